Background: an optimization exercise with open tools, aiming at small area, a short achievable clock period and few clock cycles. Do not read the settings as production practice. In this exercise RTL edits were held to simulation tests only and were not proved equivalent to the original. Order is by start time. A run may have started before the one above it ended, and the first run may already hold edits. The series may have gaps, and a smaller design here may also do less where the tests do not look.

File: config.mk
export PLATFORM = sky130hd
export DESIGN_NAME = xq_pathvel
export DESIGN_NICKNAME = xq_pathvel
export VERILOG_FILES = /design/flow/design.v
export SDC_FILE = /design/flow/constraint.sdc
export NUM_CORES = 4
export LEC_CHECK = 0
export CAP_MARGIN = 20
export CORE_MARGIN = 2
export CORE_UTILIZATION = 40
export SLEW_MARGIN = 20
File: constraint.sdc
create_clock -name core_clock -period 20.0 [get_ports {clk}]
set_input_delay 4.0000 -clock core_clock [delete_from_list [all_inputs] [get_ports {clk}]]
set_output_delay 4.0000 -clock core_clock [all_outputs]
set_load 0.01 [all_outputs]
File: design.v
module xq_pathvel (
    input  wire        clk,
    input  wire        rst,
    input  wire        in_valid,
    output wire        in_ready,
    input  wire [31:0] in_tau_up,      
    input  wire [31:0] in_tau_down,    
    input  wire [31:0] in_zero_off,    
    input  wire [31:0] in_k,           
    input  wire [31:0] in_len,         
    output reg         out_valid,
    output reg         out_ok,
    output reg  [31:0] out_vel,        
    output reg  [31:0] out_sos         
);
    localparam [40:0] VEL_K = 41'd2097152000000;
    localparam [29:0] SOS_K = 30'd1048576000;
    localparam NUMW = 108;    
    localparam DENW = 64;     
    localparam [2:0] S_IDLE = 3'd0,
                     S_MUL1 = 3'd1,
                     S_MUL2 = 3'd2,
                     S_DIVV = 3'd3,
                     S_DIVC = 3'd4,
                     S_DONE = 3'd5;
    reg [2:0] state;
    reg signed [31:0] tu, td, zo;
    reg        [31:0] kf, len;
    reg signed [65:0] p_kdt;     
    reg        [64:0] p_ls;      
    reg        [63:0] den;       
    reg               ok;
    reg  [NUMW-1:0] dq;          
    reg  [DENW:0]   dr;          
    reg  [6:0]      dcnt;
    reg             v_neg;       
    reg  [NUMW-1:0] v_quo;
    reg             v_rnz;       
    assign in_ready = (state == S_IDLE);
    wire signed [33:0] dt    = $signed({{2{td[31]}}, td}) - $signed({{2{tu[31]}}, tu})
                             - $signed({{2{zo[31]}}, zo});
    wire        [32:0] tsum  = {1'b0, tu} + {1'b0, td};
    wire signed [NUMW:0] v_num2 = ($signed({{(NUMW-66){p_kdt[65]}}, p_kdt, 1'b0})
                                   * $signed({1'b0, VEL_K}))
                                  + $signed({{(NUMW-63){1'b0}}, den});
    wire        [NUMW-1:0] c_num2 = ({{(NUMW-66){1'b0}}, p_ls, 1'b0} * {{(NUMW-30){1'b0}}, SOS_K})
                                    + {{(NUMW-64){1'b0}}, den};
    wire        [NUMW-1:0] v_mag  = v_num2[NUMW] ? -v_num2[NUMW-1:0] : v_num2[NUMW-1:0];
    reg  [NUMW-1:0] c_arg;
    wire [DENW:0]   divisor = {den, 1'b0};
    wire [DENW+1:0] trial   = {dr, dq[NUMW-1]};
    wire            take    = trial >= {1'b0, divisor};
    wire [DENW:0]   diff    = trial[DENW:0] - divisor;    
    wire [DENW:0]   dr_next = take ? diff : trial[DENW:0];
    wire [NUMW-1:0] q_next  = {dq[NUMW-2:0], take};
    wire [NUMW:0]   v_floor_mag = {1'b0, v_quo} + {{NUMW{1'b0}}, (v_neg & v_rnz)};
    reg  [31:0]     vel_clamped;
    always @* begin
        if (!v_neg) begin
            if (v_quo > {{(NUMW-31){1'b0}}, 31'h7FFFFFFF}) vel_clamped = 32'h7FFFFFFF;
            else                                           vel_clamped = v_quo[31:0];
        end else begin
            if (v_floor_mag > {{(NUMW-31){1'b0}}, 32'h80000000}) vel_clamped = 32'h80000000;
            else                                                  vel_clamped = -v_floor_mag[31:0];
        end
    end
    always @(posedge clk) begin
        if (rst) begin
            state     <= S_IDLE;
            out_valid <= 1'b0;
        end else begin
            out_valid <= 1'b0;
            case (state)
                S_IDLE: begin
                    if (in_valid) begin
                        tu    <= in_tau_up;
                        td    <= in_tau_down;
                        zo    <= in_zero_off;
                        kf    <= in_k;
                        len   <= in_len;
                        state <= S_MUL1;
                    end
                end
                S_MUL1: begin
                    ok    <= (tu > 0) && (td > 0);
                    p_kdt <= $signed({1'b0, kf}) * dt;
                    p_ls  <= len * tsum;
                    den   <= tu * td;
                    state <= S_MUL2;
                end
                S_MUL2: begin
                    v_neg <= v_num2[NUMW];
                    c_arg <= c_num2;
                    dq    <= v_mag;
                    dr    <= {(DENW+1){1'b0}};
                    dcnt  <= NUMW;
                    state <= ok ? S_DIVV : S_DONE;
                end
                S_DIVV, S_DIVC: begin
                    dq   <= q_next;
                    dr   <= dr_next;
                    dcnt <= dcnt - 7'd1;
                    if (dcnt == 7'd1) begin
                        if (state == S_DIVV) begin
                            v_quo <= q_next;
                            v_rnz <= (dr_next != {(DENW+1){1'b0}});
                            dq    <= c_arg;
                            dr    <= {(DENW+1){1'b0}};
                            dcnt  <= NUMW;
                            state <= S_DIVC;
                        end else begin
                            out_sos <= (q_next > {{(NUMW-32){1'b0}}, 32'hFFFFFFFF}) ? 32'hFFFFFFFF
                                                                                      : q_next[31:0];
                            state   <= S_DONE;
                        end
                    end
                end
                S_DONE: begin
                    out_valid <= 1'b1;
                    out_ok    <= ok;
                    out_vel   <= vel_clamped;
                    if (!ok) out_sos <= 32'd0;
                    state     <= S_IDLE;
                end
                default: state <= S_IDLE;
            endcase
        end
    end
endmodule
File: run.sh
#!/bin/bash
# synth_recipe.tcl (not shown) runs the flow's synth.tcl, then flattens the netlist and writes it again
# the make line also repeats each setting of config.mk as NAME=value (left out here)
make -C /OpenROAD-flow-scripts/flow DESIGN_CONFIG=/design/flow/config.mk WORK_HOME=/design/flow/orfs CLKGATE_MAP_FILE= SYNTH_SCRIPT=/design/flow/synth_recipe.tcl finish
==> impl_metrics.env, run 1 <==
export IMPL_required_ps=20560
export IMPL_status="no timing/DRC/antenna violations"
export IMPL_core_area_um2=452000
export IMPL_vias=132000
export IMPL_synth_area_leaders="fa_1, edfxtp_1, ha_1"
export IMPL_dieArea_um2=460000
export IMPL_cts_resized_gates=0
export IMPL_path_buf_inv=8
export IMPL_nets=24300
export IMPL_final_area_um2=195000
export IMPL_avgViaCountPerCell=5.27
export IMPL_fin_crit_sh_pct=76.4
export IMPL_crit_family="compound AO/OA/AOI/OAI gates"
export IMPL_clk_pin_slew_worst_paths_ps=70
export IMPL_cts_hold_buf=0
export IMPL_slew_viol_final=0
export IMPL_clock_sinks=812
export IMPL_yosys_warnings=1
export IMPL_grt_pass1_wl_um=842000
export IMPL_antenna_found_initial=38
export IMPL_cts_setup_buffers=0
export IMPL_async_flop_share_pct=0
export IMPL_synth_edf_count=808
export IMPL_htreeDepth=3
export IMPL_cp_common_cell="fa_1"
export IMPL_synthCells=19200
export IMPL_synth_seq_area_share_pct=13.4
export IMPL_gp_congestion=0.959
export IMPL_end_kind="flip-flop"
export IMPL_area_delta_synth_final_pct=7.17
export IMPL_cts_tree="built"
export IMPL_worstRegToRegCells=52
export IMPL_setup_viol=0
export IMPL_hold_viol_final=0
export IMPL_portBuffers=229
export IMPL_fp_dieH_um=678
export IMPL_max_slew_margin_pct=28.1
export IMPL_grt_setup_unrepaired="no"
export IMPL_cts_root_buf="clkbuf_16"
export IMPL_num_io_pins=230
export IMPL_clock_latency_ps=900
export IMPL_tns_ps=0
export IMPL_die_w_um=678
export IMPL_syn_nets=24500
export IMPL_min_from="dq[6]"
export IMPL_postRouteAntennaNets=0
export IMPL_ys_types=119
export IMPL_final_common_cell="inv_1"
export IMPL_wirelength_um=546000
export IMPL_cts_buffers=109
export IMPL_crit_path_max_incr_delay_ps=810
export IMPL_regToRegStartpoint="td[0]"
export IMPL_max_freq_mhz=65.5
export IMPL_finClkSkew_ps=83.9
export IMPL_start_util_pct=40.2
export IMPL_layout_common_cells="inv_1, fa_1, nand2_1"
export IMPL_clockBufferDepth=4
export IMPL_cp_arrival_ps=15830
export IMPL_synth_top_area_share_pct=41.0
export IMPL_worst_pin_slew_ps=1070
export IMPL_synth_top_flop_cell="edfxtp_1"
export IMPL_first_iter_violations=10000
export IMPL_yosys_area_top_type="fa_1"
export IMPL_dp_hpwl_um=438000
export IMPL_grt_max_degree=154
export IMPL_grt_util_all_layers_pct=23.9
export IMPL_whs_path_depth=0
export IMPL_critPathSlowestCell="o31ai_1"
export IMPL_hold_path_class="reg -> reg"
export IMPL_fin_crit_ps=15270
export IMPL_post_drt_wl_per_cell_um=21.8
export IMPL_start_kind="flip-flop"
export IMPL_worstReg2RegEnd="p_kdt[62]"
export IMPL_crit_type="reg -> reg"
export IMPL_overflow=0
export IMPL_synth_area_per_cell_um2=9.46
export IMPL_syn_area_um2=182000
export IMPL_hold_ws_ps=481
export IMPL_drtPass1Iterations=6
export IMPL_rows=247
export IMPL_synth_seq_cells=812
export IMPL_drive_above_1_share_pct=3.35
export IMPL_min_delay_worst_endpoint="v_quo[7]"
export IMPL_postPlaceCellArea_um2=191000
export IMPL_r2r_slack_ps=4730
export IMPL_grt_pass1_vias=138000
export IMPL_drcViolationCount=0
export IMPL_crit_path_max_fanout=32
export IMPL_drv_cap=0
## logic make-up (layout without fill, tap and decap cells)
logic type	Yosys count	after routing	share of synthesized area, %
other	0	11	0
buffers and inverters	5102	5003	10.6
AND/OR/NAND/NOR	5255	5255	13.9
AO/OA/AOI/OAI	2144	2144	7.66
multiplexers	41	41	0.234
flip-flops	812	812	13.4
adder cells (fa/ha/maj)	5125	5125	50.7
XOR/XNOR	736	736	3.56
## area by class of cell
class                           count  area [um2]
Tap cell                         5976        7480
Sequential cell                   812       24300
Timing Repair Buffer              487        4280
Clock inverter                     72         815
Multi-Input combinational cell  13300      139000
Fill cell                       44000      258000
Antenna cell                       11        27.5
Inverter                         4317       16200
Clock buffer                      127        2870
## how the worst max path moves through the flow
stage,from,end,slack (ps),cells after the start
2_1_floorplan,rst,dcnt[0],660,3
3_3_place_gp,td[0],p_kdt[62],5020,52
3_5_place_dp,td[0],p_kdt[62],4950,52
4_1_cts,td[0],p_kdt[62],4880,52
5_1_grt,td[0],p_kdt[62],4100,52
6_report,td[0],p_kdt[62],4730,52
## cell usage after synthesis (52+ instances only)
master,number
a22oi_1,104
fa_1,3723
nand2b_1,105
nand4_1,124
ha_1,1395
xnor2_1,495
nor4_1,108
a21o_1,304
and2_1,1212
and3_1,68
o21ai_1,90
nand3_1,207
clkbuf_1,740
edfxtp_1,808
a211oi_1,52
nand2_1,2508
o21a_1,107
xor2_1,239
nor3_1,158
a21oi_1,606
inv_1,4315
nor2_1,505
o21bai_1,85
nor2b_1,69
a31oi_1,85
o21ai_0,329
## flip-flops by register name, indices dropped and copies added (netlist names)
signal / count
dq: 108
out_ok: 1
state: 3
p_kdt: 66
dr: 65
c_arg: 97
out_vel: 32
v_quo: 108
dcnt: 7
den: 64
out_sos: 32
p_ls: 65
out_valid: 1
v_rnz: 1
v_neg: 1
kf: 32
ok: 1
tu: 32
td: 32
zo: 32
len: 32
## metrics by stage
stage	worst slack (ps)	util, %	cells
2_1_floorplan	665	-	19200
3_5_place_dp	4950	42.2	24900
3_3_place_gp	5020	42.2	24900
5_1_grt	4100	43.0	25100
6_report	4730	43.0	25100
4_1_cts	4880	43.0	25100
## layer usage
layer / track usage (%) / wire [um] / vias to the layer above
li1: - / - / 58800
met2: 38.2 / 248000 / 4630
met3: 4.94 / 46500 / 870
met1: 32.6 / 231000 / 67900
met4: 7.69 / 20700 / 32
met5: 0 / 215 / -
Testbench counts, summed over its fixed seeds: cycles 352,000.
Power of run 1 is left out: the tool's default activity adds up to more than one toggle a clock period on the data nets, which glitch-free logic cannot reach.
## Run 2: large edit since run 1, in outline
design.v: 129 -> 8669 lines; modules unchanged: 0
  xq_pathvel: edited, 129 -> 8669 lines, shown in part
==> module xq_pathvel, changes in run 2, first 47 of 8777 lines <==
@@ -5,123 +5,8663 @@
     output wire        in_ready,
-    input  wire [31:0] in_tau_up,      
-    input  wire [31:0] in_tau_down,    
-    input  wire [31:0] in_zero_off,    
-    input  wire [31:0] in_k,           
-    input  wire [31:0] in_len,         
+    input  wire [31:0] in_tau_up,
+    input  wire [31:0] in_tau_down,
+    input  wire [31:0] in_zero_off,
+    input  wire [31:0] in_k,
+    input  wire [31:0] in_len,
     output reg         out_valid,
     output reg         out_ok,
-    output reg  [31:0] out_vel,        
-    output reg  [31:0] out_sos         
+    output reg  [31:0] out_vel,
+    output reg  [31:0] out_sos
 );
-    localparam [40:0] VEL_K = 41'd2097152000000;
-    localparam [29:0] SOS_K = 30'd1048576000;
-    localparam NUMW = 108;    
-    localparam DENW = 64;     
-    localparam [2:0] S_IDLE = 3'd0,
-                     S_MUL1 = 3'd1,
-                     S_MUL2 = 3'd2,
-                     S_DIVV = 3'd3,
-                     S_DIVC = 3'd4,
-                     S_DONE = 3'd5;
-    reg [2:0] state;
-    reg signed [31:0] tu, td, zo;
-    reg        [31:0] kf, len;
-    reg signed [65:0] p_kdt;     
-    reg        [64:0] p_ls;      
-    reg        [63:0] den;       
-    reg               ok;
-    reg  [NUMW-1:0] dq;          
-    reg  [DENW:0]   dr;          
-    reg  [6:0]      dcnt;
-    reg             v_neg;       
-    reg  [NUMW-1:0] v_quo;
-    reg             v_rnz;       
-    assign in_ready = (state == S_IDLE);
-    wire signed [33:0] dt    = $signed({{2{td[31]}}, td}) - $signed({{2{tu[31]}}, tu})
-                             - $signed({{2{zo[31]}}, zo});
-    wire        [32:0] tsum  = {1'b0, tu} + {1'b0, td};
-    wire signed [NUMW:0] v_num2 = ($signed({{(NUMW-66){p_kdt[65]}}, p_kdt, 1'b0})
--- a/config.mk
+++ b/config.mk
@@ -7,2 +7,3 @@
 export LEC_CHECK = 0
+export ABC_CLOCK_PERIOD_IN_PS = 5000
 export CAP_MARGIN = 20
==> run 2 against run 1 <==
Still clean on timing, DRC and antenna; area after synthesis rose by 150%; first-iteration DRC count rose by 91%; design area rose to 2.5 times the previous value; critical path depth fell by 32; clock skew rose by 19 ps; flip-flop and latch count rose by 5278; register-to-register slack improved by 8000 ps; setup slack improved by 8000 ps; core utilization rose by 0.68 points; via count rose by 120%; critical path type unchanged; largest cell class unchanged.
==> impl_metrics.env, run 2 <==
export IMPL_min_from="s11_cqp[18]"
export IMPL_first_iter_violations=19100
export IMPL_synth_most_common_cell="inv_1"
export IMPL_place_ws_ps=12940
export IMPL_portBuffers=229
export IMPL_cts_hold_buf=0
export IMPL_grt_setup_unrepaired="no"
export IMPL_yosys_warnings=1
export IMPL_htreeDepth=6
export IMPL_rows=388
export IMPL_regToRegStartpoint="r0_tu[27]"
export IMPL_synth_fa_ha_area_share_pct=38.6
export IMPL_post_drt_wl_per_cell_um=21.3
export IMPL_hold_viol_final=0
export IMPL_crit_path_max_fanout=33
export IMPL_crit_type="reg -> reg"
export IMPL_fp_dieH_um=1060
export IMPL_synth_mux_area_share_pct=2.37
export IMPL_reg_top3="s3_s (71), s4_y (71)"
export IMPL_synth_commonest_cells="inv_1, fa_1, dfxtp_1, nand2_1, and2_1"
export IMPL_synth_top_area_share_pct=32.8
export IMPL_avgViaCountPerCell=4.88
export IMPL_synth_compound_area_share_pct=8.55
export IMPL_cts_resized_gates=0
export IMPL_worst_pin_slew_ps=1300
export IMPL_tns_ps=0
export IMPL_dp_hpwl_um=987000
export IMPL_critPathLaunch="r0_tu[27]"
export IMPL_overflow=0
export IMPL_start_util_pct=40.1
export IMPL_drv_cap=0
export IMPL_synth_comb_area_leader="adder cells"
export IMPL_cts_root_buf="clkbuf_16"
export IMPL_synth_seq_cells=6090
export IMPL_setup_viol=0
export IMPL_syn_area_um2=447000
export IMPL_dieArea_um2=1130000
export IMPL_antenna_found_initial=87
export IMPL_synth_top_flop_cell="dfxtp_1"
export IMPL_wirelength_um=1290000
export IMPL_slew_viol_final=0
export IMPL_synth_area_per_cell_um2=9.63
export IMPL_cp_arrival_ps=8260
export IMPL_max_slew_margin_pct=12.5
export IMPL_hold_path_class="reg -> reg"
export IMPL_num_io_pins=230
export IMPL_grt_util_all_layers_pct=23.0
export IMPL_synth_simple_area_share_pct=10.2
export IMPL_final_common_cell="inv_1"
export IMPL_ys_types=113
export IMPL_fin_crit_ps=7220
export IMPL_grt_pass1_wl_um=1990000
export IMPL_drive_above_1_share_pct=5.43
export IMPL_synthCells=46400
export IMPL_fin_ws_ps=12780
export IMPL_layout_common_cells="inv_1, fa_1, dfxtp_1"
export IMPL_status="no timing/DRC/antenna violations"
export IMPL_worstRegToRegCells=20
export IMPL_vias=297000
export IMPL_end_kind="flip-flop"
export IMPL_drtPass1Iterations=6
export IMPL_grt_pass1_vias=317000
export IMPL_fin_crit_sh_pct=36.1
export IMPL_grt_max_degree=85
export IMPL_async_flop_share_pct=0
export IMPL_postRouteAntennaNets=0
export IMPL_clock_sinks=6090
export IMPL_clock_latency_ps=1160
export IMPL_start_kind="flip-flop"
export IMPL_cts_setup_buffers=0
export IMPL_area_delta_synth_final_pct=9.02
export IMPL_clk_pin_slew_worst_paths_ps=70
export IMPL_yosys_area_top_type="fa_1"
export IMPL_max_freq_mhz=138
export IMPL_yosys_area_share_xor_xnor_pct=2.50
export IMPL_die_w_um=1060
export IMPL_synth_edf_count=0
export IMPL_syn_nets=56000
export IMPL_clockBufferDepth=5
export IMPL_finClkSkew_ps=103
export IMPL_synth_seq_area_share_pct=27.3
export IMPL_core_area_um2=1120000
export IMPL_gp_congestion=0.926
export IMPL_drcViolationCount=0
export IMPL_required_ps=21040
export IMPL_cts_buffers=689
export IMPL_whs_path_depth=0
export IMPL_nets=54800
export IMPL_cts_tree="built"
export IMPL_synth_area_leaders="fa_1, dfxtp_1, inv_1"
[run 2: path summary, 6_finish.rpt]
check / slack [ps] / end
worst max-delay path: 12780 / s1_ab[4]
worst min-delay path: 250 / s12_cqp[21]
worst max register to register: 12780 / s1_ab[4]
worst min register to register: 250 / s12_cqp[21]
[run 2: logic make-up (layout without fill, tap and decap cells)]
logic type / count (synthesis) / count (layout)
buffers and inverters: 12500 / 11800
and+or+nand+nor: 9500 / 9500
adders and majority gates: 9408 / 9408
AOI/OAI and AO/OA: 6736 / 6736
DFF: 6090 / 6090
xor gates and xnor gates: 1274 / 1274
muxes: 933 / 933
other: 0 / 146
[run 2: worst max-delay path: stages (launching register included)]
cell	delay (ps)
dfxtp_1	370
nor4_1	350
nand4_1	170
nand2b_1	460
inv_2	440
a21oi_1	160
nand2_1	510
inv_2	390
a21oi_1	600
nand3_1	180
buf_4	290
o221a_2	360
o21ai_2	310
clkinv_1	1070
ha_1	600
inv_1	90
fa_1	220
inv_1	50
a21o_1	150
a21oi_1	160
xnor2_1	130
[run 2: stage by stage]
stage	util [%]	area, um2	hold slack, ps	cells
after floorplan	-	447000	310	46400
after global placement	41.5	463000	310	59400
after detailed placement	41.5	463000	312	59400
after CTS	43.7	487000	241	60600
after global routing	43.7	487000	263	60700
final	43.7	488000	254	60800
[run 2: metal layers]
metal | part of all wire [%] | vias to the layer above | global-route usage (%)
met2 | 49 | 7800 | 40.0
li1 | - | 138000 | -
met5 | 0.018 | - | 0
met3 | 5.1 | 2165 | 2.87
met1 | 42 | 149000 | 29.4
met4 | 4.2 | 36 | 8.23
[run 2: layout make-up]
type	count	area (um2)
flip-flops and latches	6090	122000
fillers	107000	628000
clock buffers	915	19600
multi-input cells	27900	279000
clock inverters	336	4740
repair buffers	615	5190
diodes	146	365
inverters	9982	37500
well taps	14800	18500
Testbench counts for the RTL of run 2, summed over its fixed seeds: cycles 1,752.
Power of run 2 is left out for the same reason.
==> run 3: too many edits to list; what changed since run 2 <==
design.v: 8669 -> 5756 lines; modules unchanged: 0
  xq_pathvel: edited, 8669 -> 5756 lines, shown in part
==> module xq_pathvel, changes in run 3, first 33 of 14055 lines <==
@@ -36,2 +36,268 @@
     wire [31:0] tsum1 = r0_tu + r0_td;
+    wire k15s1 = r0_k[2] ^ r0_k[7];
+    wire k15c2 = r0_k[2] & r0_k[7];
+    wire k15s3 = r0_k[3] ^ r0_k[8];
+    wire k15c4 = r0_k[3] & r0_k[8];
+    wire k15s5 = r0_k[4] ^ r0_k[9];
+    wire k15c6 = r0_k[4] & r0_k[9];
+    wire k15s7 = r0_k[5] ^ r0_k[10];
+    wire k15c8 = r0_k[5] & r0_k[10];
+    wire k15s9 = r0_k[0] ^ r0_k[6] ^ r0_k[11];
+    wire k15c10 = (r0_k[0] & r0_k[6]) | (r0_k[11] & (r0_k[0] ^ r0_k[6]));
+    wire k15s11 = r0_k[1] ^ r0_k[7] ^ r0_k[12];
+    wire k15c12 = (r0_k[1] & r0_k[7]) | (r0_k[12] & (r0_k[1] ^ r0_k[7]));
+    wire k15s13 = r0_k[2] ^ r0_k[8] ^ r0_k[13];
+    wire k15c14 = (r0_k[2] & r0_k[8]) | (r0_k[13] & (r0_k[2] ^ r0_k[8]));
+    wire k15s15 = r0_k[3] ^ r0_k[9] ^ r0_k[14];
+    wire k15c16 = (r0_k[3] & r0_k[9]) | (r0_k[14] & (r0_k[3] ^ r0_k[9]));
+    wire k15s17 = r0_k[4] ^ r0_k[10] ^ r0_k[15];
+    wire k15c18 = (r0_k[4] & r0_k[10]) | (r0_k[15] & (r0_k[4] ^ r0_k[10]));
+    wire k15s19 = r0_k[5] ^ r0_k[11] ^ r0_k[16];
+    wire k15c20 = (r0_k[5] & r0_k[11]) | (r0_k[16] & (r0_k[5] ^ r0_k[11]));
+    wire k15s21 = r0_k[6] ^ r0_k[12] ^ r0_k[17];
+    wire k15c22 = (r0_k[6] & r0_k[12]) | (r0_k[17] & (r0_k[6] ^ r0_k[12]));
+    wire k15s23 = r0_k[7] ^ r0_k[13] ^ r0_k[18];
+    wire k15c24 = (r0_k[7] & r0_k[13]) | (r0_k[18] & (r0_k[7] ^ r0_k[13]));
+    wire k15s25 = r0_k[8] ^ r0_k[14] ^ r0_k[19];
+    wire k15c26 = (r0_k[8] & r0_k[14]) | (r0_k[19] & (r0_k[8] ^ r0_k[14]));
+    wire k15s27 = r0_k[9] ^ r0_k[15] ^ r0_k[20];
+    wire k15c28 = (r0_k[9] & r0_k[15]) | (r0_k[20] & (r0_k[9] ^ r0_k[15]));
+    wire k15s29 = r0_k[10] ^ r0_k[16] ^ r0_k[21];
+    wire k15c30 = (r0_k[10] & r0_k[16]) | (r0_k[21] & (r0_k[10] ^ r0_k[16]));
+    wire k15s31 = r0_k[11] ^ r0_k[17] ^ r0_k[22];
removed: run.sh
==> flow/run.sh (new file) <==
#!/bin/bash
# The standard layout (standard.sh: ORFS on the design's clock period and
# constraints), with the timing repair asked to leave more setup slack than the default, so
# that the resizer also works on paths well inside the 20 ns period.
set -euo pipefail
bash standard.sh SETUP_SLACK_MARGIN=14.5 finish > flow_make.log 2>&1
==> standard.sh (new file) <==
#!/bin/bash
# synth_recipe.tcl (not shown) runs the flow's synth.tcl, then flattens the netlist and writes it again
# the make line also repeats each setting of config.mk as NAME=value (left out here)
make -C /OpenROAD-flow-scripts/flow DESIGN_CONFIG=/design/flow/config.mk WORK_HOME=/design/flow/orfs CLKGATE_MAP_FILE= SYNTH_SCRIPT=/design/flow/synth_recipe.tcl "${@:-finish}"
--- a/config.mk
+++ b/config.mk
@@ -7,3 +7,2 @@
 export LEC_CHECK = 0
-export ABC_CLOCK_PERIOD_IN_PS = 5000
 export CAP_MARGIN = 20
@@ -11,2 +10,3 @@
 export CORE_UTILIZATION = 40
+export CTS_CLUSTER_SIZE = 30
 export SLEW_MARGIN = 20
==> run 3 against run 2 <==
Still clean on timing, DRC and antenna; setup slack better by 1500 ps; global-route usage up 3.9 points; cell count down 11%; critical path depth down 19; area after synthesis down 13%; via count down 1.4%; highest routed layer unchanged.
==> impl_metrics.env, run 3 <==
export IMPL_status="no timing/DRC/antenna violations"
export IMPL_cp_arrival_ps=1750
export IMPL_grt_pass1_vias=305000
export IMPL_required_ps=16000
export IMPL_drtPass1Iterations=7
export IMPL_clock_sinks=6105
export IMPL_min_from="s3_y[0]"
export IMPL_yosys_area_top_type="dfxtp_1"
export IMPL_overflow=0
export IMPL_max_slew_margin_pct=12.2
export IMPL_synth_seq_cells=6105
export IMPL_path_buf_inv=1
export IMPL_start_util_pct=40.2
export IMPL_synth_top_area_share_pct=31.3
export IMPL_synth_most_common_cell="inv_1"
export IMPL_r2r_slack_ps=14450
export IMPL_synth_compound_area_share_pct=13.4
export IMPL_area_delta_synth_final_pct=12.1
export IMPL_rows=362
export IMPL_start_kind="flip-flop"
export IMPL_grt_max_degree=103
export IMPL_layout_common_cells="inv_1, dfxtp_1, fa_1"
export IMPL_critPathSlowestCell="dfxtp_4"
export IMPL_nFillCells=91600
export IMPL_regToRegStartpoint="s1_m[5]"
export IMPL_antenna_found_initial=49
export IMPL_grt_util_all_layers_pct=26.8
export IMPL_ys_types=105
export IMPL_cts_tree="built"
export IMPL_die_w_um=992
export IMPL_min_delay_worst_endpoint="s4_cz[0]"
export IMPL_postPlaceCellArea_um2=403000
export IMPL_gp_congestion=0.970
export IMPL_num_io_pins=230
export IMPL_yosys_warnings=1
export IMPL_avgViaCountPerCell=5.44
export IMPL_setup_viol=0
export IMPL_hold_path_class="reg -> reg"
export IMPL_reg_top3="s2_pa (78), s2_pb (78)"
export IMPL_synth_area_leaders="dfxtp_1, fa_1, inv_1"
export IMPL_busiest_layer="met2"
export IMPL_met3_usage_pct=5.27
export IMPL_synth_edf_count=0
export IMPL_synth_simple_area_share_pct=7.16
export IMPL_first_iter_violations=26400
export IMPL_hold_viol_final=0
export IMPL_synth_fa_ha_area_share_pct=26.8
export IMPL_yosys_area_share_xor_xnor_pct=5.94
export IMPL_synth_area_per_cell_um2=9.43
export IMPL_worstReg2RegEnd="s2_pa[37]"
export IMPL_dieArea_um2=984000
export IMPL_place_ws_ps=13220
export IMPL_synth_comb_area_leader="adder cells"
export IMPL_syn_area_um2=390000
export IMPL_tns_ps=0
export IMPL_dp_hpwl_um=944000
export IMPL_drcViolationCount=0
export IMPL_postRouteAntennaNets=0
export IMPL_core_area_um2=972000
export IMPL_portBuffers=229
export IMPL_fin_crit_sh_pct=28.7
export IMPL_synth_mux_area_share_pct=5.04
export IMPL_drv_cap=0
export IMPL_worstRegToRegCells=14
export IMPL_crit_path_max_incr_delay_ps=430
export IMPL_drive_above_1_share_pct=8.45
export IMPL_max_freq_mhz=174
export IMPL_cts_root_buf="clkbuf_16"
export IMPL_crit_type="reg -> out"
export IMPL_clk_pin_slew_worst_paths_ps=60
export IMPL_final_common_cell="inv_1"
export IMPL_clock_latency_ps=1190
export IMPL_htreeDepth=6
export IMPL_worst_pin_slew_ps=1320
export IMPL_cp_cell_sequence="buf_6"
export IMPL_grt_setup_unrepaired="yes"
export IMPL_final_area_um2=438000
export IMPL_finClkSkew_ps=184
export IMPL_synth_top_flop_cell="dfxtp_1"
export IMPL_crit_family="flip-flops"
export IMPL_synth_commonest_cells="inv_1, dfxtp_1, fa_1, clkbuf_1, nand2_1"
export IMPL_end_kind="primary output"
export IMPL_post_drt_wl_per_cell_um=25.6
export IMPL_fin_ws_ps=14250
export IMPL_synth_seq_area_share_pct=31.3
export IMPL_syn_nets=47600
export IMPL_vias=293000
export IMPL_fp_dieH_um=992
export IMPL_synthCells=41400
export IMPL_wirelength_um=1380000
export IMPL_fin_crit_ps=5750
export IMPL_clockBufferDepth=5
export IMPL_slew_viol_final=0
export IMPL_grt_pass1_wl_um=2000000
export IMPL_nets=46500
export IMPL_whs_path_depth=0
export IMPL_async_flop_share_pct=0
export IMPL_crit_path_max_fanout=1
export IMPL_use_met1_pct=32.6
export IMPL_cts_buffers=700
export IMPL_grtUsageMet2_pct=44.4
## run 3: changes by cell type after synthesis, sizes merged, moves of 793 or more
cell    previous run  this run
a22oi             35      1898
o221ai            42       933
nand2           3435      2642
fa              7321      3910
o21ai           2948      1036
mux2i            404      1730
and2            2861       171
inv             9963      7681
## run 3: metrics by stage
| step | cells | hold WS (ps) | util (%) |
|---|---|---|---|
| after floorplan | 41400 | 310 | - |
| after global placement | 52000 | 310 | 41.5 |
| after detailed placement | 52000 | 312 | 41.5 |
| after CTS | 53500 | 255 | 44.5 |
| after global routing | 53800 | 266 | 45.0 |
| final | 53800 | 261 | 45.0 |
## run 3: how the worst max path moves through the flow
stage                 from     endpoint  slack (ps)  cells past startpoint
2_1_floorplan   c13_rs[56]    s12_cq[2]       14510                     27
3_3_place_gp     c4_rs[56]     s6_cq[2]       13150                     26
3_5_place_dp     c4_rs[56]     s6_cq[2]       13220                     26
4_1_cts        out_sos[29]  out_sos[29]       14160                      1
5_1_grt        out_sos[29]  out_sos[29]       14200                      1
6_report       out_sos[29]  out_sos[29]       14250                      1
## run 3: repair_timing
item | 4_1_cts | 5_1_grt
pin swaps | 85 | 246
gates cloned | 62 | 34
setup endpoints to repair | 1877 | 1414
hold buffers | 0 | 0
gates resized for setup | 1069 | 607
setup buffers | 204 | 226
## run 3: area by class of cell
cell class	count	area, um2	share of cell area (%)
inverters	7685	28900	6.60
multi-input cells	24600	233000	53.2
well taps	12900	16200	3.69
repair inverters	2	12.5	0.00286
repair buffers	1235	13600	3.11
diodes	40	100	0.0229
flip-flops and latches	6105	123000	28.0
clock buffers	919	19700	4.49
clock inverters	307	3900	0.891
## run 3: metal layers
| layer | wire, um | vias up |
|---|---|---|
| li1 | - | 131000 |
| met1 | 534000 | 144000 |
| met2 | 636000 | 13500 |
| met3 | 104000 | 4067 |
| met4 | 103000 | 26 |
| met5 | 190 | - |
## run 3: logic make-up after synthesis
group | count (synthesis)
compound gates | 7817
xor+xnor | 2647
fa+ha+maj | 6022
buf+inv | 10700
flops | 6105
mux | 1888
simple gates | 6189
Testbench counts for the RTL of run 3, summed over its fixed seeds: cycles 1,744.
Power of run 3 is left out for the same reason.
==> run 4: changes to the inputs <==
--- a/design.v
+++ b/design.v
@@ -4481,3 +4481,3 @@
     reg [64:0] s4_vrs, s4_vrc;
-    reg [1:0] s4_vqp, s4_vqn;
+    reg [2:0] s4_vqd;    
     reg [5:0] s4_vz;
@@ -4485,3 +4485,3 @@
     reg [64:0] s4_crs, s4_crc;
-    reg [1:0] s4_cqp, s4_cqn;
+    reg [2:0] s4_cqd;    
     reg [9:0] s4_cz;
@@ -4496,4 +4496,3 @@
         s4_vrc <= v1_nc;
-        s4_vqp <= {v1_p2, v1_p1};
-        s4_vqn <= {v1_n2, v1_n1};
+        s4_vqd <= {v1_n2 | v1_n1, v1_p2 | v1_n2, v1_p1 | v1_n1};
         s4_vz <= {s3_x[5], s3_x[4], s3_x[3], s3_x[2], s3_x[1], s3_x[0]};
@@ -4502,4 +4501,3 @@
         s4_crc <= c1_nc;
-        s4_cqp <= {c1_p2, c1_p1};
-        s4_cqn <= {c1_n2, c1_n1};
+        s4_cqd <= {c1_n2 | c1_n1, c1_p2 | c1_n2, c1_p1 | c1_n1};
         s4_cz <= {s3_y[9], s3_y[8], s3_y[7], s3_y[6], s3_y[5], s3_y[4], s3_y[3], s3_y[2], s3_y[1], s3_y[0]};
@@ -4596,6 +4594,6 @@
     reg [64:0] s5_vrs, s5_vrc;
-    reg [5:0] s5_vqp, s5_vqn;
+    reg [8:0] s5_vqd;    
     reg [1:0] s5_vz;
     reg [64:0] s5_crs, s5_crc;
-    reg [5:0] s5_cqp, s5_cqn;
+    reg [8:0] s5_cqd;    
     reg [5:0] s5_cz;
@@ -4609,4 +4607,3 @@
         s5_vrc <= v3_nc;
-        s5_vqp <= {s4_vqp[1], s4_vqp[0], v2_p2, v2_p1, v3_p2, v3_p1};
-        s5_vqn <= {s4_vqn[1], s4_vqn[0], v2_n2, v2_n1, v3_n2, v3_n1};
+        s5_vqd <= {s4_vqd[2], s4_vqd[1], s4_vqd[0], v2_n2 | v2_n1, v2_p2 | v2_n2, v2_p1 | v2_n1, v3_n2 | v3_n1, v3_p2 | v3_n2, v3_p1 | v3_n1};
         s5_vz <= {s4_vz[1], s4_vz[0]};
@@ -4614,4 +4611,3 @@
         s5_crc <= c3_nc;
-        s5_cqp <= {s4_cqp[1], s4_cqp[0], c2_p2, c2_p1, c3_p2, c3_p1};
-        s5_cqn <= {s4_cqn[1], s4_cqn[0], c2_n2, c2_n1, c3_n2, c3_n1};
+        s5_cqd <= {s4_cqd[2], s4_cqd[1], s4_cqd[0], c2_n2 | c2_n1, c2_p2 | c2_n2, c2_p1 | c2_n1, c3_n2 | c3_n1, c3_p2 | c3_n2, c3_p1 | c3_n1};
         s5_cz <= {s4_cz[5], s4_cz[4], s4_cz[3], s4_cz[2], s4_cz[1], s4_cz[0]};
@@ -4705,6 +4701,6 @@
     reg [64:0] s6_vrs, s6_vrc;
-    reg [7:0] s6_vqp, s6_vqn;
+    reg [11:0] s6_vqd;    
     reg [3:0]  s6_vq;
     reg [64:0] s6_crs, s6_crc;
-    reg [7:0] s6_cqp, s6_cqn;
+    reg [11:0] s6_cqd;    
     reg [3:0] s6_cz;
@@ -4719,4 +4715,3 @@
         s6_vrc <= v4_nc;
-        s6_vqp <= {s5_vqp[5], s5_vqp[4], s5_vqp[3], s5_vqp[2], s5_vqp[1], s5_vqp[0], v4_p2, v4_p1};
-        s6_vqn <= {s5_vqn[5], s5_vqn[4], s5_vqn[3], s5_vqn[2], s5_vqn[1], s5_vqn[0], v4_n2, v4_n1};
+        s6_vqd <= {s5_vqd[8], s5_vqd[7], s5_vqd[6], s5_vqd[5], s5_vqd[4], s5_vqd[3], s5_vqd[2], s5_vqd[1], s5_vqd[0], v4_n2 | v4_n1, v4_p2 | v4_n2, v4_p1 | v4_n1};
         s6_vq <= {v5_d_p2, v5_d_p1, v5_d_n1, v5_d_n2};
@@ -4724,4 +4719,3 @@
         s6_crc <= c4_nc;
-        s6_cqp <= {s5_cqp[5], s5_cqp[4], s5_cqp[3], s5_cqp[2], s5_cqp[1], s5_cqp[0], c4_p2, c4_p1};
-        s6_cqn <= {s5_cqn[5], s5_cqn[4], s5_cqn[3], s5_cqn[2], s5_cqn[1], s5_cqn[0], c4_n2, c4_n1};
+        s6_cqd <= {s5_cqd[8], s5_cqd[7], s5_cqd[6], s5_cqd[5], s5_cqd[4], s5_cqd[3], s5_cqd[2], s5_cqd[1], s5_cqd[0], c4_n2 | c4_n1, c4_p2 | c4_n2, c4_p1 | c4_n1};
         s6_cz <= {s5_cz[3], s5_cz[2], s5_cz[1], s5_cz[0]};
@@ -4818,5 +4812,5 @@
     reg [64:0] s7_vrs, s7_vrc;
-    reg [11:0] s7_vqp, s7_vqn;
+    reg [17:0] s7_vqd;    
     reg [64:0] s7_crs, s7_crc;
-    reg [11:0] s7_cqp, s7_cqn;
+    reg [17:0] s7_cqd;    
     always @(posedge clk) begin
@@ -4829,8 +4823,6 @@
         s7_vrc <= v6_nc;
-        s7_vqp <= {s6_vqp[7], s6_vqp[6], s6_vqp[5], s6_vqp[4], s6_vqp[3], s6_vqp[2], s6_vqp[1], s6_vqp[0], v5_p2, v5_p1, v6_p2, v6_p1};
-        s7_vqn <= {s6_vqn[7], s6_vqn[6], s6_vqn[5], s6_vqn[4], s6_vqn[3], s6_vqn[2], s6_vqn[1], s6_vqn[0], v5_n2, v5_n1, v6_n2, v6_n1};
+        s7_vqd <= {s6_vqd[11], s6_vqd[10], s6_vqd[9], s6_vqd[8], s6_vqd[7], s6_vqd[6], s6_vqd[5], s6_vqd[4], s6_vqd[3], s6_vqd[2], s6_vqd[1], s6_vqd[0], v5_n2 | v5_n1, v5_p2 | v5_n2, v5_p1 | v5_n1, v6_n2 | v6_n1, v6_p2 | v6_n2, v6_p1 | v6_n1};
         s7_crs <= c6_ns;
         s7_crc <= c6_nc;
-        s7_cqp <= {s6_cqp[7], s6_cqp[6], s6_cqp[5], s6_cqp[4], s6_cqp[3], s6_cqp[2], s6_cqp[1], s6_cqp[0], c5_p2, c5_p1, c6_p2, c6_p1};
-        s7_cqn <= {s6_cqn[7], s6_cqn[6], s6_cqn[5], s6_cqn[4], s6_cqn[3], s6_cqn[2], s6_cqn[1], s6_cqn[0], c5_n2, c5_n1, c6_n2, c6_n1};
+        s7_cqd <= {s6_cqd[11], s6_cqd[10], s6_cqd[9], s6_cqd[8], s6_cqd[7], s6_cqd[6], s6_cqd[5], s6_cqd[4], s6_cqd[3], s6_cqd[2], s6_cqd[1], s6_cqd[0], c5_n2 | c5_n1, c5_p2 | c5_n2, c5_p1 | c5_n1, c6_n2 | c6_n1, c6_p2 | c6_n2, c6_p1 | c6_n1};
     end
@@ -4923,6 +4915,6 @@
     reg [64:0] s8_vrs, s8_vrc;
-    reg [13:0] s8_vqp, s8_vqn;
+    reg [20:0] s8_vqd;    
     reg [3:0]  s8_vq;
     reg [64:0] s8_crs, s8_crc;
-    reg [13:0] s8_cqp, s8_cqn;
+    reg [20:0] s8_cqd;    
     reg [3:0]  s8_cq;
@@ -4936,4 +4928,3 @@
         s8_vrc <= v7_nc;
-        s8_vqp <= {s7_vqp[11], s7_vqp[10], s7_vqp[9], s7_vqp[8], s7_vqp[7], s7_vqp[6], s7_vqp[5], s7_vqp[4], s7_vqp[3], s7_vqp[2], s7_vqp[1], s7_vqp[0], v7_p2, v7_p1};
-        s8_vqn <= {s7_vqn[11], s7_vqn[10], s7_vqn[9], s7_vqn[8], s7_vqn[7], s7_vqn[6], s7_vqn[5], s7_vqn[4], s7_vqn[3], s7_vqn[2], s7_vqn[1], s7_vqn[0], v7_n2, v7_n1};
+        s8_vqd <= {s7_vqd[17], s7_vqd[16], s7_vqd[15], s7_vqd[14], s7_vqd[13], s7_vqd[12], s7_vqd[11], s7_vqd[10], s7_vqd[9], s7_vqd[8], s7_vqd[7], s7_vqd[6], s7_vqd[5], s7_vqd[4], s7_vqd[3], s7_vqd[2], s7_vqd[1], s7_vqd[0], v7_n2 | v7_n1, v7_p2 | v7_n2, v7_p1 | v7_n1};
         s8_vq <= {v8_d_p2, v8_d_p1, v8_d_n1, v8_d_n2};
@@ -4941,4 +4932,3 @@
         s8_crc <= c7_nc;
-        s8_cqp <= {s7_cqp[11], s7_cqp[10], s7_cqp[9], s7_cqp[8], s7_cqp[7], s7_cqp[6], s7_cqp[5], s7_cqp[4], s7_cqp[3], s7_cqp[2], s7_cqp[1], s7_cqp[0], c7_p2, c7_p1};
-        s8_cqn <= {s7_cqn[11], s7_cqn[10], s7_cqn[9], s7_cqn[8], s7_cqn[7], s7_cqn[6], s7_cqn[5], s7_cqn[4], s7_cqn[3], s7_cqn[2], s7_cqn[1], s7_cqn[0], c7_n2, c7_n1};
+        s8_cqd <= {s7_cqd[17], s7_cqd[16], s7_cqd[15], s7_cqd[14], s7_cqd[13], s7_cqd[12], s7_cqd[11], s7_cqd[10], s7_cqd[9], s7_cqd[8], s7_cqd[7], s7_cqd[6], s7_cqd[5], s7_cqd[4], s7_cqd[3], s7_cqd[2], s7_cqd[1], s7_cqd[0], c7_n2 | c7_n1, c7_p2 | c7_n2, c7_p1 | c7_n1};
         s8_cq <= {c8_d_p2, c8_d_p1, c8_d_n1, c8_d_n2};
@@ -5034,5 +5024,5 @@
     reg [64:0] s9_vrs, s9_vrc;
-    reg [17:0] s9_vqp, s9_vqn;
+    reg [26:0] s9_vqd;    
     reg [64:0] s9_crs, s9_crc;
-    reg [17:0] s9_cqp, s9_cqn;
+    reg [26:0] s9_cqd;    
     always @(posedge clk) begin
@@ -5045,8 +5035,6 @@
         s9_vrc <= v9_nc;
-        s9_vqp <= {s8_vqp[13], s8_vqp[12], s8_vqp[11], s8_vqp[10], s8_vqp[9], s8_vqp[8], s8_vqp[7], s8_vqp[6], s8_vqp[5], s8_vqp[4], s8_vqp[3], s8_vqp[2], s8_vqp[1], s8_vqp[0], v8_p2, v8_p1, v9_p2, v9_p1};
-        s9_vqn <= {s8_vqn[13], s8_vqn[12], s8_vqn[11], s8_vqn[10], s8_vqn[9], s8_vqn[8], s8_vqn[7], s8_vqn[6], s8_vqn[5], s8_vqn[4], s8_vqn[3], s8_vqn[2], s8_vqn[1], s8_vqn[0], v8_n2, v8_n1, v9_n2, v9_n1};
+        s9_vqd <= {s8_vqd[20], s8_vqd[19], s8_vqd[18], s8_vqd[17], s8_vqd[16], s8_vqd[15], s8_vqd[14], s8_vqd[13], s8_vqd[12], s8_vqd[11], s8_vqd[10], s8_vqd[9], s8_vqd[8], s8_vqd[7], s8_vqd[6], s8_vqd[5], s8_vqd[4], s8_vqd[3], s8_vqd[2], s8_vqd[1], s8_vqd[0], v8_n2 | v8_n1, v8_p2 | v8_n2, v8_p1 | v8_n1, v9_n2 | v9_n1, v9_p2 | v9_n2, v9_p1 | v9_n1};
         s9_crs <= c9_ns;
         s9_crc <= c9_nc;
-        s9_cqp <= {s8_cqp[13], s8_cqp[12], s8_cqp[11], s8_cqp[10], s8_cqp[9], s8_cqp[8], s8_cqp[7], s8_cqp[6], s8_cqp[5], s8_cqp[4], s8_cqp[3], s8_cqp[2], s8_cqp[1], s8_cqp[0], c8_p2, c8_p1, c9_p2, c9_p1};
-        s9_cqn <= {s8_cqn[13], s8_cqn[12], s8_cqn[11], s8_cqn[10], s8_cqn[9], s8_cqn[8], s8_cqn[7], s8_cqn[6], s8_cqn[5], s8_cqn[4], s8_cqn[3], s8_cqn[2], s8_cqn[1], s8_cqn[0], c8_n2, c8_n1, c9_n2, c9_n1};
+        s9_cqd <= {s8_cqd[20], s8_cqd[19], s8_cqd[18], s8_cqd[17], s8_cqd[16], s8_cqd[15], s8_cqd[14], s8_cqd[13], s8_cqd[12], s8_cqd[11], s8_cqd[10], s8_cqd[9], s8_cqd[8], s8_cqd[7], s8_cqd[6], s8_cqd[5], s8_cqd[4], s8_cqd[3], s8_cqd[2], s8_cqd[1], s8_cqd[0], c8_n2 | c8_n1, c8_p2 | c8_n2, c8_p1 | c8_n1, c9_n2 | c9_n1, c9_p2 | c9_n2, c9_p1 | c9_n1};
     end
@@ -5139,6 +5127,6 @@
     reg [64:0] s10_vrs, s10_vrc;
-    reg [19:0] s10_vqp, s10_vqn;
+    reg [29:0] s10_vqd;    
     reg [3:0]  s10_vq;
     reg [64:0] s10_crs, s10_crc;
-    reg [19:0] s10_cqp, s10_cqn;
+    reg [29:0] s10_cqd;    
     reg [3:0]  s10_cq;
@@ -5152,4 +5140,3 @@
         s10_vrc <= v10_nc;
-        s10_vqp <= {s9_vqp[17], s9_vqp[16], s9_vqp[15], s9_vqp[14], s9_vqp[13], s9_vqp[12], s9_vqp[11], s9_vqp[10], s9_vqp[9], s9_vqp[8], s9_vqp[7], s9_vqp[6], s9_vqp[5], s9_vqp[4], s9_vqp[3], s9_vqp[2], s9_vqp[1], s9_vqp[0], v10_p2, v10_p1};
-        s10_vqn <= {s9_vqn[17], s9_vqn[16], s9_vqn[15], s9_vqn[14], s9_vqn[13], s9_vqn[12], s9_vqn[11], s9_vqn[10], s9_vqn[9], s9_vqn[8], s9_vqn[7], s9_vqn[6], s9_vqn[5], s9_vqn[4], s9_vqn[3], s9_vqn[2], s9_vqn[1], s9_vqn[0], v10_n2, v10_n1};
+        s10_vqd <= {s9_vqd[26], s9_vqd[25], s9_vqd[24], s9_vqd[23], s9_vqd[22], s9_vqd[21], s9_vqd[20], s9_vqd[19], s9_vqd[18], s9_vqd[17], s9_vqd[16], s9_vqd[15], s9_vqd[14], s9_vqd[13], s9_vqd[12], s9_vqd[11], s9_vqd[10], s9_vqd[9], s9_vqd[8], s9_vqd[7], s9_vqd[6], s9_vqd[5], s9_vqd[4], s9_vqd[3], s9_vqd[2], s9_vqd[1], s9_vqd[0], v10_n2 | v10_n1, v10_p2 | v10_n2, v10_p1 | v10_n1};
         s10_vq <= {v11_d_p2, v11_d_p1, v11_d_n1, v11_d_n2};
@@ -5157,4 +5144,3 @@
         s10_crc <= c10_nc;
-        s10_cqp <= {s9_cqp[17], s9_cqp[16], s9_cqp[15], s9_cqp[14], s9_cqp[13], s9_cqp[12], s9_cqp[11], s9_cqp[10], s9_cqp[9], s9_cqp[8], s9_cqp[7], s9_cqp[6], s9_cqp[5], s9_cqp[4], s9_cqp[3], s9_cqp[2], s9_cqp[1], s9_cqp[0], c10_p2, c10_p1};
-        s10_cqn <= {s9_cqn[17], s9_cqn[16], s9_cqn[15], s9_cqn[14], s9_cqn[13], s9_cqn[12], s9_cqn[11], s9_cqn[10], s9_cqn[9], s9_cqn[8], s9_cqn[7], s9_cqn[6], s9_cqn[5], s9_cqn[4], s9_cqn[3], s9_cqn[2], s9_cqn[1], s9_cqn[0], c10_n2, c10_n1};
+        s10_cqd <= {s9_cqd[26], s9_cqd[25], s9_cqd[24], s9_cqd[23], s9_cqd[22], s9_cqd[21], s9_cqd[20], s9_cqd[19], s9_cqd[18], s9_cqd[17], s9_cqd[16], s9_cqd[15], s9_cqd[14], s9_cqd[13], s9_cqd[12], s9_cqd[11], s9_cqd[10], s9_cqd[9], s9_cqd[8], s9_cqd[7], s9_cqd[6], s9_cqd[5], s9_cqd[4], s9_cqd[3], s9_cqd[2], s9_cqd[1], s9_cqd[0], c10_n2 | c10_n1, c10_p2 | c10_n2, c10_p1 | c10_n1};
         s10_cq <= {c11_d_p2, c11_d_p1, c11_d_n1, c11_d_n2};
@@ -5250,5 +5236,5 @@
     reg [64:0] s11_vrs, s11_vrc;
-    reg [23:0] s11_vqp, s11_vqn;
+    reg [35:0] s11_vqd;    
     reg [64:0] s11_crs, s11_crc;
-    reg [23:0] s11_cqp, s11_cqn;
+    reg [35:0] s11_cqd;    
     always @(posedge clk) begin
@@ -5261,8 +5247,6 @@
         s11_vrc <= v12_nc;
-        s11_vqp <= {s10_vqp[19], s10_vqp[18], s10_vqp[17], s10_vqp[16], s10_vqp[15], s10_vqp[14], s10_vqp[13], s10_vqp[12], s10_vqp[11], s10_vqp[10], s10_vqp[9], s10_vqp[8], s10_vqp[7], s10_vqp[6], s10_vqp[5], s10_vqp[4], s10_vqp[3], s10_vqp[2], s10_vqp[1], s10_vqp[0], v11_p2, v11_p1, v12_p2, v12_p1};
-        s11_vqn <= {s10_vqn[19], s10_vqn[18], s10_vqn[17], s10_vqn[16], s10_vqn[15], s10_vqn[14], s10_vqn[13], s10_vqn[12], s10_vqn[11], s10_vqn[10], s10_vqn[9], s10_vqn[8], s10_vqn[7], s10_vqn[6], s10_vqn[5], s10_vqn[4], s10_vqn[3], s10_vqn[2], s10_vqn[1], s10_vqn[0], v11_n2, v11_n1, v12_n2, v12_n1};
+        s11_vqd <= {s10_vqd[29], s10_vqd[28], s10_vqd[27], s10_vqd[26], s10_vqd[25], s10_vqd[24], s10_vqd[23], s10_vqd[22], s10_vqd[21], s10_vqd[20], s10_vqd[19], s10_vqd[18], s10_vqd[17], s10_vqd[16], s10_vqd[15], s10_vqd[14], s10_vqd[13], s10_vqd[12], s10_vqd[11], s10_vqd[10], s10_vqd[9], s10_vqd[8], s10_vqd[7], s10_vqd[6], s10_vqd[5], s10_vqd[4], s10_vqd[3], s10_vqd[2], s10_vqd[1], s10_vqd[0], v11_n2 | v11_n1, v11_p2 | v11_n2, v11_p1 | v11_n1, v12_n2 | v12_n1, v12_p2 | v12_n2, v12_p1 | v12_n1};
         s11_crs <= c12_ns;
         s11_crc <= c12_nc;
-        s11_cqp <= {s10_cqp[19], s10_cqp[18], s10_cqp[17], s10_cqp[16], s10_cqp[15], s10_cqp[14], s10_cqp[13], s10_cqp[12], s10_cqp[11], s10_cqp[10], s10_cqp[9], s10_cqp[8], s10_cqp[7], s10_cqp[6], s10_cqp[5], s10_cqp[4], s10_cqp[3], s10_cqp[2], s10_cqp[1], s10_cqp[0], c11_p2, c11_p1, c12_p2, c12_p1};
-        s11_cqn <= {s10_cqn[19], s10_cqn[18], s10_cqn[17], s10_cqn[16], s10_cqn[15], s10_cqn[14], s10_cqn[13], s10_cqn[12], s10_cqn[11], s10_cqn[10], s10_cqn[9], s10_cqn[8], s10_cqn[7], s10_cqn[6], s10_cqn[5], s10_cqn[4], s10_cqn[3], s10_cqn[2], s10_cqn[1], s10_cqn[0], c11_n2, c11_n1, c12_n2, c12_n1};
+        s11_cqd <= {s10_cqd[29], s10_cqd[28], s10_cqd[27], s10_cqd[26], s10_cqd[25], s10_cqd[24], s10_cqd[23], s10_cqd[22], s10_cqd[21], s10_cqd[20], s10_cqd[19], s10_cqd[18], s10_cqd[17], s10_cqd[16], s10_cqd[15], s10_cqd[14], s10_cqd[13], s10_cqd[12], s10_cqd[11], s10_cqd[10], s10_cqd[9], s10_cqd[8], s10_cqd[7], s10_cqd[6], s10_cqd[5], s10_cqd[4], s10_cqd[3], s10_cqd[2], s10_cqd[1], s10_cqd[0], c11_n2 | c11_n1, c11_p2 | c11_n2, c11_p1 | c11_n1, c12_n2 | c12_n1, c12_p2 | c12_n2, c12_p1 | c12_n1};
     end
@@ -5355,6 +5339,6 @@
     reg [64:0] s12_vrs, s12_vrc;
-    reg [25:0] s12_vqp, s12_vqn;
+    reg [38:0] s12_vqd;    
     reg [3:0]  s12_vq;
     reg [64:0] s12_crs, s12_crc;
-    reg [25:0] s12_cqp, s12_cqn;
+    reg [38:0] s12_cqd;    
     reg [3:0]  s12_cq;
@@ -5368,4 +5352,3 @@
         s12_vrc <= v13_nc;
-        s12_vqp <= {s11_vqp[23], s11_vqp[22], s11_vqp[21], s11_vqp[20], s11_vqp[19], s11_vqp[18], s11_vqp[17], s11_vqp[16], s11_vqp[15], s11_vqp[14], s11_vqp[13], s11_vqp[12], s11_vqp[11], s11_vqp[10], s11_vqp[9], s11_vqp[8], s11_vqp[7], s11_vqp[6], s11_vqp[5], s11_vqp[4], s11_vqp[3], s11_vqp[2], s11_vqp[1], s11_vqp[0], v13_p2, v13_p1};
-        s12_vqn <= {s11_vqn[23], s11_vqn[22], s11_vqn[21], s11_vqn[20], s11_vqn[19], s11_vqn[18], s11_vqn[17], s11_vqn[16], s11_vqn[15], s11_vqn[14], s11_vqn[13], s11_vqn[12], s11_vqn[11], s11_vqn[10], s11_vqn[9], s11_vqn[8], s11_vqn[7], s11_vqn[6], s11_vqn[5], s11_vqn[4], s11_vqn[3], s11_vqn[2], s11_vqn[1], s11_vqn[0], v13_n2, v13_n1};
+        s12_vqd <= {s11_vqd[35], s11_vqd[34], s11_vqd[33], s11_vqd[32], s11_vqd[31], s11_vqd[30], s11_vqd[29], s11_vqd[28], s11_vqd[27], s11_vqd[26], s11_vqd[25], s11_vqd[24], s11_vqd[23], s11_vqd[22], s11_vqd[21], s11_vqd[20], s11_vqd[19], s11_vqd[18], s11_vqd[17], s11_vqd[16], s11_vqd[15], s11_vqd[14], s11_vqd[13], s11_vqd[12], s11_vqd[11], s11_vqd[10], s11_vqd[9], s11_vqd[8], s11_vqd[7], s11_vqd[6], s11_vqd[5], s11_vqd[4], s11_vqd[3], s11_vqd[2], s11_vqd[1], s11_vqd[0], v13_n2 | v13_n1, v13_p2 | v13_n2, v13_p1 | v13_n1};
         s12_vq <= {v14_d_p2, v14_d_p1, v14_d_n1, v14_d_n2};
@@ -5373,4 +5356,3 @@
         s12_crc <= c13_nc;
-        s12_cqp <= {s11_cqp[23], s11_cqp[22], s11_cqp[21], s11_cqp[20], s11_cqp[19], s11_cqp[18], s11_cqp[17], s11_cqp[16], s11_cqp[15], s11_cqp[14], s11_cqp[13], s11_cqp[12], s11_cqp[11], s11_cqp[10], s11_cqp[9], s11_cqp[8], s11_cqp[7], s11_cqp[6], s11_cqp[5], s11_cqp[4], s11_cqp[3], s11_cqp[2], s11_cqp[1], s11_cqp[0], c13_p2, c13_p1};
-        s12_cqn <= {s11_cqn[23], s11_cqn[22], s11_cqn[21], s11_cqn[20], s11_cqn[19], s11_cqn[18], s11_cqn[17], s11_cqn[16], s11_cqn[15], s11_cqn[14], s11_cqn[13], s11_cqn[12], s11_cqn[11], s11_cqn[10], s11_cqn[9], s11_cqn[8], s11_cqn[7], s11_cqn[6], s11_cqn[5], s11_cqn[4], s11_cqn[3], s11_cqn[2], s11_cqn[1], s11_cqn[0], c13_n2, c13_n1};
+        s12_cqd <= {s11_cqd[35], s11_cqd[34], s11_cqd[33], s11_cqd[32], s11_cqd[31], s11_cqd[30], s11_cqd[29], s11_cqd[28], s11_cqd[27], s11_cqd[26], s11_cqd[25], s11_cqd[24], s11_cqd[23], s11_cqd[22], s11_cqd[21], s11_cqd[20], s11_cqd[19], s11_cqd[18], s11_cqd[17], s11_cqd[16], s11_cqd[15], s11_cqd[14], s11_cqd[13], s11_cqd[12], s11_cqd[11], s11_cqd[10], s11_cqd[9], s11_cqd[8], s11_cqd[7], s11_cqd[6], s11_cqd[5], s11_cqd[4], s11_cqd[3], s11_cqd[2], s11_cqd[1], s11_cqd[0], c13_n2 | c13_n1, c13_p2 | c13_n2, c13_p1 | c13_n1};
         s12_cq <= {c14_d_p2, c14_d_p1, c14_d_n1, c14_d_n2};
@@ -5466,5 +5448,5 @@
     reg [64:0] s13_vrs, s13_vrc;
-    reg [29:0] s13_vqp, s13_vqn;
+    reg [44:0] s13_vqd;    
     reg [64:0] s13_crs, s13_crc;
-    reg [29:0] s13_cqp, s13_cqn;
+    reg [44:0] s13_cqd;    
     always @(posedge clk) begin
@@ -5477,8 +5459,6 @@
         s13_vrc <= v15_nc;
-        s13_vqp <= {s12_vqp[25], s12_vqp[24], s12_vqp[23], s12_vqp[22], s12_vqp[21], s12_vqp[20], s12_vqp[19], s12_vqp[18], s12_vqp[17], s12_vqp[16], s12_vqp[15], s12_vqp[14], s12_vqp[13], s12_vqp[12], s12_vqp[11], s12_vqp[10], s12_vqp[9], s12_vqp[8], s12_vqp[7], s12_vqp[6], s12_vqp[5], s12_vqp[4], s12_vqp[3], s12_vqp[2], s12_vqp[1], s12_vqp[0], v14_p2, v14_p1, v15_p2, v15_p1};
-        s13_vqn <= {s12_vqn[25], s12_vqn[24], s12_vqn[23], s12_vqn[22], s12_vqn[21], s12_vqn[20], s12_vqn[19], s12_vqn[18], s12_vqn[17], s12_vqn[16], s12_vqn[15], s12_vqn[14], s12_vqn[13], s12_vqn[12], s12_vqn[11], s12_vqn[10], s12_vqn[9], s12_vqn[8], s12_vqn[7], s12_vqn[6], s12_vqn[5], s12_vqn[4], s12_vqn[3], s12_vqn[2], s12_vqn[1], s12_vqn[0], v14_n2, v14_n1, v15_n2, v15_n1};
+        s13_vqd <= {s12_vqd[38], s12_vqd[37], s12_vqd[36], s12_vqd[35], s12_vqd[34], s12_vqd[33], s12_vqd[32], s12_vqd[31], s12_vqd[30], s12_vqd[29], s12_vqd[28], s12_vqd[27], s12_vqd[26], s12_vqd[25], s12_vqd[24], s12_vqd[23], s12_vqd[22], s12_vqd[21], s12_vqd[20], s12_vqd[19], s12_vqd[18], s12_vqd[17], s12_vqd[16], s12_vqd[15], s12_vqd[14], s12_vqd[13], s12_vqd[12], s12_vqd[11], s12_vqd[10], s12_vqd[9], s12_vqd[8], s12_vqd[7], s12_vqd[6], s12_vqd[5], s12_vqd[4], s12_vqd[3], s12_vqd[2], s12_vqd[1], s12_vqd[0], v14_n2 | v14_n1, v14_p2 | v14_n2, v14_p1 | v14_n1, v15_n2 | v15_n1, v15_p2 | v15_n2, v15_p1 | v15_n1};
         s13_crs <= c15_ns;
         s13_crc <= c15_nc;
-        s13_cqp <= {s12_cqp[25], s12_cqp[24], s12_cqp[23], s12_cqp[22], s12_cqp[21], s12_cqp[20], s12_cqp[19], s12_cqp[18], s12_cqp[17], s12_cqp[16], s12_cqp[15], s12_cqp[14], s12_cqp[13], s12_cqp[12], s12_cqp[11], s12_cqp[10], s12_cqp[9], s12_cqp[8], s12_cqp[7], s12_cqp[6], s12_cqp[5], s12_cqp[4], s12_cqp[3], s12_cqp[2], s12_cqp[1], s12_cqp[0], c14_p2, c14_p1, c15_p2, c15_p1};
-        s13_cqn <= {s12_cqn[25], s12_cqn[24], s12_cqn[23], s12_cqn[22], s12_cqn[21], s12_cqn[20], s12_cqn[19], s12_cqn[18], s12_cqn[17], s12_cqn[16], s12_cqn[15], s12_cqn[14], s12_cqn[13], s12_cqn[12], s12_cqn[11], s12_cqn[10], s12_cqn[9], s12_cqn[8], s12_cqn[7], s12_cqn[6], s12_cqn[5], s12_cqn[4], s12_cqn[3], s12_cqn[2], s12_cqn[1], s12_cqn[0], c14_n2, c14_n1, c15_n2, c15_n1};
+        s13_cqd <= {s12_cqd[38], s12_cqd[37], s12_cqd[36], s12_cqd[35], s12_cqd[34], s12_cqd[33], s12_cqd[32], s12_cqd[31], s12_cqd[30], s12_cqd[29], s12_cqd[28], s12_cqd[27], s12_cqd[26], s12_cqd[25], s12_cqd[24], s12_cqd[23], s12_cqd[22], s12_cqd[21], s12_cqd[20], s12_cqd[19], s12_cqd[18], s12_cqd[17], s12_cqd[16], s12_cqd[15], s12_cqd[14], s12_cqd[13], s12_cqd[12], s12_cqd[11], s12_cqd[10], s12_cqd[9], s12_cqd[8], s12_cqd[7], s12_cqd[6], s12_cqd[5], s12_cqd[4], s12_cqd[3], s12_cqd[2], s12_cqd[1], s12_cqd[0], c14_n2 | c14_n1, c14_p2 | c14_n2, c14_p1 | c14_n1, c15_n2 | c15_n1, c15_p2 | c15_n2, c15_p1 | c15_n1};
     end
@@ -5571,6 +5551,6 @@
     reg [64:0] s14_vrs, s14_vrc;
-    reg [31:0] s14_vqp, s14_vqn;
+    reg [47:0] s14_vqd;    
     reg [3:0]  s14_vq;
     reg [64:0] s14_crs, s14_crc;
-    reg [31:0] s14_cqp, s14_cqn;
+    reg [47:0] s14_cqd;    
     reg [3:0]  s14_cq;
@@ -5584,4 +5564,3 @@
         s14_vrc <= v16_nc;
-        s14_vqp <= {s13_vqp[29], s13_vqp[28], s13_vqp[27], s13_vqp[26], s13_vqp[25], s13_vqp[24], s13_vqp[23], s13_vqp[22], s13_vqp[21], s13_vqp[20], s13_vqp[19], s13_vqp[18], s13_vqp[17], s13_vqp[16], s13_vqp[15], s13_vqp[14], s13_vqp[13], s13_vqp[12], s13_vqp[11], s13_vqp[10], s13_vqp[9], s13_vqp[8], s13_vqp[7], s13_vqp[6], s13_vqp[5], s13_vqp[4], s13_vqp[3], s13_vqp[2], s13_vqp[1], s13_vqp[0], v16_p2, v16_p1};
-        s14_vqn <= {s13_vqn[29], s13_vqn[28], s13_vqn[27], s13_vqn[26], s13_vqn[25], s13_vqn[24], s13_vqn[23], s13_vqn[22], s13_vqn[21], s13_vqn[20], s13_vqn[19], s13_vqn[18], s13_vqn[17], s13_vqn[16], s13_vqn[15], s13_vqn[14], s13_vqn[13], s13_vqn[12], s13_vqn[11], s13_vqn[10], s13_vqn[9], s13_vqn[8], s13_vqn[7], s13_vqn[6], s13_vqn[5], s13_vqn[4], s13_vqn[3], s13_vqn[2], s13_vqn[1], s13_vqn[0], v16_n2, v16_n1};
+        s14_vqd <= {s13_vqd[44], s13_vqd[43], s13_vqd[42], s13_vqd[41], s13_vqd[40], s13_vqd[39], s13_vqd[38], s13_vqd[37], s13_vqd[36], s13_vqd[35], s13_vqd[34], s13_vqd[33], s13_vqd[32], s13_vqd[31], s13_vqd[30], s13_vqd[29], s13_vqd[28], s13_vqd[27], s13_vqd[26], s13_vqd[25], s13_vqd[24], s13_vqd[23], s13_vqd[22], s13_vqd[21], s13_vqd[20], s13_vqd[19], s13_vqd[18], s13_vqd[17], s13_vqd[16], s13_vqd[15], s13_vqd[14], s13_vqd[13], s13_vqd[12], s13_vqd[11], s13_vqd[10], s13_vqd[9], s13_vqd[8], s13_vqd[7], s13_vqd[6], s13_vqd[5], s13_vqd[4], s13_vqd[3], s13_vqd[2], s13_vqd[1], s13_vqd[0], v16_n2 | v16_n1, v16_p2 | v16_n2, v16_p1 | v16_n1};
         s14_vq <= {v17_d_p2, v17_d_p1, v17_d_n1, v17_d_n2};
@@ -5589,4 +5568,3 @@
         s14_crc <= c16_nc;
-        s14_cqp <= {s13_cqp[29], s13_cqp[28], s13_cqp[27], s13_cqp[26], s13_cqp[25], s13_cqp[24], s13_cqp[23], s13_cqp[22], s13_cqp[21], s13_cqp[20], s13_cqp[19], s13_cqp[18], s13_cqp[17], s13_cqp[16], s13_cqp[15], s13_cqp[14], s13_cqp[13], s13_cqp[12], s13_cqp[11], s13_cqp[10], s13_cqp[9], s13_cqp[8], s13_cqp[7], s13_cqp[6], s13_cqp[5], s13_cqp[4], s13_cqp[3], s13_cqp[2], s13_cqp[1], s13_cqp[0], c16_p2, c16_p1};
-        s14_cqn <= {s13_cqn[29], s13_cqn[28], s13_cqn[27], s13_cqn[26], s13_cqn[25], s13_cqn[24], s13_cqn[23], s13_cqn[22], s13_cqn[21], s13_cqn[20], s13_cqn[19], s13_cqn[18], s13_cqn[17], s13_cqn[16], s13_cqn[15], s13_cqn[14], s13_cqn[13], s13_cqn[12], s13_cqn[11], s13_cqn[10], s13_cqn[9], s13_cqn[8], s13_cqn[7], s13_cqn[6], s13_cqn[5], s13_cqn[4], s13_cqn[3], s13_cqn[2], s13_cqn[1], s13_cqn[0], c16_n2, c16_n1};
+        s14_cqd <= {s13_cqd[44], s13_cqd[43], s13_cqd[42], s13_cqd[41], s13_cqd[40], s13_cqd[39], s13_cqd[38], s13_cqd[37], s13_cqd[36], s13_cqd[35], s13_cqd[34], s13_cqd[33], s13_cqd[32], s13_cqd[31], s13_cqd[30], s13_cqd[29], s13_cqd[28], s13_cqd[27], s13_cqd[26], s13_cqd[25], s13_cqd[24], s13_cqd[23], s13_cqd[22], s13_cqd[21], s13_cqd[20], s13_cqd[19], s13_cqd[18], s13_cqd[17], s13_cqd[16], s13_cqd[15], s13_cqd[14], s13_cqd[13], s13_cqd[12], s13_cqd[11], s13_cqd[10], s13_cqd[9], s13_cqd[8], s13_cqd[7], s13_cqd[6], s13_cqd[5], s13_cqd[4], s13_cqd[3], s13_cqd[2], s13_cqd[1], s13_cqd[0], c16_n2 | c16_n1, c16_p2 | c16_n2, c16_p1 | c16_n1};
         s14_cq <= {c17_d_p2, c17_d_p1, c17_d_n1, c17_d_n2};
@@ -5682,5 +5660,5 @@
     reg [64:0] s15_vrs, s15_vrc;
-    reg [35:0] s15_vqp, s15_vqn;
+    reg [53:0] s15_vqd;    
     reg [64:0] s15_crs, s15_crc;
-    reg [35:0] s15_cqp, s15_cqn;
+    reg [53:0] s15_cqd;    
     always @(posedge clk) begin
@@ -5693,8 +5671,6 @@
         s15_vrc <= v18_nc;
-        s15_vqp <= {s14_vqp[31], s14_vqp[30], s14_vqp[29], s14_vqp[28], s14_vqp[27], s14_vqp[26], s14_vqp[25], s14_vqp[24], s14_vqp[23], s14_vqp[22], s14_vqp[21], s14_vqp[20], s14_vqp[19], s14_vqp[18], s14_vqp[17], s14_vqp[16], s14_vqp[15], s14_vqp[14], s14_vqp[13], s14_vqp[12], s14_vqp[11], s14_vqp[10], s14_vqp[9], s14_vqp[8], s14_vqp[7], s14_vqp[6], s14_vqp[5], s14_vqp[4], s14_vqp[3], s14_vqp[2], s14_vqp[1], s14_vqp[0], v17_p2, v17_p1, v18_p2, v18_p1};
-        s15_vqn <= {s14_vqn[31], s14_vqn[30], s14_vqn[29], s14_vqn[28], s14_vqn[27], s14_vqn[26], s14_vqn[25], s14_vqn[24], s14_vqn[23], s14_vqn[22], s14_vqn[21], s14_vqn[20], s14_vqn[19], s14_vqn[18], s14_vqn[17], s14_vqn[16], s14_vqn[15], s14_vqn[14], s14_vqn[13], s14_vqn[12], s14_vqn[11], s14_vqn[10], s14_vqn[9], s14_vqn[8], s14_vqn[7], s14_vqn[6], s14_vqn[5], s14_vqn[4], s14_vqn[3], s14_vqn[2], s14_vqn[1], s14_vqn[0], v17_n2, v17_n1, v18_n2, v18_n1};
+        s15_vqd <= {s14_vqd[47], s14_vqd[46], s14_vqd[45], s14_vqd[44], s14_vqd[43], s14_vqd[42], s14_vqd[41], s14_vqd[40], s14_vqd[39], s14_vqd[38], s14_vqd[37], s14_vqd[36], s14_vqd[35], s14_vqd[34], s14_vqd[33], s14_vqd[32], s14_vqd[31], s14_vqd[30], s14_vqd[29], s14_vqd[28], s14_vqd[27], s14_vqd[26], s14_vqd[25], s14_vqd[24], s14_vqd[23], s14_vqd[22], s14_vqd[21], s14_vqd[20], s14_vqd[19], s14_vqd[18], s14_vqd[17], s14_vqd[16], s14_vqd[15], s14_vqd[14], s14_vqd[13], s14_vqd[12], s14_vqd[11], s14_vqd[10], s14_vqd[9], s14_vqd[8], s14_vqd[7], s14_vqd[6], s14_vqd[5], s14_vqd[4], s14_vqd[3], s14_vqd[2], s14_vqd[1], s14_vqd[0], v17_n2 | v17_n1, v17_p2 | v17_n2, v17_p1 | v17_n1, v18_n2 | v18_n1, v18_p2 | v18_n2, v18_p1 | v18_n1};
         s15_crs <= c18_ns;
         s15_crc <= c18_nc;
-        s15_cqp <= {s14_cqp[31], s14_cqp[30], s14_cqp[29], s14_cqp[28], s14_cqp[27], s14_cqp[26], s14_cqp[25], s14_cqp[24], s14_cqp[23], s14_cqp[22], s14_cqp[21], s14_cqp[20], s14_cqp[19], s14_cqp[18], s14_cqp[17], s14_cqp[16], s14_cqp[15], s14_cqp[14], s14_cqp[13], s14_cqp[12], s14_cqp[11], s14_cqp[10], s14_cqp[9], s14_cqp[8], s14_cqp[7], s14_cqp[6], s14_cqp[5], s14_cqp[4], s14_cqp[3], s14_cqp[2], s14_cqp[1], s14_cqp[0], c17_p2, c17_p1, c18_p2, c18_p1};
-        s15_cqn <= {s14_cqn[31], s14_cqn[30], s14_cqn[29], s14_cqn[28], s14_cqn[27], s14_cqn[26], s14_cqn[25], s14_cqn[24], s14_cqn[23], s14_cqn[22], s14_cqn[21], s14_cqn[20], s14_cqn[19], s14_cqn[18], s14_cqn[17], s14_cqn[16], s14_cqn[15], s14_cqn[14], s14_cqn[13], s14_cqn[12], s14_cqn[11], s14_cqn[10], s14_cqn[9], s14_cqn[8], s14_cqn[7], s14_cqn[6], s14_cqn[5], s14_cqn[4], s14_cqn[3], s14_cqn[2], s14_cqn[1], s14_cqn[0], c17_n2, c17_n1, c18_n2, c18_n1};
+        s15_cqd <= {s14_cqd[47], s14_cqd[46], s14_cqd[45], s14_cqd[44], s14_cqd[43], s14_cqd[42], s14_cqd[41], s14_cqd[40], s14_cqd[39], s14_cqd[38], s14_cqd[37], s14_cqd[36], s14_cqd[35], s14_cqd[34], s14_cqd[33], s14_cqd[32], s14_cqd[31], s14_cqd[30], s14_cqd[29], s14_cqd[28], s14_cqd[27], s14_cqd[26], s14_cqd[25], s14_cqd[24], s14_cqd[23], s14_cqd[22], s14_cqd[21], s14_cqd[20], s14_cqd[19], s14_cqd[18], s14_cqd[17], s14_cqd[16], s14_cqd[15], s14_cqd[14], s14_cqd[13], s14_cqd[12], s14_cqd[11], s14_cqd[10], s14_cqd[9], s14_cqd[8], s14_cqd[7], s14_cqd[6], s14_cqd[5], s14_cqd[4], s14_cqd[3], s14_cqd[2], s14_cqd[1], s14_cqd[0], c17_n2 | c17_n1, c17_p2 | c17_n2, c17_p1 | c17_n1, c18_n2 | c18_n1, c18_p2 | c18_n2, c18_p1 | c18_n1};
     end
@@ -5706,4 +5682,8 @@
     wire        f_vz1 = (f_t1s ^ f_t1c) == {f_t1s[63:0] | f_t1c[63:0], 1'b0};
-    wire [35:0] f_vq = s15_vqp - s15_vqn;
-    wire [35:0] f_cq = s15_cqp - s15_cqn;
+    wire [35:0] f_vqp = {s15_vqd[52] & ~s15_vqd[53], s15_vqd[51] & ~s15_vqd[53], s15_vqd[49] & ~s15_vqd[50], s15_vqd[48] & ~s15_vqd[50], s15_vqd[46] & ~s15_vqd[47], s15_vqd[45] & ~s15_vqd[47], s15_vqd[43] & ~s15_vqd[44], s15_vqd[42] & ~s15_vqd[44], s15_vqd[40] & ~s15_vqd[41], s15_vqd[39] & ~s15_vqd[41], s15_vqd[37] & ~s15_vqd[38], s15_vqd[36] & ~s15_vqd[38], s15_vqd[34] & ~s15_vqd[35], s15_vqd[33] & ~s15_vqd[35], s15_vqd[31] & ~s15_vqd[32], s15_vqd[30] & ~s15_vqd[32], s15_vqd[28] & ~s15_vqd[29], s15_vqd[27] & ~s15_vqd[29], s15_vqd[25] & ~s15_vqd[26], s15_vqd[24] & ~s15_vqd[26], s15_vqd[22] & ~s15_vqd[23], s15_vqd[21] & ~s15_vqd[23], s15_vqd[19] & ~s15_vqd[20], s15_vqd[18] & ~s15_vqd[20], s15_vqd[16] & ~s15_vqd[17], s15_vqd[15] & ~s15_vqd[17], s15_vqd[13] & ~s15_vqd[14], s15_vqd[12] & ~s15_vqd[14], s15_vqd[10] & ~s15_vqd[11], s15_vqd[9] & ~s15_vqd[11], s15_vqd[7] & ~s15_vqd[8], s15_vqd[6] & ~s15_vqd[8], s15_vqd[4] & ~s15_vqd[5], s15_vqd[3] & ~s15_vqd[5], s15_vqd[1] & ~s15_vqd[2], s15_vqd[0] & ~s15_vqd[2]};
+    wire [35:0] f_vqn = {s15_vqd[52] & s15_vqd[53], s15_vqd[51] & s15_vqd[53], s15_vqd[49] & s15_vqd[50], s15_vqd[48] & s15_vqd[50], s15_vqd[46] & s15_vqd[47], s15_vqd[45] & s15_vqd[47], s15_vqd[43] & s15_vqd[44], s15_vqd[42] & s15_vqd[44], s15_vqd[40] & s15_vqd[41], s15_vqd[39] & s15_vqd[41], s15_vqd[37] & s15_vqd[38], s15_vqd[36] & s15_vqd[38], s15_vqd[34] & s15_vqd[35], s15_vqd[33] & s15_vqd[35], s15_vqd[31] & s15_vqd[32], s15_vqd[30] & s15_vqd[32], s15_vqd[28] & s15_vqd[29], s15_vqd[27] & s15_vqd[29], s15_vqd[25] & s15_vqd[26], s15_vqd[24] & s15_vqd[26], s15_vqd[22] & s15_vqd[23], s15_vqd[21] & s15_vqd[23], s15_vqd[19] & s15_vqd[20], s15_vqd[18] & s15_vqd[20], s15_vqd[16] & s15_vqd[17], s15_vqd[15] & s15_vqd[17], s15_vqd[13] & s15_vqd[14], s15_vqd[12] & s15_vqd[14], s15_vqd[10] & s15_vqd[11], s15_vqd[9] & s15_vqd[11], s15_vqd[7] & s15_vqd[8], s15_vqd[6] & s15_vqd[8], s15_vqd[4] & s15_vqd[5], s15_vqd[3] & s15_vqd[5], s15_vqd[1] & s15_vqd[2], s15_vqd[0] & s15_vqd[2]};
+    wire [35:0] f_cqp = {s15_cqd[52] & ~s15_cqd[53], s15_cqd[51] & ~s15_cqd[53], s15_cqd[49] & ~s15_cqd[50], s15_cqd[48] & ~s15_cqd[50], s15_cqd[46] & ~s15_cqd[47], s15_cqd[45] & ~s15_cqd[47], s15_cqd[43] & ~s15_cqd[44], s15_cqd[42] & ~s15_cqd[44], s15_cqd[40] & ~s15_cqd[41], s15_cqd[39] & ~s15_cqd[41], s15_cqd[37] & ~s15_cqd[38], s15_cqd[36] & ~s15_cqd[38], s15_cqd[34] & ~s15_cqd[35], s15_cqd[33] & ~s15_cqd[35], s15_cqd[31] & ~s15_cqd[32], s15_cqd[30] & ~s15_cqd[32], s15_cqd[28] & ~s15_cqd[29], s15_cqd[27] & ~s15_cqd[29], s15_cqd[25] & ~s15_cqd[26], s15_cqd[24] & ~s15_cqd[26], s15_cqd[22] & ~s15_cqd[23], s15_cqd[21] & ~s15_cqd[23], s15_cqd[19] & ~s15_cqd[20], s15_cqd[18] & ~s15_cqd[20], s15_cqd[16] & ~s15_cqd[17], s15_cqd[15] & ~s15_cqd[17], s15_cqd[13] & ~s15_cqd[14], s15_cqd[12] & ~s15_cqd[14], s15_cqd[10] & ~s15_cqd[11], s15_cqd[9] & ~s15_cqd[11], s15_cqd[7] & ~s15_cqd[8], s15_cqd[6] & ~s15_cqd[8], s15_cqd[4] & ~s15_cqd[5], s15_cqd[3] & ~s15_cqd[5], s15_cqd[1] & ~s15_cqd[2], s15_cqd[0] & ~s15_cqd[2]};
+    wire [35:0] f_cqn = {s15_cqd[52] & s15_cqd[53], s15_cqd[51] & s15_cqd[53], s15_cqd[49] & s15_cqd[50], s15_cqd[48] & s15_cqd[50], s15_cqd[46] & s15_cqd[47], s15_cqd[45] & s15_cqd[47], s15_cqd[43] & s15_cqd[44], s15_cqd[42] & s15_cqd[44], s15_cqd[40] & s15_cqd[41], s15_cqd[39] & s15_cqd[41], s15_cqd[37] & s15_cqd[38], s15_cqd[36] & s15_cqd[38], s15_cqd[34] & s15_cqd[35], s15_cqd[33] & s15_cqd[35], s15_cqd[31] & s15_cqd[32], s15_cqd[30] & s15_cqd[32], s15_cqd[28] & s15_cqd[29], s15_cqd[27] & s15_cqd[29], s15_cqd[25] & s15_cqd[26], s15_cqd[24] & s15_cqd[26], s15_cqd[22] & s15_cqd[23], s15_cqd[21] & s15_cqd[23], s15_cqd[19] & s15_cqd[20], s15_cqd[18] & s15_cqd[20], s15_cqd[16] & s15_cqd[17], s15_cqd[15] & s15_cqd[17], s15_cqd[13] & s15_cqd[14], s15_cqd[12] & s15_cqd[14], s15_cqd[10] & s15_cqd[11], s15_cqd[9] & s15_cqd[11], s15_cqd[7] & s15_cqd[8], s15_cqd[6] & s15_cqd[8], s15_cqd[4] & s15_cqd[5], s15_cqd[3] & s15_cqd[5], s15_cqd[1] & s15_cqd[2], s15_cqd[0] & s15_cqd[2]};
+    wire [35:0] f_vq = f_vqp - f_vqn;
+    wire [35:0] f_cq = f_cqp - f_cqn;
     reg        s16_ok, s16_neg, s16_spv, s16_spc, s16_vn, s16_cn, s16_vz;
--- a/config.mk
+++ b/config.mk
@@ -9,4 +9,5 @@
 export CORE_MARGIN = 2
-export CORE_UTILIZATION = 40
+export CORE_UTILIZATION = 55
 export CTS_CLUSTER_SIZE = 30
+export PLACE_DENSITY = 0.65
 export SLEW_MARGIN = 20
==> run 4 against run 3 <==
Area after synthesis decreased by 0.94%; cell count decreased by 6.5%; worst hold slack improved by 45 ps; die area decreased by 28%; global-route usage increased by 6.5 points; setup slack improved by 150 ps; critical endpoint is now out_vel[3].
==> impl_metrics.env, run 4 <==
export IMPL_yosys_area_top_type="dfxtp_1"
export IMPL_synth_seq_area_share_pct=30.6
export IMPL_cp_cell_sequence="buf_2"
export IMPL_yosys_area_share_xor_xnor_pct=6.14
export IMPL_portBuffers=229
export IMPL_cp_depth=1
export IMPL_synth_area_leaders="dfxtp_1, fa_1, inv_1"
export IMPL_grt_pass1_vias=298000
export IMPL_wirelength_um=1230000
export IMPL_cp_arrival_ps=1600
export IMPL_clock_latency_ps=1180
export IMPL_layout_common_cells="inv_1, dfxtp_1, fa_1"
export IMPL_clk_pin_slew_worst_paths_ps=60
export IMPL_synth_seq_cells=5901
export IMPL_reg_top3="s2_pa (78), s2_pb (78)"
export IMPL_drv_cap=0
export IMPL_max_freq_mhz=179
export IMPL_synth_top_flop_cell="dfxtp_1"
export IMPL_status="no timing/DRC/antenna violations"
export IMPL_crit_type="reg -> out"
export IMPL_num_io_pins=230
export IMPL_rows=307
export IMPL_tns_ps=0
export IMPL_start_kind="flip-flop"
export IMPL_grt_max_degree=138
export IMPL_setup_viol=0
export IMPL_clockBufferDepth=4
export IMPL_cts_buffers=640
export IMPL_finClkSkew_ps=84.4
export IMPL_dp_hpwl_um=868000
export IMPL_end_kind="primary output"
export IMPL_synth_fa_ha_area_share_pct=26.8
export IMPL_dieArea_um2=710000
export IMPL_clock_sinks=5901
export IMPL_die_w_um=842
export IMPL_hold_path_class="reg -> reg"
export IMPL_overflow=0
export IMPL_yosys_warnings=1
export IMPL_synthCells=41700
export IMPL_postPlaceCellArea_um2=394000
export IMPL_crit_path_max_incr_delay_ps=310
export IMPL_worstRegToRegCells=24
export IMPL_synth_most_common_cell="inv_1"
export IMPL_nets=46500
export IMPL_first_iter_violations=27300
export IMPL_critPathSlowestCell="dfxtp_1"
export IMPL_synth_mux_area_share_pct=5.10
export IMPL_final_common_cell="inv_1"
export IMPL_required_ps=16000
export IMPL_drive_above_1_share_pct=8.29
export IMPL_grt_setup_unrepaired="yes"
export IMPL_path_buf_inv=1
export IMPL_worstReg2RegEnd="s12_cq[1]"
export IMPL_core_area_um2=700000
export IMPL_cts_root_buf="clkbuf_16"
export IMPL_fin_crit_ps=5600
export IMPL_fp_dieH_um=842
export IMPL_ys_types=111
export IMPL_cp_endpoint="out_vel[3]"
export IMPL_drtPass1Iterations=10
export IMPL_r2r_slack_ps=14460
export IMPL_synth_area_per_cell_um2=9.27
export IMPL_drcViolationCount=0
export IMPL_slew_viol_final=0
export IMPL_crit_path_max_fanout=1
export IMPL_synth_comb_area_leader="adder cells"
export IMPL_worst_pin_slew_ps=1260
export IMPL_critPathLaunch="out_vel[3]"
export IMPL_crit_family="flip-flops"
export IMPL_max_slew_margin_pct=15.8
export IMPL_regToRegStartpoint="c13_rs[56]"
export IMPL_finish_utilization_pct=60.9
export IMPL_synth_compound_area_share_pct=13.4
export IMPL_grt_util_all_layers_pct=33.4
export IMPL_async_flop_share_pct=0
export IMPL_final_area_um2=426000
export IMPL_synth_commonest_cells="inv_1, dfxtp_1, fa_1, clkbuf_1, nor2_1"
export IMPL_grt_pass1_wl_um=1850000
export IMPL_cts_tree="built"
export IMPL_htreeDepth=6
export IMPL_synth_top_area_share_pct=30.6
export IMPL_gp_congestion=0.970
export IMPL_synth_simple_area_share_pct=7.66
export IMPL_syn_nets=47800
export IMPL_fin_crit_sh_pct=28.0
export IMPL_post_drt_wl_per_cell_um=24.5
export IMPL_area_delta_synth_final_pct=10.2
export IMPL_hold_viol_final=0
export IMPL_synth_edf_count=0
export IMPL_avgViaCountPerCell=5.75
export IMPL_postRouteAntennaNets=0
export IMPL_antenna_found_initial=51
export IMPL_vias=289000
export IMPL_start_util_pct=55.2
export IMPL_syn_area_um2=387000
==> run 4: cell types whose count changed after synthesis, moves of 58 or more <==
cell,previous run,this run
a211oi_1,238,788
a221oi_1,111,27
clkbuf_1,2810,2668
clkbuf_2,5,79
dfxtp_1,6105,5901
ha_1,2112,2044
inv_1,7662,7549
nand2_1,2642,2254
nor2_1,1637,2440
o21ai_0,999,1591
o221a_2,2,120
o221ai_1,933,26
or2_2,61,119
xor2_1,1109,1200
==> run 4: metal layers <==
layer	global-route usage (%)	part of all wire, %	vias up
met3	5.90	8.0	3859
met4	18.1	6.8	26
met1	42.5	39	141000
li1	-	-	130000
met2	54.2	46	13900
met5	0.00666	0.014	-
==> run 4: worst min-delay path by stage <==
stage	start	endpoint	slack, ps	cells after the start
after floorplan	s17_ok	out_ok	310	0
after global placement	s11_cqd[22]	s12_cqd[25]	310	0
after detailed placement	s17_ok	out_ok	310	0
after CTS	s9_cqd[13]	s10_cqd[16]	290	0
after global routing	s8_cqd[4]	s9_cqd[10]	310	0
final	s8_cqd[4]	s9_cqd[10]	310	0
==> run 4: cell families after synthesis <==
logic type      Yosys count
xor+xnor               2708
mux                    1916
fa+ha+maj              5952
flops                  5901
compound gates         8046
simple gates           6622
buf+inv               10600
==> run 4: stage by stage <==
stage,instances,hold slack [ps],setup WS [ps]
floorplan,41700,310,14490
finish,50300,306,14400
global placement,48700,310,12750
global route,50300,310,14300
CTS,50000,291,14280
detailed placement,48700,312,12920
==> run 4: worst register-to-register path: cells and delay by family (launching register included) <==
kind                       cells  cell delay [ps]
adders and majority gates      7             2500
AOI/OAI and AO/OA             10             1890
buffers and inverters          4              400
DFF                            1              370
and+or+nand+nor                3              280
==> run 4: layout make-up <==
class                           instances  area, um2
Tap cell                             9270      11600
Clock buffer                          843      18100
Clock inverter                        327       4700
Fill cell                           59100     274000
Antenna cell                           62        155
Multi-Input combinational cell      25300     233000
Sequential cell                      5901     119000
Inverter                             7569      28500
Timing Repair Buffer                 1056      11300
Timing Repair inverter                  3       17.5
==> run 4: what timing repair did <==
action	CTS	global route
endpoints found under the setup margin	1845	1358
hold buffers	0	0
cloned	41	31
pin swaps	185	270
setup buffers	148	166
resized for setup	947	619
Testbench counts for the RTL of run 4, summed over its fixed seeds: cycles 1,744.
Power of run 4 is left out for the same reason.
==> run 5: changes to the inputs <==
--- a/design.v
+++ b/design.v
@@ -5686,6 +5686,7 @@
     wire [35:0] f_cqn = {s15_cqd[52] & s15_cqd[53], s15_cqd[51] & s15_cqd[53], s15_cqd[49] & s15_cqd[50], s15_cqd[48] & s15_cqd[50], s15_cqd[46] & s15_cqd[47], s15_cqd[45] & s15_cqd[47], s15_cqd[43] & s15_cqd[44], s15_cqd[42] & s15_cqd[44], s15_cqd[40] & s15_cqd[41], s15_cqd[39] & s15_cqd[41], s15_cqd[37] & s15_cqd[38], s15_cqd[36] & s15_cqd[38], s15_cqd[34] & s15_cqd[35], s15_cqd[33] & s15_cqd[35], s15_cqd[31] & s15_cqd[32], s15_cqd[30] & s15_cqd[32], s15_cqd[28] & s15_cqd[29], s15_cqd[27] & s15_cqd[29], s15_cqd[25] & s15_cqd[26], s15_cqd[24] & s15_cqd[26], s15_cqd[22] & s15_cqd[23], s15_cqd[21] & s15_cqd[23], s15_cqd[19] & s15_cqd[20], s15_cqd[18] & s15_cqd[20], s15_cqd[16] & s15_cqd[17], s15_cqd[15] & s15_cqd[17], s15_cqd[13] & s15_cqd[14], s15_cqd[12] & s15_cqd[14], s15_cqd[10] & s15_cqd[11], s15_cqd[9] & s15_cqd[11], s15_cqd[7] & s15_cqd[8], s15_cqd[6] & s15_cqd[8], s15_cqd[4] & s15_cqd[5], s15_cqd[3] & s15_cqd[5], s15_cqd[1] & s15_cqd[2], s15_cqd[0] & s15_cqd[2]};
-    wire [35:0] f_vq = f_vqp - f_vqn;
-    wire [35:0] f_cq = f_cqp - f_cqn;
+    wire [37:0] f_vb = {2'b00, f_vqp} - {2'b00, f_vqn} - {36'd0, s15_neg, 1'b0};
+    wire [36:0] f_cb = {1'b0, f_cqp} - {1'b0, f_cqn} + 37'd1;
     reg        s16_ok, s16_neg, s16_spv, s16_spc, s16_vn, s16_cn, s16_vz;
-    reg [35:0] s16_vq, s16_cq;
+    reg [37:0] s16_vb;
+    reg [36:0] s16_cb;
     always @(posedge clk) begin
@@ -5698,26 +5699,16 @@
         s16_vz  <= f_vz0 | f_vz1;
-        s16_vq  <= f_vq;
-        s16_cq  <= f_cq;
+        s16_vb  <= f_vb;
+        s16_cb  <= f_cb;
     end
-    wire [1:0]  g_inc = s16_neg ? {1'b0, ~s16_vz} : 2'd1;
-    wire signed [37:0] g_adj = $signed({36'd0, g_inc}) - $signed({37'd0, s16_vn}) - $signed({35'd0, s16_neg, 1'b0});
-    wire signed [37:0] g_t = $signed({2'b00, s16_vq}) + g_adj;
+    wire        g_inc = s16_neg ? ~s16_vz : 1'b1;
+    wire [1:0]  g_d = {~g_inc & s16_vn, g_inc ^ s16_vn};    
+    wire [37:0] g_t = s16_vb + {{36{g_d[1]}}, g_d};
     wire [36:0] g_u = g_t[37:1];
-    wire [36:0] g_ct = {1'b0, s16_cq} + 37'd1 - {36'd0, s16_cn};
-    reg        s17_ok, s17_neg, s17_spv, s17_spc;
-    reg [36:0] s17_u, s17_ct;
+    wire [36:0] g_ct = s16_cb - {36'd0, s16_cn};
+    wire        h_big = ~g_u[36] & (|g_u[35:31]);
+    wire [31:0] h_vel = s16_neg ? ((s16_spv | h_big) ? 32'h80000000 : ~g_u[31:0])
+                                : ((s16_spv | h_big) ? 32'h7FFFFFFF : g_u[31:0]);
+    wire [31:0] h_sos = (s16_spc | (|g_ct[36:33])) ? 32'hFFFFFFFF : g_ct[32:1];
     always @(posedge clk) begin
-        s17_ok  <= s16_ok;
-        s17_neg <= s16_neg;
-        s17_spv <= s16_spv;
-        s17_spc <= s16_spc;
-        s17_u   <= g_u;
-        s17_ct  <= g_ct;
-    end
-    wire        h_big = ~s17_u[36] & (|s17_u[35:31]);
-    wire [31:0] h_vel = s17_neg ? ((s17_spv | h_big) ? 32'h80000000 : ~s17_u[31:0])
-                                : ((s17_spv | h_big) ? 32'h7FFFFFFF : s17_u[31:0]);
-    wire [31:0] h_sos = (s17_spc | (|s17_ct[36:33])) ? 32'hFFFFFFFF : s17_ct[32:1];
-    always @(posedge clk) begin
-        out_ok  <= s17_ok;
+        out_ok  <= s16_ok;
         out_vel <= h_vel;
@@ -5725,10 +5716,10 @@
     end
-    reg [17:0] vld;
+    reg [16:0] vld;
     always @(posedge clk) begin
         if (rst) begin
-            vld       <= 18'd0;
+            vld       <= 17'd0;
             out_valid <= 1'b0;
         end else begin
-            vld       <= {vld[16:0], in_valid & rdy_r};
-            out_valid <= vld[17];
+            vld       <= {vld[15:0], in_valid & rdy_r};
+            out_valid <= vld[16];
         end
--- a/config.mk
+++ b/config.mk
@@ -9,5 +9,5 @@
 export CORE_MARGIN = 2
-export CORE_UTILIZATION = 55
+export CORE_UTILIZATION = 65
 export CTS_CLUSTER_SIZE = 30
-export PLACE_DENSITY = 0.65
+export PLACE_DENSITY = 0.72
 export SLEW_MARGIN = 20
==> run 5 against run 4 <==
Register-to-register slack got worse by 160 ps; worst hold slack got worse by 27 ps; clock skew rose by 17 ps; clock-buffer cell count fell by 47; routed wire length rose by 4.4%; flip-flop and latch count fell by 75; cell count fell by 2.3%; via count rose by 4.5%; fmax fell by 1.9%; largest cell class unchanged.
==> impl_metrics.env, run 5 <==
export IMPL_tns_ps=0
export IMPL_drive_above_1_share_pct=7.95
export IMPL_first_iter_violations=32700
export IMPL_postPlaceCellArea_um2=393000
export IMPL_syn_nets=48200
export IMPL_rows=283
export IMPL_gp_congestion=0.974
export IMPL_synth_commonest_cells="inv_1, dfxtp_1, fa_1, nor2_1, clkbuf_1"
export IMPL_clockBufferDepth=4
export IMPL_synth_seq_area_share_pct=30.1
export IMPL_min_delay_worst_endpoint="s15_cqd[17]"
export IMPL_portBuffers=229
export IMPL_clk_pin_slew_worst_paths_ps=60
export IMPL_grt_pass1_vias=309000
export IMPL_hold_viol_final=0
export IMPL_synth_top_area_share_pct=30.1
export IMPL_seq_area_um2=117000
export IMPL_yosys_warnings=1
export IMPL_clock_latency_ps=1170
export IMPL_worstRegToRegCells=26
export IMPL_post_drt_wl_per_cell_um=26.2
export IMPL_synth_edf_count=0
export IMPL_max_freq_mhz=175
export IMPL_setup_viol=0
export IMPL_num_io_pins=230
export IMPL_finClkSkew_ps=102
export IMPL_worst_pin_slew_ps=1390
export IMPL_synth_top_flop_cell="dfxtp_1"
export IMPL_clock_sinks=5826
export IMPL_nFillCells=44300
export IMPL_async_flop_share_pct=0
export IMPL_r2r_slack_ps=14300
export IMPL_overflow=0
export IMPL_fin_cells=49100
export IMPL_synth_most_common_cell="inv_1"
export IMPL_syn_area_um2=387000
export IMPL_synth_seq_cells=5826
export IMPL_multi_input_area_um2=235000
export IMPL_cts_tree="built"
export IMPL_avgViaCountPerCell=6.15
export IMPL_whs_path_depth=0
export IMPL_drv_cap=0
export IMPL_dp_hpwl_um=879000
export IMPL_start_util_pct=65.2
export IMPL_yosys_area_top_type="dfxtp_1"
export IMPL_final_common_cell="inv_1"
export IMPL_synthCells=42100
export IMPL_htreeDepth=6
export IMPL_nets=46800
export IMPL_cp_arrival_ps=6730
export IMPL_placed_cells=47600
export IMPL_ys_types=113
export IMPL_wirelength_um=1290000
export IMPL_cts_root_buf="clkbuf_16"
export IMPL_reg_top3="s2_pa (78), s2_pb (78)"
export IMPL_worstReg2RegEnd="s12_vq[2]"
export IMPL_area_delta_synth_final_pct=9.42
export IMPL_vias=302000
export IMPL_layout_common_cells="inv_1, dfxtp_1, fa_1"
export IMPL_crit_path_max_fanout=4
export IMPL_drcViolationCount=0
export IMPL_fin_crit_sh_pct=28.5
export IMPL_die_w_um=776
export IMPL_core_area_um2=594000
export IMPL_grt_util_all_layers_pct=41.0
export IMPL_slew_viol_final=0
export IMPL_drtPass1Iterations=14
export IMPL_fp_dieH_um=776
export IMPL_grt_max_degree=84
export IMPL_required_ps=21020
export IMPL_grt_setup_unrepaired="yes"
export IMPL_final_area_um2=424000
export IMPL_fin_crit_ps=5700
export IMPL_status="no timing/DRC/antenna violations"
export IMPL_synth_area_per_cell_um2=9.20
export IMPL_synth_area_leaders="dfxtp_1, fa_1, inv_1"
export IMPL_max_slew_margin_pct=7.42
export IMPL_regToRegStartpoint="s11_vrc[56]"
export IMPL_grt_pass1_wl_um=1900000
export IMPL_cts_buffers=618
export IMPL_hold_path_class="reg -> reg"
export IMPL_min_from="s14_cqd[11]"
export IMPL_crit_type="reg -> reg"
export IMPL_end_kind="flip-flop"
export IMPL_start_kind="flip-flop"
export IMPL_postRouteAntennaNets=0
export IMPL_dieArea_um2=602000
export IMPL_antenna_found_initial=59
run 5: changes by cell type after synthesis, moves of 33 or more:
cell	before	now
nor2_1	2440	2794
a211oi_1	788	925
o21ai_0	1591	1482
inv_1	7549	7465
dfxtp_1	5901	5826
clkbuf_2	79	149
o221a_2	120	68
o21a_1	73	122
xor2_1	1200	1155
clkbuf_1	2668	2633
ha_1	2044	2011
run 5: timing repair:
action / in CTS / in global routing
hold buffers: 0 / 0
setup buffers: 140 / 149
endpoints found under the setup margin: 1893 / 1399
pin swaps: 129 / 257
gates resized for setup: 949 / 603
cloned: 41 / 31
run 5: cell families after synthesis:
group	count (synthesis)	synth area share, %
XOR/XNOR	2662	6.02
AND/OR/NAND/NOR	7046	8.12
flip-flops	5826	30.1
multiplexers	1896	5.06
AO/OA/AOI/OAI	8234	13.8
adder cells (fa/ha/maj)	5919	26.7
buffers and inverters	10500	10.2
run 5: through the flow:
step	setup slack, ps	util [%]	hold slack [ps]
6_report	14300	71.4	278
5_1_grt	14110	71.4	280
4_1_cts	14310	70.6	266
3_5_place_dp	13080	66.1	312
3_3_place_gp	13120	66.1	310
2_1_floorplan	14480	-	310
run 5: critical path: stages, from the launching register on:
cell	delay, ps
dfxtp_4	380
ha_4	140
inv_2	40
fa_2	410
xnor2_4	210
buf_4	160
ha_4	190
a21o_1	200
a21oi_2	210
nor2b_4	50
o31a_4	320
or2_4	300
buf_16	150
nor2_4	80
a211oi_2	50
fa_1	540
inv_2	80
ha_4	170
fa_2	440
xor2_4	220
ha_1	330
nor2b_4	140
o21ai_2	150
nand2b_1	90
a211oi_2	290
o41ai_2	120
nor2_1	140
run 5: worst max path at each step:
stage | start | end | cells after the start
floorplan | s7_vrs[56] | s8_vq[1] | 24
global placement | s13_vrc[56] | s14_vq[2] | 21
detailed placement | s13_vrc[56] | s14_vq[2] | 21
CTS | out_sos[21] | out_sos[21] | 1
global route | s13_vrc[56] | s14_vq[2] | 27
finish | s11_vrc[56] | s12_vq[2] | 26
run 5: cell type report:
cell class	count	area share, %
sequential	5826	27.6
clock inverter	344	1.17
tap	7837	2.31
antenna	49	0.0289
inverter	7486	6.63
clock buffer	796	4.05
timing repair inverter	2	0.00295
multi-input combinational	25800	55.5
timing repair buffer	1040	2.66
run 5: routing by layer:
metal  share of wire [%]  vias to the layer above  track usage, %
li1                    -                   132000               -
met1                  37                   146000            50.4
met2                  45                    18700            64.9
met3                  10                     5813            9.00
met4                 8.9                       54            27.4
met5               0.037                        -           0.166
Testbench counts for the RTL of run 5, summed over its fixed seeds: cycles 1,736.
Power of run 5 is left out for the same reason.
==> run 6: changes to the inputs <==
--- a/config.mk
+++ b/config.mk
@@ -9,5 +9,5 @@
 export CORE_MARGIN = 2
-export CORE_UTILIZATION = 65
+export CORE_UTILIZATION = 55
 export CTS_CLUSTER_SIZE = 30
-export PLACE_DENSITY = 0.72
+export PLACE_DENSITY = 0.65
 export SLEW_MARGIN = 20
==> run 6 against run 5 <==
Highest routed layer unchanged; worst hold slack improved by 24 ps; clock skew fell by 20 ps; die area rose by 18%; critical path depth fell by 25; non-clock buffer count rose by 35; global-route usage fell by 6.3 points; cell count rose by 3.1%; first-iteration DRC count fell by 15%; area after synthesis did not move; still clean on timing, DRC and antenna; synthesized cell count did not move; via count fell by 2.5%.
==> impl_metrics.env, run 6 <==
export IMPL_synth_seq_cells=5826
export IMPL_antenna_found_initial=43
export IMPL_synth_area_leaders="dfxtp_1, fa_1, inv_1"
export IMPL_required_ps=16000
export IMPL_synth_fa_ha_area_share_pct=26.7
export IMPL_path_buf_inv=1
export IMPL_synth_compound_area_share_pct=13.8
export IMPL_post_drt_wl_per_cell_um=25.5
export IMPL_dp_hpwl_um=898000
export IMPL_yosys_warnings=1
export IMPL_overflow=0
export IMPL_yosys_area_share_xor_xnor_pct=6.02
export IMPL_clock_sinks=5826
export IMPL_grt_setup_unrepaired="yes"
export IMPL_critPathSlowestCell="dfxtp_4"
export IMPL_crit_path_max_incr_delay_ps=380
export IMPL_synth_most_common_cell="inv_1"
export IMPL_portBuffers=229
export IMPL_start_util_pct=55.2
export IMPL_worst_pin_slew_ps=1300
export IMPL_fin_crit_sh_pct=28.1
export IMPL_cts_hold_buf=0
export IMPL_grt_util_all_layers_pct=34.6
export IMPL_drcViolationCount=0
export IMPL_async_flop_share_pct=0
export IMPL_synth_top_area_share_pct=30.1
export IMPL_synth_comb_area_leader="adder cells"
export IMPL_synth_edf_count=0
export IMPL_end_kind="primary output"
export IMPL_gp_congestion=0.957
export IMPL_core_area_um2=703000
export IMPL_clk_pin_slew_worst_paths_ps=60
export IMPL_syn_nets=48200
export IMPL_syn_area_um2=387000
export IMPL_worstRegToRegCells=12
export IMPL_hold_viol_final=0
export IMPL_use_met1_pct=44.1
export IMPL_start_kind="flip-flop"
export IMPL_first_iter_violations=27800
export IMPL_synth_mux_area_share_pct=5.06
export IMPL_drtPass1Iterations=9
export IMPL_hold_ws_ps=303
export IMPL_busiest_layer="met2"
export IMPL_htreeDepth=6
export IMPL_slew_viol_final=0
export IMPL_ys_types=113
export IMPL_vias=294000
export IMPL_fin_crit_ps=5620
export IMPL_reg_top3="s2_pa (78), s2_pb (78)"
export IMPL_cp_cell_sequence="buf_6"
export IMPL_cts_tree="built"
export IMPL_grt_max_degree=174
export IMPL_max_freq_mhz=178
export IMPL_synth_simple_area_share_pct=8.12
export IMPL_clock_latency_ps=1170
export IMPL_rows=308
export IMPL_dieArea_um2=711000
export IMPL_max_slew_margin_pct=13.5
export IMPL_yosys_area_top_type="dfxtp_1"
export IMPL_whs_path_depth=0
export IMPL_status="no timing/DRC/antenna violations"
export IMPL_die_w_um=843
export IMPL_finClkSkew_ps=81.9
export IMPL_drive_above_1_share_pct=8.26
export IMPL_grt_pass1_vias=302000
export IMPL_grt_pass1_wl_um=1910000
export IMPL_tns_ps=0
export IMPL_layout_common_cells="inv_1, dfxtp_1, fa_1"
export IMPL_synth_top_flop_cell="dfxtp_1"
export IMPL_avgViaCountPerCell=5.81
export IMPL_synthCells=42100
export IMPL_synth_seq_area_share_pct=30.1
export IMPL_num_io_pins=230
export IMPL_cp_arrival_ps=1620
export IMPL_cts_buffers=637
export IMPL_drv_cap=0
export IMPL_crit_family="flip-flops"
export IMPL_clockBufferDepth=4
export IMPL_synth_area_per_cell_um2=9.20
export IMPL_synth_commonest_cells="inv_1, dfxtp_1, fa_1, nor2_1, clkbuf_1"
export IMPL_setup_viol=0
export IMPL_fp_dieH_um=843
export IMPL_met3_usage_pct=6.16
export IMPL_wirelength_um=1290000
export IMPL_grtUsageMet2_pct=56.0
export IMPL_crit_type="reg -> out"
export IMPL_crit_path_max_fanout=1
export IMPL_hold_path_class="reg -> reg"
export IMPL_cp_depth=1
export IMPL_cts_root_buf="clkbuf_16"
export IMPL_final_common_cell="inv_1"
export IMPL_postRouteAntennaNets=0
export IMPL_nets=46900
export IMPL_area_delta_synth_final_pct=10.3
==> run 6: logic make-up after synthesis <==
logic type / Yosys count
adders and majority gates: 5919
DFF: 5826
and+or+nand+nor: 7046
muxes: 1896
AOI/OAI and AO/OA: 8234
buffers and inverters: 10500
xor gates and xnor gates: 2662
==> run 6: layout make-up <==
type                       instances  area (um2)
fill                           59100      275000
antenna                           48         120
timing repair inverter             1        7.51
clock buffer                     843       18100
clock inverter                   327        4670
multi-input combinational      25800      236000
timing repair buffer            1075       11700
sequential                      5826      117000
inverter                        7486       28200
tap                             9300       11600
==> run 6: per-layer routing <==
metal  part of all wire [%]  up-vias
met3                    7.9     4110
met5                  0.014        -
met1                     39   144000
met4                    7.2       26
li1                       -   132000
met2                     45    14400
==> run 6: final timing paths <==
kind | start | to | slack [ps]
setup / recovery | out_sos[30] | out_sos[30] | 14380
hold / removal | s10_vqd[11] | s11_vqd[17] | 300
setup reg to reg | s1_k[38] | s2_pb[41] | 14550
hold reg to reg | s10_vqd[11] | s11_vqd[17] | 300
==> run 6: timing repair <==
action                     4_1_cts  5_1_grt
setup buffers                  152      171
resized for setup              950      722
pin swaps                      135      309
setup endpoints to repair     1860     1579
cloned                          44       41
==> run 6: worst reg2reg max path: cells and delay by family, from the launching register on <==
family                     cells  cell delay, ps
AOI/OAI and AO/OA              1             180
xor gates and xnor gates       1             220
adders and majority gates      6            3000
buffers and inverters          4             690
DFF                            1            1170
==> run 6: per-stage QoR <==
stage	setup WS [ps]	instance area, um2	instances	utilization [%]
final	14380	427000	50700	60.8
after CTS	14310	422000	50400	60.1
after floorplan	14480	387000	42100	-
after global placement	13010	395000	49100	56.2
after detailed placement	13300	395000	49100	56.2
after global routing	14320	427000	50700	60.8
Power of run 6 is left out for the same reason.
==> run 7: changes to the inputs <==
--- a/flow/run.sh
+++ b/flow/run.sh
@@ -5,2 +5,2 @@
 set -euo pipefail
-bash standard.sh SETUP_SLACK_MARGIN=14.5 finish > flow_make.log 2>&1
+bash standard.sh SETUP_SLACK_MARGIN=14.4 finish > flow_make.log 2>&1
--- a/config.mk
+++ b/config.mk
@@ -10,3 +10,4 @@
 export CORE_UTILIZATION = 55
-export CTS_CLUSTER_SIZE = 30
+export CTS_CLUSTER_DIAMETER = 60
+export CTS_CLUSTER_SIZE = 50
 export PLACE_DENSITY = 0.65
==> run 7 against run 6 <==
Still clean on timing, DRC and antenna; clock skew down 1.8 ps; die area unchanged; via count fell by 0.80%; design area is 1.4% lower; core utilization shrank 0.85 points; sequential share of layout area increased by 0.39 points; first-iteration DRC count fell by 2.4%; global-route usage is 0.14 points lower; flip-flop and latch count unchanged; setup slack gained 15 ps; worst hold slack worse by 9.6 ps; cell count down 0.58%; critical endpoint is now out_sos[29]; highest routed layer unchanged.
==> impl_metrics.env, run 7 <==
export IMPL_area_delta_synth_final_pct=8.74
export IMPL_drcViolationCount=0
export IMPL_antenna_found_initial=43
export IMPL_htreeDepth=5
export IMPL_yosys_area_top_type="dfxtp_1"
export IMPL_regToRegStartpoint="s2_pb[39]"
export IMPL_start_util_pct=55.2
export IMPL_grt_util_all_layers_pct=34.5
export IMPL_wirelength_um=1280000
export IMPL_hold_viol_final=0
export IMPL_path_buf_inv=1
export IMPL_grt_max_degree=78
export IMPL_dp_hpwl_um=905000
export IMPL_critPathLaunch="out_sos[29]"
export IMPL_cts_tree="built"
export IMPL_dieArea_um2=711000
export IMPL_cp_arrival_ps=1600
export IMPL_crit_path_max_incr_delay_ps=330
export IMPL_synth_commonest_cells="inv_1, dfxtp_1, fa_1, nor2_1, clkbuf_1"
export IMPL_synth_most_common_cell="inv_1"
export IMPL_reg_top3="s2_pa (78), s2_pb (78)"
export IMPL_crit_type="reg -> out"
export IMPL_clockBufferDepth=4
export IMPL_postRouteAntennaNets=0
export IMPL_synth_area_leaders="dfxtp_1, fa_1, inv_1"
export IMPL_final_common_cell="inv_1"
export IMPL_first_iter_violations=27200
export IMPL_num_io_pins=230
export IMPL_grt_pass1_vias=298000
export IMPL_ys_types=113
export IMPL_layout_common_cells="inv_1, dfxtp_1, fa_1"
export IMPL_clock_sinks=5826
export IMPL_drv_cap=0
export IMPL_fin_crit_sh_pct=28.0
export IMPL_critPathSlowestCell="dfxtp_1"
export IMPL_drtPass1Iterations=12
export IMPL_synth_top_area_share_pct=30.1
export IMPL_cts_root_buf="clkbuf_16"
export IMPL_rows=308
export IMPL_nFillCells=60100
export IMPL_place_ws_ps=13060
export IMPL_die_w_um=843
export IMPL_crit_family="flip-flops"
export IMPL_async_flop_share_pct=0
export IMPL_crit_path_max_fanout=1
export IMPL_min_from="s5_spc"
export IMPL_grt_setup_unrepaired="yes"
export IMPL_synth_area_per_cell_um2=9.20
export IMPL_fin_crit_ps=5600
export IMPL_drive_above_1_share_pct=7.36
export IMPL_max_freq_mhz=179
export IMPL_portBuffers=229
export IMPL_synth_edf_count=0
export IMPL_required_ps=16000
export IMPL_finClkSkew_ps=80.1
export IMPL_end_kind="primary output"
export IMPL_yosys_warnings=1
export IMPL_overflow=0
export IMPL_fp_dieH_um=843
export IMPL_synth_seq_area_share_pct=30.1
export IMPL_clock_latency_ps=1160
export IMPL_clk_pin_slew_worst_paths_ps=110
export IMPL_synthCells=42100
export IMPL_tns_ps=0
export IMPL_synth_seq_cells=5826
export IMPL_status="no timing/DRC/antenna violations"
export IMPL_fin_ws_ps=14400
export IMPL_setup_viol=0
export IMPL_syn_nets=48200
export IMPL_gp_congestion=0.964
export IMPL_start_kind="flip-flop"
export IMPL_slew_viol_final=0
export IMPL_core_area_um2=703000
export IMPL_worst_pin_slew_ps=1370
export IMPL_nets=46700
export IMPL_cp_cell_sequence="buf_2"
export IMPL_avgViaCountPerCell=5.80
export IMPL_max_slew_margin_pct=8.81
export IMPL_vias=292000
export IMPL_syn_area_um2=387000
export IMPL_grt_pass1_wl_um=1890000
export IMPL_post_drt_wl_per_cell_um=25.4
export IMPL_cts_buffers=471
export IMPL_hold_path_class="reg -> reg"
export IMPL_synth_top_flop_cell="dfxtp_1"
run 7: cell counts after synthesis:
Identical to the previous run, type by type.
run 7: area by class of cell:
cell class	instances	area [um2]	share of cell area (%)
multi-input cells	25800	235000	55.8
flip-flops and latches	5826	117000	27.8
inverters	7486	28100	6.68
clock buffers	494	12000	2.85
well taps	9300	11600	2.76
repair buffers	1027	10700	2.53
clock inverters	396	6560	1.56
diodes	92	230	0.0546
repair inverters	2	10.0	0.00238
run 7: cell families after synthesis:
group | count (synthesis) | synth area share (%)
AO/OA/AOI/OAI | 8234 | 13.8
XOR/XNOR | 2662 | 6.02
adder cells (fa/ha/maj) | 5919 | 26.7
buffers and inverters | 10500 | 10.2
flip-flops | 5826 | 30.1
multiplexers | 1896 | 5.06
AND/OR/NAND/NOR | 7046 | 8.12
run 7: final timing paths:
| kind | slack [ps] | depth (start not counted) | to |
|---|---|---|---|
| setup reg to reg | 14460 | 14 | s3_x[63] |
| hold reg to reg | 290 | 0 | s6_spc |
| hold / removal | 290 | 0 | s6_spc |
| setup / recovery | 14400 | 1 | out_sos[29] |
run 7: metrics by stage:
step                std cells  hold slack (ps)  area, um2  utilization [%]
floorplan               42100              310     387000                -
global placement        49100              309     395000             56.2
detailed placement      49100              312     395000             56.2
CTS                     50100              259     417000             59.3
global route            50400              292     421000             60.0
finish                  50400              293     421000             60.0
run 7: what timing repair did:
item | CTS | global route
endpoints found under the setup margin | 1806 | 1390
endpoints found under the hold margin | 0 | 0
setup buffers | 103 | 164
hold buffers | 0 | 0
pin swaps | 83 | 212
gates cloned | 33 | 32
gates resized for setup | 839 | 595
run 7: routing by layer:
| layer | GRT usage (%) | vias to the layer above | routed length (um) |
|---|---|---|---|
| met4 | 18.1 | 24 | 90300 |
| met2 | 56.1 | 13800 | 582000 |
| met3 | 6.13 | 3988 | 99500 |
| met5 | 0.0200 | - | 167 |
| li1 | - | 132000 | - |
| met1 | 44.1 | 143000 | 507000 |
run 7: worst register-to-register path, delay by kind of cell (launching register included):
| family | cells | cell delay (ps) |
|---|---|---|
| fa+ha+maj | 1 | 660 |
| compound gates | 4 | 1260 |
| simple gates | 3 | 1180 |
| flops | 1 | 330 |
| buf+inv | 1 | 260 |
| mux | 5 | 1730 |
Power of run 7 is left out for the same reason.
==> run 8: changes to the inputs <==
--- a/design.v
+++ b/design.v
@@ -4431,3 +4431,3 @@
     wire v1_n2 = v1_d_n2;
-    wire [64:0] v1_a = ({65{v1_p2}} & ~E4) | ({65{v1_p1}} & ~D4) | ({65{v1_n1}} & D4) | ({65{v1_n2}} & E4);
+    wire [64:0] v1_a = (({65{v1_p2 | v1_n2}} & E4) | ({65{v1_p1 | v1_n1}} & D4)) ^ {65{v1_p2 | v1_p1}};
     wire [64:0] v1_ns = v1_ys ^ v1_yc ^ v1_a;
@@ -4463,3 +4463,3 @@
     wire c1_n2 = c1_d_n2;
-    wire [64:0] c1_a = ({65{c1_p2}} & ~E4) | ({65{c1_p1}} & ~D4) | ({65{c1_n1}} & D4) | ({65{c1_n2}} & E4);
+    wire [64:0] c1_a = (({65{c1_p2 | c1_n2}} & E4) | ({65{c1_p1 | c1_n1}} & D4)) ^ {65{c1_p2 | c1_p1}};
     wire [64:0] c1_ns = c1_ys ^ c1_yc ^ c1_a;
@@ -4529,3 +4529,3 @@
     wire v2_n2 = s4_vq[0];
-    wire [64:0] v2_a = ({65{v2_p2}} & ~E5) | ({65{v2_p1}} & ~D5) | ({65{v2_n1}} & D5) | ({65{v2_n2}} & E5);
+    wire [64:0] v2_a = (({65{v2_p2 | v2_n2}} & E5) | ({65{v2_p1 | v2_n1}} & D5)) ^ {65{v2_p2 | v2_p1}};
     wire [64:0] v2_ns = v2_ys ^ v2_yc ^ v2_a;
@@ -4552,3 +4552,3 @@
     wire v3_n2 = v3_d_n2;
-    wire [64:0] v3_a = ({65{v3_p2}} & ~E5) | ({65{v3_p1}} & ~D5) | ({65{v3_n1}} & D5) | ({65{v3_n2}} & E5);
+    wire [64:0] v3_a = (({65{v3_p2 | v3_n2}} & E5) | ({65{v3_p1 | v3_n1}} & D5)) ^ {65{v3_p2 | v3_p1}};
     wire [64:0] v3_ns = v3_ys ^ v3_yc ^ v3_a;
@@ -4564,3 +4564,3 @@
     wire c2_n2 = s4_cq[0];
-    wire [64:0] c2_a = ({65{c2_p2}} & ~E5) | ({65{c2_p1}} & ~D5) | ({65{c2_n1}} & D5) | ({65{c2_n2}} & E5);
+    wire [64:0] c2_a = (({65{c2_p2 | c2_n2}} & E5) | ({65{c2_p1 | c2_n1}} & D5)) ^ {65{c2_p2 | c2_p1}};
     wire [64:0] c2_ns = c2_ys ^ c2_yc ^ c2_a;
@@ -4587,3 +4587,3 @@
     wire c3_n2 = c3_d_n2;
-    wire [64:0] c3_a = ({65{c3_p2}} & ~E5) | ({65{c3_p1}} & ~D5) | ({65{c3_n1}} & D5) | ({65{c3_n2}} & E5);
+    wire [64:0] c3_a = (({65{c3_p2 | c3_n2}} & E5) | ({65{c3_p1 | c3_n1}} & D5)) ^ {65{c3_p2 | c3_p1}};
     wire [64:0] c3_ns = c3_ys ^ c3_yc ^ c3_a;
@@ -4649,3 +4649,3 @@
     wire v4_n2 = v4_d_n2;
-    wire [64:0] v4_a = ({65{v4_p2}} & ~E6) | ({65{v4_p1}} & ~D6) | ({65{v4_n1}} & D6) | ({65{v4_n2}} & E6);
+    wire [64:0] v4_a = (({65{v4_p2 | v4_n2}} & E6) | ({65{v4_p1 | v4_n1}} & D6)) ^ {65{v4_p2 | v4_p1}};
     wire [64:0] v4_ns = v4_ys ^ v4_yc ^ v4_a;
@@ -4683,3 +4683,3 @@
     wire c4_n2 = c4_d_n2;
-    wire [64:0] c4_a = ({65{c4_p2}} & ~E6) | ({65{c4_p1}} & ~D6) | ({65{c4_n1}} & D6) | ({65{c4_n2}} & E6);
+    wire [64:0] c4_a = (({65{c4_p2 | c4_n2}} & E6) | ({65{c4_p1 | c4_n1}} & D6)) ^ {65{c4_p2 | c4_p1}};
     wire [64:0] c4_ns = c4_ys ^ c4_yc ^ c4_a;
@@ -4747,3 +4747,3 @@
     wire v5_n2 = s6_vq[0];
-    wire [64:0] v5_a = ({65{v5_p2}} & ~E7) | ({65{v5_p1}} & ~D7) | ({65{v5_n1}} & D7) | ({65{v5_n2}} & E7);
+    wire [64:0] v5_a = (({65{v5_p2 | v5_n2}} & E7) | ({65{v5_p1 | v5_n1}} & D7)) ^ {65{v5_p2 | v5_p1}};
     wire [64:0] v5_ns = v5_ys ^ v5_yc ^ v5_a;
@@ -4770,3 +4770,3 @@
     wire v6_n2 = v6_d_n2;
-    wire [64:0] v6_a = ({65{v6_p2}} & ~E7) | ({65{v6_p1}} & ~D7) | ({65{v6_n1}} & D7) | ({65{v6_n2}} & E7);
+    wire [64:0] v6_a = (({65{v6_p2 | v6_n2}} & E7) | ({65{v6_p1 | v6_n1}} & D7)) ^ {65{v6_p2 | v6_p1}};
     wire [64:0] v6_ns = v6_ys ^ v6_yc ^ v6_a;
@@ -4782,3 +4782,3 @@
     wire c5_n2 = s6_cq[0];
-    wire [64:0] c5_a = ({65{c5_p2}} & ~E7) | ({65{c5_p1}} & ~D7) | ({65{c5_n1}} & D7) | ({65{c5_n2}} & E7);
+    wire [64:0] c5_a = (({65{c5_p2 | c5_n2}} & E7) | ({65{c5_p1 | c5_n1}} & D7)) ^ {65{c5_p2 | c5_p1}};
     wire [64:0] c5_ns = c5_ys ^ c5_yc ^ c5_a;
@@ -4805,3 +4805,3 @@
     wire c6_n2 = c6_d_n2;
-    wire [64:0] c6_a = ({65{c6_p2}} & ~E7) | ({65{c6_p1}} & ~D7) | ({65{c6_n1}} & D7) | ({65{c6_n2}} & E7);
+    wire [64:0] c6_a = (({65{c6_p2 | c6_n2}} & E7) | ({65{c6_p1 | c6_n1}} & D7)) ^ {65{c6_p2 | c6_p1}};
     wire [64:0] c6_ns = c6_ys ^ c6_yc ^ c6_a;
@@ -4863,3 +4863,3 @@
     wire v7_n2 = v7_d_n2;
-    wire [64:0] v7_a = ({65{v7_p2}} & ~E8) | ({65{v7_p1}} & ~D8) | ({65{v7_n1}} & D8) | ({65{v7_n2}} & E8);
+    wire [64:0] v7_a = (({65{v7_p2 | v7_n2}} & E8) | ({65{v7_p1 | v7_n1}} & D8)) ^ {65{v7_p2 | v7_p1}};
     wire [64:0] v7_ns = v7_ys ^ v7_yc ^ v7_a;
@@ -4897,3 +4897,3 @@
     wire c7_n2 = c7_d_n2;
-    wire [64:0] c7_a = ({65{c7_p2}} & ~E8) | ({65{c7_p1}} & ~D8) | ({65{c7_n1}} & D8) | ({65{c7_n2}} & E8);
+    wire [64:0] c7_a = (({65{c7_p2 | c7_n2}} & E8) | ({65{c7_p1 | c7_n1}} & D8)) ^ {65{c7_p2 | c7_p1}};
     wire [64:0] c7_ns = c7_ys ^ c7_yc ^ c7_a;
@@ -4959,3 +4959,3 @@
     wire v8_n2 = s8_vq[0];
-    wire [64:0] v8_a = ({65{v8_p2}} & ~E9) | ({65{v8_p1}} & ~D9) | ({65{v8_n1}} & D9) | ({65{v8_n2}} & E9);
+    wire [64:0] v8_a = (({65{v8_p2 | v8_n2}} & E9) | ({65{v8_p1 | v8_n1}} & D9)) ^ {65{v8_p2 | v8_p1}};
     wire [64:0] v8_ns = v8_ys ^ v8_yc ^ v8_a;
@@ -4982,3 +4982,3 @@
     wire v9_n2 = v9_d_n2;
-    wire [64:0] v9_a = ({65{v9_p2}} & ~E9) | ({65{v9_p1}} & ~D9) | ({65{v9_n1}} & D9) | ({65{v9_n2}} & E9);
+    wire [64:0] v9_a = (({65{v9_p2 | v9_n2}} & E9) | ({65{v9_p1 | v9_n1}} & D9)) ^ {65{v9_p2 | v9_p1}};
     wire [64:0] v9_ns = v9_ys ^ v9_yc ^ v9_a;
@@ -4994,3 +4994,3 @@
     wire c8_n2 = s8_cq[0];
-    wire [64:0] c8_a = ({65{c8_p2}} & ~E9) | ({65{c8_p1}} & ~D9) | ({65{c8_n1}} & D9) | ({65{c8_n2}} & E9);
+    wire [64:0] c8_a = (({65{c8_p2 | c8_n2}} & E9) | ({65{c8_p1 | c8_n1}} & D9)) ^ {65{c8_p2 | c8_p1}};
     wire [64:0] c8_ns = c8_ys ^ c8_yc ^ c8_a;
@@ -5017,3 +5017,3 @@
     wire c9_n2 = c9_d_n2;
-    wire [64:0] c9_a = ({65{c9_p2}} & ~E9) | ({65{c9_p1}} & ~D9) | ({65{c9_n1}} & D9) | ({65{c9_n2}} & E9);
+    wire [64:0] c9_a = (({65{c9_p2 | c9_n2}} & E9) | ({65{c9_p1 | c9_n1}} & D9)) ^ {65{c9_p2 | c9_p1}};
     wire [64:0] c9_ns = c9_ys ^ c9_yc ^ c9_a;
@@ -5075,3 +5075,3 @@
     wire v10_n2 = v10_d_n2;
-    wire [64:0] v10_a = ({65{v10_p2}} & ~E10) | ({65{v10_p1}} & ~D10) | ({65{v10_n1}} & D10) | ({65{v10_n2}} & E10);
+    wire [64:0] v10_a = (({65{v10_p2 | v10_n2}} & E10) | ({65{v10_p1 | v10_n1}} & D10)) ^ {65{v10_p2 | v10_p1}};
     wire [64:0] v10_ns = v10_ys ^ v10_yc ^ v10_a;
@@ -5109,3 +5109,3 @@
     wire c10_n2 = c10_d_n2;
-    wire [64:0] c10_a = ({65{c10_p2}} & ~E10) | ({65{c10_p1}} & ~D10) | ({65{c10_n1}} & D10) | ({65{c10_n2}} & E10);
+    wire [64:0] c10_a = (({65{c10_p2 | c10_n2}} & E10) | ({65{c10_p1 | c10_n1}} & D10)) ^ {65{c10_p2 | c10_p1}};
     wire [64:0] c10_ns = c10_ys ^ c10_yc ^ c10_a;
@@ -5171,3 +5171,3 @@
     wire v11_n2 = s10_vq[0];
-    wire [64:0] v11_a = ({65{v11_p2}} & ~E11) | ({65{v11_p1}} & ~D11) | ({65{v11_n1}} & D11) | ({65{v11_n2}} & E11);
+    wire [64:0] v11_a = (({65{v11_p2 | v11_n2}} & E11) | ({65{v11_p1 | v11_n1}} & D11)) ^ {65{v11_p2 | v11_p1}};
     wire [64:0] v11_ns = v11_ys ^ v11_yc ^ v11_a;
@@ -5194,3 +5194,3 @@
     wire v12_n2 = v12_d_n2;
-    wire [64:0] v12_a = ({65{v12_p2}} & ~E11) | ({65{v12_p1}} & ~D11) | ({65{v12_n1}} & D11) | ({65{v12_n2}} & E11);
+    wire [64:0] v12_a = (({65{v12_p2 | v12_n2}} & E11) | ({65{v12_p1 | v12_n1}} & D11)) ^ {65{v12_p2 | v12_p1}};
     wire [64:0] v12_ns = v12_ys ^ v12_yc ^ v12_a;
@@ -5206,3 +5206,3 @@
     wire c11_n2 = s10_cq[0];
-    wire [64:0] c11_a = ({65{c11_p2}} & ~E11) | ({65{c11_p1}} & ~D11) | ({65{c11_n1}} & D11) | ({65{c11_n2}} & E11);
+    wire [64:0] c11_a = (({65{c11_p2 | c11_n2}} & E11) | ({65{c11_p1 | c11_n1}} & D11)) ^ {65{c11_p2 | c11_p1}};
     wire [64:0] c11_ns = c11_ys ^ c11_yc ^ c11_a;
@@ -5229,3 +5229,3 @@
     wire c12_n2 = c12_d_n2;
-    wire [64:0] c12_a = ({65{c12_p2}} & ~E11) | ({65{c12_p1}} & ~D11) | ({65{c12_n1}} & D11) | ({65{c12_n2}} & E11);
+    wire [64:0] c12_a = (({65{c12_p2 | c12_n2}} & E11) | ({65{c12_p1 | c12_n1}} & D11)) ^ {65{c12_p2 | c12_p1}};
     wire [64:0] c12_ns = c12_ys ^ c12_yc ^ c12_a;
@@ -5287,3 +5287,3 @@
     wire v13_n2 = v13_d_n2;
-    wire [64:0] v13_a = ({65{v13_p2}} & ~E12) | ({65{v13_p1}} & ~D12) | ({65{v13_n1}} & D12) | ({65{v13_n2}} & E12);
+    wire [64:0] v13_a = (({65{v13_p2 | v13_n2}} & E12) | ({65{v13_p1 | v13_n1}} & D12)) ^ {65{v13_p2 | v13_p1}};
     wire [64:0] v13_ns = v13_ys ^ v13_yc ^ v13_a;
@@ -5321,3 +5321,3 @@
     wire c13_n2 = c13_d_n2;
-    wire [64:0] c13_a = ({65{c13_p2}} & ~E12) | ({65{c13_p1}} & ~D12) | ({65{c13_n1}} & D12) | ({65{c13_n2}} & E12);
+    wire [64:0] c13_a = (({65{c13_p2 | c13_n2}} & E12) | ({65{c13_p1 | c13_n1}} & D12)) ^ {65{c13_p2 | c13_p1}};
     wire [64:0] c13_ns = c13_ys ^ c13_yc ^ c13_a;
@@ -5383,3 +5383,3 @@
     wire v14_n2 = s12_vq[0];
-    wire [64:0] v14_a = ({65{v14_p2}} & ~E13) | ({65{v14_p1}} & ~D13) | ({65{v14_n1}} & D13) | ({65{v14_n2}} & E13);
+    wire [64:0] v14_a = (({65{v14_p2 | v14_n2}} & E13) | ({65{v14_p1 | v14_n1}} & D13)) ^ {65{v14_p2 | v14_p1}};
     wire [64:0] v14_ns = v14_ys ^ v14_yc ^ v14_a;
@@ -5406,3 +5406,3 @@
     wire v15_n2 = v15_d_n2;
-    wire [64:0] v15_a = ({65{v15_p2}} & ~E13) | ({65{v15_p1}} & ~D13) | ({65{v15_n1}} & D13) | ({65{v15_n2}} & E13);
+    wire [64:0] v15_a = (({65{v15_p2 | v15_n2}} & E13) | ({65{v15_p1 | v15_n1}} & D13)) ^ {65{v15_p2 | v15_p1}};
     wire [64:0] v15_ns = v15_ys ^ v15_yc ^ v15_a;
@@ -5418,3 +5418,3 @@
     wire c14_n2 = s12_cq[0];
-    wire [64:0] c14_a = ({65{c14_p2}} & ~E13) | ({65{c14_p1}} & ~D13) | ({65{c14_n1}} & D13) | ({65{c14_n2}} & E13);
+    wire [64:0] c14_a = (({65{c14_p2 | c14_n2}} & E13) | ({65{c14_p1 | c14_n1}} & D13)) ^ {65{c14_p2 | c14_p1}};
     wire [64:0] c14_ns = c14_ys ^ c14_yc ^ c14_a;
@@ -5441,3 +5441,3 @@
     wire c15_n2 = c15_d_n2;
-    wire [64:0] c15_a = ({65{c15_p2}} & ~E13) | ({65{c15_p1}} & ~D13) | ({65{c15_n1}} & D13) | ({65{c15_n2}} & E13);
+    wire [64:0] c15_a = (({65{c15_p2 | c15_n2}} & E13) | ({65{c15_p1 | c15_n1}} & D13)) ^ {65{c15_p2 | c15_p1}};
     wire [64:0] c15_ns = c15_ys ^ c15_yc ^ c15_a;
@@ -5499,3 +5499,3 @@
     wire v16_n2 = v16_d_n2;
-    wire [64:0] v16_a = ({65{v16_p2}} & ~E14) | ({65{v16_p1}} & ~D14) | ({65{v16_n1}} & D14) | ({65{v16_n2}} & E14);
+    wire [64:0] v16_a = (({65{v16_p2 | v16_n2}} & E14) | ({65{v16_p1 | v16_n1}} & D14)) ^ {65{v16_p2 | v16_p1}};
     wire [64:0] v16_ns = v16_ys ^ v16_yc ^ v16_a;
@@ -5533,3 +5533,3 @@
     wire c16_n2 = c16_d_n2;
-    wire [64:0] c16_a = ({65{c16_p2}} & ~E14) | ({65{c16_p1}} & ~D14) | ({65{c16_n1}} & D14) | ({65{c16_n2}} & E14);
+    wire [64:0] c16_a = (({65{c16_p2 | c16_n2}} & E14) | ({65{c16_p1 | c16_n1}} & D14)) ^ {65{c16_p2 | c16_p1}};
     wire [64:0] c16_ns = c16_ys ^ c16_yc ^ c16_a;
@@ -5595,3 +5595,3 @@
     wire v17_n2 = s14_vq[0];
-    wire [64:0] v17_a = ({65{v17_p2}} & ~E15) | ({65{v17_p1}} & ~D15) | ({65{v17_n1}} & D15) | ({65{v17_n2}} & E15);
+    wire [64:0] v17_a = (({65{v17_p2 | v17_n2}} & E15) | ({65{v17_p1 | v17_n1}} & D15)) ^ {65{v17_p2 | v17_p1}};
     wire [64:0] v17_ns = v17_ys ^ v17_yc ^ v17_a;
@@ -5618,3 +5618,3 @@
     wire v18_n2 = v18_d_n2;
-    wire [64:0] v18_a = ({65{v18_p2}} & ~E15) | ({65{v18_p1}} & ~D15) | ({65{v18_n1}} & D15) | ({65{v18_n2}} & E15);
+    wire [64:0] v18_a = (({65{v18_p2 | v18_n2}} & E15) | ({65{v18_p1 | v18_n1}} & D15)) ^ {65{v18_p2 | v18_p1}};
     wire [64:0] v18_ns = v18_ys ^ v18_yc ^ v18_a;
@@ -5630,3 +5630,3 @@
     wire c17_n2 = s14_cq[0];
-    wire [64:0] c17_a = ({65{c17_p2}} & ~E15) | ({65{c17_p1}} & ~D15) | ({65{c17_n1}} & D15) | ({65{c17_n2}} & E15);
+    wire [64:0] c17_a = (({65{c17_p2 | c17_n2}} & E15) | ({65{c17_p1 | c17_n1}} & D15)) ^ {65{c17_p2 | c17_p1}};
     wire [64:0] c17_ns = c17_ys ^ c17_yc ^ c17_a;
@@ -5653,3 +5653,3 @@
     wire c18_n2 = c18_d_n2;
-    wire [64:0] c18_a = ({65{c18_p2}} & ~E15) | ({65{c18_p1}} & ~D15) | ({65{c18_n1}} & D15) | ({65{c18_n2}} & E15);
+    wire [64:0] c18_a = (({65{c18_p2 | c18_n2}} & E15) | ({65{c18_p1 | c18_n1}} & D15)) ^ {65{c18_p2 | c18_p1}};
     wire [64:0] c18_ns = c18_ys ^ c18_yc ^ c18_a;
--- a/flow/run.sh
+++ b/flow/run.sh
@@ -5,2 +5,2 @@
 set -euo pipefail
-bash standard.sh SETUP_SLACK_MARGIN=14.4 finish > flow_make.log 2>&1
+bash standard.sh SETUP_SLACK_MARGIN=14.5 finish > flow_make.log 2>&1
--- a/config.mk
+++ b/config.mk
@@ -10,4 +10,3 @@
 export CORE_UTILIZATION = 55
-export CTS_CLUSTER_DIAMETER = 60
-export CTS_CLUSTER_SIZE = 50
+export CTS_CLUSTER_SIZE = 30
 export PLACE_DENSITY = 0.65
==> run 8 against run 7 <==
Sequential share of layout area shrank 0.15 points; cell count shrank 6.0%; synthesized cell count shrank 8.9%; routed wire length rose by 0.17%; die area down 3.1%; worst hold slack got worse by 18 ps; critical endpoint is now out_sos[23]; area after synthesis shrank 3.1%; first-iteration DRC count fell by 5.7%; critical path type unchanged.
==> impl_metrics.env, run 8 <==
export IMPL_gp_congestion=0.994
export IMPL_grt_util_all_layers_pct=35.3
export IMPL_avgViaCountPerCell=5.81
export IMPL_end_kind="primary output"
export IMPL_postRouteAntennaNets=0
export IMPL_critPathSlowestCell="dfxtp_4"
export IMPL_reg_top3="s2_pa (78), s2_pb (78)"
export IMPL_grt_pass1_vias=287000
export IMPL_wirelength_um=1280000
export IMPL_crit_path_max_fanout=1
export IMPL_synth_area_per_cell_um2=9.79
export IMPL_worstReg2RegEnd="s11_vrs[31]"
export IMPL_layout_common_cells="inv_1, dfxtp_1, fa_1"
export IMPL_fin_crit_ps=5670
export IMPL_max_slew_margin_pct=10.1
export IMPL_synth_top_flop_cell="dfxtp_1"
export IMPL_worst_pin_slew_ps=1340
export IMPL_syn_nets=44400
export IMPL_required_ps=16000
export IMPL_tns_ps=0
export IMPL_finClkSkew_ps=106
export IMPL_cts_hold_buf=0
export IMPL_drv_cap=0
export IMPL_syn_area_um2=375000
export IMPL_slew_viol_final=0
export IMPL_cts_tree="built"
export IMPL_nets=43900
export IMPL_fin_cells=47400
export IMPL_crit_path_max_incr_delay_ps=370
export IMPL_setup_viol=0
export IMPL_htreeDepth=6
export IMPL_path_buf_inv=1
export IMPL_drcViolationCount=0
export IMPL_status="no timing/DRC/antenna violations"
export IMPL_synth_most_common_cell="inv_1"
export IMPL_synth_top_area_share_pct=31.1
export IMPL_worstRegToRegCells=23
export IMPL_yosys_area_top_type="dfxtp_1"
export IMPL_cp_cell_sequence="buf_6"
export IMPL_dp_hpwl_um=865000
export IMPL_clk_pin_slew_worst_paths_ps=70
export IMPL_regToRegStartpoint="s10_vq[2]"
export IMPL_cp_arrival_ps=1670
export IMPL_hold_ws_ps=275
export IMPL_hold_viol_final=0
export IMPL_clockBufferDepth=4
export IMPL_placed_cells=45600
export IMPL_rows=303
export IMPL_start_kind="flip-flop"
export IMPL_grt_setup_unrepaired="yes"
export IMPL_fp_dieH_um=830
export IMPL_async_flop_share_pct=0
export IMPL_crit_family="flip-flops"
export IMPL_final_common_cell="inv_1"
export IMPL_area_delta_synth_final_pct=12.7
export IMPL_dieArea_um2=689000
export IMPL_post_drt_wl_per_cell_um=27.0
export IMPL_synth_seq_area_share_pct=31.1
export IMPL_core_area_um2=681000
export IMPL_cts_root_buf="clkbuf_16"
export IMPL_cts_buffers=631
export IMPL_crit_type="reg -> out"
export IMPL_grt_max_degree=95
export IMPL_grt_pass1_wl_um=1850000
export IMPL_synth_area_leaders="dfxtp_1, fa_1, inv_1"
export IMPL_yosys_warnings=1
export IMPL_fin_crit_sh_pct=28.4
export IMPL_overflow=0
export IMPL_vias=276000
export IMPL_max_freq_mhz=176
export IMPL_drive_above_1_share_pct=10.5
export IMPL_synth_commonest_cells="inv_1, dfxtp_1, fa_1, a22oi_1, xnor2_1"
export IMPL_whs_path_depth=0
export IMPL_min_from="s11_cqd[26]"
export IMPL_drtPass1Iterations=10
export IMPL_num_io_pins=230
export IMPL_hold_path_class="reg -> reg"
export IMPL_synth_edf_count=0
export IMPL_synthCells=38400
export IMPL_ys_types=111
export IMPL_antenna_found_initial=57
export IMPL_nFillCells=55300
export IMPL_min_delay_worst_endpoint="s12_cqd[29]"
export IMPL_r2r_slack_ps=14430
export IMPL_synth_seq_cells=5826
export IMPL_clock_latency_ps=1180
export IMPL_die_w_um=830
export IMPL_first_iter_violations=25600
export IMPL_portBuffers=229
export IMPL_clock_sinks=5826
export IMPL_start_util_pct=55.2
## run 8: cell types whose count changed in the layout (fill, tap and decap cells not counted), moves of 179 or more
cell / previous run / this run
xnor2_1: 1439 / 2705
nand2_1: 2219 / 1049
a22oi_1: 1923 / 3430
a22oi_2: 0 / 319
clkbuf_16: 495 / 685
nor2_1: 2760 / 892
o21ai_0: 1397 / 664
a211oi_1: 889 / 73
xor2_1: 1128 / 1900
inv_1: 7424 / 7603
mux2i_1: 1742 / 314
a21oi_1: 2167 / 1090
## run 8: metrics by stage
stage	util, %	setup WS (ps)	cell area, um2
after floorplan	-	14510	376000
after global placement	56.5	12840	384000
after detailed placement	56.5	12760	384000
after CTS	61.1	14260	416000
after global routing	62.2	14250	423000
final	62.2	14330	423000
## run 8: cell families (layout without fill, tap and decap cells)
family	after synthesis	after routing	synth area share, %
buffers and inverters	10200	10200	10.3
AO/OA/AOI/OAI	7193	7195	13.2
adder cells (fa/ha/maj)	5912	5912	27.5
flip-flops	5826	5826	31.1
XOR/XNOR	4805	4805	11.2
AND/OR/NAND/NOR	3937	3952	5.17
multiplexers	493	493	1.51
other	0	59	0
## run 8: worst max path at each step
stage	to	startpoint	cells past startpoint	slack, ps
5_1_grt	s12_vq[2]	s11_vrc[57]	22	14250
4_1_cts	out_sos[23]	out_sos[23]	1	14260
3_5_place_dp	s1_tup[21]	r0_tu[30]	14	12760
2_1_floorplan	s10_vq[2]	s9_vrs[56]	26	14510
6_report	out_sos[23]	out_sos[23]	1	14330
3_3_place_gp	s1_tup[22]	r0_tu[30]	14	12840
## run 8: area by class of cell
class	instances	area (um2)	share of cell area, %
multi-input cells	22400	228000	53.9
flip-flops and latches	5826	117000	27.6
inverters	7671	28900	6.83
clock buffers	821	17700	4.18
repair buffers	1327	15500	3.67
well taps	8997	11300	2.66
clock inverters	329	4840	1.14
diodes	59	148	0.0349
repair inverters	4	22.5	0.00532
## run 8: repair_timing
action	4_1_cts	5_1_grt
endpoints found under the hold margin	0	0
resized for setup	1306	900
endpoints found under the setup margin	1882	1701
setup buffers	250	203
gates cloned	91	65
pin swaps	223	495
## run 8: metal layers
metal | GRT usage [%] | up-vias | share of wire [%]
met2 | 58.0 | 14000 | 46
met3 | 7.02 | 4304 | 8.0
met5 | 0.117 | - | 0.030
met1 | 42.5 | 136000 | 37
li1 | - | 121000 | -
met4 | 22.4 | 42 | 8.6
Testbench counts for the RTL of run 8, summed over its fixed seeds: cycles 1,736.
Power of run 8 is left out for the same reason.
==> run 9: changes to the inputs <==
--- a/flow/run.sh
+++ b/flow/run.sh
@@ -5,2 +5,2 @@
 set -euo pipefail
-bash standard.sh SETUP_SLACK_MARGIN=14.5 finish > flow_make.log 2>&1
+bash standard.sh SETUP_SLACK_MARGIN=14.4 finish > flow_make.log 2>&1
--- a/config.mk
+++ b/config.mk
@@ -10,3 +10,4 @@
 export CORE_UTILIZATION = 55
-export CTS_CLUSTER_SIZE = 30
+export CTS_CLUSTER_DIAMETER = 60
+export CTS_CLUSTER_SIZE = 50
 export PLACE_DENSITY = 0.65
==> run 9 against run 8 <==
Still clean; flip-flop and latch count unchanged; cell count fell by 0.84%; setup slack barely moved; highest routed layer unchanged.
==> impl_metrics.env, run 9 <==
export IMPL_status="no timing/DRC/antenna violations"
export IMPL_nets=43600
export IMPL_crit_path_max_incr_delay_ps=580
export IMPL_drv_cap=0
export IMPL_htreeDepth=5
export IMPL_core_area_um2=681000
export IMPL_vias=272000
export IMPL_postPlaceCellArea_um2=384000
export IMPL_clock_sinks=5826
export IMPL_async_flop_share_pct=0
export IMPL_synth_top_area_share_pct=31.1
export IMPL_cp_cell_sequence="ha_4 > inv_2 > fa_1 > inv_2 > ha_4 > a21o_1 > a21o_1 > o41a_1 > a22o_4 > buf_12 > a22oi_2 > xnor2_2 > fa_2 > fa_2 > buf_6 > xor2_4 > ha_1 > nor2b_1 > o21ai_1 > nand2b_1 > a211oi_2 > o41ai_2 > nor2_1"
export IMPL_tns_ps=0
export IMPL_required_ps=21100
export IMPL_layout_common_cells="inv_1, dfxtp_1, fa_1"
export IMPL_num_io_pins=230
export IMPL_grt_pass1_vias=282000
export IMPL_synth_commonest_cells="inv_1, dfxtp_1, fa_1, a22oi_1, xnor2_1"
export IMPL_end_kind="flip-flop"
export IMPL_crit_path_max_fanout=4
export IMPL_syn_nets=44400
export IMPL_gp_congestion=0.976
export IMPL_synth_most_common_cell="inv_1"
export IMPL_portBuffers=229
export IMPL_slew_viol_final=0
export IMPL_start_util_pct=55.2
export IMPL_cts_root_buf="clkbuf_16"
export IMPL_synthCells=38400
export IMPL_finClkSkew_ps=120
export IMPL_first_iter_violations=26200
export IMPL_drive_above_1_share_pct=9.02
export IMPL_reg_top3="s2_pa (78), s2_pb (78)"
export IMPL_synth_edf_count=0
export IMPL_worst_pin_slew_ps=1340
export IMPL_nFillCells=56400
export IMPL_max_slew_margin_pct=10.3
export IMPL_syn_area_um2=375000
export IMPL_yosys_area_top_type="dfxtp_1"
export IMPL_overflow=0
export IMPL_synth_top_flop_cell="dfxtp_1"
export IMPL_area_delta_synth_final_pct=10.4
export IMPL_finish_utilization_pct=60.9
export IMPL_cp_arrival_ps=6770
export IMPL_hold_path_class="reg -> reg"
export IMPL_dp_hpwl_um=872000
export IMPL_antenna_found_initial=61
export IMPL_postRouteAntennaNets=0
export IMPL_wirelength_um=1270000
export IMPL_synth_seq_cells=5826
export IMPL_synth_area_per_cell_um2=9.79
export IMPL_critPathSlowestCell="fa_1"
export IMPL_cts_tree="built"
export IMPL_grt_pass1_wl_um=1840000
export IMPL_crit_family="adder cells"
export IMPL_clk_pin_slew_worst_paths_ps=120
export IMPL_post_drt_wl_per_cell_um=27.0
export IMPL_setup_viol=0
export IMPL_avgViaCountPerCell=5.79
export IMPL_fin_crit_sh_pct=28.3
export IMPL_synth_area_leaders="dfxtp_1, fa_1, inv_1"
export IMPL_start_kind="flip-flop"
export IMPL_clock_latency_ps=1190
export IMPL_final_common_cell="inv_1"
export IMPL_path_buf_inv=4
export IMPL_grt_max_degree=90
export IMPL_drtPass1Iterations=9
export IMPL_ys_types=111
export IMPL_cts_buffers=448
export IMPL_final_area_um2=415000
export IMPL_crit_type="reg -> reg"
export IMPL_max_freq_mhz=176
export IMPL_yosys_warnings=1
export IMPL_rows=303
export IMPL_die_w_um=830
export IMPL_fp_dieH_um=830
export IMPL_synth_seq_area_share_pct=31.1
export IMPL_hold_viol_final=0
export IMPL_grt_setup_unrepaired="yes"
export IMPL_grt_util_all_layers_pct=35.1
export IMPL_drcViolationCount=0
export IMPL_fin_crit_ps=5670
export IMPL_clockBufferDepth=4
export IMPL_dieArea_um2=689000
==> run 9: cell types whose count changed in the layout (fill, tap and decap cells not counted), sizes merged, moves of 2 or more <==
cell / delta
buf: -72
nand2: +7
bufbuf: -16
a21o: +2
inv: +117
bufinv: -46
clkinvlp: -23
clkinv: -25
clkbuf: -332
diode: -12
==> run 9: cells by family (layout without fill, tap and decap cells) <==
family | after synthesis | count (layout) | synth area share (%)
DFF | 5826 | 5826 | 31.1
adders and majority gates | 5912 | 5912 | 27.5
AOI/OAI and AO/OA | 7193 | 7198 | 13.2
and+or+nand+nor | 3937 | 3960 | 5.17
muxes | 493 | 493 | 1.51
xor gates and xnor gates | 4805 | 4805 | 11.2
other | 0 | 47 | 0
buffers and inverters | 10200 | 9755 | 10.3
==> run 9: worst reg2reg max path: stages (launching register included) <==
cell      delay [ps]
dfxtp_4          370
ha_4             140
inv_2             40
fa_1             580
inv_2             90
ha_4             210
a21o_1           180
a21o_1           170
o41a_1           490
a22o_4           330
buf_12           140
a22oi_2          210
xnor2_2          160
fa_2             530
fa_2             440
buf_6            140
xor2_4           210
ha_1             270
nor2b_1          130
o21ai_1          130
nand2b_1          80
a211oi_2         300
o41ai_2          130
nor2_1           110
==> run 9: cell type report <==
| cell class | instances | area, um2 | share of cell area, % |
|---|---|---|---|
| antenna | 47 | 118 | 0.0284 |
| tap | 8997 | 11300 | 2.72 |
| multi-input combinational | 22400 | 227000 | 54.7 |
| sequential | 5826 | 117000 | 28.2 |
| clock inverter | 354 | 5510 | 1.33 |
| clock buffer | 497 | 11700 | 2.81 |
| timing repair inverter | 2 | 12.5 | 0.00302 |
| inverter | 7671 | 28900 | 6.97 |
| timing repair buffer | 1231 | 13600 | 3.27 |
==> run 9: path summary, 6_finish.rpt <==
| path | startpoint | endpoint | slack, ps | depth (start not counted) |
|---|---|---|---|---|
| setup reg to reg | c13_rs[56] | s12_cq[2] | 14330 | 23 |
| hold / removal | s11_vqd[33] | s12_vqd[36] | 250 | 0 |
| setup / recovery | c13_rs[56] | s12_cq[2] | 14330 | 23 |
| hold reg to reg | s11_vqd[33] | s12_vqd[36] | 250 | 0 |
==> run 9: metal layers <==
| metal | up-vias | track usage [%] | wire length, um |
|---|---|---|---|
| met5 | - | 0.0138 | 200 |
| met4 | 30 | 20.2 | 99900 |
| met3 | 3938 | 6.61 | 99900 |
| met2 | 13200 | 57.8 | 589000 |
| met1 | 135000 | 43.2 | 481000 |
| li1 | 120000 | - | - |
==> run 9: timing repair <==
| item | CTS | global route |
|---|---|---|
| pin swaps | 153 | 380 |
| resized for setup | 1081 | 739 |
| endpoints found under the setup margin | 1973 | 1618 |
| setup buffers | 205 | 202 |
| hold buffers | 0 | 0 |
| gates cloned | 71 | 57 |
==> run 9: metrics by stage <==
step                cells  hold slack, ps  setup WS (ps)
detailed placement  45600             312          12800
global route        47000             243          14200
finish              47000             254          14330
CTS                 46700             247          14300
global placement    45600             310          12970
floorplan           38400             310          14410
Power of run 9 is left out for the same reason.

-- separate check: timing with driven ports --
Ports are ideal in the flow. The routed layouts listed here were re-timed in OpenROAD.
Step 1 sets driving cells, clkbuf_16 on the clock port and buf_2 on the other inputs (assumed; they add their load-dependent delay and slew).
Step 2 adds t to the input delays and takes it off the output delays; t is the mean of the earliest and latest rising clock arrival at the registers after step 1. Input paths then give back, and output paths get back, about the clock's delay inside the block.
Slacks: ideal / step 1 / step 2; pairs: ideal / step 1.
run | t, ns | setup WS [ns] | worst setup path after step 2 | latest minus earliest clock arrival (ns)
run 1 | 0.969 | 4.726 / 4.726 / 4.726 | register to register | 0.088 / 0.088
run 2 | 1.287 | 12.776 / 12.776 / 12.776 | register to register | 0.148 / 0.148
run 3 | 1.249 | 14.255 / 14.108 / 14.454 | register to register | 0.184 / 0.183
run 4 | 1.282 | 14.404 / 14.255 / 14.461 | register to register | 0.087 / 0.088
run 5 | 1.268 | 14.296 / 14.248 / 14.296 | register to register | 0.106 / 0.106
run 6 | 1.278 | 14.384 / 14.235 / 14.549 | register to register | 0.085 / 0.085
run 7 | 1.280 | 14.399 / 14.245 / 14.462 | register to register | 0.087 / 0.087
run 8 | 1.256 | 14.330 / 14.192 / 14.429 | register to register | 0.121 / 0.121
run 9 | 1.256 | 14.330 / 14.244 / 14.330 | register to register | 0.159 / 0.160
After both steps setup and hold are still met in every run listed.
